From an optimization exercise on the open Yosys and OpenROAD flow, aimed at small area, a short achievable clock period and few clock cycles; shortcuts taken in it are not production practice. In this exercise RTL edits were held to simulation tests only and were not proved equivalent to the original. Runs are listed by start time; runs that overlapped did not see each other's results, and the first one shown may already differ from the original design. Some runs may be left out. An edit can pass the tests and still lose a function that they never use.

==> flow/design.v <==
module ce_alu (
    input  wire        clk,
    input  wire        rst,         
    input  wire        in_valid,
    output wire        in_ready,
    input  wire [7:0]  op,
    input  wire [1:0]  sz,          
    input  wire [31:0] a,           
    input  wire [31:0] b,           
    input  wire [31:0] c,           
    input  wire [4:0]  flags_in,    
    output reg         out_valid,
    output reg  [31:0] result,
    output reg  [4:0]  flags_out,
    output reg         wr_d,
    output reg  [1:0]  exc          
);
    localparam FC = 0, FV = 1, FZ = 2, FN = 3, FT = 4;
    localparam ST_IDLE = 3'd0, ST_EXEC = 3'd1, ST_MUL = 3'd2, ST_DIV = 3'd3,
               ST_FIN  = 3'd4;
    reg [2:0]  state;
    reg [7:0]  op_r;
    reg [1:0]  sz_r;
    reg [31:0] a_r, b_r, c_r;
    reg [4:0]  f_r;
    assign in_ready = (state == ST_IDLE);
    wire [31:0] mask = (sz_r == 2'd0) ? 32'h0000_00FF :
                       (sz_r == 2'd1) ? 32'h0000_FFFF : 32'hFFFF_FFFF;
    wire [5:0]  nbits = (sz_r == 2'd0) ? 6'd8 : (sz_r == 2'd1) ? 6'd16 : 6'd32;
    wire [4:0]  modmask = (sz_r == 2'd0) ? 5'd7 : (sz_r == 2'd1) ? 5'd15 : 5'd31;
    wire [31:0] am = a_r & mask;
    wire [31:0] bm = b_r & mask;
    wire [31:0] cm = c_r & mask;
    function automatic msb_at(input [31:0] x, input [1:0] s);
        msb_at = (s == 2'd0) ? x[7] : (s == 2'd1) ? x[15] : x[31];
    endfunction
    function automatic [31:0] sext(input [31:0] x, input [1:0] s);
        sext = (s == 2'd0) ? {{24{x[7]}}, x[7:0]} :
               (s == 2'd1) ? {{16{x[15]}}, x[15:0]} : x;
    endfunction
    wire        a_neg = msb_at(am, sz_r);
    wire        b_neg = msb_at(bm, sz_r);
    wire [31:0] as32  = sext(am, sz_r);
    wire is_mul  = (op_r == 8'h14) || (op_r == 8'h15) || (op_r == 8'h16);
    wire is_div  = (op_r >= 8'h17) && (op_r <= 8'h1A);
    wire is_simple =
        ((op_r >= 8'h10) && (op_r <= 8'h13)) || (op_r == 8'h1B) || (op_r == 8'h1C) ||
        ((op_r >= 8'h20) && (op_r <= 8'h2A)) ||
        ((op_r >= 8'h30) && (op_r <= 8'h33)) ||
        ((op_r >= 8'h35) && (op_r <= 8'h38));
    wire illegal = (sz_r == 2'd3) || !(is_simple || is_mul || is_div);
    function automatic [31:0] crc_bytes(input [31:0] crc_in, input [31:0] data,
                                        input [1:0] s, input [31:0] poly);
        integer i, j;
        reg [31:0] crc;
        reg [7:0]  byte_v;
        begin
            crc = crc_in;
            for (i = 0; i < 4; i = i + 1) begin
                if ((i == 0) || (i == 1 && s != 2'd0) || (i >= 2 && s == 2'd2)) begin
                    byte_v = data[8*i +: 8];
                    crc = crc ^ {24'd0, byte_v};
                    for (j = 0; j < 8; j = j + 1)
                        crc = crc[0] ? ((crc >> 1) ^ poly) : (crc >> 1);
                end
            end
            crc_bytes = crc;
        end
    endfunction
    reg [31:0] s_res;
    reg [4:0]  s_fl;      
    reg [4:0]  s_fm;      
    reg        s_wr;
    reg [32:0] sum;
    reg [63:0] shl_t;
    reg [32:0] shr_t;
    reg [32:0] sar_t;
    reg [4:0]  k;
    reg [4:0]  kr;
    reg [31:0] r8, r16, r32;
    reg [4:0]  bitn;
    reg [5:0]  ffs_i;
    integer    q;
    always @* begin
        s_res = 32'd0;
        s_fl  = 5'd0;
        s_fm  = 5'd0;
        s_wr  = 1'b1;
        sum   = 33'd0;
        shl_t = 64'd0;
        shr_t = 33'd0;
        sar_t = 33'd0;
        k     = bm[4:0];
        kr    = bm[4:0] & modmask;
        r8 = 32'd0; r16 = 32'd0; r32 = 32'd0;
        bitn  = 5'd0;
        ffs_i = 6'd0;
        case (op_r)
            8'h10, 8'h11: begin                        
                sum   = {1'b0, am} + {1'b0, bm} + {32'd0, (op_r == 8'h11) & f_r[FC]};
                s_res = sum[31:0] & mask;
                s_fl[FC] = (sz_r == 2'd0) ? sum[8] : (sz_r == 2'd1) ? sum[16] : sum[32];
                s_fl[FV] = msb_at((am ^ s_res) & (bm ^ s_res), sz_r);
                s_fm  = 5'b01111;
            end
            8'h12, 8'h13, 8'h1B, 8'h1C: begin          
                if (op_r == 8'h1B)
                    sum = 33'd0 - {1'b0, am};
                else
                    sum = {1'b0, am} - {1'b0, bm} - {32'd0, (op_r == 8'h13) & f_r[FC]};
                s_res = sum[31:0] & mask;
                s_fl[FC] = sum[32];                    
                if (op_r == 8'h1B)
                    s_fl[FV] = msb_at(am & s_res, sz_r);
                else
                    s_fl[FV] = msb_at((am ^ bm) & (am ^ s_res), sz_r);
                s_fm  = 5'b01111;
                s_wr  = (op_r != 8'h1C);
            end
            8'h20: begin s_res = am & bm;  s_fm = 5'b01111; end    
            8'h21: begin s_res = am | bm;  s_fm = 5'b01111; end    
            8'h22: begin s_res = am ^ bm;  s_fm = 5'b01111; end    
            8'h23: begin s_res = am & ~bm; s_fm = 5'b01111; end    
            8'h24: begin s_res = ~am & mask; s_fm = 5'b01111; end  
            8'h25: begin s_res = am; s_fm = 5'b01111; s_wr = 1'b0; end  
            8'h26: begin                               
                shl_t = {32'd0, am} << k;
                s_res = shl_t[31:0] & mask;
                s_fl[FC] = shl_t[nbits];
                s_fm  = 5'b01111;
            end
            8'h27: begin                               
                shr_t = {am, 1'b0} >> k;
                s_res = shr_t[32:1];
                s_fl[FC] = shr_t[0];
                s_fm  = 5'b01111;
            end
            8'h28: begin                               
                sar_t = $signed({as32, 1'b0}) >>> k;
                s_res = sar_t[32:1] & mask;
                s_fl[FC] = sar_t[0];
                s_fm  = 5'b01111;
            end
            8'h29, 8'h2A: begin                        
                if (op_r == 8'h29) begin
                    r8  = {24'd0, (am[7:0]  << kr[2:0]) | (am[7:0]  >> (4'd8  - {1'b0, kr[2:0]}))};
                    r16 = {16'd0, (am[15:0] << kr[3:0]) | (am[15:0] >> (5'd16 - {1'b0, kr[3:0]}))};
                    r32 = (am << kr) | (am >> (6'd32 - {1'b0, kr}));
                end else begin
                    r8  = {24'd0, (am[7:0]  >> kr[2:0]) | (am[7:0]  << (4'd8  - {1'b0, kr[2:0]}))};
                    r16 = {16'd0, (am[15:0] >> kr[3:0]) | (am[15:0] << (5'd16 - {1'b0, kr[3:0]}))};
                    r32 = (am >> kr) | (am << (6'd32 - {1'b0, kr}));
                end
                s_res = (sz_r == 2'd0) ? r8 : (sz_r == 2'd1) ? r16 : r32;
                if (kr == 5'd0)
                    s_fl[FC] = 1'b0;
                else if (op_r == 8'h29)
                    s_fl[FC] = s_res[0];
                else
                    s_fl[FC] = msb_at(s_res, sz_r);
                s_fm  = 5'b01111;
            end
            8'h30: begin                               
                bitn = bm[4:0] & modmask;
                s_fl[FT] = am[bitn];
                s_fm  = 5'b10000;
                s_wr  = 1'b0;
            end
            8'h31, 8'h32, 8'h33: begin                 
                bitn = am[4:0] & modmask;
                s_fl[FT] = cm[bitn];
                s_fm  = 5'b10000;
                s_res = cm;
                if (op_r == 8'h31)      s_res[bitn] = 1'b1;
                else if (op_r == 8'h32) s_res[bitn] = 1'b0;
                else                    s_res[bitn] = ~cm[bitn];
            end
            8'h35: begin                               
                ffs_i = nbits;
                for (q = 31; q >= 0; q = q - 1)
                    if (am[q]) ffs_i = q[5:0];
                s_res = {26'd0, ffs_i};
                s_fl[FZ] = (am == 32'd0);
                s_fm  = 5'b00100;
            end
            8'h36: begin                               
                s_res = (sz_r == 2'd0) ? am :
                        (sz_r == 2'd1) ? {16'd0, am[7:0], am[15:8]} :
                                         {am[7:0], am[15:8], am[23:16], am[31:24]};
                s_fm  = 5'b01100;
            end
            8'h37: s_res = crc_bytes(a_r, b_r, sz_r, 32'h82F6_3B78);   
            8'h38: s_res = crc_bytes(a_r, b_r, sz_r, 32'hEDB8_8320);   
            default: s_wr = 1'b0;
        endcase
        if (op_r != 8'h35) begin
            s_fl[FZ] = ((s_res & mask) == 32'd0);
            s_fl[FN] = msb_at(s_res, sz_r);
        end
    end
    reg [63:0] acc;        
    reg [63:0] mcand;      
    reg [31:0] mplier;     
    reg [31:0] dq;         
    reg [32:0] rem;        
    reg [31:0] dvs;        
    reg [5:0]  cnt;
    reg        neg_q;      
    reg        neg_r;      
    reg        ovf;        
    wire signed_mul = (op_r == 8'h16);
    wire signed_div = (op_r == 8'h18) || (op_r == 8'h1A);
    wire [31:0] mag_a_m = (signed_mul && a_neg) ? (32'd0 - as32) & mask : am;
    wire [31:0] mag_b_m = (signed_mul && b_neg) ? (32'd0 - sext(bm, sz_r)) & mask : bm;
    wire [31:0] mag_a_d = (signed_div && a_neg) ? (32'd0 - as32) & mask : am;
    wire [31:0] mag_b_d = (signed_div && b_neg) ? (32'd0 - sext(bm, sz_r)) & mask : bm;
    wire        min_a   = a_neg && ((am & (mask >> 1)) == 32'd0);
    wire        m1_b    = (bm == mask);
    wire [32:0] rem_sh  = {rem[31:0], dq[31]};
    wire        rem_ge  = (rem_sh >= {1'b0, dvs});
    wire [63:0] prod    = neg_q ? (64'd0 - acc) : acc;
    wire [63:0] prod_hi = (sz_r == 2'd0) ? (prod >> 8) : (sz_r == 2'd1) ? (prod >> 16) : (prod >> 32);
    wire [31:0] quo     = (neg_q ? (32'd0 - dq) : dq) & mask;
    wire [31:0] rmd     = (neg_r ? (32'd0 - rem[31:0]) : rem[31:0]) & mask;
    reg [31:0] f_res;
    reg        f_v;
    always @* begin
        f_v = 1'b0;
        case (op_r)
            8'h14:   f_res = prod[31:0] & mask;
            8'h15,
            8'h16:   f_res = prod_hi[31:0] & mask;
            8'h17:   f_res = quo;
            8'h18:   begin f_res = quo; f_v = ovf; end
            default: f_res = rmd;
        endcase
    end
    always @(posedge clk) begin
        out_valid <= 1'b0;
        if (rst) begin
            state <= ST_IDLE;
        end else begin
            case (state)
                ST_IDLE: if (in_valid) begin
                    op_r  <= op;
                    sz_r  <= sz;
                    a_r   <= a;
                    b_r   <= b;
                    c_r   <= c;
                    f_r   <= flags_in;
                    state <= ST_EXEC;
                end
                ST_EXEC: begin
                    if (illegal) begin
                        out_valid <= 1'b1;
                        result    <= 32'd0;
                        flags_out <= f_r;
                        wr_d      <= 1'b0;
                        exc       <= 2'd2;
                        state     <= ST_IDLE;
                    end else if (is_mul) begin
                        acc    <= 64'd0;
                        mcand  <= {32'd0, mag_a_m};
                        mplier <= mag_b_m;
                        neg_q  <= signed_mul && (a_neg ^ b_neg);
                        cnt    <= 6'd0;
                        state  <= ST_MUL;
                    end else if (is_div) begin
                        if (bm == 32'd0) begin
                            out_valid <= 1'b1;
                            result    <= 32'd0;
                            flags_out <= f_r;
                            wr_d      <= 1'b0;
                            exc       <= 2'd1;
                            state     <= ST_IDLE;
                        end else begin
                            dq    <= mag_a_d << (6'd32 - nbits);
                            rem   <= 33'd0;
                            dvs   <= mag_b_d;
                            neg_q <= signed_div && (a_neg ^ b_neg);
                            neg_r <= signed_div && a_neg;
                            ovf   <= (op_r == 8'h18) && min_a && m1_b;
                            cnt   <= 6'd0;
                            state <= ST_DIV;
                        end
                    end else begin
                        out_valid <= 1'b1;
                        result    <= s_res;
                        flags_out <= (f_r & ~s_fm) | (s_fl & s_fm);
                        wr_d      <= s_wr;
                        exc       <= 2'd0;
                        state     <= ST_IDLE;
                    end
                end
                ST_MUL: begin
                    if (mplier[0])
                        acc <= acc + mcand;
                    mcand  <= mcand << 1;
                    mplier <= mplier >> 1;
                    cnt    <= cnt + 6'd1;
                    if (cnt == nbits - 6'd1)
                        state <= ST_FIN;
                end
                ST_DIV: begin
                    if (rem_ge) begin
                        rem <= rem_sh - {1'b0, dvs};
                        dq  <= {dq[30:0], 1'b1};
                    end else begin
                        rem <= rem_sh;
                        dq  <= {dq[30:0], 1'b0};
                    end
                    cnt <= cnt + 6'd1;
                    if (cnt == nbits - 6'd1)
                        state <= ST_FIN;
                end
                ST_FIN: begin
                    out_valid <= 1'b1;
                    result    <= f_res;
                    flags_out <= {f_r[FT],
                                  msb_at(f_res, sz_r),
                                  (f_res == 32'd0),
                                  f_v,
                                  1'b0};
                    wr_d      <= 1'b1;
                    exc       <= 2'd0;
                    state     <= ST_IDLE;
                end
                default: state <= ST_IDLE;
            endcase
        end
    end
endmodule
==> flow/run.sh <==
#!/bin/bash
# synth_recipe.tcl (not shown) runs the flow's synth.tcl, then flattens the netlist and writes it again
# the make line also repeats each setting of config.mk as NAME=value (left out here)
make -C /OpenROAD-flow-scripts/flow DESIGN_CONFIG=/design/flow/config.mk WORK_HOME=/design/flow/orfs CLKGATE_MAP_FILE= SYNTH_SCRIPT=/design/flow/synth_recipe.tcl finish
==> flow/config.mk <==
export PLATFORM = sky130hd
export DESIGN_NAME = ce_alu
export DESIGN_NICKNAME = ce_alu
export VERILOG_FILES = /design/flow/design.v
export SDC_FILE = /design/flow/constraint.sdc
export NUM_CORES = 4
export LEC_CHECK = 0
export CAP_MARGIN = 20
export CORE_MARGIN = 2
export CORE_UTILIZATION = 35
export SLEW_MARGIN = 20
==> flow/constraint.sdc <==
create_clock -name core_clock -period 10.0 [get_ports {clk}]
set_input_delay 2.0000 -clock core_clock [delete_from_list [all_inputs] [get_ports {clk}]]
set_output_delay 2.0000 -clock core_clock [all_outputs]
set_load 0.01 [all_outputs]
==> results of run 1 <==
## stage by stage
stage	hold WS, ns	util, %	cells	setup WS [ns]
2_1_floorplan	0.496	-	6916	0.547
3_3_place_gp	0.504	38.3	8897	1.23
3_5_place_dp	0.512	38.3	8897	1.24
4_1_cts	0.526	39.4	8993	1.14
5_1_grt	0.549	39.4	8996	0.765
6_report	0.526	39.5	9010	1.02
## sequential cells by signal, indices dropped and copies added (netlist names), 6 cells and up
| name | cells |
|---|---|
| result | 32 |
| c_r | 32 |
| acc | 64 |
| a_r | 32 |
| cnt | 6 |
| mcand | 64 |
| op_r | 8 |
| dq | 32 |
| rem | 32 |
| mplier | 32 |
| dvs | 32 |
| b_r | 32 |
## layer usage
metal  global-route usage, %  vias up  routed length [um]
li1                        -    25100                   -
met1                    52.5    28900              131000
met2                    60.2     4160              139000
met3                    12.8     1053               39400
met4                    30.5       34               29700
met5                       0        -                 225
## area by class of cell
type	count	area [um^2]	share of cell area [%]
well taps	2030	2540	4.24
flip-flops and latches	420	12600	21.0
repair buffers	432	3690	6.16
clock buffers	60	1350	2.26
clock inverters	36	360	0.601
inverters	215	807	1.35
multi-input cells	5800	38600	64.4
diodes	17	42.5	0.0710
## worst max-delay path: stages (launching register included)
cell      delay [ns]
edfxtp_1        0.48
inv_1           0.16
ha_1            1.00
buf_4           0.32
xnor3_2         0.56
xnor2_1         0.20
xnor2_2         0.38
xnor3_1         0.58
and3b_1         0.22
a2111o_1        0.35
nor2_4          0.30
xor3_2          0.42
xnor3_1         0.41
o21ai_1         0.21
xor2_2          0.52
xor2_2          0.27
xnor2_1         0.53
xor2_2          0.39
xnor3_1         0.38
o221ai_1        0.31
nor3_1          0.09
and4bb_1        0.20
a32oi_1         0.22
o31ai_1         0.11
## logic make-up after synthesis
logic type | Yosys count
AO/OA/AOI/OAI | 2189
XOR/XNOR | 926
adder cells (fa/ha/maj) | 240
buffers and inverters | 696
flip-flops | 420
multiplexers | 199
AND/OR/NAND/NOR | 2246
## path summary, 6_finish.rpt
| path | slack [ns] | cells past startpoint | end | startpoint |
|---|---|---|---|---|
| worst min register to register | 0.53 | 2 | mplier[14] | mplier[15] |
| worst min-delay path | 0.53 | 2 | mplier[14] | mplier[15] |
| worst max register to register | 1.02 | 23 | flags_out[2] | b_r[5] |
| worst max-delay path | 1.02 | 23 | flags_out[2] | b_r[5] |
## layout by cell type (no fill, tap or decap), types with 53 or more instances in the layout
cell type,Yosys,layout
nand2_1,802,801
nor2_1,743,727
o21ai_0,684,677
a21oi_1,582,577
xnor2_1,513,512
edfxtp_1,416,416
xor2_1,298,297
buf_4,2,272
ha_1,234,232
inv_1,202,201
mux2i_1,167,167
nand3_1,160,160
clkdlybuf4s50_1,0,155
nor3_1,122,114
a21o_1,97,97
a211oi_1,95,95
o22ai_1,77,77
o31ai_1,71,71
and2_1,71,70
or3_1,69,69
o211ai_1,69,69
a221oi_1,62,62
o221ai_1,60,60
a31oi_1,59,58
xnor3_1,53,53
clkbuf_16,0,53
==> results.py, run 1 <==
metrics = {
    "outcome": {
        "outcome": "complete, no violations",
    },
    "sta": {
        "finalClockSkew_ns": 0.0617,
        "fmax_mhz": 111,
        "fin_tns_setup_ns": 0,
        "fin_crit_sh_pct": 89.8,
        "worst_slew_pin_slew_ns": 1.28,
        "min_period_ns": 8.98,
        "hold_viol_final": 0,
        "slew_violations": 0,
        "slew_headroom_pct": 14.0,
        "setup_viol": 0,
        "rsz0062_at_grt": "no",
    },
    "synth": {
        "synth-simple-area-share_pct": 18.6,
        "synthXorXnorAreaFrac_pct": 17.8,
        "synth.most_common_cell": "nand2_1",
        "synth_compound_area_share_pct": 25.4,
        "synth_top_cell_by_area": "edfxtp_1",
        "synthTopCellsByCount": "802 x nand2_1, 743 x nor2_1, 684 x o21ai_0",
        "synth_edf_count": 416,
        "synth_ff_type": "edfxtp_1",
        "synth_area_leaders": "edfxtp_1 23%, xnor2_1 8.4%, o21ai_0 6.4%",
        "synth-seq-cells": 420,
        "yosys.area.top_type_share_pct": 23.3,
        "yosysWarnings": 1,
        "synth.avg_cell_area_um2": 7.74,
        "synthMuxAreaShare_pct": 4.07,
        "syn_nets": 7270,
        "syn_area_mm2": 0.0536,
        "synth_fa_ha_area_share_pct": 5.69,
        "synth_cell_types": 101,
        "async_flop_share_pct": 0,
        "synth_comb_area_leader": "compound AO/OA/AOI/OAI gates",
        "synthCells": 6916,
        "seq_area_frac_synth_pct": 23.5,
    },
    "floorplan": {
        "dieArea_mm2": 0.156,
        "start_util_pct": 35.3,
        "die_x_um": 395,
        "io_pins": 156,
        "core_mm2": 0.152,
        "rows": 143,
        "chipHeight_um": 395,
    },
    "worst_setup_path": {
        "start_kind": "register",
        "cp-end-kind": "register",
        "required_ns": 10.39,
        "critPathKind": "reg -> reg",
        "path_max_fanout": 9,
        "worstPathArrival_ns": 9.37,
    },
    "clocking": {
        "holdBufCountCts": 0,
        "cts.path.max_buffers": 3,
        "cts_inserted_buffers": 53,
        "path_clk_slew_ns": 0.07,
        "post_cts_resized": 0,
        "clock_latency_ns": 0.70,
        "cts_sinks": 420,
        "cts_tree": "built",
        "cts_setup_buffers": 0,
        "h-tree-depth": 2,
        "cts-root-buf": "clkbuf_16",
    },
    "finish": {
        "postLayoutCellArea_mm2": 0.0600,
        "nets": 7276,
        "drive_gt1_share_pct": 7.65,
        "fillers": 15800,
        "areaGrowthSynthToFinish_pct": 11.9,
    },
    "hold_path": {
        "hp-class": "reg -> reg",
    },
    "placement": {
        "portBuffers": 155,
        "placed_area_mm2": 0.0582,
        "routabilityCongestion": 1.12,
        "dp_hpwl_um": 265000,
    },
    "detailed_routing": {
        "vias": 59300,
        "totalWireLength_um": 339000,
        "drtAntennaViolNets": 0,
        "via_per_inst": 6.58,
        "dr.first_iter.drc_count": 9107,
        "wl_per_cell_um": 37.6,
        "drc_errors": 0,
        "drtPass1Iterations": 9,
    },
    "grt": {
        "grt_pass1_vias": 54800,
        "antenna_found_initial": 30,
        "grt_pass1_wl_um": 460000,
        "grt_overflow_total": 0,
        "gr-usage-all-layers_pct": 41.8,
        "grt_start_max_net_pins": 109,
    },
    "flow_run": {
        "cap_violations": 0,
    },
}
Testbench counts, summed over its fixed seeds: cycles 18,393.
Power of run 1 is not shown: the default activity estimate is doubtful for this run.
==> run 2: changes to the inputs <==
==> flow/design.v (replaced) <==
module ce_alu (
    input  wire        clk,
    input  wire        rst,         
    input  wire        in_valid,
    output wire        in_ready,
    input  wire [7:0]  op,
    input  wire [1:0]  sz,          
    input  wire [31:0] a,           
    input  wire [31:0] b,           
    input  wire [31:0] c,           
    input  wire [4:0]  flags_in,    
    output reg         out_valid,
    output reg  [31:0] result,
    output reg  [4:0]  flags_out,
    output reg         wr_d,
    output reg  [1:0]  exc          
);
    localparam FC = 0, FV = 1, FZ = 2, FN = 3, FT = 4;
    localparam ST_NORM = 3'd0, ST_MUL = 3'd1, ST_MULF = 3'd2, ST_DIVB = 3'd3,
               ST_DIV  = 3'd4, ST_DIVF = 3'd5, ST_CRC = 3'd6;
    function automatic multi_op(input [7:0] o, input [1:0] s);
        multi_op = (s != 2'd3) &&
                   (((o[7:4] == 4'h1) && (o[3:0] >= 4'h4) && (o[3:0] <= 4'hA)) ||
                    (((o == 8'h37) || (o == 8'h38)) && (s != 2'd0)));
    endfunction
    reg        rdy;
    reg        v1;
    reg [2:0]  st;
    reg [4:0]  cnt;
    reg        neg_q, neg_r;
    reg [7:0]  op1;
    reg [1:0]  sz1;
    reg [31:0] a1, b1, c1;
    reg [4:0]  f1;
    assign in_ready = rdy;
    wire s8  = (sz1 == 2'd0);
    wire s16 = (sz1 == 2'd1);
    wire [31:0] mask = s8 ? 32'h0000_00FF : s16 ? 32'h0000_FFFF : 32'hFFFF_FFFF;
    wire [4:0]  modmask = s8 ? 5'd7 : s16 ? 5'd15 : 5'd31;
    wire [31:0] am = a1 & mask;
    wire [31:0] bm = b1 & mask;
    wire [31:0] cm = c1 & mask;
    function automatic msb_at(input [31:0] x, input [1:0] s);
        msb_at = (s == 2'd0) ? x[7] : (s == 2'd1) ? x[15] : x[31];
    endfunction
    function automatic [31:0] sext(input [31:0] x, input [1:0] s);
        sext = (s == 2'd0) ? {{24{x[7]}}, x[7:0]} :
               (s == 2'd1) ? {{16{x[15]}}, x[15:0]} : x;
    endfunction
    wire        a_neg = msb_at(a1, sz1);
    wire        b_neg = msb_at(b1, sz1);
    wire [31:0] as32  = sext(a1, sz1);
    wire op_add  = (op1 == 8'h10) || (op1 == 8'h11);
    wire op_sub  = (op1 == 8'h12) || (op1 == 8'h13) || (op1 == 8'h1B) || (op1 == 8'h1C);
    wire op_mul  = (op1 == 8'h14) || (op1 == 8'h15) || (op1 == 8'h16);
    wire op_div  = (op1 >= 8'h17) && (op1 <= 8'h1A);
    wire op_log  = (op1 >= 8'h20) && (op1 <= 8'h25);
    wire op_sh   = (op1 >= 8'h26) && (op1 <= 8'h2A);
    wire op_bit  = (op1 >= 8'h30) && (op1 <= 8'h33);
    wire op_ffs  = (op1 == 8'h35);
    wire op_bsw  = (op1 == 8'h36);
    wire op_crc  = (op1 == 8'h37) || (op1 == 8'h38);
    wire legal   = (sz1 != 2'd3) &&
                   (op_add || op_sub || op_mul || op_div || op_log || op_sh ||
                    op_bit || op_ffs || op_bsw || op_crc);
    wire        is_neg  = (op1 == 8'h1B);
    wire [31:0] ad_x    = is_neg ? 32'd0 : am;
    wire [31:0] ad_y    = (is_neg ? am : bm) ^ (op_sub ? mask : 32'd0);
    wire        ad_ci   = (op1 == 8'h11) ? f1[FC] :
                          (op1 == 8'h13) ? ~f1[FC] : op_sub;
    wire [32:0] ad_s    = {1'b0, ad_x} + {1'b0, ad_y} + {32'd0, ad_ci};
    wire [31:0] ad_r    = ad_s[31:0] & mask;
    wire        ad_co   = s8 ? ad_s[8] : s16 ? ad_s[16] : ad_s[32];
    wire        ad_c    = ad_co ^ op_sub;                
    wire        ad_v    = msb_at((ad_x ^ ad_r) & (ad_y ^ ad_r), sz1);
    reg [31:0] lg_r;
    always @* begin
        case (op1[2:0])
            3'd0:    lg_r = am & bm;
            3'd1:    lg_r = am | bm;
            3'd2:    lg_r = am ^ bm;
            3'd3:    lg_r = am & ~bm;
            3'd4:    lg_r = ~am & mask;
            default: lg_r = am;
        endcase
    end
    wire        divb    = (st == ST_DIVB);
    wire [4:0]  k       = b1[4:0];
    wire [4:0]  kr      = b1[4:0] & modmask;
    wire [31:0] rep     = s8 ? {4{a1[7:0]}} : s16 ? {2{a1[15:0]}} : a1;
    wire        sh_l    = divb || (op1 == 8'h26);
    wire        sh_rot  = (op1 == 8'h29) || (op1 == 8'h2A);
    wire        sh_sar  = (op1 == 8'h28);
    wire [4:0]  dnorm;
    reg  [31:0] fs_h, fs_l;
    reg  [4:0]  fs_s;
    always @* begin
        if (sh_l) begin
            fs_h = {1'b0, am[31:1]};
            fs_l = {am[0], 31'd0};
            fs_s = divb ? ~dnorm : ~k;
        end else if (sh_rot) begin
            fs_h = rep;
            fs_l = rep;
            fs_s = (op1 == 8'h29) ? (5'd0 - kr) : kr;
        end else begin
            fs_h = {32{sh_sar & a_neg}};
            fs_l = sh_sar ? as32 : am;
            fs_s = k;
        end
    end
    wire [64:0] fs_in  = {fs_h, fs_l, 1'b0};
    wire [33:0] fs_out = fs_in >> fs_s;
    wire [31:0] sh_r   = fs_out[32:1] & mask;
    reg         sh_c;
    always @* begin
        if (op1 == 8'h26)
            sh_c = s8 ? fs_out[9] : s16 ? fs_out[17] : fs_out[33];
        else if (sh_rot)
            sh_c = (kr == 5'd0) ? 1'b0 :
                   (op1 == 8'h29) ? fs_out[1] : msb_at(fs_out[32:1], sz1);
        else
            sh_c = fs_out[0];
    end
    wire        is_btst = (op1 == 8'h30);
    wire [4:0]  bitn    = (is_btst ? b1[4:0] : a1[4:0]) & modmask;
    wire [31:0] bsrc    = is_btst ? a1 : c1;
    wire        bit_t   = bsrc[bitn];
    wire [31:0] onehot  = 32'd1 << bitn;
    reg  [31:0] bt_r;
    always @* begin
        case (op1[1:0])
            2'd1:    bt_r = cm | onehot;
            2'd2:    bt_r = cm & ~onehot;
            default: bt_r = cm ^ onehot;
        endcase
    end
    reg [5:0] ffs_i;
    integer   q;
    always @* begin
        ffs_i = s8 ? 6'd8 : s16 ? 6'd16 : 6'd32;
        for (q = 31; q >= 0; q = q - 1)
            if (am[q]) ffs_i = q[5:0];
    end
    wire [31:0] bsw_r = s8  ? {25'd0, a1[7:0]} :
                        s16 ? {16'd0, a1[7:0], a1[15:8]} :
                              {a1[7:0], a1[15:8], a1[23:16], a1[31:24]};
    function automatic [31:0] crc_byte(input [31:0] crc_in, input [7:0] d,
                                       input [31:0] poly);
        integer j;
        reg [31:0] cr;
        begin
            cr = crc_in ^ {25'd0, d};
            for (j = 0; j < 8; j = j + 1)
                cr = cr[0] ? ((cr >> 1) ^ poly) : (cr >> 1);
            crc_byte = cr;
        end
    endfunction
    wire [31:0] crc_c = crc_byte(a1, b1[7:0], 32'h82F6_3B78);
    wire [31:0] crc_e = crc_byte(a1, b1[7:0], 32'hEDB8_8320);
    wire [31:0] crc_r = op1[0] ? crc_c : crc_e;
    wire        mul_s    = (op1 == 8'h16);
    wire        mul_last = (st == ST_MUL) && (cnt == 5'd1);
    wire [32:0] mx       = mul_s ? {as32[31], as32} : {1'b0, am};
    wire [4:0]  mdig     = {mul_s & mul_last & b1[3], b1[3:0]};
    wire [31:0] macc     = (st == ST_MUL) ? c1 : 32'd0;
    wire [37:0] mt       = $signed({{6{mul_s & macc[31]}}, macc}) +
                           $signed(mx) * $signed(mdig);
    wire        div_s   = (op1 == 8'h18) || (op1 == 8'h1A);
    wire [31:0] mag_a   = ((div_s && a_neg) ? (32'd0 - a1) : a1) & mask;
    wire [31:0] mag_b   = ((div_s && b_neg) ? (32'd0 - b1) : b1) & mask;
    function automatic [5:0] lead(input [31:0] x);    
        integer i;
        begin
            lead = 6'd32;
            for (i = 0; i < 32; i = i + 1)
                if (x[i]) lead = i[5:0];
        end
    endfunction
    wire [5:0]  la      = lead(b1);
    wire [5:0]  lb      = lead(a1);
    wire [5:0]  ldiff   = la - lb;
    wire        qzero   = la[5] || (la < lb);
    assign      dnorm   = ldiff[4:0];
    wire [32:0] dv_d    = {1'b0, b1} - {1'b0, a1};
    wire        dv_ge   = ~dv_d[32];
    wire [31:0] dq      = ((neg_q ? (32'd0 - c1) : c1)) & mask;
    wire [31:0] dr      = ((neg_r ? (32'd0 - b1) : b1)) & mask;
    wire        d_rem   = (op1 == 8'h19) || (op1 == 8'h1A);
    wire [31:0] dvf_r   = d_rem ? dr : dq;
    wire        dvf_v   = (op1 == 8'h18) && !neg_q && msb_at(c1, sz1);
    reg [31:0] s_res;
    reg [4:0]  s_fl;      
    reg [4:0]  s_fm;      
    reg        s_wr;
    always @* begin
        s_res = 32'd0;
        s_fl  = 5'd0;
        s_fm  = 5'b01111;
        s_wr  = 1'b1;
        if (op_add || op_sub) begin
            s_res = ad_r;
            s_fl[FC] = ad_c;
            s_fl[FV] = ad_v;
            s_wr  = (op1 != 8'h1C);
        end else if (op_log) begin
            s_res = lg_r;
            s_wr  = (op1 != 8'h25);
        end else if (op_sh) begin
            s_res = sh_r;
            s_fl[FC] = sh_c;
        end else if (op_bit) begin
            s_res = bt_r;
            s_fm  = 5'b10000;
            s_wr  = !is_btst;
        end else if (op_ffs) begin
            s_res = {26'd0, ffs_i};
            s_fm  = 5'b00100;
        end else if (op_bsw) begin
            s_res = bsw_r;
            s_fm  = 5'b01100;
        end else begin
            s_res = crc_r;
            s_fm  = 5'b00000;
        end
        s_fl[FT] = bit_t;
        if (op_ffs)
            s_fl[FZ] = (am == 32'd0);
        else
            s_fl[FZ] = (s_res == 32'd0);
        s_fl[FN] = msb_at(s_res, sz1);
    end
    wire [31:0] ml_lo = s8 ? {25'd0, b1[31:24]} : s16 ? {16'd0, b1[31:16]} : b1;
    wire [31:0] mf_r  = (op1 == 8'h14) ? ml_lo : cm;
    wire accept = rdy && in_valid;
    reg [2:0] st_n;
    always @* begin
        st_n = st;
        case (st)
            ST_NORM: begin
                if (v1 && legal) begin
                    if (op_mul)                   st_n = ST_MUL;
                    else if (op_div)              st_n = (bm == 32'd0) ? ST_NORM : ST_DIVB;
                    else if (op_crc && !s8)       st_n = ST_CRC;
                end
            end
            ST_MUL:  if (cnt == 5'd1) st_n = ST_MULF;
            ST_MULF: st_n = ST_NORM;
            ST_DIVB: st_n = qzero ? ST_DIVF : ST_DIV;
            ST_DIV:  if (cnt == 5'd0 && 1'b1) st_n = ST_DIVF;
            ST_DIVF: st_n = ST_NORM;
            ST_CRC:  if (cnt == 5'd1) st_n = ST_NORM;
            default: st_n = ST_NORM;
        endcase
    end
    wire crc_last_next = (st == ST_NORM) ? s16 : (cnt == 5'd2);
    wire rdy_engine = (st_n == ST_NORM) || (st_n == ST_MULF) || (st_n == ST_DIVF) ||
                      ((st_n == ST_CRC) && crc_last_next);
    always @(posedge clk) begin
        out_valid <= 1'b0;
        if (rst) begin
            st  <= ST_NORM;
            rdy <= 1'b1;
            v1  <= 1'b0;
        end else begin
            st  <= st_n;
            rdy <= rdy ? !(in_valid && multi_op(op, sz)) : rdy_engine;
            v1  <= accept;
            case (st)
                ST_NORM: if (v1) begin
                    if (!legal) begin
                        out_valid <= 1'b1;
                        flags_out <= f1;
                        wr_d      <= 1'b0;
                        exc       <= 2'd2;
                        result    <= 32'd0;
                    end else if (op_mul) begin
                        cnt <= s8 ? 5'd1 : s16 ? 5'd3 : 5'd7;
                    end else if (op_div) begin
                        if (bm == 32'd0) begin
                            out_valid <= 1'b1;
                            flags_out <= f1;
                            wr_d      <= 1'b0;
                            exc       <= 2'd1;
                            result    <= 32'd0;
                        end
                        neg_q <= div_s && (a_neg ^ b_neg);
                        neg_r <= div_s && a_neg;
                    end else if (op_crc && !s8) begin
                        cnt <= s16 ? 5'd1 : 5'd3;
                    end else begin
                        out_valid <= 1'b1;
                        result    <= s_res;
                        flags_out <= (f1 & ~s_fm) | (s_fl & s_fm);
                        wr_d      <= s_wr;
                        exc       <= 2'd0;
                    end
                end
                ST_MUL: cnt <= cnt - 5'd1;
                ST_MULF: begin
                    out_valid <= 1'b1;
                    result    <= mf_r;
                    flags_out <= {f1[FT], msb_at(mf_r, sz1), (mf_r == 32'd0), 2'b00};
                    wr_d      <= 1'b1;
                    exc       <= 2'd0;
                end
                ST_DIVB: cnt <= dnorm;
                ST_DIV:  cnt <= cnt - 5'd1;
                ST_DIVF: begin
                    out_valid <= 1'b1;
                    result    <= dvf_r;
                    flags_out <= {f1[FT], msb_at(dvf_r, sz1), (dvf_r == 32'd0), dvf_v, 1'b0};
                    wr_d      <= 1'b1;
                    exc       <= 2'd0;
                end
                ST_CRC: begin
                    cnt <= cnt - 5'd1;
                    if (cnt == 5'd1) begin
                        out_valid <= 1'b1;
                        result    <= crc_r;
                        flags_out <= f1;
                        wr_d      <= 1'b1;
                        exc       <= 2'd0;
                    end
                end
                default: ;
            endcase
        end
    end
    always @(posedge clk) begin
        if (rdy) begin
            op1 <= op;
            sz1 <= sz;
            a1  <= a;
            b1  <= b;
            c1  <= c;
            f1  <= flags_in;
        end else begin
            case (st)
                ST_NORM: begin
                    if (op_mul) begin
                        c1 <= mt[35:4];
                        b1 <= {mt[3:0], b1[31:4]};
                    end else if (op_div) begin
                        a1 <= mag_b;
                        b1 <= mag_a;
                    end else begin                   
                        a1 <= crc_r;
                        b1 <= {8'd0, b1[31:8]};
                    end
                end
                ST_MUL: begin
                    c1 <= mt[35:4];
                    b1 <= {mt[3:0], b1[31:4]};
                end
                ST_DIVB: begin
                    a1 <= fs_out[32:1];
                    c1 <= 32'd0;
                end
                ST_DIV: begin
                    if (dv_ge) b1 <= dv_d[31:0];
                    c1 <= {c1[30:0], dv_ge};
                    a1 <= {1'b0, a1[31:1]};
                end
                ST_CRC: begin
                    a1 <= crc_r;
                    b1 <= {8'd0, b1[31:8]};
                end
                default: ;
            endcase
        end
    end
endmodule
==> run 2 against run 1 <==
  * Critical endpoint unchanged
  * Wire length down 9.7%
  * Maximum frequency up 9.3%
  * Area after synthesis fell by 28%
  * Still clean
  * Critical path depth grew 1
  * Highest routed layer unchanged
  * Register-to-register slack improved by 0.77 ns
  * Die area is 28% lower
  * Design area down 28%
==> results.py, run 2 <==
metrics = {
    "finish": {
        "nets": 5928,
        "final_common_cell": "nand2_1",
        "drive_gt1_share_pct": 9.14,
        "areaGrowthSynthToFinish_pct": 12.1,
        "final_cell_mix": "722 x nand2_1, 508 x nor2_1, 430 x o21ai_0",
        "multi_input_area_mm2": 0.0311,
        "fillers": 11600,
        "regArea_mm2": 0.00487,
    },
    "hold_path": {
        "hp-start": "f1[4]",
        "whs_endpoint": "flags_out[4]",
        "hp-class": "reg -> reg",
        "holdPathStages": 2,
    },
    "floorplan": {
        "die_x_um": 336,
        "io_pins": 156,
        "dieArea_mm2": 0.113,
        "chipHeight_um": 336,
        "core_mm2": 0.109,
        "start_util_pct": 35.4,
        "rows": 121,
    },
    "detailed_routing": {
        "totalWireLength_um": 306000,
        "vias": 49600,
        "via_per_inst": 7.15,
        "drtPass1Iterations": 9,
        "drc_errors": 0,
        "dr.first_iter.drc_count": 8707,
        "drtAntennaViolNets": 0,
        "wl_per_cell_um": 44.1,
    },
    "synth": {
        "yosysWarnings": 1,
        "synth_ff_type": "edfxtp_1",
        "syn_nets": 5926,
        "syn_area_mm2": 0.0387,
        "synthCells": 5424,
        "synth_cell_types": 111,
        "yosys.area.top_type_share_pct": 12.3,
        "synth.avg_cell_area_um2": 7.13,
        "synth_top_cell_by_area": "edfxtp_1",
        "seq_area_frac_synth_pct": 12.6,
        "synth_edf_count": 158,
        "synth-seq-cells": 164,
        "synth_area_leaders": "edfxtp_1 12%, ha_1 8.3%, nand2_1 7.0%",
        "synthTopCellsByCount": "724 x nand2_1, 514 x nor2_1, 435 x o21ai_0",
        "synth.most_common_cell": "nand2_1",
        "async_flop_share_pct": 0,
    },
    "clocking": {
        "cts-root-buf": "clkbuf_16",
        "h-tree-depth": 4,
        "cts_inserted_buffers": 17,
        "cts_setup_buffers": 0,
        "path_clk_slew_ns": 0.09,
        "holdBufCountCts": 0,
        "cts_tree": "built",
        "clock_latency_ns": 0.54,
        "cts.path.max_buffers": 2,
        "post_cts_resized": 0,
        "cts_sinks": 164,
    },
    "grt": {
        "grt_overflow_total": 0,
        "grt_start_max_net_pins": 81,
        "gr-usage-all-layers_pct": 53.1,
        "grt_pass1_vias": 46200,
        "antenna_found_initial": 44,
        "grt_pass1_wl_um": 409000,
    },
    "placement": {
        "portBuffers": 155,
        "preCtsSetupSlack_ns": 2.11,
        "dp_hpwl_um": 233000,
        "routabilityCongestion": 1.15,
    },
    "sta": {
        "min_period_ns": 8.22,
        "fmax_mhz": 122,
        "worst_slew_pin_slew_ns": 1.41,
        "setup_viol": 0,
        "finalClockSkew_ns": 0.0212,
        "hold_viol_final": 0,
        "fin_crit_sh_pct": 82.2,
        "rsz0062_at_grt": "no",
        "fin_tns_setup_ns": 0,
        "slew_headroom_pct": 5.02,
        "slew_violations": 0,
        "fin_ws_ns": 1.78,
    },
    "worst_setup_path": {
        "critPathKind": "reg -> reg",
        "cp-end-kind": "register",
        "reg2reg_slack_ns": 1.78,
        "worstPathArrival_ns": 8.58,
        "start_kind": "register",
        "r2r_cells": 24,
        "regToRegStartpoint": "a1[8]",
        "required_ns": 10.37,
        "path_max_fanout": 12,
        "r2r-end": "flags_out[2]",
    },
    "flow_run": {
        "cap_violations": 0,
    },
    "outcome": {
        "outcome": "complete, no violations",
    },
}
## run 2: changes by cell type after synthesis, moves of 38 or more
| cell | previous run | this run |
|---|---|---|
| nand2_1 | 802 | 724 |
| fa_1 | 6 | 133 |
| buf_2 | 18 | 56 |
| a21oi_1 | 582 | 406 |
| nand3_1 | 160 | 87 |
| o21ai_0 | 684 | 435 |
| xnor2_1 | 513 | 249 |
| xor2_1 | 298 | 95 |
| inv_1 | 202 | 246 |
| nor2_1 | 743 | 514 |
| edfxtp_1 | 416 | 158 |
| o211ai_1 | 69 | 116 |
| mux2i_1 | 167 | 111 |
| xnor3_1 | 53 | 1 |
## run 2: worst max-delay path, stage by stage, from the launching register on
cell and delay [ns]:
edfxtp_1 1.08, buf_4 0.40, nor2_1 0.10, a21boi_0 0.19, nor3_1 0.08, nor3_1 0.18, nor3_1 0.09, o31ai_1 0.21
a211oi_1 0.11, o31a_1 0.26, nor3_1 0.30, fa_1 0.29, a21o_1 0.13, a21oi_1 0.08, xnor2_1 0.92, o22a_1 0.71
buf_4 0.33, nor2_1 0.16, a32oi_1 0.34, o31a_1 0.37, a2111oi_0 0.21, o31ai_1 0.47, nand4bb_1 0.19, or4b_1 0.53
o41ai_2 0.28
## run 2: metal layers
layer	track usage, %	routed length, um	vias to the layer above
met5	0	301	-
li1	-	-	19800
met3	23.3	41800	1431
met2	73.5	120000	4272
met4	48.0	34300	40
met1	61.3	110000	24100
## run 2: worst max-delay path by stage
stage | startpoint | end | slack [ns] | cells past startpoint
2_1_floorplan | sz1[1] | c1[27] | 2.43 | 30
3_3_place_gp | a1[8] | a1[30] | 2.04 | 22
3_5_place_dp | st[0] | c1[28] | 2.11 | 24
4_1_cts | st[0] | c1[28] | 2.07 | 24
5_1_grt | st[0] | c1[28] | 1.49 | 24
6_report | a1[8] | flags_out[2] | 1.78 | 24
## run 2: through the flow
step	instances	area [um^2]	utilization, %	hold slack (ns)
floorplan	5424	38700	-	0.520
global placement	6880	42600	39.1	0.554
detailed placement	6881	42700	39.1	0.566
CTS	6913	43200	39.6	0.586
global route	6917	43300	39.6	0.613
finish	6943	43300	39.7	0.594
## run 2: kinds of logic after synthesis
group	Yosys count	synth area share [%]
xor+xnor	346	7.90
buf+inv	753	7.69
simple gates	1765	20.5
fa+ha+maj	388	15.1
mux	152	4.21
flops	164	12.6
compound gates	1856	32.0
## run 2: area by class of cell
type / count / area share [%]
repair buffers: 468 / 9.00
flip-flops and latches: 164 / 11.2
inverters: 268 / 2.32
well taps: 1476 / 4.26
diodes: 28 / 0.162
clock inverters: 14 / 0.280
multi-input cells: 4507 / 71.7
clock buffers: 18 / 0.990
Testbench counts for the RTL of run 2, summed over its fixed seeds: cycles 6,366.
Power of run 2 is not shown: the default activity estimate is doubtful for this run.
==> run 3: changes to the inputs <==
==> flow/design.v (replaced) <==
module ce_alu (
    input  wire        clk,
    input  wire        rst,         
    input  wire        in_valid,
    output wire        in_ready,
    input  wire [7:0]  op,
    input  wire [1:0]  sz,          
    input  wire [31:0] a,           
    input  wire [31:0] b,           
    input  wire [31:0] c,           
    input  wire [4:0]  flags_in,    
    output reg         out_valid,
    output reg  [31:0] result,
    output reg  [4:0]  flags_out,
    output reg         wr_d,
    output reg  [1:0]  exc          
);
    localparam FC = 0, FV = 1, FZ = 2, FN = 3, FT = 4;
    localparam ST_NORM = 3'd0, ST_MUL = 3'd1, ST_MULC = 3'd2, ST_DIVB = 3'd3,
               ST_DIV  = 3'd4, ST_DIVF = 3'd5, ST_CRC = 3'd6;
    function automatic multi_op(input [7:0] o, input [1:0] s);
        multi_op = (s != 2'd3) &&
                   (((o[7:4] == 4'h1) && (o[3:0] >= 4'h4) && (o[3:0] <= 4'hA)) ||
                    (((o == 8'h37) || (o == 8'h38)) && (s != 2'd0)));
    endfunction
    reg        rdy;
    reg        v1;
    reg [2:0]  st;
    reg [4:0]  cnt;
    reg        neg_q_r, neg_r_r, mcorr_r, ym1;
    reg [7:0]  op1;
    reg [1:0]  sz1;
    reg [31:0] a1, b1, c1;
    reg [4:0]  f1;
    assign in_ready = rdy;
    wire [31:0] mask_in = (sz == 2'd0) ? 32'h0000_00FF :
                          (sz == 2'd1) ? 32'h0000_FFFF : 32'hFFFF_FFFF;
    wire        crc_in  = (op == 8'h37) || (op == 8'h38);
    wire s8  = (sz1 == 2'd0);
    wire s16 = (sz1 == 2'd1);
    wire [31:0] mask = s8 ? 32'h0000_00FF : s16 ? 32'h0000_FFFF : 32'hFFFF_FFFF;
    wire [4:0]  modmask = s8 ? 5'd7 : s16 ? 5'd15 : 5'd31;
    function automatic msb_at(input [31:0] x, input [1:0] s);
        msb_at = (s == 2'd0) ? x[7] : (s == 2'd1) ? x[15] : x[31];
    endfunction
    function automatic [31:0] sext(input [31:0] x, input [1:0] s);
        sext = (s == 2'd0) ? {{24{x[7]}}, x[7:0]} :
               (s == 2'd1) ? {{16{x[15]}}, x[15:0]} : x;
    endfunction
    wire        a_neg = msb_at(a1, sz1);
    wire        b_neg = msb_at(b1, sz1);
    wire [31:0] as32  = sext(a1, sz1);
    wire op_add  = (op1 == 8'h10) || (op1 == 8'h11);
    wire op_sub  = (op1 == 8'h12) || (op1 == 8'h13) || (op1 == 8'h1B) || (op1 == 8'h1C);
    wire op_mul  = (op1 == 8'h14) || (op1 == 8'h15) || (op1 == 8'h16);
    wire op_div  = (op1 >= 8'h17) && (op1 <= 8'h1A);
    wire op_log  = (op1 >= 8'h20) && (op1 <= 8'h25);
    wire op_sh   = (op1 >= 8'h26) && (op1 <= 8'h2A);
    wire op_bit  = (op1 >= 8'h30) && (op1 <= 8'h33);
    wire op_ffs  = (op1 == 8'h35);
    wire op_bsw  = (op1 == 8'h36);
    wire op_crc  = (op1 == 8'h37) || (op1 == 8'h38);
    wire legal   = (sz1 != 2'd3) &&
                   (op_add || op_sub || op_mul || op_div || op_log || op_sh ||
                    op_bit || op_ffs || op_bsw || op_crc);
    wire norm    = (st == ST_NORM);
    wire start   = norm && v1 && legal;        
    wire div_s   = (op1 == 8'h18) || (op1 == 8'h1A);
    wire d_quot  = (op1 == 8'h17) || (op1 == 8'h18);
    wire nq_c    = div_s && (a_neg ^ b_neg);
    wire nr_c    = div_s && a_neg;
    wire neg_q   = norm ? nq_c : neg_q_r;
    wire neg_r   = norm ? nr_c : neg_r_r;
    wire d_negout = d_quot ? neg_q : neg_r;     
    wire needabs = div_s && (a_neg || b_neg);
    wire bzero   = (b1 == 32'd0);
    wire        is_neg  = (op1 == 8'h1B);
    wire        ad_zx   = norm && (is_neg || op_div);
    wire [31:0] ad_x    = ad_zx ? 32'd0 : a1;
    wire [31:0] ad_ys   = ad_zx ? a1 : (st == ST_MULC) ? c1 : b1;
    wire        ad_inv  = norm ? (op_sub || (op_div && nr_c)) : (st == ST_DIV);
    wire [31:0] ad_y    = ad_ys ^ (ad_inv ? mask : 32'd0);
    wire        ad_ci   = norm ? ((op1 == 8'h11) ? f1[FC] :
                                  (op1 == 8'h13) ? ~f1[FC] : ad_inv)
                               : (st == ST_DIV);
    wire [32:0] ad_s    = {1'b0, ad_x} + {1'b0, ad_y} + {32'd0, ad_ci};
    wire [31:0] ad_r    = ad_s[31:0] & mask;
    wire        ad_co   = s8 ? ad_s[8] : s16 ? ad_s[16] : ad_s[32];
    wire        ad_c    = ad_co ^ op_sub;                
    wire        ad_v    = msb_at((ad_x ^ ad_r) & (ad_y ^ ad_r), sz1);
    wire        ng_f    = (st == ST_DIVF);
    wire [31:0] ng_x    = ng_f ? (d_quot ? c1 : a1) : b1;
    wire        ng_s    = ng_f ? 1'b1 : b_neg;
    wire [31:0] ng_r    = ((ng_x ^ {32{ng_s}}) + {31'd0, ng_s}) & mask;
    reg [31:0] lg_r;
    always @* begin
        case (op1[2:0])
            3'd0:    lg_r = a1 & b1;
            3'd1:    lg_r = a1 | b1;
            3'd2:    lg_r = a1 ^ b1;
            3'd3:    lg_r = a1 & ~b1;
            3'd4:    lg_r = ~a1 & mask;
            default: lg_r = a1;
        endcase
    end
    wire        dnorm_act = (st == ST_DIVB) || (norm && op_div);
    wire [4:0]  k       = b1[4:0];
    wire [4:0]  kr      = b1[4:0] & modmask;
    wire [31:0] rep     = s8 ? {4{a1[7:0]}} : s16 ? {2{a1[15:0]}} : a1;
    wire        is_shl  = (op1 == 8'h26);
    wire        sh_l    = dnorm_act || is_shl;
    wire        sh_rot  = (op1 == 8'h29) || (op1 == 8'h2A);
    wire        sh_sar  = (op1 == 8'h28);
    wire [4:0]  dnorm;
    wire [31:0] sl_x    = dnorm_act ? b1 : a1;
    reg  [31:0] fs_h, fs_l;
    reg  [4:0]  fs_s;
    always @* begin
        if (sh_l) begin
            fs_h = {1'b0, sl_x[31:1]};
            fs_l = {sl_x[0], 31'd0};
            fs_s = dnorm_act ? ~dnorm : ~k;
        end else if (sh_rot) begin
            fs_h = rep;
            fs_l = rep;
            fs_s = (op1 == 8'h29) ? (5'd0 - kr) : kr;
        end else begin
            fs_h = {32{sh_sar & a_neg}};
            fs_l = sh_sar ? as32 : a1;
            fs_s = k;
        end
    end
    wire [64:0] fw0 = {fs_h, fs_l, 1'b0};
    wire [48:0] fw1 = fs_s[4] ? fw0[64:16] : fw0[48:0];
    wire [40:0] fw2 = fs_s[3] ? fw1[48:8]  : fw1[40:0];
    wire [36:0] fw3 = fs_s[2] ? fw2[40:4]  : fw2[36:0];
    wire [34:0] fw4 = fs_s[1] ? fw3[36:2]  : fw3[34:0];
    wire [33:0] fs_out = fs_s[0] ? fw4[34:1] : fw4[33:0];
    wire [31:0] sh_r   = fs_out[32:1] & mask;
    reg         sh_c;
    always @* begin
        if (is_shl)
            sh_c = s8 ? fs_out[9] : s16 ? fs_out[17] : fs_out[33];
        else if (sh_rot)
            sh_c = (kr == 5'd0) ? 1'b0 :
                   (op1 == 8'h29) ? fs_out[1] : msb_at(fs_out[32:1], sz1);
        else
            sh_c = fs_out[0];
    end
    wire        is_btst = (op1 == 8'h30);
    wire [4:0]  bitn    = (is_btst ? b1[4:0] : a1[4:0]) & modmask;
    wire [31:0] bsrc    = is_btst ? a1 : c1;
    wire        bit_t   = bsrc[bitn];
    wire [31:0] onehot  = 32'd1 << bitn;
    reg  [31:0] bt_r;
    always @* begin
        case (op1[1:0])
            2'd1:    bt_r = c1 | onehot;
            2'd2:    bt_r = c1 & ~onehot;
            default: bt_r = c1 ^ onehot;
        endcase
    end
    reg [5:0] ffs_i;
    integer   q;
    always @* begin
        ffs_i = s8 ? 6'd8 : s16 ? 6'd16 : 6'd32;
        for (q = 31; q >= 0; q = q - 1)
            if (a1[q]) ffs_i = q[5:0];
    end
    wire ffs_z = s8 ? ffs_i[3] : s16 ? ffs_i[4] : ffs_i[5];
    wire [31:0] bsw_r = s8  ? {24'd0, a1[7:0]} :
                        s16 ? {16'd0, a1[7:0], a1[15:8]} :
                              {a1[7:0], a1[15:8], a1[23:16], a1[31:24]};
    function automatic [31:0] crc_byte(input [31:0] crc_in, input [7:0] d,
                                       input [31:0] poly);
        integer j;
        reg [31:0] cr;
        begin
            cr = crc_in ^ {24'd0, d};
            for (j = 0; j < 8; j = j + 1)
                cr = cr[0] ? ((cr >> 1) ^ poly) : (cr >> 1);
            crc_byte = cr;
        end
    endfunction
    wire [31:0] crc_c = crc_byte(a1, b1[7:0], 32'h82F6_3B78);
    wire [31:0] crc_e = crc_byte(a1, b1[7:0], 32'hEDB8_8320);
    wire [31:0] crc_r = op1[0] ? crc_c : crc_e;
    wire        mul_hs   = (op1 == 8'h16);
    wire [32:0] mx       = mul_hs ? {as32[31], as32} : {1'b0, a1};
    wire [31:0] macc     = norm ? 32'd0 : c1;
    wire        y_m1     = norm ? 1'b0 : ym1;
    function automatic [37:0] booth_pp(input [2:0] g, input [32:0] x);
        reg [37:0] xe;
        begin
            xe = {{5{x[32]}}, x};
            case (g)
                3'b001, 3'b010: booth_pp = xe;
                3'b011:         booth_pp = xe << 1;
                3'b100:         booth_pp = ~(xe << 1);
                3'b101, 3'b110: booth_pp = ~xe;
                default:        booth_pp = 38'd0;
            endcase
        end
    endfunction
    wire [2:0]  bg0  = {b1[1], b1[0], y_m1};
    wire [2:0]  bg1  = {b1[3], b1[2], b1[1]};
    wire        bn0  = bg0[2] & ~(bg0[1] & bg0[0]);
    wire        bn1  = bg1[2] & ~(bg1[1] & bg1[0]);
    wire [37:0] mt   = {{6{macc[31]}}, macc} + booth_pp(bg0, mx) +
                       {booth_pp(bg1, mx), 2'b00} + {35'd0, bn1, 2'b00} + {37'd0, bn0};
    wire [31:0] m_lo = {mt[3:0], b1[31:4]};
    wire [31:0] m_hi = mt[35:4];
    wire [31:0] m_res = (op1 == 8'h14) ? (s8 ? {24'd0, m_lo[31:24]} :
                                          s16 ? {16'd0, m_lo[31:16]} : m_lo)
                                       : (m_hi & mask);
    wire        mcorr_c = (op1 == 8'h15) && b_neg;    
    wire        mcorr   = norm ? mcorr_c : mcorr_r;
    wire        mul_last = (cnt == 5'd1);
    function automatic [5:0] lead(input [31:0] x);    
        integer i;
        begin
            lead = 6'd32;
            for (i = 0; i < 32; i = i + 1)
                if (x[i]) lead = i[5:0];
        end
    endfunction
    wire [5:0]  la      = lead(a1);
    wire [5:0]  lb      = lead(b1);
    wire [5:0]  ldiff   = la - lb;
    wire        qzero   = la[5] || ldiff[5];
    assign      dnorm   = ldiff[4:0];
    wire        dv_ge   = ad_co;                      
    wire [31:0] dv_q    = {c1[30:0], dv_ge};
    wire [31:0] dv_rm   = dv_ge ? ad_r : a1;
    reg [31:0] o_res;
    reg [4:0]  o_fl;      
    reg [4:0]  o_fm;      
    reg        o_wr;
    reg [1:0]  o_exc;
    reg        o_v;
    reg        o_ffs;
    reg [2:0]  st_n;
    reg [4:0]  cnt_n;
    always @* begin
        o_res = 32'd0;
        o_fl  = 5'd0;
        o_fm  = 5'b01111;
        o_wr  = 1'b1;
        o_exc = 2'd0;
        o_v   = 1'b0;
        o_ffs = 1'b0;
        st_n  = st;
        cnt_n = cnt;
        case (st)
            ST_NORM: if (v1) begin
                if (!legal) begin
                    o_v   = 1'b1;
                    o_fm  = 5'd0;
                    o_wr  = 1'b0;
                    o_exc = 2'd2;
                end else if (op_add || op_sub) begin
                    o_v   = 1'b1;
                    o_res = ad_r;
                    o_fl[FC] = ad_c;
                    o_fl[FV] = ad_v;
                    o_wr  = (op1 != 8'h1C);
                end else if (op_log) begin
                    o_v   = 1'b1;
                    o_res = lg_r;
                    o_wr  = (op1 != 8'h25);
                end else if (op_sh) begin
                    o_v   = 1'b1;
                    o_res = sh_r;
                    o_fl[FC] = sh_c;
                end else if (op_bit) begin
                    o_v   = 1'b1;
                    o_res = bt_r;
                    o_fl[FT] = bit_t;
                    o_fm  = 5'b10000;
                    o_wr  = !is_btst;
                end else if (op_ffs) begin
                    o_v   = 1'b1;
                    o_res = {26'd0, ffs_i};
                    o_ffs = 1'b1;
                    o_fm  = 5'b00100;
                end else if (op_bsw) begin
                    o_v   = 1'b1;
                    o_res = bsw_r;
                    o_fm  = 5'b01100;
                end else if (op_crc) begin
                    o_res = crc_r;
                    o_fm  = 5'b00000;
                    if (s8) o_v = 1'b1;
                    else begin
                        st_n  = ST_CRC;
                        cnt_n = s16 ? 5'd1 : 5'd3;
                    end
                end else if (op_mul) begin
                    st_n  = ST_MUL;
                    cnt_n = s8 ? 5'd1 : s16 ? 5'd3 : 5'd7;
                end else begin                          
                    if (bzero) begin
                        o_v   = 1'b1;
                        o_fm  = 5'd0;
                        o_wr  = 1'b0;
                        o_exc = 2'd1;
                    end else if (needabs) begin
                        st_n  = ST_DIVB;
                    end else if (qzero) begin           
                        o_v   = 1'b1;
                        o_res = d_quot ? 32'd0 : a1;
                    end else begin
                        st_n  = ST_DIV;
                        cnt_n = dnorm;
                    end
                end
            end
            ST_MUL: begin
                o_res = m_res;
                cnt_n = cnt - 5'd1;
                if (mul_last) begin
                    if (mcorr) st_n = ST_MULC;
                    else begin
                        o_v  = 1'b1;
                        st_n = ST_NORM;
                    end
                end
            end
            ST_MULC: begin
                o_v   = 1'b1;
                o_res = ad_r;
                st_n  = ST_NORM;
            end
            ST_DIVB: begin
                if (qzero) begin
                    if (d_quot || !neg_r) begin
                        o_v   = 1'b1;
                        o_res = d_quot ? 32'd0 : a1;
                        st_n  = ST_NORM;
                    end else
                        st_n  = ST_DIVF;
                end else begin
                    st_n  = ST_DIV;
                    cnt_n = dnorm;
                end
            end
            ST_DIV: begin
                o_res = d_quot ? dv_q : dv_rm;
                o_fl[FV] = (op1 == 8'h18) && msb_at(dv_q, sz1);
                cnt_n = cnt - 5'd1;
                if (cnt == 5'd0) begin
                    if (d_negout) st_n = ST_DIVF;
                    else begin
                        o_v  = 1'b1;
                        st_n = ST_NORM;
                    end
                end
            end
            ST_DIVF: begin
                o_v   = 1'b1;
                o_res = ng_r;
                st_n  = ST_NORM;
            end
            ST_CRC: begin
                o_res = crc_r;
                o_fm  = 5'b00000;
                cnt_n = cnt - 5'd1;
                if (cnt == 5'd1) begin
                    o_v  = 1'b1;
                    st_n = ST_NORM;
                end
            end
            default: st_n = ST_NORM;
        endcase
        o_fl[FZ] = o_ffs ? ffs_z : (o_res == 32'd0);
        o_fl[FN] = msb_at(o_res, sz1);
    end
    reg fin_n;
    always @* begin
        case (st_n)
            ST_NORM: fin_n = 1'b1;
            ST_MUL:  fin_n = (cnt_n == 5'd1) && !mcorr;
            ST_MULC: fin_n = 1'b1;
            ST_DIVB: fin_n = 1'b0;
            ST_DIV:  fin_n = (cnt_n == 5'd0) && !d_negout;
            ST_DIVF: fin_n = 1'b1;
            ST_CRC:  fin_n = (cnt_n == 5'd1);
            default: fin_n = 1'b1;
        endcase
    end
    always @(posedge clk) begin
        if (rst) begin
            st        <= ST_NORM;
            rdy       <= 1'b1;
            v1        <= 1'b0;
            out_valid <= 1'b0;
        end else begin
            st        <= st_n;
            cnt       <= cnt_n;
            rdy       <= rdy ? !(in_valid && multi_op(op, sz)) : fin_n;
            v1        <= rdy && in_valid;
            out_valid <= o_v;
        end
    end
    always @(posedge clk) begin
        result    <= o_res;
        flags_out <= (f1 & ~o_fm) | (o_fl & o_fm);
        wr_d      <= o_wr;
        exc       <= o_exc;
        if (norm) begin
            neg_q_r <= nq_c;
            neg_r_r <= nr_c;
            mcorr_r <= mcorr_c;
        end
        ym1 <= b1[3];
    end
    always @(posedge clk) begin
        if (rdy) begin
            op1 <= op;
            sz1 <= sz;
            a1  <= crc_in ? a : (a & mask_in);
            b1  <= b & mask_in;
            c1  <= c & mask_in;
            f1  <= flags_in;
        end else begin
            case (st)
                ST_NORM: begin
                    if (op_mul) begin
                        c1 <= m_hi;
                        b1 <= m_lo;
                    end else if (op_div) begin
                        if (needabs) begin
                            a1 <= ad_r;
                            b1 <= ng_r;
                        end else begin
                            b1 <= fs_out[32:1];
                            c1 <= 32'd0;
                        end
                    end else begin                   
                        a1 <= crc_r;
                        b1 <= {8'd0, b1[31:8]};
                    end
                end
                ST_MUL: begin
                    c1 <= m_hi;
                    b1 <= m_lo;
                end
                ST_DIVB: begin
                    b1 <= fs_out[32:1];
                    c1 <= 32'd0;
                end
                ST_DIV: begin
                    a1 <= dv_rm;
                    c1 <= dv_q;
                    b1 <= {1'b0, b1[31:1]};
                end
                ST_CRC: begin
                    a1 <= crc_r;
                    b1 <= {8'd0, b1[31:8]};
                end
                default: ;
            endcase
        end
    end
endmodule
==> run 3 against run 2 <==
  * The layout now fails its checks (negative setup slack)
  * Global-route usage grew 4.8 points
  * Setup slack lost 1.9 ns
  * Largest cell class unchanged
  * Register-to-register slack lost 1.9 ns
==> results.py, run 3 <==
metrics = {
    "outcome": {
        "outcome": "failed layout checks",
        "failed_checks": "negative setup slack",
    },
    "placement": {
        "dp_cells": 6792,
        "dp_hpwl_um": 244000,
        "portBuffers": 155,
        "preCtsSetupSlack_ns": 0.528,
        "routabilityCongestion": 1.16,
    },
    "worst_setup_path": {
        "crit_cells": 30,
        "required_ns": 10.48,
        "r2r_cells": 30,
        "path_max_fanout": 27,
        "cp_slowest_cell": "nor2_4",
        "critPathKind": "reg -> reg",
        "cpMostUsedCell": "a21oi_1",
        "start_kind": "register",
        "crit_family": "compound AO/OA/AOI/OAI gates",
        "reg2reg_slack_ns": -0.11,
        "cp-end-kind": "register",
        "slowest_delay_ns": 0.74,
        "path_buf_inv": 3,
        "worstPathArrival_ns": 10.58,
    },
    "synth": {
        "seq_area_frac_synth_pct": 12.1,
        "synth.most_common_cell": "nand2_1",
        "synth-seq-cells": 166,
        "synth.avg_cell_area_um2": 6.90,
        "syn_area_mm2": 0.0369,
        "syn_nets": 5725,
        "synth_top_cell_by_area": "edfxtp_1",
        "yosys.area.top_type_share_pct": 9.43,
        "synthCells": 5357,
        "synth_cell_types": 115,
        "async_flop_share_pct": 0,
        "synthTopCellsByCount": "627 x nand2_1, 516 x nor2_1, 455 x o21ai_0",
        "synth_area_leaders": "edfxtp_1 9.4%, ha_1 7.3%, nand2_1 6.4%",
        "synth_ff_type": "edfxtp_1",
        "yosysWarnings": 1,
        "synth_edf_count": 116,
    },
    "detailed_routing": {
        "via_per_inst": 7.63,
        "dr.first_iter.drc_count": 11300,
        "drtAntennaViolNets": 0,
        "drc_errors": 0,
        "maxUsedRoutingLayer": "met5",
        "wl_met1_um": 114000,
        "vias": 52600,
        "wl_met2_um": 122000,
        "wl_per_cell_um": 47.0,
        "wl_met3_um": 50300,
        "drtPass1Iterations": 10,
        "totalWireLength_um": 324000,
    },
    "sta": {
        "fin_crit_sh_pct": 101,
        "rsz0062_at_grt": "no",
        "slew_violations": 0,
        "fin_ws_ns": -0.107,
        "worst_slew_pin_slew_ns": 1.40,
        "min_period_ns": 10.11,
        "fmax_mhz": 98.9,
        "setup_viol": 2,
        "finalClockSkew_ns": 0.0304,
        "slew_headroom_pct": 6.10,
        "hold_viol_final": 0,
        "hold_slack_ns": 0.462,
    },
    "grt": {
        "gr-usage-all-layers_pct": 57.9,
        "antenna_found_initial": 70,
        "grt_start_max_net_pins": 90,
        "grt_pass1_vias": 46500,
        "grt_pass1_wl_um": 424000,
        "grt_overflow_total": 0,
    },
    "floorplan": {
        "core_mm2": 0.105,
        "dieArea_mm2": 0.108,
        "rows": 119,
        "start_util_pct": 35.2,
        "chipHeight_um": 329,
        "io_pins": 156,
        "die_x_um": 329,
    },
    "clocking": {
        "h-tree-depth": 4,
        "cts_inserted_buffers": 17,
        "clock_latency_ns": 0.58,
        "cts_sinks": 166,
        "cts-root-buf": "clkbuf_16",
        "cts_setup_buffers": 0,
        "cts.path.max_buffers": 2,
        "path_clk_slew_ns": 0.10,
        "cts_tree": "built",
    },
    "finish": {
        "final_common_cell": "nand2_1",
        "areaGrowthSynthToFinish_pct": 14.5,
        "nets": 5794,
        "drive_gt1_share_pct": 10.8,
        "fillers": 11200,
        "fin_cells": 6896,
        "final_cell_mix": "624 x nand2_1, 508 x nor2_1, 447 x o21ai_0",
    },
    "flow_run": {
        "cap_violations": 0,
    },
    "hold_path": {
        "hp-class": "reg -> reg",
        "holdPathStages": 2,
    },
}
[run 3: cell count changes after synthesis, sizes merged, moves of 42 or more]
cell	previous run	this run
edfxtp	158	116
inv	250	192
o211ai	117	159
a221oi	80	122
dfxtp	6	50
nand2	724	628
fa	133	39
[run 3: timing repair]
action	4_1_cts	5_1_grt
gates resized for setup	0	2
hold buffers	0	0
setup endpoints to repair	0	1
[run 3: worst reg2reg max path, delay by kind of cell, from the launching register on]
kind	cells	cell delay [ns]
buffers and inverters	3	0.99
DFF	1	0.41
adders and majority gates	1	0.37
AOI/OAI and AO/OA	17	4.56
muxes	3	1.29
and+or+nand+nor	6	2.38
[run 3: path summary, 6_finish.rpt]
kind	startpoint	to
setup / recovery	a1[5]	flags_out[2]
hold / removal	neg_q_r	neg_q_r
setup reg to reg	a1[5]	flags_out[2]
hold reg to reg	neg_q_r	neg_q_r
[run 3: cell families after synthesis]
kind of cell             after synthesis  share of synthesized area [%]
AO/OA/AOI/OAI                       2035                           37.2
AND/OR/NAND/NOR                     1714                           21.1
buffers and inverters                691                           7.25
XOR/XNOR                             338                           8.34
adder cells (fa/ha/maj)              254                           9.39
flip-flops                           166                           12.1
multiplexers                         159                           4.51
[run 3: final cells by class]
class                      count  area [um^2]  area share [%]
antenna                       66          165           0.390
clock buffer                  20          468            1.11
clock inverter                12          104           0.245
inverter                     208          781            1.85
multi-input combinational   4500        30100            71.2
sequential                   166         4490            10.6
tap                         1391         1740            4.11
timing repair buffer         533         4420            10.5
[run 3: per-stage QoR]
step                      utilization [%]  instance area, um^2  setup TNS (ns)
after floorplan                         -                36900               0
after global placement               39.5                41500               0
after detailed placement             39.5                41500               0
after CTS                            40.1                42100               0
after global routing                 40.2                42200               0
final                                40.3                42300          -0.109
[run 3: routing by layer]
metal	vias to the layer above	GRT usage [%]
li1	20300	-
met3	1768	29.4
met5	-	1.17
met4	42	52.7
met2	5325	76.8
met1	25200	66.9
Testbench counts for the RTL of run 3, summed over its fixed seeds: cycles 5,834.
Power of run 3 is not shown: the default activity estimate is doubtful for this run.
==> run 4: changes to the inputs <==
--- a/flow/design.v
+++ b/flow/design.v
@@ -16,16 +16,18 @@
     output reg  [1:0]  exc          
 );
     localparam FC = 0, FV = 1, FZ = 2, FN = 3, FT = 4;
-    localparam ST_NORM = 3'd0, ST_MUL = 3'd1, ST_MULC = 3'd2, ST_DIVB = 3'd3,
-               ST_DIV  = 3'd4, ST_DIVF = 3'd5, ST_CRC = 3'd6;
+    localparam ST_NORM = 4'd0, ST_MUL = 4'd1, ST_MULC = 4'd2, ST_DIVA = 4'd3,
+               ST_DIVB = 4'd4, ST_DIV = 4'd5, ST_DIVF = 4'd6, ST_CRC = 4'd7,
+               ST_FFS  = 4'd8;
     function automatic multi_op(input [7:0] o, input [1:0] s);
         multi_op = (s != 2'd3) &&
                    (((o[7:4] == 4'h1) && (o[3:0] >= 4'h4) && (o[3:0] <= 4'hA)) ||
+                    (o == 8'h35) ||
                     (((o == 8'h37) || (o == 8'h38)) && (s != 2'd0)));
     endfunction
     reg        rdy;
     reg        v1;
-    reg [2:0]  st;
+    reg [3:0]  st;
     reg [4:0]  cnt;
     reg        neg_q_r, neg_r_r, mcorr_r, ym1;
     reg [7:0]  op1;
@@ -43,13 +45,8 @@
     function automatic msb_at(input [31:0] x, input [1:0] s);
         msb_at = (s == 2'd0) ? x[7] : (s == 2'd1) ? x[15] : x[31];
     endfunction
-    function automatic [31:0] sext(input [31:0] x, input [1:0] s);
-        sext = (s == 2'd0) ? {{24{x[7]}}, x[7:0]} :
-               (s == 2'd1) ? {{16{x[15]}}, x[15:0]} : x;
-    endfunction
     wire        a_neg = msb_at(a1, sz1);
     wire        b_neg = msb_at(b1, sz1);
-    wire [31:0] as32  = sext(a1, sz1);
     wire op_add  = (op1 == 8'h10) || (op1 == 8'h11);
     wire op_sub  = (op1 == 8'h12) || (op1 == 8'h13) || (op1 == 8'h1B) || (op1 == 8'h1C);
     wire op_mul  = (op1 == 8'h14) || (op1 == 8'h15) || (op1 == 8'h16);
@@ -64,7 +61,6 @@
                    (op_add || op_sub || op_mul || op_div || op_log || op_sh ||
                     op_bit || op_ffs || op_bsw || op_crc);
     wire norm    = (st == ST_NORM);
-    wire start   = norm && v1 && legal;        
     wire div_s   = (op1 == 8'h18) || (op1 == 8'h1A);
     wire d_quot  = (op1 == 8'h17) || (op1 == 8'h18);
     wire nq_c    = div_s && (a_neg ^ b_neg);
@@ -72,26 +68,46 @@
     wire neg_q   = norm ? nq_c : neg_q_r;
     wire neg_r   = norm ? nr_c : neg_r_r;
     wire d_negout = d_quot ? neg_q : neg_r;     
-    wire needabs = div_s && (a_neg || b_neg);
+    wire abs_a   = div_s && a_neg;
+    wire abs_b   = div_s && b_neg;
     wire bzero   = (b1 == 32'd0);
     wire        is_neg  = (op1 == 8'h1B);
-    wire        ad_zx   = norm && (is_neg || op_div);
+    reg         ad_zx, ad_inv;
+    reg  [1:0]  ad_ysel;                  
+    always @* begin
+        ad_zx   = 1'b0;
+        ad_inv  = 1'b0;
+        ad_ysel = 2'd0;
+        case (st)
+            ST_NORM: begin
+                if (is_neg || op_ffs || op_div) begin
+                    ad_zx  = 1'b1;
+                    ad_inv = 1'b1;
+                    ad_ysel = (op_div && !abs_a) ? 2'd0 : 2'd1;
+                end else
+                    ad_inv = op_sub;
+            end
+            ST_DIVA: begin ad_zx = 1'b1; ad_inv = 1'b1; end
+            ST_DIV:  ad_inv = 1'b1;
+            ST_MULC: ad_ysel = 2'd2;
+            ST_DIVF: begin
+                ad_zx   = 1'b1;
+                ad_inv  = 1'b1;
+                ad_ysel = d_quot ? 2'd2 : 2'd1;
+            end
+            default: ;
+        endcase
+    end
     wire [31:0] ad_x    = ad_zx ? 32'd0 : a1;
-    wire [31:0] ad_ys   = ad_zx ? a1 : (st == ST_MULC) ? c1 : b1;
-    wire        ad_inv  = norm ? (op_sub || (op_div && nr_c)) : (st == ST_DIV);
+    wire [31:0] ad_ys   = (ad_ysel == 2'd1) ? a1 : (ad_ysel == 2'd2) ? c1 : b1;
     wire [31:0] ad_y    = ad_ys ^ (ad_inv ? mask : 32'd0);
-    wire        ad_ci   = norm ? ((op1 == 8'h11) ? f1[FC] :
-                                  (op1 == 8'h13) ? ~f1[FC] : ad_inv)
-                               : (st == ST_DIV);
+    wire        ad_ci   = (norm && (op1 == 8'h11)) ? f1[FC] :
+                          (norm && (op1 == 8'h13)) ? ~f1[FC] : ad_inv;
     wire [32:0] ad_s    = {1'b0, ad_x} + {1'b0, ad_y} + {32'd0, ad_ci};
     wire [31:0] ad_r    = ad_s[31:0] & mask;
     wire        ad_co   = s8 ? ad_s[8] : s16 ? ad_s[16] : ad_s[32];
     wire        ad_c    = ad_co ^ op_sub;                
     wire        ad_v    = msb_at((ad_x ^ ad_r) & (ad_y ^ ad_r), sz1);
-    wire        ng_f    = (st == ST_DIVF);
-    wire [31:0] ng_x    = ng_f ? (d_quot ? c1 : a1) : b1;
-    wire        ng_s    = ng_f ? 1'b1 : b_neg;
-    wire [31:0] ng_r    = ((ng_x ^ {32{ng_s}}) + {31'd0, ng_s}) & mask;
     reg [31:0] lg_r;
     always @* begin
         case (op1[2:0])
@@ -108,45 +124,45 @@
     wire [4:0]  kr      = b1[4:0] & modmask;
     wire [31:0] rep     = s8 ? {4{a1[7:0]}} : s16 ? {2{a1[15:0]}} : a1;
     wire        is_shl  = (op1 == 8'h26);
-    wire        sh_l    = dnorm_act || is_shl;
+    wire        is_shr  = (op1 == 8'h27);
+    wire        is_sar  = (op1 == 8'h28);
+    wire        is_rol  = (op1 == 8'h29);
     wire        sh_rot  = (op1 == 8'h29) || (op1 == 8'h2A);
-    wire        sh_sar  = (op1 == 8'h28);
-    wire [4:0]  dnorm;
-    wire [31:0] sl_x    = dnorm_act ? b1 : a1;
-    reg  [31:0] fs_h, fs_l;
-    reg  [4:0]  fs_s;
+    wire [4:0]  dnorm, dnorm_l;
+    wire [31:0] rt_x    = dnorm_act ? b1 : rep;
+    wire [4:0]  rt_amt  = sh_rot ? kr : k;
+    wire        rt_left = is_shl || is_rol;
+    wire [4:0]  rt_s    = dnorm_act ? dnorm_l : rt_left ? (5'd0 - rt_amt) : rt_amt;
+    wire [31:0] rt1 = rt_s[0] ? {rt_x[0],    rt_x[31:1]}  : rt_x;
+    wire [31:0] rt2 = rt_s[1] ? {rt1[1:0],   rt1[31:2]}   : rt1;
+    wire [31:0] rt3 = rt_s[2] ? {rt2[3:0],   rt2[31:4]}   : rt2;
+    wire [31:0] rt4 = rt_s[3] ? {rt3[7:0],   rt3[31:8]}   : rt3;
+    wire [31:0] rot = rt_s[4] ? {rt4[15:0],  rt4[31:16]}  : rt4;
+    wire [31:0] thr     = 32'hFFFF_FFFF >> k;           
+    wire [31:0] thl;                                    
+    genvar gi;
+    generate for (gi = 0; gi < 32; gi = gi + 1) begin : g_thl
+        assign thl[gi] = thr[31 - gi];
+    end endgenerate
+    wire [31:0] lowm    = s8 ? {24'd0, thr[31:24]} : s16 ? {16'd0, thr[31:16]} : thr;
+    wire        k_gt_n  = s8 ? (k > 5'd8) : s16 ? (k > 5'd16) : 1'b0;
+    wire        k_zero  = (k == 5'd0);
+    wire        sar_neg = is_sar && a_neg;
+    reg [31:0]  sh_r;
+    reg         sh_c;
     always @* begin
-        if (sh_l) begin
-            fs_h = {1'b0, sl_x[31:1]};
-            fs_l = {sl_x[0], 31'd0};
-            fs_s = dnorm_act ? ~dnorm : ~k;
+        if (is_shl) begin
+            sh_r = rot & thl & mask;
+            sh_c = (k_zero || k_gt_n) ? 1'b0 :
+                   s8 ? rot[8] : s16 ? rot[16] : rot[0];
         end else if (sh_rot) begin
-            fs_h = rep;
-            fs_l = rep;
-            fs_s = (op1 == 8'h29) ? (5'd0 - kr) : kr;
+            sh_r = rot & mask;
+            sh_c = (kr == 5'd0) ? 1'b0 : is_rol ? rot[0] : msb_at(rot, sz1);
         end else begin
-            fs_h = {32{sh_sar & a_neg}};
-            fs_l = sh_sar ? as32 : a1;
-            fs_s = k;
+            sh_r = (rot & lowm) | (~lowm & mask & {32{sar_neg}});
+            sh_c = k_zero ? 1'b0 : k_gt_n ? sar_neg : rot[31];
         end
     end
-    wire [64:0] fw0 = {fs_h, fs_l, 1'b0};
-    wire [48:0] fw1 = fs_s[4] ? fw0[64:16] : fw0[48:0];
-    wire [40:0] fw2 = fs_s[3] ? fw1[48:8]  : fw1[40:0];
-    wire [36:0] fw3 = fs_s[2] ? fw2[40:4]  : fw2[36:0];
-    wire [34:0] fw4 = fs_s[1] ? fw3[36:2]  : fw3[34:0];
-    wire [33:0] fs_out = fs_s[0] ? fw4[34:1] : fw4[33:0];
-    wire [31:0] sh_r   = fs_out[32:1] & mask;
-    reg         sh_c;
-    always @* begin
-        if (is_shl)
-            sh_c = s8 ? fs_out[9] : s16 ? fs_out[17] : fs_out[33];
-        else if (sh_rot)
-            sh_c = (kr == 5'd0) ? 1'b0 :
-                   (op1 == 8'h29) ? fs_out[1] : msb_at(fs_out[32:1], sz1);
-        else
-            sh_c = fs_out[0];
-    end
     wire        is_btst = (op1 == 8'h30);
     wire [4:0]  bitn    = (is_btst ? b1[4:0] : a1[4:0]) & modmask;
     wire [31:0] bsrc    = is_btst ? a1 : c1;
@@ -160,14 +176,6 @@
             default: bt_r = c1 ^ onehot;
         endcase
     end
-    reg [5:0] ffs_i;
-    integer   q;
-    always @* begin
-        ffs_i = s8 ? 6'd8 : s16 ? 6'd16 : 6'd32;
-        for (q = 31; q >= 0; q = q - 1)
-            if (a1[q]) ffs_i = q[5:0];
-    end
-    wire ffs_z = s8 ? ffs_i[3] : s16 ? ffs_i[4] : ffs_i[5];
     wire [31:0] bsw_r = s8  ? {24'd0, a1[7:0]} :
                         s16 ? {16'd0, a1[7:0], a1[15:8]} :
                               {a1[7:0], a1[15:8], a1[23:16], a1[31:24]};
@@ -186,28 +194,29 @@
     wire [31:0] crc_e = crc_byte(a1, b1[7:0], 32'hEDB8_8320);
     wire [31:0] crc_r = op1[0] ? crc_c : crc_e;
     wire        mul_hs   = (op1 == 8'h16);
-    wire [32:0] mx       = mul_hs ? {as32[31], as32} : {1'b0, a1};
+    wire [32:0] mx       = {mul_hs & a_neg, mul_hs ? (s8 ? {{24{a1[7]}}, a1[7:0]} :
+                                                      s16 ? {{16{a1[15]}}, a1[15:0]} : a1)
+                                                   : a1};
     wire [31:0] macc     = norm ? 32'd0 : c1;
     wire        y_m1     = norm ? 1'b0 : ym1;
-    function automatic [37:0] booth_pp(input [2:0] g, input [32:0] x);
-        reg [37:0] xe;
-        begin
-            xe = {{5{x[32]}}, x};
-            case (g)
-                3'b001, 3'b010: booth_pp = xe;
-                3'b011:         booth_pp = xe << 1;
-                3'b100:         booth_pp = ~(xe << 1);
-                3'b101, 3'b110: booth_pp = ~xe;
-                default:        booth_pp = 38'd0;
-            endcase
-        end
-    endfunction
     wire [2:0]  bg0  = {b1[1], b1[0], y_m1};
     wire [2:0]  bg1  = {b1[3], b1[2], b1[1]};
     wire        bn0  = bg0[2] & ~(bg0[1] & bg0[0]);
     wire        bn1  = bg1[2] & ~(bg1[1] & bg1[0]);
-    wire [37:0] mt   = {{6{macc[31]}}, macc} + booth_pp(bg0, mx) +
-                       {booth_pp(bg1, mx), 2'b00} + {35'd0, bn1, 2'b00} + {37'd0, bn0};
+    wire        bo0  = bg0[1] ^ bg0[0];
+    wire        bt0  = (bg0 == 3'b011) || (bg0 == 3'b100);
+    wire        bo1  = bg1[1] ^ bg1[0];
+    wire        bt1  = (bg1 == 3'b011) || (bg1 == 3'b100);
+    wire [37:0] mxe  = {{5{mx[32]}}, mx};
+    wire [37:0] mxe2 = {mxe[36:0], 1'b0};
+    wire [37:0] mp0  = ((mxe & {38{bo0}}) | (mxe2 & {38{bt0}})) ^ {38{bn0}};
+    wire [37:0] mp1x = ((mxe & {38{bo1}}) | (mxe2 & {38{bt1}})) ^ {38{bn1}};
+    wire [37:0] mp1  = {mp1x[35:0], 2'b00};
+    wire [37:0] mpa  = {{6{macc[31]}}, macc};
+    wire [37:0] mcs  = mpa ^ mp0 ^ mp1;
+    wire [37:0] mcc  = {(mpa[36:0] & mp0[36:0]) | (mpa[36:0] & mp1[36:0]) |
+                        (mp0[36:0] & mp1[36:0]), bn0};
+    wire [37:0] mt   = mcs + mcc + {35'd0, bn1, 2'b00};
     wire [31:0] m_lo = {mt[3:0], b1[31:4]};
     wire [31:0] m_hi = mt[35:4];
     wire [31:0] m_res = (op1 == 8'h14) ? (s8 ? {24'd0, m_lo[31:24]} :
@@ -215,13 +224,30 @@
                                        : (m_hi & mask);
     wire        mcorr_c = (op1 == 8'h15) && b_neg;    
     wire        mcorr   = norm ? mcorr_c : mcorr_r;
-    wire        mul_last = (cnt == 5'd1);
-    function automatic [5:0] lead(input [31:0] x);    
-        integer i;
+    function automatic [5:0] lead(input [31:0] x);
+        reg [15:0] v1; reg [15:0] i1;
+        reg [7:0]  v2; reg [15:0] i2;
+        reg [3:0]  v3; reg [11:0] i3;
+        reg [1:0]  v4; reg [7:0]  i4;
+        integer j;
         begin
-            lead = 6'd32;
-            for (i = 0; i < 32; i = i + 1)
-                if (x[i]) lead = i[5:0];
+            for (j = 0; j < 16; j = j + 1) begin
+                v1[j] = x[2*j+1] | x[2*j];
+                i1[j] = x[2*j+1];
+            end
+            for (j = 0; j < 8; j = j + 1) begin
+                v2[j] = v1[2*j+1] | v1[2*j];
+                i2[2*j +: 2] = v1[2*j+1] ? {1'b1, i1[2*j+1]} : {1'b0, i1[2*j]};
+            end
+            for (j = 0; j < 4; j = j + 1) begin
+                v3[j] = v2[2*j+1] | v2[2*j];
+                i3[3*j +: 3] = v2[2*j+1] ? {1'b1, i2[2*(2*j+1) +: 2]} : {1'b0, i2[2*(2*j) +: 2]};
+            end
+            for (j = 0; j < 2; j = j + 1) begin
+                v4[j] = v3[2*j+1] | v3[2*j];
+                i4[4*j +: 4] = v3[2*j+1] ? {1'b1, i3[3*(2*j+1) +: 3]} : {1'b0, i3[3*(2*j) +: 3]};
+            end
+            lead = (v4[1] | v4[0]) ? {1'b0, v4[1] ? {1'b1, i4[7:4]} : {1'b0, i4[3:0]}} : 6'd32;
         end
     endfunction
     wire [5:0]  la      = lead(a1);
@@ -229,9 +255,11 @@
     wire [5:0]  ldiff   = la - lb;
     wire        qzero   = la[5] || ldiff[5];
     assign      dnorm   = ldiff[4:0];
+    assign      dnorm_l = lb[4:0] - la[4:0];           
     wire        dv_ge   = ad_co;                      
     wire [31:0] dv_q    = {c1[30:0], dv_ge};
     wire [31:0] dv_rm   = dv_ge ? ad_r : a1;
+    wire [5:0]  ffs_r   = la[5] ? (s8 ? 6'd8 : s16 ? 6'd16 : 6'd32) : la;
     reg [31:0] o_res;
     reg [4:0]  o_fl;      
     reg [4:0]  o_fm;      
@@ -239,7 +267,7 @@
     reg [1:0]  o_exc;
     reg        o_v;
     reg        o_ffs;
-    reg [2:0]  st_n;
+    reg [3:0]  st_n;
     reg [4:0]  cnt_n;
     always @* begin
         o_res = 32'd0;
@@ -279,10 +307,7 @@
                     o_fm  = 5'b10000;
                     o_wr  = !is_btst;
                 end else if (op_ffs) begin
-                    o_v   = 1'b1;
-                    o_res = {26'd0, ffs_i};
-                    o_ffs = 1'b1;
-                    o_fm  = 5'b00100;
+                    st_n  = ST_FFS;
                 end else if (op_bsw) begin
                     o_v   = 1'b1;
                     o_res = bsw_r;
@@ -304,7 +329,9 @@
                         o_fm  = 5'd0;
                         o_wr  = 1'b0;
                         o_exc = 2'd1;
-                    end else if (needabs) begin
+                    end else if (abs_a) begin
+                        st_n  = abs_b ? ST_DIVA : ST_DIVB;
+                    end else if (abs_b) begin
                         st_n  = ST_DIVB;
                     end else if (qzero) begin           
                         o_v   = 1'b1;
@@ -315,10 +342,17 @@
                     end
                 end
             end
+            ST_FFS: begin
+                o_v   = 1'b1;
+                o_res = {26'd0, ffs_r};
+                o_ffs = 1'b1;
+                o_fm  = 5'b00100;
+                st_n  = ST_NORM;
+            end
             ST_MUL: begin
                 o_res = m_res;
                 cnt_n = cnt - 5'd1;
-                if (mul_last) begin
+                if (cnt == 5'd1) begin
                     if (mcorr) st_n = ST_MULC;
                     else begin
                         o_v  = 1'b1;
@@ -331,6 +365,7 @@
                 o_res = ad_r;
                 st_n  = ST_NORM;
             end
+            ST_DIVA: st_n = ST_DIVB;
             ST_DIVB: begin
                 if (qzero) begin
                     if (d_quot || !neg_r) begin
@@ -358,7 +393,7 @@
             end
             ST_DIVF: begin
                 o_v   = 1'b1;
-                o_res = ng_r;
+                o_res = ad_r;
                 st_n  = ST_NORM;
             end
             ST_CRC: begin
@@ -372,20 +407,20 @@
             end
             default: st_n = ST_NORM;
         endcase
-        o_fl[FZ] = o_ffs ? ffs_z : (o_res == 32'd0);
+        o_fl[FZ] = o_ffs ? la[5] : (o_res == 32'd0);
         o_fl[FN] = msb_at(o_res, sz1);
     end
     reg fin_n;
     always @* begin
         case (st_n)
             ST_NORM: fin_n = 1'b1;
+            ST_FFS:  fin_n = 1'b1;
             ST_MUL:  fin_n = (cnt_n == 5'd1) && !mcorr;
             ST_MULC: fin_n = 1'b1;
-            ST_DIVB: fin_n = 1'b0;
             ST_DIV:  fin_n = (cnt_n == 5'd0) && !d_negout;
             ST_DIVF: fin_n = 1'b1;
             ST_CRC:  fin_n = (cnt_n == 5'd1);
-            default: fin_n = 1'b1;
+            default: fin_n = 1'b0;
         endcase
     end
     always @(posedge clk) begin
@@ -428,12 +463,15 @@
                     if (op_mul) begin
                         c1 <= m_hi;
                         b1 <= m_lo;
+                    end else if (op_ffs) begin
+                        a1 <= a1 & ad_r;
                     end else if (op_div) begin
-                        if (needabs) begin
+                        if (abs_a)
                             a1 <= ad_r;
-                            b1 <= ng_r;
-                        end else begin
-                            b1 <= fs_out[32:1];
+                        else if (abs_b)
+                            b1 <= ad_r;
+                        else begin
+                            b1 <= rot;
                             c1 <= 32'd0;
                         end
                     end else begin                   
@@ -445,8 +483,9 @@
                     c1 <= m_hi;
                     b1 <= m_lo;
                 end
+                ST_DIVA: b1 <= ad_r;
                 ST_DIVB: begin
-                    b1 <= fs_out[32:1];
+                    b1 <= rot;
                     c1 <= 32'd0;
                 end
                 ST_DIV: begin
==> run 4 against run 3 <==
  * The run now finishes clean
  * Global-route usage shrank 0.84 points
  * Flip-flop and latch count grew 1
  * Sequential share of layout area grew 0.78 points
  * Maximum frequency grew 9.2%
==> results.py, run 4 <==
metrics = {
    "floorplan": {
        "io_pins": 156,
        "die_x_um": 319,
        "start_util_pct": 35.3,
        "chipHeight_um": 319,
        "dieArea_mm2": 0.102,
        "rows": 115,
        "core_mm2": 0.0984,
    },
    "finish": {
        "nets": 5303,
        "areaGrowthSynthToFinish_pct": 13.9,
        "utilization_pct": 40.2,
        "final_cell_mix": "564 x nand2_1, 402 x o21ai_0, 375 x nor2_1",
        "drive_gt1_share_pct": 10.7,
        "fillers": 10600,
        "final_common_cell": "nand2_1",
        "postLayoutCellArea_mm2": 0.0396,
    },
    "synth": {
        "async_flop_share_pct": 0,
        "yosys.area.top_type_share_pct": 10.0,
        "synth_ff_type": "edfxtp_1",
        "synth_cell_types": 103,
        "synthCells": 4895,
        "synth.most_common_cell": "nand2_1",
        "synth_edf_count": 116,
        "synth-seq-cells": 167,
        "synth_top_cell_by_area": "edfxtp_1",
        "seq_area_frac_synth_pct": 13.0,
        "syn_nets": 5270,
        "synth_area_leaders": "edfxtp_1 10%, ha_1 8.0%, nand2_1 6.1%",
        "syn_area_mm2": 0.0348,
        "synth.avg_cell_area_um2": 7.10,
        "yosysWarnings": 1,
        "synthTopCellsByCount": "566 x nand2_1, 402 x o21ai_0, 388 x nor2_1",
    },
    "worst_setup_path": {
        "regToRegStartpoint": "op1[0]",
        "critPathKind": "reg -> reg",
        "reg2reg_slack_ns": 0.74,
        "slowest_delay_ns": 0.67,
        "cp-end-kind": "register",
        "r2r-end": "flags_out[2]",
        "required_ns": 10.50,
        "path_max_fanout": 17,
        "worstPathArrival_ns": 9.76,
        "cp_slowest_cell": "a21oi_1",
        "r2r_cells": 28,
        "start_kind": "register",
    },
    "grt": {
        "grt_pass1_wl_um": 397000,
        "antenna_found_initial": 56,
        "grt_pass1_vias": 43500,
        "grt_overflow_total": 0,
        "grt_start_max_net_pins": 65,
        "gr-usage-all-layers_pct": 57.1,
    },
    "outcome": {
        "outcome": "complete, no violations",
    },
    "sta": {
        "hold_slack_ns": 0.505,
        "hold_viol_final": 0,
        "fin_crit_sh_pct": 92.6,
        "fin_tns_setup_ns": 0,
        "worst_slew_pin_slew_ns": 1.37,
        "finalClockSkew_ns": 0.0233,
        "slew_violations": 0,
        "min_period_ns": 9.26,
        "slew_headroom_pct": 7.58,
        "rsz0062_at_grt": "no",
        "fmax_mhz": 108,
        "setup_viol": 0,
    },
    "clocking": {
        "cts_tree": "built",
        "cts_inserted_buffers": 17,
        "clock_latency_ns": 0.56,
        "h-tree-depth": 4,
        "cts_setup_buffers": 0,
        "cts_sinks": 167,
        "post_cts_resized": 0,
        "path_clk_slew_ns": 0.09,
        "cts.path.max_buffers": 2,
        "cts-root-buf": "clkbuf_16",
        "holdBufCountCts": 0,
    },
    "hold_path": {
        "hp-start": "neg_r_r",
        "whs_endpoint": "neg_r_r",
        "holdPathStages": 2,
        "hp-class": "reg -> reg",
    },
    "flow_run": {
        "cap_violations": 0,
    },
    "detailed_routing": {
        "vias": 48200,
        "drc_errors": 0,
        "totalWireLength_um": 302000,
        "via_per_inst": 7.68,
        "dr.first_iter.drc_count": 9605,
        "drtPass1Iterations": 14,
        "drtAntennaViolNets": 0,
        "wl_per_cell_um": 48.1,
    },
    "placement": {
        "dp_hpwl_um": 225000,
        "placed_area_mm2": 0.0388,
        "portBuffers": 155,
        "routabilityCongestion": 1.16,
    },
}
## run 4: cell count changes after synthesis, moves of 31 or more
cell,previous run,this run
a21oi_1,433,373
a221oi_1,121,90
a22oi_1,53,129
nand2_1,627,566
nor2_1,516,388
o211ai_1,158,111
o21ai_0,455,402
xnor2_1,244,181
## run 4: critical path: cells and delay by family, from the launching register on
kind / cells / cell delay [ns]
DFF: 1 / 0.39
adders and majority gates: 4 / 1.36
and+or+nand+nor: 9 / 3.08
buffers and inverters: 3 / 0.52
xor gates and xnor gates: 1 / 0.26
AOI/OAI and AO/OA: 11 / 3.56
## run 4: how the worst max path moves through the flow
| stage | startpoint | end | slack [ns] | cells after the start |
|---|---|---|---|---|
| after global placement | op1[0] | flags_out[2] | 1.05 | 29 |
| after detailed placement | op1[0] | flags_out[2] | 1.36 | 28 |
| after CTS | op1[0] | flags_out[2] | 1.32 | 28 |
| final | op1[0] | flags_out[2] | 0.74 | 28 |
| after floorplan | op1[0] | a1[19] | 2.41 | 31 |
| after global routing | op1[0] | flags_out[2] | 0.66 | 28 |
## run 4: kinds of logic (layout without fill, tap and decap cells)
family                     after synthesis  in the layout  share of synthesized area, %
and+or+nand+nor                       1503           1503                          20.0
DFF                                    167            167                          13.0
other                                    0             52                             0
buffers and inverters                  639            685                          7.18
adders and majority gates              263            263                          10.3
muxes                                  205            205                          6.38
xor gates and xnor gates               265            265                          6.84
AOI/OAI and AO/OA                     1853           1853                          36.4
## run 4: metrics by stage
step           std cells  setup WS, ns
2_1_floorplan       4895          2.41
3_3_place_gp        6196          1.05
3_5_place_dp        6196          1.36
4_1_cts             6228          1.32
5_1_grt             6234         0.664
6_report            6280         0.741
## run 4: routing by layer
| metal | part of all wire (%) | wire length, um | vias to the layer above | GRT usage, % |
|---|---|---|---|---|
| li1 | - | - | 18600 | - |
| met3 | 15 | 46400 | 1768 | 31.2 |
| met4 | 12 | 37000 | 45 | 54.6 |
| met1 | 34 | 103000 | 23000 | 62.4 |
| met5 | 0.23 | 683 | - | 2.93 |
| met2 | 38 | 115000 | 4878 | 76.9 |
## run 4: cell type report
| class | instances | area, um^2 | share of cell area (%) |
|---|---|---|---|
| multi-input combinational | 4089 | 28000 | 70.9 |
| sequential | 167 | 4510 | 11.4 |
| timing repair buffer | 484 | 4050 | 10.2 |
| tap | 1287 | 1610 | 4.07 |
| inverter | 169 | 634 | 1.60 |
| clock buffer | 17 | 425 | 1.07 |
| clock inverter | 15 | 179 | 0.452 |
| antenna | 52 | 130 | 0.329 |
Testbench counts for the RTL of run 4, summed over its fixed seeds: cycles 5,894.
Power of run 4 is not shown: the default activity estimate is doubtful for this run.
==> run 5: changes to the inputs <==
--- a/flow/design.v
+++ b/flow/design.v
@@ -11,7 +11,7 @@
     input  wire [4:0]  flags_in,    
     output reg         out_valid,
     output reg  [31:0] result,
-    output reg  [4:0]  flags_out,
+    output wire [4:0]  flags_out,
     output reg         wr_d,
     output reg  [1:0]  exc          
 );
@@ -25,6 +25,13 @@
                     (o == 8'h35) ||
                     (((o == 8'h37) || (o == 8'h38)) && (s != 2'd0)));
     endfunction
+    reg [4:0]  fo_base;
+    reg        fo_zr, fo_nr;
+    reg [1:0]  fo_sz;
+    assign flags_out = {fo_base[FT],
+                        fo_nr ? msb_at(result, fo_sz) : fo_base[FN],
+                        fo_zr ? (result == 32'd0) : fo_base[FZ],
+                        fo_base[FV], fo_base[FC]};
     reg        rdy;
     reg        v1;
     reg [3:0]  st;
@@ -407,8 +414,7 @@
             end
             default: st_n = ST_NORM;
         endcase
-        o_fl[FZ] = o_ffs ? la[5] : (o_res == 32'd0);
-        o_fl[FN] = msb_at(o_res, sz1);
+        o_fl[FZ] = la[5];                       
     end
     reg fin_n;
     always @* begin
@@ -439,7 +445,10 @@
     end
     always @(posedge clk) begin
         result    <= o_res;
-        flags_out <= (f1 & ~o_fm) | (o_fl & o_fm);
+        fo_base   <= (f1 & ~o_fm) | (o_fl & o_fm);
+        fo_zr     <= o_fm[FZ] && !o_ffs;
+        fo_nr     <= o_fm[FN];
+        fo_sz     <= sz1;
         wr_d      <= o_wr;
         exc       <= o_exc;
         if (norm) begin
--- a/flow/config.mk
+++ b/flow/config.mk
@@ -7,5 +7,6 @@
 export LEC_CHECK = 0
 export CAP_MARGIN = 20
 export CORE_MARGIN = 2
-export CORE_UTILIZATION = 35
+export CORE_UTILIZATION = 50
+export SETUP_SLACK_MARGIN = 5
 export SLEW_MARGIN = 20
==> run 5 against run 4 <==
  * The run now fails in global routing
  * Area after synthesis decreased by 1.1%
  * Synthesized cell count shrank 1.3%
==> results.py, run 5 <==
metrics = {
    "synth": {
        "synthCells": 4831,
        "synth-seq-cells": 171,
        "synth_ff_type": "edfxtp_1",
        "synth_top_cell_by_area": "edfxtp_1",
        "async_flop_share_pct": 0,
        "synth_cell_types": 114,
        "synth_edf_count": 116,
        "syn_area_mm2": 0.0344,
        "synthTopCellsByCount": "459 x nand2_1, 459 x o21ai_0, 413 x nor2_1",
        "synth_area_leaders": "edfxtp_1 10%, ha_1 8.1%, o21ai_0 6.7%",
        "yosys.area.top_type_share_pct": 10.1,
        "yosysWarnings": 1,
        "synth.avg_cell_area_um2": 7.12,
        "syn_nets": 5206,
        "seq_area_frac_synth_pct": 13.3,
    },
    "clocking": {
        "h-tree-depth": 4,
        "cts_inserted_buffers": 17,
        "holdBufCountCts": 0,
        "cts.path.max_buffers": 2,
        "cts-root-buf": "clkbuf_16",
        "cts_sinks": 171,
    },
    "outcome": {
        "error": "[ERROR GRT-0116] Global routing finished with congestion. Check the congestion regions in the DRC Viewer.",
        "stop_stage": "global routing",
        "outcome": "stopped before the end",
    },
    "grt": {
        "grt_overflow_total": 10,
        "grt_pass1_vias": 49900,
        "gr-usage-all-layers_pct": 78.0,
        "grt_pass1_wl_um": 396000,
        "grt_start_max_net_pins": 79,
    },
    "floorplan": {
        "die_x_um": 266,
        "chipHeight_um": 266,
        "start_util_pct": 50.3,
        "rows": 96,
        "io_pins": 156,
    },
    "placement": {
        "placed_area_mm2": 0.0377,
        "portBuffers": 155,
        "routabilityCongestion": 1.27,
        "dp_cells": 5629,
        "dp_hpwl_um": 180000,
    },
}
run 5: changes by cell type after synthesis, sizes merged, moves of 22 or more:
cell,delta
o21ai,+63
a21o,+22
nor2,+25
o2111ai,-33
a32o,-25
nand2b,-27
nand2,-105
run 5: through the flow:
stage / utilization, % / hold WS, ns / worst slack (ns)
4_1_cts: 64.2 / 0.478 / 3.71
3_5_place_dp: 55.2 / 0.457 / 2.23
2_1_floorplan: - / 0.346 / 4.24
3_3_place_gp: 55.1 / 0.446 / 2.28
run 5: repair_timing:
item / CTS
setup buffers: 267
gates cloned: 14
gates resized for setup: 638
endpoints found under the setup margin: 141
pin swaps: 216
run 5: worst max path at each step:
| stage | from | endpoint | depth (start not counted) |
|---|---|---|---|
| CTS | st[0] | result[29] | 25 |
| detailed placement | op1[0] | a1[14] | 23 |
| global placement | op1[0] | a1[14] | 23 |
| floorplan | st[0] | c1[31] | 26 |
run 5: cells by family after synthesis:
family	synth area share, %
AOI/OAI and AO/OA	36.8
xor gates and xnor gates	7.01
muxes	6.50
DFF	13.3
and+or+nand+nor	18.5
buffers and inverters	7.43
adders and majority gates	10.4
run 5: layer usage:
layer	track usage [%]	overflow
met2	89.4	4
met5	49.2	0
met4	74.4	6
met3	66.8	0
met1	79.4	0
Testbench counts for the RTL of run 5, summed over its fixed seeds: cycles 5,894.
==> run 6: changes to the inputs <==
--- a/flow/design.v
+++ b/flow/design.v
@@ -45,6 +45,7 @@
     wire [31:0] mask_in = (sz == 2'd0) ? 32'h0000_00FF :
                           (sz == 2'd1) ? 32'h0000_FFFF : 32'hFFFF_FFFF;
     wire        crc_in  = (op == 8'h37) || (op == 8'h38);
+    wire        mul_in  = (op == 8'h14) || (op == 8'h15) || (op == 8'h16);
     wire s8  = (sz1 == 2'd0);
     wire s16 = (sz1 == 2'd1);
     wire [31:0] mask = s8 ? 32'h0000_00FF : s16 ? 32'h0000_FFFF : 32'hFFFF_FFFF;
@@ -54,22 +55,37 @@
     endfunction
     wire        a_neg = msb_at(a1, sz1);
     wire        b_neg = msb_at(b1, sz1);
-    wire op_add  = (op1 == 8'h10) || (op1 == 8'h11);
-    wire op_sub  = (op1 == 8'h12) || (op1 == 8'h13) || (op1 == 8'h1B) || (op1 == 8'h1C);
-    wire op_mul  = (op1 == 8'h14) || (op1 == 8'h15) || (op1 == 8'h16);
-    wire op_div  = (op1 >= 8'h17) && (op1 <= 8'h1A);
-    wire op_log  = (op1 >= 8'h20) && (op1 <= 8'h25);
-    wire op_sh   = (op1 >= 8'h26) && (op1 <= 8'h2A);
-    wire op_bit  = (op1 >= 8'h30) && (op1 <= 8'h33);
-    wire op_ffs  = (op1 == 8'h35);
-    wire op_bsw  = (op1 == 8'h36);
-    wire op_crc  = (op1 == 8'h37) || (op1 == 8'h38);
-    wire legal   = (sz1 != 2'd3) &&
-                   (op_add || op_sub || op_mul || op_div || op_log || op_sh ||
-                    op_bit || op_ffs || op_bsw || op_crc);
+    function automatic [10:0] op_class(input [7:0] o, input [1:0] s);
+        reg [9:0] cl;
+        begin
+            cl[0] = (o == 8'h10) || (o == 8'h11);                            
+            cl[1] = (o == 8'h12) || (o == 8'h13) || (o == 8'h1B) || (o == 8'h1C);  
+            cl[2] = (o == 8'h14) || (o == 8'h15) || (o == 8'h16);            
+            cl[3] = (o >= 8'h17) && (o <= 8'h1A);                            
+            cl[4] = (o >= 8'h20) && (o <= 8'h25);                            
+            cl[5] = (o >= 8'h26) && (o <= 8'h2A);                            
+            cl[6] = (o >= 8'h30) && (o <= 8'h33);                            
+            cl[7] = (o == 8'h35);                                            
+            cl[8] = (o == 8'h36);                                            
+            cl[9] = (o == 8'h37) || (o == 8'h38);                            
+            op_class = {(s != 2'd3) && (cl != 10'd0), cl};
+        end
+    endfunction
+    reg  [10:0] cls1;
+    wire op_add  = cls1[0];
+    wire op_sub  = cls1[1];
+    wire op_mul  = cls1[2];
+    wire op_div  = cls1[3];
+    wire op_log  = cls1[4];
+    wire op_sh   = cls1[5];
+    wire op_bit  = cls1[6];
+    wire op_ffs  = cls1[7];
+    wire op_bsw  = cls1[8];
+    wire op_crc  = cls1[9];
+    wire legal   = cls1[10];
     wire norm    = (st == ST_NORM);
-    wire div_s   = (op1 == 8'h18) || (op1 == 8'h1A);
-    wire d_quot  = (op1 == 8'h17) || (op1 == 8'h18);
+    wire div_s   = op1[3] & ~op1[0];
+    wire d_quot  = ~(op1[3] & (op1[1] | op1[0]));
     wire nq_c    = div_s && (a_neg ^ b_neg);
     wire nr_c    = div_s && a_neg;
     wire neg_q   = norm ? nq_c : neg_q_r;
@@ -78,41 +94,21 @@
     wire abs_a   = div_s && a_neg;
     wire abs_b   = div_s && b_neg;
     wire bzero   = (b1 == 32'd0);
-    wire        is_neg  = (op1 == 8'h1B);
-    reg         ad_zx, ad_inv;
-    reg  [1:0]  ad_ysel;                  
-    always @* begin
-        ad_zx   = 1'b0;
-        ad_inv  = 1'b0;
-        ad_ysel = 2'd0;
-        case (st)
-            ST_NORM: begin
-                if (is_neg || op_ffs || op_div) begin
-                    ad_zx  = 1'b1;
-                    ad_inv = 1'b1;
-                    ad_ysel = (op_div && !abs_a) ? 2'd0 : 2'd1;
-                end else
-                    ad_inv = op_sub;
-            end
-            ST_DIVA: begin ad_zx = 1'b1; ad_inv = 1'b1; end
-            ST_DIV:  ad_inv = 1'b1;
-            ST_MULC: ad_ysel = 2'd2;
-            ST_DIVF: begin
-                ad_zx   = 1'b1;
-                ad_inv  = 1'b1;
-                ad_ysel = d_quot ? 2'd2 : 2'd1;
-            end
-            default: ;
-        endcase
-    end
+    reg         ad_zx, ad_inv, ad_ci;
+    reg  [1:0]  ad_ysel;
+    wire [10:0] cls_in   = op_class(op, sz);
+    wire        a_neg_in = (sz == 2'd0) ? a[7] : (sz == 2'd1) ? a[15] : a[31];
+    wire        zx_in    = (cls_in[1] & op[3] & op[0]) | cls_in[7] | cls_in[3];
+    wire        inv_in   = cls_in[1] | cls_in[7] | cls_in[3];
+    wire        ya_in    = zx_in & ~(cls_in[3] & ~(op[3] & ~op[0] & a_neg_in));
+    wire        ci_in    = (cls_in[0] & op[0]) ? flags_in[FC] :
+                           (cls_in[1] & op[0] & ~op[3]) ? ~flags_in[FC] : inv_in;
     wire [31:0] ad_x    = ad_zx ? 32'd0 : a1;
     wire [31:0] ad_ys   = (ad_ysel == 2'd1) ? a1 : (ad_ysel == 2'd2) ? c1 : b1;
-    wire [31:0] ad_y    = ad_ys ^ (ad_inv ? mask : 32'd0);
-    wire        ad_ci   = (norm && (op1 == 8'h11)) ? f1[FC] :
-                          (norm && (op1 == 8'h13)) ? ~f1[FC] : ad_inv;
+    wire [31:0] ad_y    = ad_inv ? ~ad_ys : (ad_ys | ~mask);
     wire [32:0] ad_s    = {1'b0, ad_x} + {1'b0, ad_y} + {32'd0, ad_ci};
     wire [31:0] ad_r    = ad_s[31:0] & mask;
-    wire        ad_co   = s8 ? ad_s[8] : s16 ? ad_s[16] : ad_s[32];
+    wire        ad_co   = ad_s[32];
     wire        ad_c    = ad_co ^ op_sub;                
     wire        ad_v    = msb_at((ad_x ^ ad_r) & (ad_y ^ ad_r), sz1);
     reg [31:0] lg_r;
@@ -130,11 +126,11 @@
     wire [4:0]  k       = b1[4:0];
     wire [4:0]  kr      = b1[4:0] & modmask;
     wire [31:0] rep     = s8 ? {4{a1[7:0]}} : s16 ? {2{a1[15:0]}} : a1;
-    wire        is_shl  = (op1 == 8'h26);
-    wire        is_shr  = (op1 == 8'h27);
-    wire        is_sar  = (op1 == 8'h28);
-    wire        is_rol  = (op1 == 8'h29);
-    wire        sh_rot  = (op1 == 8'h29) || (op1 == 8'h2A);
+    wire        is_shl  = op_sh & ~op1[3] & ~op1[0];
+    wire        is_shr  = op_sh & ~op1[3] & op1[0];
+    wire        is_sar  = op_sh & op1[3] & ~op1[1] & ~op1[0];
+    wire        is_rol  = op_sh & op1[3] & op1[0];
+    wire        sh_rot  = op_sh & op1[3] & (op1[1] | op1[0]);
     wire [4:0]  dnorm, dnorm_l;
     wire [31:0] rt_x    = dnorm_act ? b1 : rep;
     wire [4:0]  rt_amt  = sh_rot ? kr : k;
@@ -170,7 +166,7 @@
             sh_c = k_zero ? 1'b0 : k_gt_n ? sar_neg : rot[31];
         end
     end
-    wire        is_btst = (op1 == 8'h30);
+    wire        is_btst = op_bit & (op1[1:0] == 2'd0);
     wire [4:0]  bitn    = (is_btst ? b1[4:0] : a1[4:0]) & modmask;
     wire [31:0] bsrc    = is_btst ? a1 : c1;
     wire        bit_t   = bsrc[bitn];
@@ -200,12 +196,12 @@
     wire [31:0] crc_c = crc_byte(a1, b1[7:0], 32'h82F6_3B78);
     wire [31:0] crc_e = crc_byte(a1, b1[7:0], 32'hEDB8_8320);
     wire [31:0] crc_r = op1[0] ? crc_c : crc_e;
-    wire        mul_hs   = (op1 == 8'h16);
+    wire        mul_hs   = op1[1];
     wire [32:0] mx       = {mul_hs & a_neg, mul_hs ? (s8 ? {{24{a1[7]}}, a1[7:0]} :
                                                       s16 ? {{16{a1[15]}}, a1[15:0]} : a1)
                                                    : a1};
-    wire [31:0] macc     = norm ? 32'd0 : c1;
-    wire        y_m1     = norm ? 1'b0 : ym1;
+    wire [31:0] macc     = c1;                   
+    wire        y_m1     = ym1;                  
     wire [2:0]  bg0  = {b1[1], b1[0], y_m1};
     wire [2:0]  bg1  = {b1[3], b1[2], b1[1]};
     wire        bn0  = bg0[2] & ~(bg0[1] & bg0[0]);
@@ -226,10 +222,10 @@
     wire [37:0] mt   = mcs + mcc + {35'd0, bn1, 2'b00};
     wire [31:0] m_lo = {mt[3:0], b1[31:4]};
     wire [31:0] m_hi = mt[35:4];
-    wire [31:0] m_res = (op1 == 8'h14) ? (s8 ? {24'd0, m_lo[31:24]} :
+    wire [31:0] m_res = (op1[1:0] == 2'd0) ? (s8 ? {24'd0, m_lo[31:24]} :
                                           s16 ? {16'd0, m_lo[31:16]} : m_lo)
                                        : (m_hi & mask);
-    wire        mcorr_c = (op1 == 8'h15) && b_neg;    
+    wire        mcorr_c = (op1[1:0] == 2'd1) && b_neg;    
     wire        mcorr   = norm ? mcorr_c : mcorr_r;
     function automatic [5:0] lead(input [31:0] x);
         reg [15:0] v1; reg [15:0] i1;
@@ -298,11 +294,11 @@
                     o_res = ad_r;
                     o_fl[FC] = ad_c;
                     o_fl[FV] = ad_v;
-                    o_wr  = (op1 != 8'h1C);
+                    o_wr  = !op1[2];
                 end else if (op_log) begin
                     o_v   = 1'b1;
                     o_res = lg_r;
-                    o_wr  = (op1 != 8'h25);
+                    o_wr  = (op1[2:0] != 3'd5);
                 end else if (op_sh) begin
                     o_v   = 1'b1;
                     o_res = sh_r;
@@ -388,7 +384,7 @@
             end
             ST_DIV: begin
                 o_res = d_quot ? dv_q : dv_rm;
-                o_fl[FV] = (op1 == 8'h18) && msb_at(dv_q, sz1);
+                o_fl[FV] = op1[3] && !op1[1] && !op1[0] && msb_at(dv_q, sz1);
                 cnt_n = cnt - 5'd1;
                 if (cnt == 5'd0) begin
                     if (d_negout) st_n = ST_DIVF;
@@ -444,6 +440,18 @@
         end
     end
     always @(posedge clk) begin
+        if (rdy) begin
+            ad_zx   <= zx_in;
+            ad_inv  <= inv_in;
+            ad_ysel <= {1'b0, ya_in};
+            ad_ci   <= ci_in;
+        end else begin
+            ad_zx   <= (st_n == ST_DIVA) || (st_n == ST_DIVF);
+            ad_inv  <= (st_n == ST_DIVA) || (st_n == ST_DIV) || (st_n == ST_DIVF);
+            ad_ci   <= (st_n == ST_DIVA) || (st_n == ST_DIV) || (st_n == ST_DIVF);
+            ad_ysel <= (st_n == ST_MULC) ? 2'd2 :
+                       (st_n == ST_DIVF) ? (d_quot ? 2'd2 : 2'd1) : 2'd0;
+        end
         result    <= o_res;
         fo_base   <= (f1 & ~o_fm) | (o_fl & o_fm);
         fo_zr     <= o_fm[FZ] && !o_ffs;
@@ -456,15 +464,16 @@
             neg_r_r <= nr_c;
             mcorr_r <= mcorr_c;
         end
-        ym1 <= b1[3];
+        ym1 <= rdy ? 1'b0 : b1[3];
     end
     always @(posedge clk) begin
         if (rdy) begin
             op1 <= op;
+            cls1 <= op_class(op, sz);
             sz1 <= sz;
             a1  <= crc_in ? a : (a & mask_in);
             b1  <= b & mask_in;
-            c1  <= c & mask_in;
+            c1  <= mul_in ? 32'd0 : (c & mask_in);
             f1  <= flags_in;
         end else begin
             case (st)
--- a/flow/config.mk
+++ b/flow/config.mk
@@ -7,6 +7,7 @@
 export LEC_CHECK = 0
 export CAP_MARGIN = 20
 export CORE_MARGIN = 2
-export CORE_UTILIZATION = 50
+export CORE_UTILIZATION = 35
 export SETUP_SLACK_MARGIN = 5
 export SLEW_MARGIN = 20
+export TNS_END_PERCENT = 0
==> run 6 against run 5 <==
  * Now clean on timing, DRC and antenna
  * Area after synthesis up 0.98%
  * Synthesized cell count down 0.95%
==> results.py, run 6 <==
metrics = {
    "grt": {
        "grt_start_max_net_pins": 65,
        "antenna_found_initial": 32,
        "grt_pass1_wl_um": 384000,
        "grt_pass1_vias": 41500,
        "grt_overflow_total": 0,
        "gr-usage-all-layers_pct": 55.5,
    },
    "floorplan": {
        "chipHeight_um": 319,
        "io_pins": 156,
        "core_mm2": 0.0984,
        "dieArea_mm2": 0.102,
        "start_util_pct": 35.3,
        "die_x_um": 319,
        "rows": 115,
    },
    "worst_setup_path": {
        "path_buf_inv": 2,
        "slowest_delay_ns": 0.83,
        "crit_family": "compound AO/OA/AOI/OAI gates",
        "cp-end-kind": "register",
        "required_ns": 10.42,
        "worstPathArrival_ns": 6.41,
        "crit_chain": "buf_4 > clkinvlp_4 > ha_1 > xor2_1 > xor2_1 > mux2i_2 > xnor2_1 > a21oi_1 > a211oi_1 > a221oi_1 > o21ai_0 > a31oi_2 > o221ai_1",
        "cp_slowest_cell": "ha_1",
        "cpMostUsedCell": "xor2_1",
        "path_max_fanout": 25,
        "critPathKind": "reg -> reg",
        "start_kind": "register",
    },
    "detailed_routing": {
        "drtAntennaViolNets": 0,
        "vias": 46800,
        "drtPass1Iterations": 14,
        "totalWireLength_um": 293000,
        "dr.first_iter.drc_count": 8235,
        "via_per_inst": 7.52,
        "drc_errors": 0,
        "wl_per_cell_um": 47.1,
    },
    "sta": {
        "min_period_ns": 5.99,
        "rsz0062_at_grt": "yes",
        "hold_viol_final": 0,
        "fin_crit_sh_pct": 59.9,
        "setup_viol": 0,
        "finalClockSkew_ns": 0.0310,
        "fin_tns_setup_ns": 0,
        "fmax_mhz": 167,
        "slew_headroom_pct": 10.7,
        "slew_violations": 0,
        "worst_slew_pin_slew_ns": 1.33,
    },
    "synth": {
        "synthCells": 4785,
        "yosys.area.top_type_share_pct": 10.6,
        "synth_cell_types": 126,
        "syn_area_mm2": 0.0347,
        "synthTopCellsByCount": "480 x nand2_1, 434 x a21oi_1, 400 x nor2_1",
        "synth_top_cell_by_area": "edfxtp_1",
        "synth-seq-cells": 183,
        "synth.avg_cell_area_um2": 7.26,
        "synth.most_common_cell": "nand2_1",
        "synth_edf_count": 123,
        "syn_nets": 5160,
        "async_flop_share_pct": 0,
        "seq_area_frac_synth_pct": 14.1,
        "synth_area_leaders": "edfxtp_1 11%, ha_1 8.0%, a21oi_1 6.3%",
        "yosysWarnings": 1,
        "synth_ff_type": "edfxtp_1",
    },
    "finish": {
        "areaGrowthSynthToFinish_pct": 19.7,
        "final_cell_mix": "475 x nand2_1, 413 x a21oi_1, 378 x nor2_1",
        "drive_gt1_share_pct": 15.9,
        "regArea_mm2": 0.00491,
        "multi_input_area_mm2": 0.0286,
        "nets": 5272,
        "fillers": 10300,
        "final_common_cell": "nand2_1",
        "fin_cells": 6224,
    },
    "clocking": {
        "cts_inserted_buffers": 17,
        "cts_tree": "built",
        "cts_sinks": 183,
        "path_clk_slew_ns": 0.09,
        "cts.path.max_buffers": 2,
        "clock_latency_ns": 0.58,
        "cts-root-buf": "clkbuf_16",
        "h-tree-depth": 4,
    },
    "placement": {
        "routabilityCongestion": 1.19,
        "portBuffers": 155,
        "dp_hpwl_um": 212000,
        "dp_cells": 6041,
    },
    "flow_run": {
        "cap_violations": 0,
    },
    "outcome": {
        "outcome": "complete, no violations",
    },
    "hold_path": {
        "hp-class": "reg -> reg",
    },
}
run 6: cell types whose count changed after synthesis, sizes merged, moves of 23 or more:
cell / previous run / this run
buf: 105 / 142
a211oi: 121 / 98
and2: 56 / 27
o21ai: 478 / 420
o31ai: 41 / 16
mux2i: 156 / 188
xor2: 99 / 74
a21oi: 391 / 438
o21a: 49 / 26
nand2b: 23 / 52
clkbuf: 367 / 308
run 6: cell type report:
class                   instances  share of cell area (%)
multi-input cells            3975                    68.8
inverters                     180                    1.78
clock inverters                15                   0.560
diodes                         27                   0.163
flip-flops and latches        183                    11.8
clock buffers                  17                    1.02
repair buffers                540                    12.0
well taps                    1287                    3.87
run 6: worst paths after layout:
path              start          to  slack [ns]  depth (start not counted)
setup / recovery  b1[4]  result[21]        4.01                         13
hold / removal    f1[3]  fo_base[3]        0.46                          1
setup reg to reg  b1[4]  result[21]        4.01                         13
hold reg to reg   f1[3]  fo_base[3]        0.46                          1
run 6: logic make-up after synthesis:
group	after synthesis	synth area share (%)
AO/OA/AOI/OAI	1815	35.2
flip-flops	183	14.1
XOR/XNOR	271	7.02
buffers and inverters	630	7.44
multiplexers	243	7.68
adder cells (fa/ha/maj)	261	10.2
AND/OR/NAND/NOR	1382	18.3
run 6: layer usage:
metal	GRT usage [%]	vias to the layer above	part of all wire, %
li1	-	18200	-
met1	65.0	22600	36
met2	72.6	4607	37
met3	31.4	1425	16
met4	44.9	18	11
met5	1.51	-	0.096
run 6: repair_timing:
action / 4_1_cts / 5_1_grt
setup endpoints to repair: 147 / 142
hold buffers: 0 / 0
setup buffers: 98 / 12
cloned: 11 / 1
pin swaps: 41 / 18
gates resized for setup: 213 / 71
run 6: worst register-to-register path: cells and delay by family, from the launching register on:
| family | cells | cell delay (ns) |
|---|---|---|
| fa+ha+maj | 1 | 0.85 |
| compound gates | 6 | 1.36 |
| flops | 1 | 0.55 |
| mux | 1 | 0.77 |
| buf+inv | 2 | 1.15 |
| xor+xnor | 3 | 1.18 |
run 6: through the flow:
step | setup slack (ns) | area, um^2 | hold slack (ns) | utilization (%)
after floorplan | 4.86 | 34900 | 0.429 | -
after global placement | 2.54 | 38200 | 0.442 | 38.8
after detailed placement | 2.48 | 38300 | 0.440 | 38.9
after CTS | 4.43 | 41000 | 0.459 | 41.6
after global routing | 4.20 | 41500 | 0.498 | 42.2
final | 4.01 | 41600 | 0.457 | 42.2
Testbench counts for the RTL of run 6, summed over its fixed seeds: cycles 5,894.
Power of run 6 is not shown: the default activity estimate is doubtful for this run.
==> run 7: changes to the inputs <==
--- a/flow/config.mk
+++ b/flow/config.mk
@@ -5,6 +5,7 @@
 export SDC_FILE = /design/flow/constraint.sdc
 export NUM_CORES = 4
 export LEC_CHECK = 0
+export ABC_AREA = 1
 export CAP_MARGIN = 20
 export CORE_MARGIN = 2
 export CORE_UTILIZATION = 35
==> run 7 against run 6 <==
  * Via count increased by 0.88%
  * Worst hold slack got worse by 0.0097 ns
  * Clock skew decreased by 0.0014 ns
  * Setup slack improved by 0.66 ns
  * Final cell count increased by 9.7%
  * Flip-flop and latch count unchanged
  * First-iteration DRC count increased by 6.0%
  * Register-to-register slack improved by 0.66 ns
  * Critical path depth increased by 5
  * Wire length decreased by 8.7%
  * Area after synthesis decreased by 4.5%
  * Maximum frequency increased by 12%
  * Critical endpoint is now result[12]
==> results.py, run 7 <==
metrics = {
    "outcome": {
        "outcome": "complete, no violations",
    },
    "detailed_routing": {
        "drtAntennaViolNets": 0,
        "drc_errors": 0,
        "totalWireLength_um": 268000,
        "dr.first_iter.drc_count": 8728,
        "drtPass1Iterations": 8,
        "vias": 47200,
        "via_per_inst": 6.91,
        "wl_per_cell_um": 39.2,
    },
    "clocking": {
        "cts-root-buf": "clkbuf_16",
        "h-tree-depth": 4,
        "path_clk_slew_ns": 0.11,
        "clock_latency_ns": 0.59,
        "cts_inserted_buffers": 17,
        "cts_sinks": 183,
        "holdBufCountCts": 0,
        "cts.path.max_buffers": 2,
        "cts_tree": "built",
    },
    "floorplan": {
        "die_x_um": 312,
        "dieArea_mm2": 0.0972,
        "core_mm2": 0.0936,
        "start_util_pct": 35.4,
        "rows": 112,
        "io_pins": 156,
        "chipHeight_um": 312,
    },
    "worst_setup_path": {
        "path_max_fanout": 10,
        "required_ns": 10.40,
        "cp_slowest_cell": "a221oi_2",
        "cpMostUsedCell": "inv_1",
        "r2r_cells": 18,
        "crit_chain": "buf_4 > inv_1 > buf_4 > o22ai_1 > a21oi_2 > xor2_1 > ha_1 > inv_1 > o21ai_1 > a21oi_2 > o21ai_2 > inv_1 > o21ai_0 > nand2_1 > nand2_1 > inv_1 > a221oi_2 > nand4_1",
        "critPathKind": "reg -> reg",
        "crit_cells": 18,
        "worstPathArrival_ns": 5.73,
        "slowest_delay_ns": 0.59,
        "cp-end-kind": "register",
        "crit_family": "compound AO/OA/AOI/OAI gates",
        "start_kind": "register",
        "path_buf_inv": 6,
    },
    "sta": {
        "slew_headroom_pct": 13.6,
        "finalClockSkew_ns": 0.0296,
        "fin_crit_sh_pct": 53.3,
        "hold_viol_final": 0,
        "slew_violations": 0,
        "fmax_mhz": 188,
        "rsz0062_at_grt": "yes",
        "worst_slew_pin_slew_ns": 1.29,
        "setup_viol": 0,
        "fin_tns_setup_ns": 0,
        "min_period_ns": 5.33,
    },
    "grt": {
        "grt_pass1_wl_um": 353000,
        "gr-usage-all-layers_pct": 52.4,
        "antenna_found_initial": 37,
        "grt_start_max_net_pins": 57,
        "grt_overflow_total": 0,
        "grt_pass1_vias": 41200,
    },
    "synth": {
        "synth_ff_type": "edfxtp_1",
        "yosysWarnings": 1,
        "synthTopCellsByCount": "1270 x nand2_1, 509 x o21ai_0, 452 x a21oi_1",
        "async_flop_share_pct": 0,
        "synth_cell_types": 74,
        "synth.most_common_cell": "nand2_1",
        "synth_top_cell_by_area": "nand2_1",
        "synth-seq-cells": 183,
        "yosys.area.top_type_share_pct": 14.4,
        "synth.avg_cell_area_um2": 6.12,
        "seq_area_frac_synth_pct": 14.8,
        "synth_area_leaders": "nand2_1 14%, edfxtp_1 11%, ha_1 8.4%",
        "synthCells": 5419,
        "syn_area_mm2": 0.0332,
        "syn_nets": 5794,
        "synth_edf_count": 123,
    },
    "finish": {
        "areaGrowthSynthToFinish_pct": 21.5,
        "final_cell_mix": "1220 x nand2_1, 429 x o21ai_0, 418 x a21oi_1",
        "final_common_cell": "nand2_1",
        "drive_gt1_share_pct": 14.3,
        "nets": 5910,
    },
    "hold_path": {
        "hp-class": "reg -> reg",
        "holdPathStages": 2,
    },
    "placement": {
        "dp_hpwl_um": 202000,
        "portBuffers": 155,
        "routabilityCongestion": 1.18,
    },
    "flow_run": {
        "cap_violations": 0,
    },
}
[run 7: worst register-to-register path: stages, from the launching register on]
cell and delay (ns):
edfxtp_1 0.37, buf_4 0.27, inv_1 0.24, buf_4 0.39
o22ai_1 0.18, a21oi_2 0.51, xor2_1 0.16, ha_1 0.40
inv_1 0.05, o21ai_1 0.24, a21oi_2 0.14, o21ai_2 0.24
inv_1 0.10, o21ai_0 0.22, nand2_1 0.07, nand2_1 0.39
inv_1 0.31, a221oi_2 0.59, nand4_1 0.29
[run 7: cell families (layout without fill, tap and decap cells)]
| kind of cell | count (synthesis) | after routing | share of synthesized area (%) |
|---|---|---|---|
| compound gates | 1636 | 1638 | 29.4 |
| xor+xnor | 209 | 209 | 5.58 |
| fa+ha+maj | 261 | 261 | 10.7 |
| buf+inv | 814 | 940 | 9.88 |
| flops | 183 | 183 | 14.8 |
| mux | 6 | 6 | 0.181 |
| other cells | 0 | 24 | 0 |
| simple gates | 2310 | 2311 | 29.5 |
[run 7: per-layer routing]
metal / track usage [%] / share of wire, %
met1: 63.0 / 36
met2: 69.4 / 37
met3: 26.9 / 16
met4: 40.4 / 9.9
met5: 0.198 / 0.062
[run 7: final timing paths]
kind                             from         end  slack (ns)
worst max-delay path            a1[3]  result[12]        4.67
worst min-delay path            f1[0]  fo_base[0]        0.45
worst max register to register  a1[3]  result[12]        4.67
worst min register to register  f1[0]  fo_base[0]        0.45
[run 7: final cells by class]
type	count	area, um^2
inverter	445	1840
timing repair buffer	458	4190
sequential	183	4900
clock buffer	17	425
clock inverter	15	218
multi-input combinational	4425	27100
timing repair inverter	5	35.0
tap	1254	1570
antenna	24	60.1
fill	10300	53300
[run 7: what timing repair did]
action | 4_1_cts | 5_1_grt
endpoints found under the setup margin | 138 | 140
cloned | 7 | 6
gates resized for setup | 281 | 264
pin swaps | 20 | 54
setup buffers | 49 | 70
[run 7: per-stage QoR]
step | setup slack [ns] | area (um^2) | cells | util, % | hold WS (ns)
after floorplan | 4.92 | 33200 | 5419 | - | 0.407
after global placement | 2.76 | 36200 | 6638 | 38.6 | 0.429
after detailed placement | 2.86 | 36200 | 6638 | 38.7 | 0.426
after CTS | 4.82 | 38400 | 6726 | 41.0 | 0.457
after global routing | 4.75 | 40200 | 6804 | 43.0 | 0.488
final | 4.67 | 40300 | 6826 | 43.0 | 0.448
Power of run 7 is not shown: the default activity estimate is doubtful for this run.
==> run 8: changes to the inputs <==
--- a/flow/design.v
+++ b/flow/design.v
@@ -36,7 +36,7 @@
     reg        v1;
     reg [3:0]  st;
     reg [4:0]  cnt;
-    reg        neg_q_r, neg_r_r, mcorr_r, ym1;
+    reg        neg_q_r, neg_r_r, mcorr_r;
     reg [7:0]  op1;
     reg [1:0]  sz1;
     reg [31:0] a1, b1, c1;
@@ -46,6 +46,8 @@
                           (sz == 2'd1) ? 32'h0000_FFFF : 32'hFFFF_FFFF;
     wire        crc_in  = (op == 8'h37) || (op == 8'h38);
     wire        mul_in  = (op == 8'h14) || (op == 8'h15) || (op == 8'h16);
+    wire [31:0] a_sx_in = (sz == 2'd0) ? {{24{a[7]}}, a[7:0]} :
+                          (sz == 2'd1) ? {{16{a[15]}}, a[15:0]} : a;
     wire s8  = (sz1 == 2'd0);
     wire s16 = (sz1 == 2'd1);
     wire [31:0] mask = s8 ? 32'h0000_00FF : s16 ? 32'h0000_FFFF : 32'hFFFF_FFFF;
@@ -133,9 +135,12 @@
     wire        sh_rot  = op_sh & op1[3] & (op1[1] | op1[0]);
     wire [4:0]  dnorm, dnorm_l;
     wire [31:0] rt_x    = dnorm_act ? b1 : rep;
-    wire [4:0]  rt_amt  = sh_rot ? kr : k;
-    wire        rt_left = is_shl || is_rol;
-    wire [4:0]  rt_s    = dnorm_act ? dnorm_l : rt_left ? (5'd0 - rt_amt) : rt_amt;
+    reg  [4:0]  rts;
+    wire [4:0]  k_in    = b[4:0] & ((op == 8'h29 || op == 8'h2A) ?
+                          ((sz == 2'd0) ? 5'd7 : (sz == 2'd1) ? 5'd15 : 5'd31) : 5'd31);
+    wire [4:0]  rts_in  = (op == 8'h26 || op == 8'h29) ? (5'd0 - k_in) : k_in;
+    always @(posedge clk) if (rdy) rts <= rts_in;
+    wire [4:0]  rt_s    = dnorm_act ? dnorm_l : rts;
     wire [31:0] rt1 = rt_s[0] ? {rt_x[0],    rt_x[31:1]}  : rt_x;
     wire [31:0] rt2 = rt_s[1] ? {rt1[1:0],   rt1[31:2]}   : rt1;
     wire [31:0] rt3 = rt_s[2] ? {rt2[3:0],   rt2[31:4]}   : rt2;
@@ -197,19 +202,19 @@
     wire [31:0] crc_e = crc_byte(a1, b1[7:0], 32'hEDB8_8320);
     wire [31:0] crc_r = op1[0] ? crc_c : crc_e;
     wire        mul_hs   = op1[1];
-    wire [32:0] mx       = {mul_hs & a_neg, mul_hs ? (s8 ? {{24{a1[7]}}, a1[7:0]} :
-                                                      s16 ? {{16{a1[15]}}, a1[15:0]} : a1)
-                                                   : a1};
+    wire [32:0] mx       = {mul_hs & a1[31], a1};    
     wire [31:0] macc     = c1;                   
-    wire        y_m1     = ym1;                  
-    wire [2:0]  bg0  = {b1[1], b1[0], y_m1};
-    wire [2:0]  bg1  = {b1[3], b1[2], b1[1]};
-    wire        bn0  = bg0[2] & ~(bg0[1] & bg0[0]);
-    wire        bn1  = bg1[2] & ~(bg1[1] & bg1[0]);
-    wire        bo0  = bg0[1] ^ bg0[0];
-    wire        bt0  = (bg0 == 3'b011) || (bg0 == 3'b100);
-    wire        bo1  = bg1[1] ^ bg1[0];
-    wire        bt1  = (bg1 == 3'b011) || (bg1 == 3'b100);
+    function automatic [2:0] booth_sel(input [2:0] g);    
+        booth_sel = {g[2] & ~(g[1] & g[0]),
+                     (g == 3'b011) || (g == 3'b100),
+                     g[1] ^ g[0]};
+    endfunction
+    reg  [5:0]  bsel;
+    wire [31:0] b_in_m = b & mask_in;
+    wire [5:0]  bsel_n = rdy ? {booth_sel(b_in_m[3:1]), booth_sel({b_in_m[1:0], 1'b0})}
+                             : {booth_sel(b1[7:5]), booth_sel(b1[5:3])};
+    wire        bo0  = bsel[0], bt0 = bsel[1], bn0 = bsel[2];
+    wire        bo1  = bsel[3], bt1 = bsel[4], bn1 = bsel[5];
     wire [37:0] mxe  = {{5{mx[32]}}, mx};
     wire [37:0] mxe2 = {mxe[36:0], 1'b0};
     wire [37:0] mp0  = ((mxe & {38{bo0}}) | (mxe2 & {38{bt0}})) ^ {38{bn0}};
@@ -327,6 +332,7 @@
                     st_n  = ST_MUL;
                     cnt_n = s8 ? 5'd1 : s16 ? 5'd3 : 5'd7;
                 end else begin                          
+                    o_res = d_quot ? 32'd0 : a1;        
                     if (bzero) begin
                         o_v   = 1'b1;
                         o_fm  = 5'd0;
@@ -338,7 +344,6 @@
                         st_n  = ST_DIVB;
                     end else if (qzero) begin           
                         o_v   = 1'b1;
-                        o_res = d_quot ? 32'd0 : a1;
                     end else begin
                         st_n  = ST_DIV;
                         cnt_n = dnorm;
@@ -370,10 +375,10 @@
             end
             ST_DIVA: st_n = ST_DIVB;
             ST_DIVB: begin
+                o_res = d_quot ? 32'd0 : a1;
                 if (qzero) begin
                     if (d_quot || !neg_r) begin
                         o_v   = 1'b1;
-                        o_res = d_quot ? 32'd0 : a1;
                         st_n  = ST_NORM;
                     end else
                         st_n  = ST_DIVF;
@@ -464,14 +469,14 @@
             neg_r_r <= nr_c;
             mcorr_r <= mcorr_c;
         end
-        ym1 <= rdy ? 1'b0 : b1[3];
+        bsel <= bsel_n;
     end
     always @(posedge clk) begin
         if (rdy) begin
             op1 <= op;
             cls1 <= op_class(op, sz);
             sz1 <= sz;
-            a1  <= crc_in ? a : (a & mask_in);
+            a1  <= crc_in ? a : (op == 8'h16) ? (a_sx_in) : (a & mask_in);
             b1  <= b & mask_in;
             c1  <= mul_in ? 32'd0 : (c & mask_in);
             f1  <= flags_in;
==> flow/flow/run.sh (new file) <==
#!/bin/bash
set -euo pipefail
bash standard.sh SETUP_SLACK_MARGIN=7 finish > standard.log 2>&1
==> flow/standard.sh (new file) <==
#!/bin/bash
# synth_recipe.tcl (not shown) runs the flow's synth.tcl, then flattens the netlist and writes it again
# the make line also repeats each setting of config.mk as NAME=value (left out here)
make -C /OpenROAD-flow-scripts/flow DESIGN_CONFIG=/design/flow/config.mk WORK_HOME=/design/flow/orfs CLKGATE_MAP_FILE= SYNTH_SCRIPT=/design/flow/synth_recipe.tcl "${@:-finish}"
removed: flow/run.sh
==> run 8 against run 7 <==
  * Register-to-register slack better by 0.49 ns
  * Critical path type unchanged
  * Via count grew 7.7%
  * Critical endpoint is now result[3]
  * Area after synthesis rose by 4.6%
  * Maximum frequency rose by 10%
  * Clock skew grew 0.0046 ns
  * Design area is 10% higher
  * Worst hold slack improved by 0.027 ns
==> results.py, run 8 <==
metrics = {
    "synth": {
        "synth_edf_count": 128,
        "synthCells": 5810,
        "syn_nets": 6186,
        "synthXorXnorAreaFrac_pct": 5.23,
        "synth_top_cell_by_area": "nand2_1",
        "synth.avg_cell_area_um2": 5.97,
        "synth_fa_ha_area_share_pct": 10.3,
        "synthTopCellsByCount": "1483 x nand2_1, 496 x inv_1, 468 x nand3_1",
        "synth_area_leaders": "nand2_1 16%, edfxtp_1 11%, ha_1 8.0%",
        "synth_cell_types": 69,
        "synth-simple-area-share_pct": 31.9,
        "syn_area_mm2": 0.0347,
        "synth-seq-cells": 193,
        "synth_compound_area_share_pct": 26.9,
        "synth_ff_type": "edfxtp_1",
        "yosys.area.top_type_share_pct": 16.0,
        "synth_comb_area_leader": "simple AND/OR/NAND/NOR gates",
        "synth.most_common_cell": "nand2_1",
        "yosysWarnings": 1,
        "seq_area_frac_synth_pct": 14.8,
        "async_flop_share_pct": 0,
        "synthMuxAreaShare_pct": 0.0577,
    },
    "detailed_routing": {
        "vias": 50800,
        "dr.first_iter.drc_count": 9929,
        "drc_errors": 0,
        "totalWireLength_um": 295000,
        "drtPass1Iterations": 8,
        "wl_per_cell_um": 40.3,
        "via_per_inst": 6.95,
        "drtAntennaViolNets": 0,
    },
    "floorplan": {
        "start_util_pct": 35.3,
        "rows": 115,
        "dieArea_mm2": 0.102,
        "core_mm2": 0.0983,
        "die_x_um": 319,
        "io_pins": 156,
        "chipHeight_um": 319,
    },
    "clocking": {
        "cts_tree": "built",
        "cts_inserted_buffers": 17,
        "h-tree-depth": 4,
        "path_clk_slew_ns": 0.12,
        "holdBufCountCts": 0,
        "clock_latency_ns": 0.59,
        "cts.path.max_buffers": 2,
        "cts_sinks": 193,
        "cts-root-buf": "clkbuf_16",
    },
    "sta": {
        "min_period_ns": 4.84,
        "fin_crit_sh_pct": 48.4,
        "fin_tns_setup_ns": 0,
        "rsz0062_at_grt": "yes",
        "hold_viol_final": 0,
        "slew_violations": 0,
        "setup_viol": 0,
        "finalClockSkew_ns": 0.0342,
        "slew_headroom_pct": 6.38,
        "worst_slew_pin_slew_ns": 1.39,
        "fmax_mhz": 207,
    },
    "worst_setup_path": {
        "critPathKind": "reg -> reg",
        "crit_chain": "inv_1 > buf_8 > buf_12 > o22ai_2 > xor2_1 > fa_1 > ha_4 > ha_4 > a21oi_4 > nand2_4 > a21oi_4 > xor2_4 > nand2_4 > o211ai_1 > nand4_1 > nand3b_1",
        "required_ns": 10.45,
        "worstPathArrival_ns": 5.30,
        "path_max_fanout": 7,
        "crit_family": "simple AND/OR/NAND/NOR gates",
        "cp-end-kind": "register",
        "cp_slowest_cell": "nand4_1",
        "start_kind": "register",
        "path_buf_inv": 3,
        "slowest_delay_ns": 0.70,
    },
    "finish": {
        "final_common_cell": "nand2_1",
        "nets": 6367,
        "final_cell_mix": "1346 x nand2_1, 438 x inv_1, 420 x nor2_1",
        "utilization_pct": 45.1,
        "postLayoutCellArea_mm2": 0.0443,
        "drive_gt1_share_pct": 18.7,
        "areaGrowthSynthToFinish_pct": 27.7,
    },
    "placement": {
        "placed_area_mm2": 0.0379,
        "portBuffers": 155,
        "routabilityCongestion": 1.17,
        "dp_hpwl_um": 216000,
    },
    "outcome": {
        "outcome": "complete, no violations",
    },
    "grt": {
        "grt_start_max_net_pins": 68,
        "grt_pass1_vias": 43800,
        "antenna_found_initial": 36,
        "grt_overflow_total": 0,
        "gr-usage-all-layers_pct": 55.0,
        "grt_pass1_wl_um": 383000,
    },
    "flow_run": {
        "cap_violations": 0,
    },
    "hold_path": {
        "hp-class": "reg -> reg",
    },
}
run 8: cell count changes in the layout (fill, tap and decap cells not counted), sizes merged, moves of 16 or more:
| cell | previous run | this run |
|---|---|---|
| buf | 296 | 398 |
| nand2 | 1284 | 1493 |
| nand3 | 413 | 474 |
| o31ai | 18 | 46 |
| nor2 | 423 | 476 |
| o21ai | 605 | 536 |
| xnor2 | 54 | 38 |
| inv | 404 | 494 |
| a31oi | 39 | 69 |
| a21oi | 454 | 418 |
| o221ai | 86 | 68 |
run 8: cell families (layout without fill, tap and decap cells):
kind of cell / Yosys count / after routing
buffers and inverters: 941 / 1134
XOR/XNOR: 207 / 207
AO/OA/AOI/OAI: 1564 / 1564
AND/OR/NAND/NOR: 2641 / 2642
flip-flops: 193 / 193
other: 0 / 21
adder cells (fa/ha/maj): 262 / 262
multiplexers: 2 / 2
run 8: final cells by class:
type / instances / area [um^2]
antenna: 21 / 52.6
clock buffer: 17 / 425
clock inverter: 15 / 214
fill: 10300 / 54000
inverter: 538 / 2310
multi-input combinational: 4677 / 28900
sequential: 193 / 5170
tap: 1287 / 1610
timing repair buffer: 562 / 5610
timing repair inverter: 2 / 12.5
run 8: metrics by stage:
step | cells | hold slack (ns) | setup slack, ns
final | 7312 | 0.474 | 5.16
after global routing | 7292 | 0.501 | 5.28
after CTS | 7173 | 0.467 | 5.39
after detailed placement | 7058 | 0.442 | 3.71
after global placement | 7056 | 0.437 | 3.00
after floorplan | 5810 | 0.343 | 6.02
run 8: worst paths after layout:
kind	startpoint	endpoint	slack, ns	cells after the start
max	a1[4]	result[3]	5.16	16
min	neg_q_r	neg_q_r	0.47	2
max reg2reg	a1[4]	result[3]	5.16	16
min reg2reg	neg_q_r	neg_q_r	0.47	2
run 8: worst min-delay path, stage by stage (launching register included):
cell,delay [ns]
dfxtp_1,0.32
nand2_1,0.05
nand2_1,0.08
run 8: timing repair:
item | CTS | global route
endpoints found under the hold margin | 0 | 0
pin swaps | 40 | 157
setup buffers | 74 | 110
gates cloned | 9 | 7
gates resized for setup | 397 | 578
endpoints found under the setup margin | 298 | 307
run 8: metal layers:
layer | track usage [%] | share of wire (%) | up-vias
met5 | 0.473 | 0.12 | -
met4 | 38.0 | 9.7 | 22
met3 | 31.2 | 18 | 1362
met2 | 71.8 | 36 | 4940
met1 | 66.8 | 36 | 24100
li1 | - | - | 20400
Testbench counts for the RTL of run 8, summed over its fixed seeds: cycles 5,894.
Power of run 8 is not shown: the default activity estimate is doubtful for this run.
==> run 9: changes to the inputs <==
==> flow/run.sh (new file) <==
#!/bin/bash
# synth_recipe.tcl (not shown) runs the flow's synth.tcl, then flattens the netlist and writes it again
# the make line also repeats each setting of config.mk as NAME=value (left out here)
make -C /OpenROAD-flow-scripts/flow DESIGN_CONFIG=/design/flow/config.mk WORK_HOME=/design/flow/orfs CLKGATE_MAP_FILE= SYNTH_SCRIPT=/design/flow/synth_recipe.tcl finish
removed: flow/flow/run.sh
removed: flow/standard.sh
==> run 9 against run 8 <==
  * Non-clock buffer count decreased by 119
  * Die area is the same
  * Worst hold slack got worse by 0.0027 ns
  * Global-route usage down 3.7 points
  * Final cell count fell by 1.5%
  * Still clean on timing, DRC and antenna
  * Sequential share of layout area up 1.0 points
==> results.py, run 9 <==
metrics = {
    "synth": {
        "synthMuxAreaShare_pct": 0.0577,
        "syn_nets": 6186,
        "synthCells": 5810,
        "synth-simple-area-share_pct": 31.9,
        "synth-seq-cells": 193,
        "synth_edf_count": 128,
        "synth_area_leaders": "nand2_1 16%, edfxtp_1 11%, ha_1 8.0%",
        "synth_comb_area_leader": "simple AND/OR/NAND/NOR gates",
        "syn_area_mm2": 0.0347,
        "synth.most_common_cell": "nand2_1",
        "yosys.area.top_type_share_pct": 16.0,
        "synth_top_cell_by_area": "nand2_1",
        "seq_area_frac_synth_pct": 14.8,
        "synth_ff_type": "edfxtp_1",
        "synth.avg_cell_area_um2": 5.97,
        "synthTopCellsByCount": "1483 x nand2_1, 496 x inv_1, 468 x nand3_1",
        "synth_fa_ha_area_share_pct": 10.3,
        "async_flop_share_pct": 0,
        "yosysWarnings": 1,
        "synthXorXnorAreaFrac_pct": 5.23,
        "synth_cell_types": 69,
        "synth_compound_area_share_pct": 26.9,
    },
    "finish": {
        "areaGrowthSynthToFinish_pct": 17.0,
        "drive_gt1_share_pct": 10.7,
        "fillers": 10700,
        "postLayoutCellArea_mm2": 0.0406,
        "final_common_cell": "nand2_1",
        "fin_cells": 7199,
        "final_cell_mix": "1456 x nand2_1, 466 x inv_1, 439 x nor2_1",
        "nets": 6249,
    },
    "clocking": {
        "cts_inserted_buffers": 17,
        "cts.path.max_buffers": 2,
        "cts-root-buf": "clkbuf_16",
        "cts_tree": "built",
        "holdBufCountCts": 0,
        "clock_latency_ns": 0.57,
        "cts_sinks": 193,
        "path_clk_slew_ns": 0.09,
        "h-tree-depth": 4,
    },
    "detailed_routing": {
        "wl_per_cell_um": 37.9,
        "totalWireLength_um": 273000,
        "drtPass1Iterations": 9,
        "vias": 48900,
        "drtAntennaViolNets": 0,
        "dr.first_iter.drc_count": 9477,
        "via_per_inst": 6.79,
        "drc_errors": 0,
    },
    "hold_path": {
        "hp-start": "neg_q_r",
        "holdPathStages": 2,
        "whs_endpoint": "neg_q_r",
        "hp-class": "reg -> reg",
    },
    "floorplan": {
        "chipHeight_um": 319,
        "io_pins": 156,
        "start_util_pct": 35.3,
        "rows": 115,
        "die_x_um": 319,
        "dieArea_mm2": 0.102,
        "core_mm2": 0.0983,
    },
    "grt": {
        "gr-usage-all-layers_pct": 51.3,
        "grt_pass1_vias": 42700,
        "grt_start_max_net_pins": 66,
        "antenna_found_initial": 35,
        "grt_pass1_wl_um": 361000,
        "grt_overflow_total": 0,
    },
    "sta": {
        "fin_tns_setup_ns": 0,
        "slew_violations": 0,
        "hold_viol_final": 0,
        "fmax_mhz": 188,
        "min_period_ns": 5.31,
        "worst_slew_pin_slew_ns": 1.39,
        "fin_crit_sh_pct": 53.1,
        "fin_ws_ns": 4.69,
        "rsz0062_at_grt": "yes",
        "finalClockSkew_ns": 0.0321,
        "setup_viol": 0,
        "slew_headroom_pct": 6.87,
    },
    "worst_setup_path": {
        "r2r-end": "fo_base[4]",
        "reg2reg_slack_ns": 4.69,
        "start_kind": "register",
        "regToRegStartpoint": "op1[1]",
        "worstPathArrival_ns": 5.65,
        "path_max_fanout": 19,
        "critPathKind": "reg -> reg",
        "required_ns": 10.34,
        "cp-end-kind": "register",
        "r2r_cells": 13,
    },
    "placement": {
        "portBuffers": 155,
        "dp_cells": 7046,
        "dp_hpwl_um": 204000,
        "preCtsSetupSlack_ns": 3.20,
        "placed_area_mm2": 0.0377,
        "routabilityCongestion": 1.20,
    },
    "flow_run": {
        "cap_violations": 0,
    },
    "outcome": {
        "outcome": "complete, no violations",
    },
}
run 9: cell types whose count changed in the layout (fill, tap and decap cells not counted), moves of 17 or more:
cell and change:
ha_1 +17, buf_12 -29, nand3_2 -52, nor2_1 +19
nand2_4 -36, inv_1 +28, o21ai_2 -30, buf_4 -67
a21oi_1 +27, nand3_1 +68, a21oi_2 -20, nand2_1 +110
nand2_2 -74, o21ai_0 +36
run 9: metrics by stage:
step           utilization (%)  hold WS [ns]
6_report                  41.3         0.471
3_3_place_gp              38.4         0.437
2_1_floorplan                -         0.343
4_1_cts                   39.4         0.470
5_1_grt                   41.3         0.494
3_5_place_dp              38.4         0.448
run 9: how the worst max path moves through the flow:
stage	startpoint	depth (start not counted)	slack [ns]	to
2_1_floorplan	a1[2]	23	5.65	c1[14]
3_3_place_gp	ad_ysel[0]	23	3.07	result[19]
3_5_place_dp	ad_ysel[0]	23	3.20	result[19]
4_1_cts	b1[0]	22	4.66	result[4]
5_1_grt	a1[5]	21	4.81	result[24]
6_report	op1[1]	13	4.69	fo_base[4]
run 9: area by class of cell:
cell class                      count  area (um^2)  share of cell area (%)
Clock inverter                     13          161                   0.398
Timing Repair inverter              2         15.0                  0.0370
Antenna cell                       26         65.1                   0.160
Clock buffer                       19          443                    1.09
Tap cell                         1287         1610                    3.97
Inverter                          538         2150                    5.30
Sequential cell                   193         5160                    12.7
Multi-Input combinational cell   4678        26900                    66.2
Timing Repair Buffer              443         4100                    10.1
run 9: metal layers:
layer	GRT usage (%)	up-vias	routed length (um)
met2	66.6	4571	99300
met3	28.4	1159	47100
met4	38.3	38	26800
met1	61.9	23000	98700
met5	1.99	-	781
li1	-	20100	-
run 9: kinds of logic after synthesis:
group | Yosys count
flip-flops | 193
AND/OR/NAND/NOR | 2641
buffers and inverters | 941
adder cells (fa/ha/maj) | 262
multiplexers | 2
XOR/XNOR | 207
AO/OA/AOI/OAI | 1564
run 9: timing repair:
item / CTS / global route
setup buffers: 18 / 68
gates resized for setup: 85 / 263
cloned: 2 / 6
hold endpoints to repair: 0 / 0
pin swaps: 0 / 31
endpoints found under the setup margin: 122 / 127
run 9: worst max-delay path: stages, from the launching register on:
cell and delay, ns:
edfxtp_1 0.71, inv_1 0.17, ha_2 0.29, nand2_1 0.15, clkinv_1 0.73, nand2_1 0.28, nand2_1 0.18, nor2_1 0.12
buf_4 0.24, clkinv_1 0.49, o221ai_1 0.48, a21oi_1 0.12, o311ai_0 0.72, a31oi_1 0.36
Power of run 9 is not shown: the default activity estimate is doubtful for this run.
==> run 10: changes to the inputs <==
--- a/flow/design.v
+++ b/flow/design.v
@@ -146,7 +146,9 @@
     wire [31:0] rt3 = rt_s[2] ? {rt2[3:0],   rt2[31:4]}   : rt2;
     wire [31:0] rt4 = rt_s[3] ? {rt3[7:0],   rt3[31:8]}   : rt3;
     wire [31:0] rot = rt_s[4] ? {rt4[15:0],  rt4[31:16]}  : rt4;
-    wire [31:0] thr     = 32'hFFFF_FFFF >> k;           
+    reg  [31:0] thr;                     
+    integer     ti;
+    always @* for (ti = 0; ti < 32; ti = ti + 1) thr[ti] = ({1'b0, k} <= 6'd31 - ti[5:0]);
     wire [31:0] thl;                                    
     genvar gi;
     generate for (gi = 0; gi < 32; gi = gi + 1) begin : g_thl
@@ -156,34 +158,24 @@
     wire        k_gt_n  = s8 ? (k > 5'd8) : s16 ? (k > 5'd16) : 1'b0;
     wire        k_zero  = (k == 5'd0);
     wire        sar_neg = is_sar && a_neg;
-    reg [31:0]  sh_r;
-    reg         sh_c;
-    always @* begin
-        if (is_shl) begin
-            sh_r = rot & thl & mask;
-            sh_c = (k_zero || k_gt_n) ? 1'b0 :
-                   s8 ? rot[8] : s16 ? rot[16] : rot[0];
-        end else if (sh_rot) begin
-            sh_r = rot & mask;
-            sh_c = (kr == 5'd0) ? 1'b0 : is_rol ? rot[0] : msb_at(rot, sz1);
-        end else begin
-            sh_r = (rot & lowm) | (~lowm & mask & {32{sar_neg}});
-            sh_c = k_zero ? 1'b0 : k_gt_n ? sar_neg : rot[31];
-        end
-    end
+    wire        is_shrs = op_sh & ~is_shl & ~sh_rot;             
+    wire [31:0] sh_keep = ({32{is_shl}} & thl) | ({32{is_shrs}} & lowm) | {32{sh_rot}};
+    wire [31:0] sh_r    = mask & ((rot & sh_keep) | (~sh_keep & {32{sar_neg}}));
+    wire        sh_c    = is_shl  ? (!(k_zero || k_gt_n) & (s8 ? rot[8] : s16 ? rot[16] : rot[0])) :
+                          sh_rot  ? ((kr != 5'd0) & (is_rol ? rot[0] : msb_at(rot, sz1))) :
+                                    (!k_zero & (k_gt_n ? sar_neg : rot[31]));
     wire        is_btst = op_bit & (op1[1:0] == 2'd0);
-    wire [4:0]  bitn    = (is_btst ? b1[4:0] : a1[4:0]) & modmask;
+    reg  [4:0]  bitn;                    
+    always @(posedge clk) if (rdy)
+        bitn <= ((op == 8'h30) ? b[4:0] : a[4:0]) &
+                ((sz == 2'd0) ? 5'd7 : (sz == 2'd1) ? 5'd15 : 5'd31);
     wire [31:0] bsrc    = is_btst ? a1 : c1;
-    wire        bit_t   = bsrc[bitn];
-    wire [31:0] onehot  = 32'd1 << bitn;
-    reg  [31:0] bt_r;
-    always @* begin
-        case (op1[1:0])
-            2'd1:    bt_r = c1 | onehot;
-            2'd2:    bt_r = c1 & ~onehot;
-            default: bt_r = c1 ^ onehot;
-        endcase
-    end
+    reg  [31:0] onehot;                  
+    integer     bi;
+    always @* for (bi = 0; bi < 32; bi = bi + 1) onehot[bi] = (bitn == bi[4:0]);
+    wire        bit_t   = |(bsrc & onehot);
+    wire [31:0] bt_chg  = (op1[1:0] == 2'd1) ? ~c1 : (op1[1:0] == 2'd2) ? c1 : 32'hFFFF_FFFF;
+    wire [31:0] bt_r    = c1 ^ (onehot & bt_chg);
     wire [31:0] bsw_r = s8  ? {24'd0, a1[7:0]} :
                         s16 ? {16'd0, a1[7:0], a1[15:8]} :
                               {a1[7:0], a1[15:8], a1[23:16], a1[31:24]};
@@ -268,7 +260,6 @@
     wire [31:0] dv_q    = {c1[30:0], dv_ge};
     wire [31:0] dv_rm   = dv_ge ? ad_r : a1;
     wire [5:0]  ffs_r   = la[5] ? (s8 ? 6'd8 : s16 ? 6'd16 : 6'd32) : la;
-    reg [31:0] o_res;
     reg [4:0]  o_fl;      
     reg [4:0]  o_fm;      
     reg        o_wr;
@@ -278,7 +269,6 @@
     reg [3:0]  st_n;
     reg [4:0]  cnt_n;
     always @* begin
-        o_res = 32'd0;
         o_fl  = 5'd0;
         o_fm  = 5'b01111;
         o_wr  = 1'b1;
@@ -296,21 +286,17 @@
                     o_exc = 2'd2;
                 end else if (op_add || op_sub) begin
                     o_v   = 1'b1;
-                    o_res = ad_r;
                     o_fl[FC] = ad_c;
                     o_fl[FV] = ad_v;
                     o_wr  = !op1[2];
                 end else if (op_log) begin
                     o_v   = 1'b1;
-                    o_res = lg_r;
                     o_wr  = (op1[2:0] != 3'd5);
                 end else if (op_sh) begin
                     o_v   = 1'b1;
-                    o_res = sh_r;
                     o_fl[FC] = sh_c;
                 end else if (op_bit) begin
                     o_v   = 1'b1;
-                    o_res = bt_r;
                     o_fl[FT] = bit_t;
                     o_fm  = 5'b10000;
                     o_wr  = !is_btst;
@@ -318,10 +304,8 @@
                     st_n  = ST_FFS;
                 end else if (op_bsw) begin
                     o_v   = 1'b1;
-                    o_res = bsw_r;
                     o_fm  = 5'b01100;
                 end else if (op_crc) begin
-                    o_res = crc_r;
                     o_fm  = 5'b00000;
                     if (s8) o_v = 1'b1;
                     else begin
@@ -332,7 +316,6 @@
                     st_n  = ST_MUL;
                     cnt_n = s8 ? 5'd1 : s16 ? 5'd3 : 5'd7;
                 end else begin                          
-                    o_res = d_quot ? 32'd0 : a1;        
                     if (bzero) begin
                         o_v   = 1'b1;
                         o_fm  = 5'd0;
@@ -352,13 +335,11 @@
             end
             ST_FFS: begin
                 o_v   = 1'b1;
-                o_res = {26'd0, ffs_r};
                 o_ffs = 1'b1;
                 o_fm  = 5'b00100;
                 st_n  = ST_NORM;
             end
             ST_MUL: begin
-                o_res = m_res;
                 cnt_n = cnt - 5'd1;
                 if (cnt == 5'd1) begin
                     if (mcorr) st_n = ST_MULC;
@@ -370,12 +351,10 @@
             end
             ST_MULC: begin
                 o_v   = 1'b1;
-                o_res = ad_r;
                 st_n  = ST_NORM;
             end
             ST_DIVA: st_n = ST_DIVB;
             ST_DIVB: begin
-                o_res = d_quot ? 32'd0 : a1;
                 if (qzero) begin
                     if (d_quot || !neg_r) begin
                         o_v   = 1'b1;
@@ -388,7 +367,6 @@
                 end
             end
             ST_DIV: begin
-                o_res = d_quot ? dv_q : dv_rm;
                 o_fl[FV] = op1[3] && !op1[1] && !op1[0] && msb_at(dv_q, sz1);
                 cnt_n = cnt - 5'd1;
                 if (cnt == 5'd0) begin
@@ -401,11 +379,9 @@
             end
             ST_DIVF: begin
                 o_v   = 1'b1;
-                o_res = ad_r;
                 st_n  = ST_NORM;
             end
             ST_CRC: begin
-                o_res = crc_r;
                 o_fm  = 5'b00000;
                 cnt_n = cnt - 5'd1;
                 if (cnt == 5'd1) begin
@@ -417,6 +393,23 @@
         endcase
         o_fl[FZ] = la[5];                       
     end
+    wire st_div  = (st == ST_DIV);
+    wire sel_ad  = (norm && (op_add || op_sub)) || (st == ST_MULC) || (st == ST_DIVF);
+    wire sel_lg  = norm && op_log;
+    wire sel_sh  = norm && op_sh;
+    wire sel_bt  = norm && op_bit;
+    wire sel_bsw = norm && op_bsw;
+    wire sel_crc = (norm && op_crc) || (st == ST_CRC);
+    wire sel_mul = (st == ST_MUL);
+    wire sel_ffs = (st == ST_FFS);
+    wire sel_a1  = ((norm && op_div) || (st == ST_DIVB)) && !d_quot;    
+    wire [31:0] o_res = ({32{sel_ad}}  & ad_r)  | ({32{sel_lg}}  & lg_r)  |
+                        ({32{sel_sh}}  & sh_r)  | ({32{sel_bt}}  & bt_r)  |
+                        ({32{sel_bsw}} & bsw_r) | ({32{sel_crc}} & crc_r) |
+                        ({32{sel_mul}} & m_res) | ({32{sel_ffs}} & {26'd0, ffs_r}) |
+                        ({32{sel_a1}}  & a1)    |
+                        ({32{st_div &&  d_quot}} & dv_q) |
+                        ({32{st_div && !d_quot}} & dv_rm);
     reg fin_n;
     always @* begin
         case (st_n)
@@ -471,57 +464,39 @@
         end
         bsel <= bsel_n;
     end
+    wire [31:0] ffs_iso = a1 & ad_r;                
+    wire st_mul  = (st == ST_MUL), st_diva = (st == ST_DIVA), st_divb = (st == ST_DIVB);
+    wire st_crc  = (st == ST_CRC);
+    wire n_div   = norm && op_div;
+    wire wa_ffs  = norm && op_ffs;
+    wire wa_abs  = n_div && abs_a;
+    wire wa_crc  = (norm && op_crc) || st_crc;
+    wire wa_div  = st_div;
+    wire wb_mul  = (norm && op_mul) || st_mul;
+    wire wb_abs  = (n_div && !abs_a && abs_b) || st_diva;
+    wire wb_rot  = (n_div && !abs_a && !abs_b) || st_divb;
+    wire wc_zero = wb_rot;
+    wire [31:0] a1_e = ({32{wa_ffs}} & ffs_iso) | ({32{wa_abs}} & ad_r) |
+                       ({32{wa_crc}} & crc_r)   | ({32{wa_div}} & dv_rm);
+    wire [31:0] b1_e = ({32{wb_mul}} & m_lo)    | ({32{wb_abs}} & ad_r) |
+                       ({32{wb_rot}} & rot)     | ({32{wa_crc}} & {8'd0, b1[31:8]}) |
+                       ({32{wa_div}} & {1'b0, b1[31:1]});
+    wire [31:0] c1_e = ({32{wb_mul}} & m_hi)    | ({32{wa_div}} & dv_q);
+    wire        a1_we = wa_ffs || wa_abs || wa_crc || wa_div;
+    wire        b1_we = wb_mul || wb_abs || wb_rot || wa_crc || wa_div;
+    wire        c1_we = wb_mul || wc_zero || wa_div;
     always @(posedge clk) begin
         if (rdy) begin
             op1 <= op;
             cls1 <= op_class(op, sz);
             sz1 <= sz;
-            a1  <= crc_in ? a : (op == 8'h16) ? (a_sx_in) : (a & mask_in);
-            b1  <= b & mask_in;
-            c1  <= mul_in ? 32'd0 : (c & mask_in);
             f1  <= flags_in;
-        end else begin
-            case (st)
-                ST_NORM: begin
-                    if (op_mul) begin
-                        c1 <= m_hi;
-                        b1 <= m_lo;
-                    end else if (op_ffs) begin
-                        a1 <= a1 & ad_r;
-                    end else if (op_div) begin
-                        if (abs_a)
-                            a1 <= ad_r;
-                        else if (abs_b)
-                            b1 <= ad_r;
-                        else begin
-                            b1 <= rot;
-                            c1 <= 32'd0;
-                        end
-                    end else begin                   
-                        a1 <= crc_r;
-                        b1 <= {8'd0, b1[31:8]};
-                    end
-                end
-                ST_MUL: begin
-                    c1 <= m_hi;
-                    b1 <= m_lo;
-                end
-                ST_DIVA: b1 <= ad_r;
-                ST_DIVB: begin
-                    b1 <= rot;
-                    c1 <= 32'd0;
-                end
-                ST_DIV: begin
-                    a1 <= dv_rm;
-                    c1 <= dv_q;
-                    b1 <= {1'b0, b1[31:1]};
-                end
-                ST_CRC: begin
-                    a1 <= crc_r;
-                    b1 <= {8'd0, b1[31:8]};
-                end
-                default: ;
-            endcase
         end
+        if (rdy)        a1 <= crc_in ? a : (op == 8'h16) ? (a_sx_in) : (a & mask_in);
+        else if (a1_we) a1 <= a1_e;
+        if (rdy)        b1 <= b & mask_in;
+        else if (b1_we) b1 <= b1_e;
+        if (rdy)        c1 <= mul_in ? 32'd0 : (c & mask_in);
+        else if (c1_we) c1 <= c1_e;
     end
 endmodule
==> flow/flow/run.sh (new file) <==
#!/bin/bash
set -euo pipefail
bash standard.sh SETUP_SLACK_MARGIN=7 finish > standard.log 2>&1
==> flow/standard.sh (new file) <==
#!/bin/bash
# synth_recipe.tcl (not shown) runs the flow's synth.tcl, then flattens the netlist and writes it again
# the make line also repeats each setting of config.mk as NAME=value (left out here)
make -C /OpenROAD-flow-scripts/flow DESIGN_CONFIG=/design/flow/config.mk WORK_HOME=/design/flow/orfs CLKGATE_MAP_FILE= SYNTH_SCRIPT=/design/flow/synth_recipe.tcl "${@:-finish}"
removed: flow/run.sh
==> run 10 against run 9 <==
  * Critical path depth is 1 lower
  * Utilization up 1.8 points
  * Die area shrank 12%
  * Largest cell class unchanged
  * Flip-flop and latch count is 5 higher
  * First-iteration DRC count is 20% lower
  * Sequential share of layout area increased by 1.5 points
  * Critical endpoint unchanged
  * Clock skew shrank 0.0024 ns
  * Wire length fell by 11%
  * Synthesized cell count shrank 16%
  * Via count decreased by 14%
  * Design area fell by 8.0%
  * Setup slack better by 0.33 ns
==> results.py, run 10 <==
metrics = {
    "outcome": {
        "outcome": "complete, no violations",
    },
    "synth": {
        "synth_fa_ha_area_share_pct": 8.95,
        "synth_ff_type": "edfxtp_1",
        "async_flop_share_pct": 0,
        "synthCells": 4879,
        "synth_compound_area_share_pct": 28.6,
        "yosys.area.top_type_share_pct": 13.4,
        "synthXorXnorAreaFrac_pct": 6.14,
        "yosysWarnings": 1,
        "syn_nets": 5188,
        "synth.most_common_cell": "nand2_1",
        "synth_edf_count": 133,
        "synth_top_cell_by_area": "nand2_1",
        "synth_comb_area_leader": "compound AO/OA/AOI/OAI gates",
        "synth-seq-cells": 198,
        "seq_area_frac_synth_pct": 17.3,
        "synthMuxAreaShare_pct": 0.131,
        "synth.avg_cell_area_um2": 6.26,
        "synth-simple-area-share_pct": 28.5,
        "synth_area_leaders": "nand2_1 13%, edfxtp_1 13%, o21ai_0 7.1%",
        "synthTopCellsByCount": "1088 x nand2_1, 454 x nor2_1, 434 x o21ai_0",
        "synth_cell_types": 76,
        "syn_area_mm2": 0.0305,
    },
    "clocking": {
        "holdBufCountCts": 0,
        "cts-root-buf": "clkbuf_16",
        "path_clk_slew_ns": 0.11,
        "cts_inserted_buffers": 17,
        "cts_sinks": 198,
        "cts.path.max_buffers": 2,
        "clock_latency_ns": 0.59,
        "cts_tree": "built",
        "h-tree-depth": 4,
    },
    "flow_run": {
        "cap_violations": 0,
    },
    "floorplan": {
        "start_util_pct": 35.3,
        "dieArea_mm2": 0.0896,
        "chipHeight_um": 299,
        "rows": 108,
        "die_x_um": 299,
        "core_mm2": 0.0866,
        "io_pins": 156,
    },
    "detailed_routing": {
        "drtPass1Iterations": 10,
        "vias": 42300,
        "dr.first_iter.drc_count": 7575,
        "drc_errors": 0,
        "wl_per_cell_um": 39.0,
        "drtAntennaViolNets": 0,
        "totalWireLength_um": 243000,
        "via_per_inst": 6.77,
    },
    "placement": {
        "routabilityCongestion": 1.14,
        "portBuffers": 155,
        "dp_hpwl_um": 183000,
    },
    "finish": {
        "final_common_cell": "nand2_1",
        "final_cell_mix": "1050 x nand2_1, 426 x nor2_1, 388 x o21ai_0",
        "areaGrowthSynthToFinish_pct": 22.3,
        "nets": 5364,
        "drive_gt1_share_pct": 14.4,
    },
    "sta": {
        "fin_crit_sh_pct": 49.8,
        "slew_violations": 0,
        "slew_headroom_pct": 5.92,
        "worst_slew_pin_slew_ns": 1.39,
        "fin_tns_setup_ns": 0,
        "rsz0062_at_grt": "yes",
        "hold_viol_final": 0,
        "setup_viol": 0,
        "fmax_mhz": 201,
        "min_period_ns": 4.98,
        "finalClockSkew_ns": 0.0298,
    },
    "worst_setup_path": {
        "path_buf_inv": 5,
        "slowest_delay_ns": 0.77,
        "cp-end-kind": "register",
        "critPathKind": "reg -> reg",
        "crit_family": "simple AND/OR/NAND/NOR gates",
        "path_max_fanout": 52,
        "crit_chain": "buf_4 > nor2_4 > inv_2 > buf_4 > nor2_4 > buf_4 > o21ai_0 > nand4_1 > nor4_1 > nand3_1 > o21ai_0 > inv_1",
        "worstPathArrival_ns": 5.46,
        "required_ns": 10.49,
        "start_kind": "register",
        "cp_slowest_cell": "nor4_1",
        "cpMostUsedCell": "buf_4",
    },
    "grt": {
        "grt_overflow_total": 0,
        "grt_start_max_net_pins": 53,
        "grt_pass1_vias": 37600,
        "grt_pass1_wl_um": 322000,
        "antenna_found_initial": 34,
        "gr-usage-all-layers_pct": 52.4,
    },
    "hold_path": {
        "hp-class": "reg -> reg",
    },
}
==> run 10: cell types whose count changed in the layout (fill, tap and decap cells not counted), sizes merged, moves of 15 or more <==
cell,delta
o31ai,-31
nand4,-31
a211oi,-15
buf,+30
o22ai,-29
a22oi,+19
ha,-67
nand2,-387
o211ai,+24
inv,-70
a21oi,-80
nor3,+15
nand3,-183
==> run 10: final timing paths <==
path	startpoint	to	slack [ns]	cells after the start
min reg2reg	neg_r_r	neg_r_r	0.48	2
max reg2reg	op1[1]	fo_base[4]	5.02	12
min	neg_r_r	neg_r_r	0.48	2
max	op1[1]	fo_base[4]	5.02	12
==> run 10: what timing repair did <==
action | CTS | global route
cloned | 7 | 3
setup buffers | 131 | 22
pin swaps | 53 | 38
setup endpoints to repair | 303 | 307
resized for setup | 347 | 87
==> run 10: metal layers <==
layer | track usage, % | up-vias | routed length [um]
met5 | 1.32 | - | 340
met4 | 36.1 | 32 | 21200
met3 | 26.7 | 1027 | 38800
met2 | 69.3 | 3695 | 90800
met1 | 65.0 | 20200 | 92000
li1 | - | 17300 | -
==> run 10: cell type report <==
class | count | area, um^2
Clock inverter | 15 | 204
Antenna cell | 15 | 37.5
Inverter | 450 | 1910
Multi-Input combinational cell | 3911 | 23300
Timing Repair Buffer | 477 | 4680
Clock buffer | 17 | 425
Tap cell | 1155 | 1450
Fill cell | 9280 | 49300
Sequential cell | 198 | 5310
==> run 10: kinds of logic (layout without fill, tap and decap cells) <==
kind of cell,count (synthesis),in the layout
buffers and inverters,770,959
other,0,15
AND/OR/NAND/NOR,2069,2069
flip-flops,198,198
XOR/XNOR,211,211
multiplexers,4,4
AO/OA/AOI/OAI,1432,1432
adder cells (fa/ha/maj),195,195
==> run 10: metrics by stage <==
step | util (%) | std cells | area, um^2 | worst slack, ns | hold WS, ns
4_1_cts | 42.4 | 6198 | 36700 | 5.48 | 0.474
2_1_floorplan | - | 4879 | 30600 | 5.87 | 0.349
3_3_place_gp | 38.6 | 6027 | 33400 | 3.31 | 0.437
3_5_place_dp | 38.6 | 6028 | 33400 | 3.27 | 0.453
6_report | 43.1 | 6238 | 37300 | 5.02 | 0.480
5_1_grt | 43.1 | 6225 | 37300 | 5.19 | 0.515
==> run 10: tightest hold or removal path, delay by kind of cell, from the launching register on <==
kind / cells / cell delay, ns
compound gates: 1 / 0.08
flops: 1 / 0.32
simple gates: 1 / 0.04
Testbench counts for the RTL of run 10, summed over its fixed seeds: cycles 5,894.
Power of run 10 is not shown: the default activity estimate is doubtful for this run.
==> run 11: changes to the inputs <==
--- a/flow/design.v
+++ b/flow/design.v
@@ -106,9 +106,16 @@
     wire        ci_in    = (cls_in[0] & op[0]) ? flags_in[FC] :
                            (cls_in[1] & op[0] & ~op[3]) ? ~flags_in[FC] : inv_in;
     wire [31:0] ad_x    = ad_zx ? 32'd0 : a1;
-    wire [31:0] ad_ys   = (ad_ysel == 2'd1) ? a1 : (ad_ysel == 2'd2) ? c1 : b1;
+    wire [31:0] ad_ys   = ({32{ad_ysel[0]}} & a1) | ({32{ad_ysel[1]}} & c1) |
+                          ({32{ad_ysel == 2'd0}} & b1);
     wire [31:0] ad_y    = ad_inv ? ~ad_ys : (ad_ys | ~mask);
-    wire [32:0] ad_s    = {1'b0, ad_x} + {1'b0, ad_y} + {32'd0, ad_ci};
+    reg         ad_mul;
+    wire [37:0] mcs, mcc;                     
+    wire        bn1;
+    wire [35:0] ad_x36  = ad_mul ? mcs[35:0] : {4'd0, ad_x};
+    wire [35:0] ad_y36  = ad_mul ? mcc[35:0] : {4'd0, ad_y};
+    wire        ad_ci1  = ad_mul ? bn1 : ad_ci;
+    wire [35:0] ad_s    = ad_x36 + ad_y36 + {35'd0, ad_ci1};
     wire [31:0] ad_r    = ad_s[31:0] & mask;
     wire        ad_co   = ad_s[32];
     wire        ad_c    = ad_co ^ op_sub;                
@@ -179,19 +186,73 @@
     wire [31:0] bsw_r = s8  ? {24'd0, a1[7:0]} :
                         s16 ? {16'd0, a1[7:0], a1[15:8]} :
                               {a1[7:0], a1[15:8], a1[23:16], a1[31:24]};
-    function automatic [31:0] crc_byte(input [31:0] crc_in, input [7:0] d,
-                                       input [31:0] poly);
-        integer j;
-        reg [31:0] cr;
-        begin
-            cr = crc_in ^ {24'd0, d};
-            for (j = 0; j < 8; j = j + 1)
-                cr = cr[0] ? ((cr >> 1) ^ poly) : (cr >> 1);
-            crc_byte = cr;
-        end
-    endfunction
-    wire [31:0] crc_c = crc_byte(a1, b1[7:0], 32'h82F6_3B78);
-    wire [31:0] crc_e = crc_byte(a1, b1[7:0], 32'hEDB8_8320);
+    wire [7:0]  cx    = a1[7:0] ^ b1[7:0];
+    wire [31:0] crc_c;
+    assign crc_c[0] = a1[8] ^ cx[0] ^ cx[1] ^ cx[2] ^ cx[3] ^ cx[4];
+    assign crc_c[1] = a1[9] ^ cx[0] ^ cx[1] ^ cx[2] ^ cx[3] ^ cx[4] ^ cx[5];
+    assign crc_c[2] = a1[10] ^ cx[1] ^ cx[2] ^ cx[3] ^ cx[4] ^ cx[5] ^ cx[6];
+    assign crc_c[3] = a1[11] ^ cx[2] ^ cx[3] ^ cx[4] ^ cx[5] ^ cx[6] ^ cx[7];
+    assign crc_c[4] = a1[12] ^ cx[1] ^ cx[2] ^ cx[5] ^ cx[6] ^ cx[7];
+    assign crc_c[5] = a1[13] ^ cx[1] ^ cx[4] ^ cx[6] ^ cx[7];
+    assign crc_c[6] = a1[14] ^ cx[1] ^ cx[3] ^ cx[4] ^ cx[5] ^ cx[7];
+    assign crc_c[7] = a1[15] ^ cx[1] ^ cx[3] ^ cx[5] ^ cx[6];
+    assign crc_c[8] = a1[16] ^ cx[0] ^ cx[2] ^ cx[4] ^ cx[6] ^ cx[7];
+    assign crc_c[9] = a1[17] ^ cx[0] ^ cx[2] ^ cx[4] ^ cx[5] ^ cx[7];
+    assign crc_c[10] = a1[18] ^ cx[2] ^ cx[4] ^ cx[5] ^ cx[6];
+    assign crc_c[11] = a1[19] ^ cx[3] ^ cx[5] ^ cx[6] ^ cx[7];
+    assign crc_c[12] = a1[20] ^ cx[1] ^ cx[2] ^ cx[3] ^ cx[6] ^ cx[7];
+    assign crc_c[13] = a1[21] ^ cx[1] ^ cx[7];
+    assign crc_c[14] = a1[22] ^ cx[1] ^ cx[3] ^ cx[4];
+    assign crc_c[15] = a1[23] ^ cx[0] ^ cx[2] ^ cx[4] ^ cx[5];
+    assign crc_c[16] = a1[24] ^ cx[0] ^ cx[1] ^ cx[3] ^ cx[5] ^ cx[6];
+    assign crc_c[17] = a1[25] ^ cx[0] ^ cx[1] ^ cx[2] ^ cx[4] ^ cx[6] ^ cx[7];
+    assign crc_c[18] = a1[26] ^ cx[4] ^ cx[5] ^ cx[7];
+    assign crc_c[19] = a1[27] ^ cx[0] ^ cx[1] ^ cx[2] ^ cx[3] ^ cx[4] ^ cx[5] ^ cx[6];
+    assign crc_c[20] = a1[28] ^ cx[1] ^ cx[2] ^ cx[3] ^ cx[4] ^ cx[5] ^ cx[6] ^ cx[7];
+    assign crc_c[21] = a1[29] ^ cx[0] ^ cx[1] ^ cx[5] ^ cx[6] ^ cx[7];
+    assign crc_c[22] = a1[30] ^ cx[0] ^ cx[3] ^ cx[4] ^ cx[6] ^ cx[7];
+    assign crc_c[23] = a1[31] ^ cx[2] ^ cx[3] ^ cx[5] ^ cx[7];
+    assign crc_c[24] = cx[1] ^ cx[2] ^ cx[6];
+    assign crc_c[25] = cx[0] ^ cx[2] ^ cx[3] ^ cx[7];
+    assign crc_c[26] = cx[2];
+    assign crc_c[27] = cx[3];
+    assign crc_c[28] = cx[0] ^ cx[4];
+    assign crc_c[29] = cx[0] ^ cx[1] ^ cx[5];
+    assign crc_c[30] = cx[0] ^ cx[1] ^ cx[2] ^ cx[6];
+    assign crc_c[31] = cx[0] ^ cx[1] ^ cx[2] ^ cx[3] ^ cx[7];
+    wire [31:0] crc_e;
+    assign crc_e[0] = a1[8] ^ cx[2];
+    assign crc_e[1] = a1[9] ^ cx[0] ^ cx[3];
+    assign crc_e[2] = a1[10] ^ cx[0] ^ cx[1] ^ cx[4];
+    assign crc_e[3] = a1[11] ^ cx[1] ^ cx[2] ^ cx[5];
+    assign crc_e[4] = a1[12] ^ cx[0] ^ cx[2] ^ cx[3] ^ cx[6];
+    assign crc_e[5] = a1[13] ^ cx[1] ^ cx[3] ^ cx[4] ^ cx[7];
+    assign crc_e[6] = a1[14] ^ cx[4] ^ cx[5];
+    assign crc_e[7] = a1[15] ^ cx[0] ^ cx[5] ^ cx[6];
+    assign crc_e[8] = a1[16] ^ cx[1] ^ cx[6] ^ cx[7];
+    assign crc_e[9] = a1[17] ^ cx[7];
+    assign crc_e[10] = a1[18] ^ cx[2];
+    assign crc_e[11] = a1[19] ^ cx[3];
+    assign crc_e[12] = a1[20] ^ cx[0] ^ cx[4];
+    assign crc_e[13] = a1[21] ^ cx[0] ^ cx[1] ^ cx[5];
+    assign crc_e[14] = a1[22] ^ cx[1] ^ cx[2] ^ cx[6];
+    assign crc_e[15] = a1[23] ^ cx[2] ^ cx[3] ^ cx[7];
+    assign crc_e[16] = a1[24] ^ cx[0] ^ cx[2] ^ cx[3] ^ cx[4];
+    assign crc_e[17] = a1[25] ^ cx[0] ^ cx[1] ^ cx[3] ^ cx[4] ^ cx[5];
+    assign crc_e[18] = a1[26] ^ cx[0] ^ cx[1] ^ cx[2] ^ cx[4] ^ cx[5] ^ cx[6];
+    assign crc_e[19] = a1[27] ^ cx[1] ^ cx[2] ^ cx[3] ^ cx[5] ^ cx[6] ^ cx[7];
+    assign crc_e[20] = a1[28] ^ cx[3] ^ cx[4] ^ cx[6] ^ cx[7];
+    assign crc_e[21] = a1[29] ^ cx[2] ^ cx[4] ^ cx[5] ^ cx[7];
+    assign crc_e[22] = a1[30] ^ cx[2] ^ cx[3] ^ cx[5] ^ cx[6];
+    assign crc_e[23] = a1[31] ^ cx[3] ^ cx[4] ^ cx[6] ^ cx[7];
+    assign crc_e[24] = cx[0] ^ cx[2] ^ cx[4] ^ cx[5] ^ cx[7];
+    assign crc_e[25] = cx[0] ^ cx[1] ^ cx[2] ^ cx[3] ^ cx[5] ^ cx[6];
+    assign crc_e[26] = cx[0] ^ cx[1] ^ cx[2] ^ cx[3] ^ cx[4] ^ cx[6] ^ cx[7];
+    assign crc_e[27] = cx[1] ^ cx[3] ^ cx[4] ^ cx[5] ^ cx[7];
+    assign crc_e[28] = cx[0] ^ cx[4] ^ cx[5] ^ cx[6];
+    assign crc_e[29] = cx[0] ^ cx[1] ^ cx[5] ^ cx[6] ^ cx[7];
+    assign crc_e[30] = cx[0] ^ cx[1] ^ cx[6] ^ cx[7];
+    assign crc_e[31] = cx[1] ^ cx[7];
     wire [31:0] crc_r = op1[0] ? crc_c : crc_e;
     wire        mul_hs   = op1[1];
     wire [32:0] mx       = {mul_hs & a1[31], a1};    
@@ -206,17 +267,18 @@
     wire [5:0]  bsel_n = rdy ? {booth_sel(b_in_m[3:1]), booth_sel({b_in_m[1:0], 1'b0})}
                              : {booth_sel(b1[7:5]), booth_sel(b1[5:3])};
     wire        bo0  = bsel[0], bt0 = bsel[1], bn0 = bsel[2];
-    wire        bo1  = bsel[3], bt1 = bsel[4], bn1 = bsel[5];
+    wire        bo1  = bsel[3], bt1 = bsel[4];
+    assign      bn1  = bsel[5];
     wire [37:0] mxe  = {{5{mx[32]}}, mx};
     wire [37:0] mxe2 = {mxe[36:0], 1'b0};
     wire [37:0] mp0  = ((mxe & {38{bo0}}) | (mxe2 & {38{bt0}})) ^ {38{bn0}};
-    wire [37:0] mp1x = ((mxe & {38{bo1}}) | (mxe2 & {38{bt1}})) ^ {38{bn1}};
-    wire [37:0] mp1  = {mp1x[35:0], 2'b00};
+    wire [37:0] mp1  = (({mxe[35:0], 2'b00} & {38{bo1}}) |
+                        ({mxe[34:0], 3'b000} & {38{bt1}})) ^ {38{bn1}};
     wire [37:0] mpa  = {{6{macc[31]}}, macc};
-    wire [37:0] mcs  = mpa ^ mp0 ^ mp1;
-    wire [37:0] mcc  = {(mpa[36:0] & mp0[36:0]) | (mpa[36:0] & mp1[36:0]) |
+    assign      mcs  = mpa ^ mp0 ^ mp1;
+    assign      mcc  = {(mpa[36:0] & mp0[36:0]) | (mpa[36:0] & mp1[36:0]) |
                         (mp0[36:0] & mp1[36:0]), bn0};
-    wire [37:0] mt   = mcs + mcc + {35'd0, bn1, 2'b00};
+    wire [35:0] mt   = ad_s;
     wire [31:0] m_lo = {mt[3:0], b1[31:4]};
     wire [31:0] m_hi = mt[35:4];
     wire [31:0] m_res = (op1[1:0] == 2'd0) ? (s8 ? {24'd0, m_lo[31:24]} :
@@ -443,10 +505,12 @@
             ad_inv  <= inv_in;
             ad_ysel <= {1'b0, ya_in};
             ad_ci   <= ci_in;
+            ad_mul  <= cls_in[2];
         end else begin
             ad_zx   <= (st_n == ST_DIVA) || (st_n == ST_DIVF);
             ad_inv  <= (st_n == ST_DIVA) || (st_n == ST_DIV) || (st_n == ST_DIVF);
             ad_ci   <= (st_n == ST_DIVA) || (st_n == ST_DIV) || (st_n == ST_DIVF);
+            ad_mul  <= (st_n == ST_MUL);
             ad_ysel <= (st_n == ST_MULC) ? 2'd2 :
                        (st_n == ST_DIVF) ? (d_quot ? 2'd2 : 2'd1) : 2'd0;
         end
@@ -492,7 +556,8 @@
             sz1 <= sz;
             f1  <= flags_in;
         end
-        if (rdy)        a1 <= crc_in ? a : (op == 8'h16) ? (a_sx_in) : (a & mask_in);
+        if (rdy)        a1 <= (a & (crc_in ? 32'hFFFF_FFFF : mask_in)) |
+                               ({32{(op == 8'h16) && a_neg_in}} & ~mask_in);    
         else if (a1_we) a1 <= a1_e;
         if (rdy)        b1 <= b & mask_in;
         else if (b1_we) b1 <= b1_e;
==> run 11 against run 10 <==
  * Still clean
  * Worst hold slack got worse by 0.0049 ns
  * Sequential share of layout area up 0.67 points
  * Die area decreased by 5.2%
  * Clock skew shrank 0.0010 ns
  * Design area down 4.3%
  * Non-clock buffer count increased by 17
  * Via count decreased by 2.7%
==> results.py, run 11 <==
metrics = {
    "sta": {
        "hold_viol_final": 0,
        "fmax_mhz": 202,
        "setup_viol": 0,
        "fin_ws_ns": 5.04,
        "fin_tns_setup_ns": 0,
        "slew_headroom_pct": 13.6,
        "fin_crit_sh_pct": 49.6,
        "rsz0062_at_grt": "yes",
        "worst_slew_pin_slew_ns": 1.28,
        "min_period_ns": 4.96,
        "finalClockSkew_ns": 0.0288,
        "slew_violations": 0,
    },
    "detailed_routing": {
        "drtAntennaViolNets": 0,
        "totalWireLength_um": 231000,
        "vias": 41100,
        "wl_per_cell_um": 38.7,
        "via_per_inst": 6.89,
        "drc_errors": 0,
        "drtPass1Iterations": 10,
        "dr.first_iter.drc_count": 7319,
    },
    "clocking": {
        "cts-root-buf": "clkbuf_16",
        "cts_sinks": 199,
        "cts.path.max_buffers": 2,
        "path_clk_slew_ns": 0.10,
        "cts_tree": "built",
        "h-tree-depth": 4,
        "clock_latency_ns": 0.57,
        "cts_inserted_buffers": 17,
    },
    "synth": {
        "syn_area_mm2": 0.0289,
        "synth_edf_count": 133,
        "syn_nets": 4924,
        "async_flop_share_pct": 0,
        "synth.most_common_cell": "nand2_1",
        "synth_ff_type": "edfxtp_1",
        "synth_cell_types": 74,
        "synthTopCellsByCount": "1075 x nand2_1, 436 x inv_1, 404 x o21ai_0",
        "synthCells": 4683,
        "yosysWarnings": 1,
        "synth_top_cell_by_area": "nand2_1",
        "synth_area_leaders": "nand2_1 14%, edfxtp_1 14%, o21ai_0 7.0%",
        "synth-seq-cells": 199,
        "synth.avg_cell_area_um2": 6.18,
        "seq_area_frac_synth_pct": 18.4,
        "yosys.area.top_type_share_pct": 13.9,
    },
    "outcome": {
        "outcome": "complete, no violations",
    },
    "grt": {
        "antenna_found_initial": 23,
        "grt_pass1_vias": 36900,
        "grt_overflow_total": 0,
        "grt_pass1_wl_um": 309000,
        "grt_start_max_net_pins": 78,
        "gr-usage-all-layers_pct": 52.2,
    },
    "hold_path": {
        "hp-class": "reg -> reg",
    },
    "flow_run": {
        "cap_violations": 0,
    },
    "placement": {
        "portBuffers": 155,
        "preCtsSetupSlack_ns": 3.65,
        "dp_hpwl_um": 172000,
        "routabilityCongestion": 1.12,
    },
    "finish": {
        "areaGrowthSynthToFinish_pct": 23.6,
        "final_common_cell": "nand2_1",
        "nets": 5108,
        "drive_gt1_share_pct": 14.9,
        "final_cell_mix": "1025 x nand2_1, 399 x inv_1, 364 x o21ai_0",
    },
    "worst_setup_path": {
        "required_ns": 10.41,
        "critPathKind": "reg -> reg",
        "worstPathArrival_ns": 5.38,
        "cp-end-kind": "register",
        "start_kind": "register",
        "path_max_fanout": 29,
    },
    "floorplan": {
        "core_mm2": 0.0820,
        "start_util_pct": 35.3,
        "die_x_um": 292,
        "chipHeight_um": 292,
        "dieArea_mm2": 0.0850,
        "rows": 105,
        "io_pins": 156,
    },
}
-- run 11: cell types whose count changed after synthesis, moves of 13 or more --
cell / previous run / this run
nor2_1: 454 / 368
ha_1: 156 / 88
o211ai_1: 117 / 166
o22ai_1: 117 / 162
o221ai_1: 70 / 38
inv_1: 406 / 436
o21ai_0: 434 / 404
o31ai_1: 14 / 44
nor3_1: 78 / 53
clkbuf_1: 191 / 213
buf_6: 19 / 2
nand2_1: 1088 / 1075
o2111ai_1: 30 / 17
o21ai_1: 77 / 64
-- run 11: path summary, 6_finish.rpt --
| check | slack, ns | endpoint | depth (start not counted) | startpoint |
|---|---|---|---|---|
| worst max register to register | 5.04 | result[20] | 15 | op1[0] |
| worst min-delay path | 0.48 | neg_q_r | 2 | neg_q_r |
| worst max-delay path | 5.04 | result[20] | 15 | op1[0] |
| worst min register to register | 0.48 | neg_q_r | 2 | neg_q_r |
-- run 11: cell families (layout without fill, tap and decap cells) --
family          after synthesis  count (layout)  share of synthesized area (%)
compound gates             1462            1462                           30.8
xor+xnor                    190             190                           5.75
fa+ha+maj                   127             127                           6.50
buf+inv                     794             991                           10.8
flops                       199             199                           18.4
mux                           7               7                          0.242
other cells                   0              17                              0
simple gates               1904            1904                           27.5
-- run 11: worst max-delay path, stage by stage (launching register included) --
cell       delay, ns
edfxtp_1        0.34
buf_4           0.24
inv_1           0.07
buf_4           0.25
nand2_1         0.49
buf_4           0.31
inv_2           0.31
buf_4           0.39
nand3_1         0.10
o21ai_0         0.10
o21ai_0         0.60
a21oi_1         0.18
a2111oi_2       0.92
o21ai_0         0.20
nor2_1          0.14
nand4_1         0.09
-- run 11: routing by layer --
| metal | up-vias | global-route usage [%] | share of wire, % |
|---|---|---|---|
| met5 | - | 1.42 | 0.10 |
| met4 | 18 | 39.9 | 10 |
| met3 | 1173 | 24.3 | 16 |
| met2 | 3989 | 70.9 | 38 |
| met1 | 19300 | 63.1 | 36 |
| li1 | 16700 | - | - |
-- run 11: timing repair --
item,4_1_cts,5_1_grt
endpoints found under the setup margin,309,312
setup buffers,153,33
pin swaps,62,47
gates cloned,5,2
hold buffers,0,0
resized for setup,320,85
-- run 11: final cells by class --
type                    instances  area [um^2]
well taps                    1070         1340
diodes                         17         42.5
fillers                      8833        46200
multi-input cells            3690        21800
flip-flops and latches        199         5330
inverters                     465         1870
clock buffers                  17          425
repair buffers                494         4730
clock inverters                15          194
-- run 11: stage by stage --
stage                     hold WS (ns)  cells  instance area, um^2  util [%]
after CTS                        0.467   5913                35100      42.8
after floorplan                  0.393   4683                29100         -
after detailed placement         0.442   5723                31700      38.7
after global routing             0.478   5953                35700      43.6
final                            0.475   5967                35800      43.6
after global placement           0.435   5722                31700      38.7
Testbench counts for the RTL of run 11, summed over its fixed seeds: cycles 5,894.
Power of run 11 is not shown: the default activity estimate is doubtful for this run.
==> run 12: changes to the inputs <==
==> flow/run.sh (new file) <==
#!/bin/bash
# synth_recipe.tcl (not shown) runs the flow's synth.tcl, then flattens the netlist and writes it again
# the make line also repeats each setting of config.mk as NAME=value (left out here)
make -C /OpenROAD-flow-scripts/flow DESIGN_CONFIG=/design/flow/config.mk WORK_HOME=/design/flow/orfs CLKGATE_MAP_FILE= SYNTH_SCRIPT=/design/flow/synth_recipe.tcl finish
removed: flow/flow/run.sh
removed: flow/standard.sh
==> run 12 against run 11 <==
  * Critical path depth is 2 lower
  * Largest cell class unchanged
  * Design area down 3.3%
  * Highest routed layer unchanged
  * Sequential share of layout area increased by 0.50 points
  * Utilization fell by 1.4 points
  * Still clean
  * Clock skew up 0.011 ns
  * Setup slack worse by 0.24 ns
==> results.py, run 12 <==
metrics = {
    "placement": {
        "portBuffers": 155,
        "routabilityCongestion": 1.10,
        "dp_cells": 5719,
        "dp_hpwl_um": 167000,
    },
    "floorplan": {
        "dieArea_mm2": 0.0850,
        "die_x_um": 292,
        "start_util_pct": 35.3,
        "io_pins": 156,
        "rows": 105,
        "chipHeight_um": 292,
        "core_mm2": 0.0820,
    },
    "sta": {
        "hold_viol_final": 0,
        "fmax_mhz": 192,
        "rsz0062_at_grt": "yes",
        "min_period_ns": 5.21,
        "slew_violations": 0,
        "fin_crit_sh_pct": 52.1,
        "slew_headroom_pct": 10.6,
        "hold_slack_ns": 0.467,
        "finalClockSkew_ns": 0.0393,
        "setup_viol": 0,
        "fin_tns_setup_ns": 0,
        "worst_slew_pin_slew_ns": 1.33,
    },
    "finish": {
        "fillers": 9089,
        "drive_gt1_share_pct": 11.8,
        "fin_cells": 5920,
        "nets": 5069,
        "areaGrowthSynthToFinish_pct": 19.5,
        "final_common_cell": "nand2_1",
        "final_cell_mix": "1053 x nand2_1, 401 x inv_1, 374 x o21ai_0",
    },
    "grt": {
        "grt_start_max_net_pins": 78,
        "grt_pass1_wl_um": 300000,
        "antenna_found_initial": 20,
        "gr-usage-all-layers_pct": 50.5,
        "grt_pass1_vias": 36200,
        "grt_overflow_total": 0,
    },
    "worst_setup_path": {
        "cp-end-kind": "register",
        "cp_slowest_cell": "o21ai_0",
        "slowest_delay_ns": 0.75,
        "path_buf_inv": 3,
        "required_ns": 10.39,
        "crit_chain": "clkinvlp_4 > buf_4 > ha_2 > inv_1 > nand2_1 > nand2_1 > xor2_1 > o21ai_0 > a21oi_1 > o21ai_0 > o2111ai_1 > a31oi_1 > o2111ai_1",
        "start_kind": "register",
        "critPathKind": "reg -> reg",
        "worstPathArrival_ns": 5.60,
        "crit_family": "compound AO/OA/AOI/OAI gates",
        "path_max_fanout": 14,
    },
    "hold_path": {
        "hp-class": "reg -> reg",
    },
    "clocking": {
        "holdBufCountCts": 0,
        "cts.path.max_buffers": 2,
        "cts_inserted_buffers": 17,
        "cts-root-buf": "clkbuf_16",
        "clock_latency_ns": 0.58,
        "cts_sinks": 199,
        "h-tree-depth": 4,
        "path_clk_slew_ns": 0.09,
        "cts_tree": "built",
    },
    "detailed_routing": {
        "drtAntennaViolNets": 0,
        "drc_errors": 0,
        "wl_per_cell_um": 37.9,
        "vias": 40500,
        "totalWireLength_um": 224000,
        "via_per_inst": 6.83,
        "dr.first_iter.drc_count": 7143,
        "drtPass1Iterations": 7,
    },
    "synth": {
        "synth_ff_type": "edfxtp_1",
        "synth.most_common_cell": "nand2_1",
        "synth_area_leaders": "nand2_1 14%, edfxtp_1 14%, o21ai_0 7.0%",
        "synth_top_cell_by_area": "nand2_1",
        "yosysWarnings": 1,
        "synthTopCellsByCount": "1075 x nand2_1, 436 x inv_1, 404 x o21ai_0",
        "synth.avg_cell_area_um2": 6.18,
        "syn_area_mm2": 0.0289,
        "yosys.area.top_type_share_pct": 13.9,
        "synth-seq-cells": 199,
        "synth_cell_types": 74,
        "syn_nets": 4924,
        "async_flop_share_pct": 0,
        "synth_edf_count": 133,
        "seq_area_frac_synth_pct": 18.4,
        "synthCells": 4683,
    },
    "flow_run": {
        "cap_violations": 0,
    },
    "outcome": {
        "outcome": "complete, no violations",
    },
}
[run 12: final timing paths]
| path | start | to | slack [ns] | cells after the start |
|---|---|---|---|---|
| max | b1[2] | result[24] | 4.79 | 13 |
| min | neg_q_r | neg_q_r | 0.47 | 2 |
| max reg2reg | b1[2] | result[24] | 4.79 | 13 |
| min reg2reg | neg_q_r | neg_q_r | 0.47 | 2 |
[run 12: tightest hold or removal path: stages (launching register included)]
cell	delay [ns]
dfxtp_1	0.31
nand2_1	0.05
nand2_1	0.08
[run 12: cells by family (layout without fill, tap and decap cells)]
| kind of cell | Yosys count | in the layout | synth area share [%] |
|---|---|---|---|
| AO/OA/AOI/OAI | 1462 | 1463 | 30.8 |
| AND/OR/NAND/NOR | 1904 | 1904 | 27.5 |
| adder cells (fa/ha/maj) | 127 | 127 | 6.50 |
| flip-flops | 199 | 199 | 18.4 |
| XOR/XNOR | 190 | 190 | 5.75 |
| buffers and inverters | 794 | 951 | 10.8 |
| other | 0 | 9 | 0 |
| multiplexers | 7 | 7 | 0.242 |
[run 12: final cells by class]
type / count / area, um^2 / area share, %
diodes: 9 / 22.5 / 0.0651
repair buffers: 450 / 4130 / 11.9
repair inverters: 4 / 32.5 / 0.0941
clock buffers: 19 / 443 / 1.28
well taps: 1070 / 1340 / 3.87
clock inverters: 13 / 161 / 0.467
multi-input cells: 3691 / 21200 / 61.4
inverters: 465 / 1890 / 5.47
flip-flops and latches: 199 / 5330 / 15.4
[run 12: per-layer routing]
layer	share of wire [%]	global-route usage [%]	routed length, um
met2	37	66.9	83500
met3	16	23.4	36100
met1	38	64.1	84800
met4	8.8	35.1	19800
met5	0.060	0	134
[run 12: repair_timing]
action                                  CTS  global route
setup buffers                            64            85
cloned                                    3             8
endpoints found under the hold margin     0             0
pin swaps                                 4            30
endpoints found under the setup margin  153           149
resized for setup                        90           168
[run 12: per-stage QoR]
step                cell area (um^2)  utilization, %  setup WS (ns)
floorplan                      28900               -           5.35
global placement               31600            38.6           3.59
detailed placement             31600            38.6           3.86
CTS                            33100            40.4           4.92
global route                   34600            42.2           4.93
finish                         34600            42.2           4.79
Power of run 12 is not shown: the default activity estimate is doubtful for this run.
==> run 13: changes to the inputs <==
--- a/flow/design.v
+++ b/flow/design.v
@@ -109,10 +109,10 @@
     wire [31:0] ad_ys   = ({32{ad_ysel[0]}} & a1) | ({32{ad_ysel[1]}} & c1) |
                           ({32{ad_ysel == 2'd0}} & b1);
     wire [31:0] ad_y    = ad_inv ? ~ad_ys : (ad_ys | ~mask);
-    reg         ad_mul;
+    reg         ad_mul, ad_xa;                
     wire [37:0] mcs, mcc;                     
     wire        bn1;
-    wire [35:0] ad_x36  = ad_mul ? mcs[35:0] : {4'd0, ad_x};
+    wire [35:0] ad_x36  = ({36{ad_mul}} & mcs[35:0]) | ({36{ad_xa}} & {4'd0, a1});
     wire [35:0] ad_y36  = ad_mul ? mcc[35:0] : {4'd0, ad_y};
     wire        ad_ci1  = ad_mul ? bn1 : ad_ci;
     wire [35:0] ad_s    = ad_x36 + ad_y36 + {35'd0, ad_ci1};
@@ -506,11 +506,13 @@
             ad_ysel <= {1'b0, ya_in};
             ad_ci   <= ci_in;
             ad_mul  <= cls_in[2];
+            ad_xa   <= ~zx_in & ~cls_in[2];
         end else begin
             ad_zx   <= (st_n == ST_DIVA) || (st_n == ST_DIVF);
             ad_inv  <= (st_n == ST_DIVA) || (st_n == ST_DIV) || (st_n == ST_DIVF);
             ad_ci   <= (st_n == ST_DIVA) || (st_n == ST_DIV) || (st_n == ST_DIVF);
             ad_mul  <= (st_n == ST_MUL);
+            ad_xa   <= !((st_n == ST_DIVA) || (st_n == ST_DIVF)) && (st_n != ST_MUL);
             ad_ysel <= (st_n == ST_MULC) ? 2'd2 :
                        (st_n == ST_DIVF) ? (d_quot ? 2'd2 : 2'd1) : 2'd0;
         end
==> flow/flow/run.sh (new file) <==
#!/bin/bash
set -euo pipefail
bash standard.sh SETUP_SLACK_MARGIN=7 finish > standard.log 2>&1
==> flow/standard.sh (new file) <==
#!/bin/bash
# synth_recipe.tcl (not shown) runs the flow's synth.tcl, then flattens the netlist and writes it again
# the make line also repeats each setting of config.mk as NAME=value (left out here)
make -C /OpenROAD-flow-scripts/flow DESIGN_CONFIG=/design/flow/config.mk WORK_HOME=/design/flow/orfs CLKGATE_MAP_FILE= SYNTH_SCRIPT=/design/flow/synth_recipe.tcl "${@:-finish}"
removed: flow/run.sh
==> run 13 against run 12 <==
  * Still clean on timing, DRC and antenna
  * Setup slack better by 0.26 ns
  * Synthesized cell count is 0.43% higher
  * Register-to-register slack improved by 0.26 ns
  * Largest cell class unchanged
  * Sequential share of layout area decreased by 0.41 points
  * Critical path type unchanged
==> results.py, run 13 <==
metrics = {
    "synth": {
        "synth.most_common_cell": "nand2_1",
        "seq_area_frac_synth_pct": 18.3,
        "async_flop_share_pct": 0,
        "syn_area_mm2": 0.0292,
        "synthMuxAreaShare_pct": 0.0686,
        "synth-seq-cells": 200,
        "synth_comb_area_leader": "compound AO/OA/AOI/OAI gates",
        "yosys.area.top_type_share_pct": 13.8,
        "synth_area_leaders": "nand2_1 14%, edfxtp_1 14%, o21ai_0 6.5%",
        "synth_fa_ha_area_share_pct": 6.45,
        "synth_compound_area_share_pct": 29.7,
        "synth_cell_types": 77,
        "synth_top_cell_by_area": "nand2_1",
        "synth.avg_cell_area_um2": 6.21,
        "yosysWarnings": 1,
        "synth_edf_count": 133,
        "synthCells": 4703,
        "synth_ff_type": "edfxtp_1",
        "syn_nets": 4944,
        "synth-simple-area-share_pct": 28.7,
        "synthTopCellsByCount": "1073 x nand2_1, 421 x inv_1, 378 x o21ai_0",
        "synthXorXnorAreaFrac_pct": 5.61,
    },
    "sta": {
        "worst_slew_pin_slew_ns": 1.35,
        "slew_headroom_pct": 10.2,
        "min_period_ns": 4.94,
        "hold_viol_final": 0,
        "fmax_mhz": 202,
        "fin_crit_sh_pct": 49.4,
        "setup_viol": 0,
        "fin_tns_setup_ns": 0,
        "finalClockSkew_ns": 0.0248,
        "rsz0062_at_grt": "yes",
        "slew_violations": 0,
    },
    "placement": {
        "dp_hpwl_um": 165000,
        "portBuffers": 155,
        "routabilityCongestion": 1.09,
    },
    "grt": {
        "gr-usage-all-layers_pct": 50.5,
        "grt_pass1_vias": 37000,
        "grt_start_max_net_pins": 65,
        "grt_pass1_wl_um": 303000,
        "antenna_found_initial": 28,
        "grt_overflow_total": 0,
    },
    "floorplan": {
        "rows": 105,
        "core_mm2": 0.0824,
        "chipHeight_um": 293,
        "die_x_um": 293,
        "start_util_pct": 35.4,
        "dieArea_mm2": 0.0857,
        "io_pins": 156,
    },
    "worst_setup_path": {
        "slowest_delay_ns": 0.82,
        "worstPathArrival_ns": 5.35,
        "cp_slowest_cell": "edfxtp_1",
        "cp-end-kind": "register",
        "regToRegStartpoint": "b1[3]",
        "critPathKind": "reg -> reg",
        "crit_path_end": "result[7]",
        "crit_start": "b1[3]",
        "reg2reg_slack_ns": 5.06,
        "required_ns": 10.41,
        "start_kind": "register",
        "r2r-end": "result[7]",
        "r2r_cells": 11,
        "path_max_fanout": 10,
        "crit_chain": "inv_1 > ha_2 > clkinv_1 > nand2_1 > nand2_1 > o21ai_0 > a21o_1 > nand3_1 > a211oi_1 > nand3_1 > o21bai_1",
    },
    "flow_run": {
        "cap_violations": 0,
    },
    "clocking": {
        "clock_latency_ns": 0.57,
        "cts_tree": "built",
        "cts_sinks": 200,
        "path_clk_slew_ns": 0.11,
        "cts.path.max_buffers": 2,
        "cts-root-buf": "clkbuf_16",
        "cts_inserted_buffers": 17,
        "h-tree-depth": 4,
    },
    "outcome": {
        "outcome": "complete, no violations",
    },
    "finish": {
        "final_cell_mix": "1034 x nand2_1, 391 x inv_1, 353 x nor2_1",
        "nets": 5130,
        "areaGrowthSynthToFinish_pct": 22.3,
        "drive_gt1_share_pct": 15.0,
        "final_common_cell": "nand2_1",
        "utilization_pct": 43.3,
    },
    "detailed_routing": {
        "drtPass1Iterations": 9,
        "drc_errors": 0,
        "via_per_inst": 6.79,
        "dr.first_iter.drc_count": 6922,
        "drtAntennaViolNets": 0,
        "wl_per_cell_um": 37.3,
        "totalWireLength_um": 224000,
        "vias": 40700,
    },
    "hold_path": {
        "hp-class": "reg -> reg",
    },
}
==> run 13: logic make-up after synthesis <==
family                   count (synthesis)
multiplexers                             2
buffers and inverters                  789
AND/OR/NAND/NOR                       1973
adder cells (fa/ha/maj)                127
AO/OA/AOI/OAI                         1425
flip-flops                             200
XOR/XNOR                               187
==> run 13: repair_timing <==
action | in CTS | in global routing
hold buffers | 0 | 0
gates resized for setup | 256 | 134
pin swaps | 48 | 61
setup endpoints to repair | 307 | 312
cloned | 11 | 5
setup buffers | 122 | 57
==> run 13: worst min-delay path by stage <==
stage / depth (start not counted) / endpoint / startpoint
floorplan: 2 / fo_base[0] / f1[0]
global placement: 0 / fo_sz[1] / sz1[1]
detailed placement: 0 / fo_sz[1] / sz1[1]
CTS: 0 / fo_sz[1] / sz1[1]
global route: 0 / fo_sz[1] / sz1[1]
finish: 0 / fo_sz[1] / sz1[1]
==> run 13: area by class of cell <==
cell class,instances,area [um^2]
timing repair buffer,492,4650
fill,8937,46700
inverter,458,1870
timing repair inverter,5,58.8
multi-input combinational,3715,21800
tap,1070,1340
clock inverter,15,175
clock buffer,17,425
sequential,200,5350
antenna,18,45.0
==> run 13: critical path: cells and delay by family (launching register included) <==
| kind | cells | cell delay (ns) |
|---|---|---|
| buf+inv | 2 | 1.07 |
| simple gates | 4 | 0.71 |
| flops | 1 | 0.82 |
| compound gates | 4 | 1.39 |
| fa+ha+maj | 1 | 0.76 |
==> run 13: stage by stage <==
step / std cells / hold WS (ns) / worst slack, ns / instance area (um^2)
floorplan: 4703 / 0.419 / 5.99 / 29300
global placement: 5742 / 0.361 / 3.74 / 31800
detailed placement: 5742 / 0.356 / 3.82 / 31800
CTS: 5907 / 0.383 / 5.43 / 34500
global route: 5976 / 0.405 / 5.14 / 35700
finish: 5990 / 0.380 / 5.06 / 35700
==> run 13: per-layer routing <==
layer  vias to the layer above  wire length (um)  track usage [%]  part of all wire, %
met1                     19200             82200             62.1                   37
met3                      1051             32000             20.0                   14
met2                      3730             88100             70.9                   39
li1                      16700                 -                -                    -
met4                        14             21000             36.4                  9.4
met5                         -               329             1.47                 0.15
Testbench counts for the RTL of run 13, summed over its fixed seeds: cycles 5,894.
Power of run 13 is not shown: the default activity estimate is doubtful for this run.

separate check: timing with driven ports:
The flow's constraints put no driver on any port. The routed layouts listed below were extracted and timed again, unchanged, in two steps.
Step 1: set_driving_cell puts a clkbuf_16 on clk and a buf_2 on each other input, an assumption about the parent block.
Step 2, shift: input delay + t, output delay - t, t = (earliest + latest rising clock arrival at the registers) / 2. This alone moves slack from input paths to output paths.
Slacks: ideal / step 1 / step 2; pairs: ideal / step 1.
run	t, ns	setup slack, ns	pins driven straight from the clock port
run 1	0.750	1.018 / 1.018 / 1.018	1
run 2	0.601	1.785 / 1.785 / 1.785	1
run 3	0.655	-0.107 / -0.107 / -0.107	1
run 4	0.645	0.741 / 0.741 / 0.741	1
run 6	0.643	4.009 / 4.009 / 4.009	1
run 7	0.645	4.673 / 4.673 / 4.193	1
run 8	0.644	5.159 / 5.159 / 5.034	1
run 9	0.630	4.690 / 4.690 / 4.646	1
run 10	0.653	5.023 / 5.023 / 4.730	1
run 11	0.631	5.038 / 5.038 / 4.767	1
run 12	0.628	4.794 / 4.794 / 4.531	1
run 13	0.621	5.058 / 5.058 / 4.753	1
For run 7, which loses most, drivers alone change the setup slack by 0.000 ns; drivers and shift together by -0.480 ns.
